From an optimization exercise on the open Yosys and OpenROAD flow, aimed at small area, a short achievable clock period and few clock cycles per item; shortcuts taken in it are not production practice.
Where RTL was checked, it was by simulation tests only, not by an equivalence proof against the original.
Order is by start time. A run may have started before the one above it ended, and the first run may already hold edits.
Not every run is shown, and edits may drop behaviour that the tests do not exercise.
Function not checked in runs 6 to 10: the RTL went through the layout flow alone.
Power is estimated from default activity; no workload was simulated.

### flow/config.mk
export PLATFORM = sky130hd
export DESIGN_NAME = sha256_lane
export DESIGN_NICKNAME = sha256_lane
export VERILOG_FILES = /design/flow/design.v
export SDC_FILE = /design/flow/constraint.sdc
export NUM_CORES = 4
export LEC_CHECK = 0
export CAP_MARGIN = 30
export CORE_MARGIN = 2
export CORE_UTILIZATION = 30
export PLACE_DENSITY = 0.55
export SLEW_MARGIN = 40
### flow/constraint.sdc
create_clock -name core_clock -period 10.0 [get_ports {clk}]
set_input_delay 2.0000 -clock core_clock [delete_from_list [all_inputs] [get_ports {clk}]]
set_output_delay 2.0000 -clock core_clock [all_outputs]
set_load 0.01 [all_outputs]
### flow/design.v
module sha256_lane (
    input  wire         clk,
    input  wire         rst,
    input  wire         in_valid,
    output wire         in_ready,
    input  wire [31:0]  in_data,
    input  wire         in_last,
    input  wire [2:0]   in_nbytes,
    output wire         out_valid,
    output wire [255:0] out_digest
);
    localparam [2:0] S_LOAD     = 3'd0,    
                     S_PAD      = 3'd1,    
                     S_COMPRESS = 3'd2,    
                     S_UPDATE   = 3'd3,    
                     S_DONE     = 3'd4;    
    localparam [255:0] IV = {32'h6a09e667, 32'hbb67ae85, 32'h3c6ef372, 32'ha54ff53a,
                             32'h510e527f, 32'h9b05688c, 32'h1f83d9ab, 32'h5be0cd19};
    function [31:0] rotr(input [31:0] x, input integer n);
        rotr = (x >> n) | (x << (32 - n));
    endfunction
    reg [2:0]   state;
    reg [255:0] h;             
    reg [31:0]  a, b, c, d, e, f, g, hh;
    reg [31:0]  w [0:15];      
    reg [4:0]   widx;          
    reg [5:0]   round;
    reg [31:0]  nbytes;        
    reg         pad80;         
    reg         after_pad;     
    reg         final_blk;     
    reg [31:0] k_t;
    always @(*) begin
        case (round)
            6'd0: k_t = 32'h428a2f98; 6'd1: k_t = 32'h71374491;
            6'd2: k_t = 32'hb5c0fbcf; 6'd3: k_t = 32'he9b5dba5;
            6'd4: k_t = 32'h3956c25b; 6'd5: k_t = 32'h59f111f1;
            6'd6: k_t = 32'h923f82a4; 6'd7: k_t = 32'hab1c5ed5;
            6'd8: k_t = 32'hd807aa98; 6'd9: k_t = 32'h12835b01;
            6'd10: k_t = 32'h243185be; 6'd11: k_t = 32'h550c7dc3;
            6'd12: k_t = 32'h72be5d74; 6'd13: k_t = 32'h80deb1fe;
            6'd14: k_t = 32'h9bdc06a7; 6'd15: k_t = 32'hc19bf174;
            6'd16: k_t = 32'he49b69c1; 6'd17: k_t = 32'hefbe4786;
            6'd18: k_t = 32'h0fc19dc6; 6'd19: k_t = 32'h240ca1cc;
            6'd20: k_t = 32'h2de92c6f; 6'd21: k_t = 32'h4a7484aa;
            6'd22: k_t = 32'h5cb0a9dc; 6'd23: k_t = 32'h76f988da;
            6'd24: k_t = 32'h983e5152; 6'd25: k_t = 32'ha831c66d;
            6'd26: k_t = 32'hb00327c8; 6'd27: k_t = 32'hbf597fc7;
            6'd28: k_t = 32'hc6e00bf3; 6'd29: k_t = 32'hd5a79147;
            6'd30: k_t = 32'h06ca6351; 6'd31: k_t = 32'h14292967;
            6'd32: k_t = 32'h27b70a85; 6'd33: k_t = 32'h2e1b2138;
            6'd34: k_t = 32'h4d2c6dfc; 6'd35: k_t = 32'h53380d13;
            6'd36: k_t = 32'h650a7354; 6'd37: k_t = 32'h766a0abb;
            6'd38: k_t = 32'h81c2c92e; 6'd39: k_t = 32'h92722c85;
            6'd40: k_t = 32'ha2bfe8a1; 6'd41: k_t = 32'ha81a664b;
            6'd42: k_t = 32'hc24b8b70; 6'd43: k_t = 32'hc76c51a3;
            6'd44: k_t = 32'hd192e819; 6'd45: k_t = 32'hd6990624;
            6'd46: k_t = 32'hf40e3585; 6'd47: k_t = 32'h106aa070;
            6'd48: k_t = 32'h19a4c116; 6'd49: k_t = 32'h1e376c08;
            6'd50: k_t = 32'h2748774c; 6'd51: k_t = 32'h34b0bcb5;
            6'd52: k_t = 32'h391c0cb3; 6'd53: k_t = 32'h4ed8aa4a;
            6'd54: k_t = 32'h5b9cca4f; 6'd55: k_t = 32'h682e6ff3;
            6'd56: k_t = 32'h748f82ee; 6'd57: k_t = 32'h78a5636f;
            6'd58: k_t = 32'h84c87814; 6'd59: k_t = 32'h8cc70208;
            6'd60: k_t = 32'h90befffa; 6'd61: k_t = 32'ha4506ceb;
            6'd62: k_t = 32'hbef9a3f7; default: k_t = 32'hc67178f2;
        endcase
    end
    assign in_ready   = (state == S_LOAD);
    assign out_valid  = (state == S_DONE);
    assign out_digest = h;
    reg [31:0] last_word;
    always @(*) begin
        case (in_nbytes)
            3'd0:    last_word = 32'h80000000;
            3'd1:    last_word = {in_data[31:24], 24'h800000};
            3'd2:    last_word = {in_data[31:16], 16'h8000};
            3'd3:    last_word = {in_data[31:8], 8'h80};
            default: last_word = in_data;
        endcase
    end
    wire [31:0] s1    = rotr(e, 6) ^ rotr(e, 11) ^ rotr(e, 25);
    wire [31:0] ch    = (e & f) ^ (~e & g);
    wire [31:0] t1    = hh + s1 + ch + k_t + w[0];
    wire [31:0] s0    = rotr(a, 2) ^ rotr(a, 13) ^ rotr(a, 22);
    wire [31:0] maj   = (a & b) ^ (a & c) ^ (b & c);
    wire [31:0] t2    = s0 + maj;
    wire [31:0] ws0   = rotr(w[1], 7) ^ rotr(w[1], 18) ^ (w[1] >> 3);
    wire [31:0] ws1   = rotr(w[14], 17) ^ rotr(w[14], 19) ^ (w[14] >> 10);
    wire [31:0] wnext = ws1 + w[9] + ws0 + w[0];
    wire [63:0] bitlen = {29'd0, nbytes, 3'd0};
    integer i;
    always @(posedge clk) begin
        if (rst) begin
            state     <= S_LOAD;
            h         <= IV;
            widx      <= 5'd0;
            round     <= 6'd0;
            nbytes    <= 32'd0;
            pad80     <= 1'b0;
            after_pad <= 1'b0;
            final_blk <= 1'b0;
        end else begin
            case (state)
                S_LOAD: begin
                    if (in_valid) begin
                        if (in_last) begin
                            w[widx[3:0]] <= last_word;
                            nbytes       <= nbytes + {29'd0, in_nbytes};
                            pad80        <= (in_nbytes == 3'd4);
                            after_pad    <= 1'b1;
                        end else begin
                            w[widx[3:0]] <= in_data;
                            nbytes       <= nbytes + 32'd4;
                        end
                        if (widx == 5'd15) begin
                            widx  <= 5'd0;
                            state <= S_COMPRESS;
                            {a, b, c, d, e, f, g, hh} <= h;
                        end else begin
                            widx  <= widx + 5'd1;
                            state <= in_last ? S_PAD : S_LOAD;
                        end
                    end
                end
                S_PAD: begin
                    if (widx == 5'd14 && !pad80) begin
                        w[14]     <= bitlen[63:32];
                        w[15]     <= bitlen[31:0];
                        widx      <= 5'd0;
                        final_blk <= 1'b1;
                        state     <= S_COMPRESS;
                        {a, b, c, d, e, f, g, hh} <= h;
                    end else begin
                        w[widx[3:0]] <= pad80 ? 32'h80000000 : 32'd0;
                        pad80        <= 1'b0;
                        if (widx == 5'd15) begin
                            widx  <= 5'd0;
                            state <= S_COMPRESS;
                            {a, b, c, d, e, f, g, hh} <= h;
                        end else begin
                            widx <= widx + 5'd1;
                        end
                    end
                end
                S_COMPRESS: begin
                    hh <= g;
                    g  <= f;
                    f  <= e;
                    e  <= d + t1;
                    d  <= c;
                    c  <= b;
                    b  <= a;
                    a  <= t1 + t2;
                    for (i = 0; i < 15; i = i + 1)
                        w[i] <= w[i + 1];
                    w[15] <= wnext;
                    round <= round + 6'd1;
                    if (round == 6'd63)
                        state <= S_UPDATE;
                end
                S_UPDATE: begin
                    h <= {h[255:224] + a, h[223:192] + b, h[191:160] + c, h[159:128] + d,
                          h[127:96]  + e, h[95:64]    + f, h[63:32]    + g, h[31:0]    + hh};
                    if (final_blk)
                        state <= S_DONE;
                    else if (after_pad)
                        state <= S_PAD;
                    else
                        state <= S_LOAD;
                end
                S_DONE: begin
                    h         <= IV;
                    nbytes    <= 32'd0;
                    pad80     <= 1'b0;
                    after_pad <= 1'b0;
                    final_blk <= 1'b0;
                    state     <= S_LOAD;
                end
                default: state <= S_LOAD;
            endcase
        end
    end
endmodule
### flow/run.sh
#!/bin/bash
# synth_recipe.tcl (not shown) runs the flow's synth.tcl, then flattens the netlist and writes it again
# the make line also repeats each setting of config.mk as NAME=value (left out here)
make -C /OpenROAD-flow-scripts/flow DESIGN_CONFIG=/design/flow/config.mk WORK_HOME=/design/flow/orfs CLKGATE_MAP_FILE= SYNTH_SCRIPT=/design/flow/synth_recipe.tcl finish
==> results of run 1 <==
==> metrics by stage <==
stage / util / TNS (ns)
floorplan: - / -319.83
finish: 0.349 / 0
global placement: 0.329 / 0
global route: 0.349 / 0
detailed placement: 0.330 / 0
CTS: 0.348 / 0
==> state kept, by name, indices dropped and copies added (netlist names) <==
signal,cells
nbytes,32
d,32
b,32
h,256
state,3
hh,32
w,512
c,32
g,32
final_blk,1
round,6
e,32
k_t,32
after_pad,1
widx,5
a,32
pad80,1
f,32
==> cell type report <==
cell class	instances	area, um2
Fill cell	23800	154000
Timing Repair Buffer	399	3900
Clock buffer	193	3830
Antenna cell	5	12.5
Sequential cell	1105	29800
Clock inverter	62	589
Multi-Input combinational cell	5515	38600
Inverter	409	1540
Tap cell	3150	3940
==> critical path: cells and delay by family, from the launching register on <==
kind / cells / cell delay (ns)
AND/OR/NAND/NOR: 6 / 1.19
XOR/XNOR: 4 / 0.76
AO/OA/AOI/OAI: 11 / 2.48
flip-flops: 1 / 0.60
adder cells (fa/ha/maj): 6 / 2.56
buffers and inverters: 5 / 0.32
==> per-layer routing <==
| metal | GRT usage | routed length [um] | vias up |
|---|---|---|---|
| met2 | 0.352 | 125000 | 2485 |
| li1 | - | - | 26900 |
| met4 | 0.0875 | 12000 | 8 |
| met5 | 0.00179 | 100 | - |
| met1 | 0.304 | 120000 | 29500 |
| met3 | 0.0372 | 20900 | 426 |
==> cells in the final DEF (no fill, tap or decap), types with 42 or more instances in the layout <==
master and instances:
xor2_1 211, o21ai_0 393, inv_1 404, ha_1 395
and3_1 43, nand2_1 1205, edfxtp_1 768, buf_4 81
a21oi_1 444, o211ai_1 129, a31oi_1 48, xnor2_1 377
clkbuf_16 142, a211oi_1 43, nor2_1 340, fa_1 196
o21a_1 55, clkbuf_1 42, a22oi_1 319, a21o_1 447
nand3_1 109, dfxtp_1 337, o21bai_1 59, nor3_1 69
clkdlybuf4s50_1 295, nand2b_1 70
==> final timing paths <==
path | endpoint | cells after the start
worst max-delay path | a[31] | 32
worst min-delay path | final_blk | 2
worst max register to register | a[31] | 32
worst min register to register | final_blk | 2
==> logic make-up (layout without fill, tap and decap cells) <==
group           count (synthesis)  count (layout)  synth area share
compound gates               2231            2231             0.209
simple gates                 2045            2045             0.123
flops                        1105            1105             0.418
buf+inv                       838            1063            0.0443
fa+ha+maj                     596             596             0.125
xor+xnor                      588             588            0.0722
mux                            55              55           0.00804
other cells                     0               5                 0
==> flow_summary.toml, run 1 <==
[clock_network]
clk_pin_slew_ns = 0.07
hold_buffers = 0
cts_sinks = 1105
cts_inserted_buffers = 137
cts-root-buf = "clkbuf_16"
clock_path_buffers = 3
cts_tree = "built"
ctsResizeCount = 0
post_cts_buffers = 0
htreeDepth = 4
clk_latency_ns = 0.81

[yosys]
ys_warn_count = 1
synth_top_cell_by_area = "edfxtp_1"
synth.most_common_cell = "nand2_1"
yosys-top-cells-area = "edfxtp_1 32%, dfxtp_1 9.5%, ha_1 7.0%"
synth_ff_type = "edfxtp_1"
synth_area_um2 = 71300
synth_common_cells = "1,208 x nand2_1, 768 x edfxtp_1, 447 x a21o_1"
async_flop_share = 0
synth_edf_count = 768
ys_ff_latch = 1105
yosysTopAreaCellShare = 0.323
syn_area_per_cell_um2 = 9.56
ys_types = 96
syn_nets = 8090
syn_inst = 7458
ys_seq_area_frac = 0.418

[route]
num_vias = 59300
first_pass_iters = 6
postRouteWirelength_um = 279000
drc = 0
ant_nets = 0
routed_via_density = 5.47
drt_iter0_drc = 6498
routedWlPerCell_um = 25.7

[timing]
report.final.slew_viol_count = 0
hold-worst-slack_ns = 0.482
max_freq_mhz = 122
setup_viol = 0
rsz0062_at_grt = "false"
skew_ns = 0.0398
fin_ws_ns = 1.81
final.min_clock_period_ns = 8.19
fin_crit_sh = 0.819
max_slew_margin = 0.386
worstMarginPinSlew_ns = 0.911
hold_violations = 0

[finish]
design_area_um2 = 82200
area_growth_pct = 15.4
drive_above_1_share = 0.0535
fin_nets = 8199
stdcell_count = 10800

[placement]
dp_hpwl_um = 207000
pre_cts_ws_ns = 1.86
io_buffer_count = 296
dpl.cell_count = 10600
place_congestion = 0.928
place_area_um2 = 77800

[global_routing]
grt_use_total = 0.223
grt_start_max_net_pins = 111
grt_pass1_wl_um = 402000
grt_pass1_vias = 56800
grt_overflow = 0
antenna_found_initial = 16

[setup_path]
worstSetupPathType = "register to register"
end_kind = "register"
cp_common_cell = "inv_1"
required_ns = 10.54
slowest_delay_ns = 0.60
rr_startpoint = "e[27]"
start_kind = "register"
crit_slowest_cell = "edfxtp_1"
cp_max_fo = 7
reg2reg_slack_ns = 1.81
startpoint = "e[27]"
crit_arrival_ns = 8.72

[outcome]
outcome = "finished clean"

[die]
die_area_um2 = 242000
die-width_um = 491
die_h_um = 491
boundaryPins = 297
start_util = 0.302
core_um2 = 236000
num_rows = 178

[hold_path]
min_from = "final_blk"
hold_class = "register to register"

[run]
max_cap_violations = 0
Testbench counts, summed over its fixed seeds: cycles 1,879,200, bytes 1,481,700.
Power of run 1 is left out: the tool's default activity adds up to more than one toggle a clock period on the data nets, which glitch-free logic cannot reach.
==> inputs of run 2 (changes only) <==
==> flow/design.v (replaced) <==
module sha256_lane (
    input  wire         clk,
    input  wire         rst,
    input  wire         in_valid,
    output wire         in_ready,
    input  wire [31:0]  in_data,
    input  wire         in_last,
    input  wire [2:0]   in_nbytes,
    output wire         out_valid,
    output wire [255:0] out_digest
);
    localparam [31:0] IV0 = 32'h6a09e667, IV1 = 32'hbb67ae85,
                      IV2 = 32'h3c6ef372, IV3 = 32'ha54ff53a,
                      IV4 = 32'h510e527f, IV5 = 32'h9b05688c,
                      IV6 = 32'h1f83d9ab, IV7 = 32'h5be0cd19;
    function [31:0] rotr(input [31:0] x, input integer n);
        rotr = (x >> n) | (x << (32 - n));
    endfunction
    function [31:0] kconst(input [5:0] t);
        case (t)
            6'd0: kconst = 32'h428a2f98; 6'd1: kconst = 32'h71374491;
            6'd2: kconst = 32'hb5c0fbcf; 6'd3: kconst = 32'he9b5dba5;
            6'd4: kconst = 32'h3956c25b; 6'd5: kconst = 32'h59f111f1;
            6'd6: kconst = 32'h923f82a4; 6'd7: kconst = 32'hab1c5ed5;
            6'd8: kconst = 32'hd807aa98; 6'd9: kconst = 32'h12835b01;
            6'd10: kconst = 32'h243185be; 6'd11: kconst = 32'h550c7dc3;
            6'd12: kconst = 32'h72be5d74; 6'd13: kconst = 32'h80deb1fe;
            6'd14: kconst = 32'h9bdc06a7; 6'd15: kconst = 32'hc19bf174;
            6'd16: kconst = 32'he49b69c1; 6'd17: kconst = 32'hefbe4786;
            6'd18: kconst = 32'h0fc19dc6; 6'd19: kconst = 32'h240ca1cc;
            6'd20: kconst = 32'h2de92c6f; 6'd21: kconst = 32'h4a7484aa;
            6'd22: kconst = 32'h5cb0a9dc; 6'd23: kconst = 32'h76f988da;
            6'd24: kconst = 32'h983e5152; 6'd25: kconst = 32'ha831c66d;
            6'd26: kconst = 32'hb00327c8; 6'd27: kconst = 32'hbf597fc7;
            6'd28: kconst = 32'hc6e00bf3; 6'd29: kconst = 32'hd5a79147;
            6'd30: kconst = 32'h06ca6351; 6'd31: kconst = 32'h14292967;
            6'd32: kconst = 32'h27b70a85; 6'd33: kconst = 32'h2e1b2138;
            6'd34: kconst = 32'h4d2c6dfc; 6'd35: kconst = 32'h53380d13;
            6'd36: kconst = 32'h650a7354; 6'd37: kconst = 32'h766a0abb;
            6'd38: kconst = 32'h81c2c92e; 6'd39: kconst = 32'h92722c85;
            6'd40: kconst = 32'ha2bfe8a1; 6'd41: kconst = 32'ha81a664b;
            6'd42: kconst = 32'hc24b8b70; 6'd43: kconst = 32'hc76c51a3;
            6'd44: kconst = 32'hd192e819; 6'd45: kconst = 32'hd6990624;
            6'd46: kconst = 32'hf40e3585; 6'd47: kconst = 32'h106aa070;
            6'd48: kconst = 32'h19a4c116; 6'd49: kconst = 32'h1e376c08;
            6'd50: kconst = 32'h2748774c; 6'd51: kconst = 32'h34b0bcb5;
            6'd52: kconst = 32'h391c0cb3; 6'd53: kconst = 32'h4ed8aa4a;
            6'd54: kconst = 32'h5b9cca4f; 6'd55: kconst = 32'h682e6ff3;
            6'd56: kconst = 32'h748f82ee; 6'd57: kconst = 32'h78a5636f;
            6'd58: kconst = 32'h84c87814; 6'd59: kconst = 32'h8cc70208;
            6'd60: kconst = 32'h90befffa; 6'd61: kconst = 32'ha4506ceb;
            6'd62: kconst = 32'hbef9a3f7; default: kconst = 32'hc67178f2;
        endcase
    endfunction
    reg         run;       
    reg         idle;      
    reg  [5:0]  j;         
    reg  [3:0]  sc;        
    reg         inmsg;     
    reg         need80;    
    reg         lenok;     
    reg         lastblk;   
    reg         first;     
    reg         dv1, ov;   
    reg  [31:0] nbytes;    
    reg  [31:0] a, b, c, d, e, f, g, hh;
    reg  [31:0] p;                       
    reg  [31:0] wn;                      
    reg  [31:0] w [0:15];                
    reg  [31:0] ra0, ra1, ra2, ra3;      
    reg  [31:0] re0, re1, re2, re3;      
    wire fill     = (j[5:4] == 2'b00);           
    wire slot     = (sc == j[3:0] - 4'd1);       
    wire want     = run ? fill : slot;
    wire rdy      = want & inmsg;
    wire take_in  = rdy & in_valid;
    wire take_pad = run & fill & ~inmsg;
    wire bnd      = run & (j == 6'd0);           
    wire fin      = bnd & lastblk;               
    wire hadd     = run & (j == 6'd62 || j == 6'd63 || j == 6'd0);
    assign in_ready   = rdy;
    assign out_valid  = ov;
    assign out_digest = {ra0, ra1, ra2, ra3, re0, re1, re2, re3};
    wire        nbfull = in_nbytes[2];
    reg  [31:0] lastw;
    always @(*) begin
        case (in_nbytes[1:0])
            2'd0:    lastw = 32'h80000000;
            2'd1:    lastw = {in_data[31:24], 24'h800000};
            2'd2:    lastw = {in_data[31:16], 16'h8000};
            default: lastw = {in_data[31:8], 8'h80};
        endcase
    end
    wire [31:0] inw    = (in_last & ~nbfull) ? lastw : in_data;
    wire [63:0] bitlen = {29'd0, nbytes, 3'd0};
    wire [31:0] padw   = need80                      ? 32'h80000000 :
                         (lenok && j[3:0] == 4'd14)  ? bitlen[63:32] :
                         (lenok && j[3:0] == 4'd15)  ? bitlen[31:0]  : 32'd0;
    wire [31:0] wordin = inmsg ? inw : padw;
    wire [31:0] wnew   = (run & ~fill) ? wn : wordin;
    wire [31:0] gop = bnd  ? (lastblk ? IV7 : re1) :
                      idle ? IV7 : g;
    wire [31:0] s1  = rotr(e, 6) ^ rotr(e, 11) ^ rotr(e, 25);
    wire [31:0] ch  = (e & f) ^ (~e & g);
    wire [31:0] s0  = rotr(a, 2) ^ rotr(a, 13) ^ rotr(a, 22);
    wire [31:0] maj = (a & b) ^ (a & c) ^ (b & c);
    wire [31:0] h0op = bnd ? (first ? IV0 : ra2) : 32'd0;
    wire [31:0] h4op = bnd ? (first ? IV4 : re2) : 32'd0;
    wire [31:0] t_s = s1 ^ ch ^ p;
    wire [31:0] t_c = {(s1[30:0] & ch[30:0]) | (s1[30:0] & p[30:0]) | (ch[30:0] & p[30:0]), 1'b0};
    wire [31:0] u_s = s0 ^ maj ^ h0op;
    wire [31:0] u_c = {(s0[30:0] & maj[30:0]) | (s0[30:0] & h0op[30:0]) | (maj[30:0] & h0op[30:0]), 1'b0};
    wire [31:0] v_s = t_s ^ t_c ^ u_s;
    wire [31:0] v_c = {(t_s[30:0] & t_c[30:0]) | (t_s[30:0] & u_s[30:0]) | (t_c[30:0] & u_s[30:0]), 1'b0};
    wire [31:0] a_rnd = v_s + v_c + u_c;
    wire [31:0] x_s = t_s ^ t_c ^ d;
    wire [31:0] x_c = {(t_s[30:0] & t_c[30:0]) | (t_s[30:0] & d[30:0]) | (t_c[30:0] & d[30:0]), 1'b0};
    wire [31:0] e_rnd = x_s + x_c + h4op;
    wire [31:0] ivA = (j == 6'd62) ? IV3 : (j == 6'd63) ? IV2 : IV1;
    wire [31:0] ivE = (j == 6'd62) ? IV7 : (j == 6'd63) ? IV6 : IV5;
    wire [31:0] addA = ((hadd & first) ? ivA : ra3) + (hadd ? a : 32'd0);
    wire [31:0] addE = ((hadd & first) ? ivE : re3) + (hadd ? e : 32'd0);
    wire [31:0] ws0 = rotr(w[2], 7) ^ rotr(w[2], 18) ^ (w[2] >> 3);
    wire [31:0] ws1 = rotr(w[15], 17) ^ rotr(w[15], 19) ^ (w[15] >> 10);
    integer i;
    always @(posedge clk) begin
        for (i = 0; i < 15; i = i + 1)
            w[i] <= w[i + 1];
        w[15] <= (~run & ~slot) ? w[0] : wnew;
        wn    <= ws1 + w[10] + ws0 + w[1];
        p     <= gop + kconst(j) + wnew;
        if (idle | fin) begin
            {a, b, c, d, e, f, g, hh} <= {IV0, IV1, IV2, IV3, IV4, IV5, IV6, IV7};
        end else if (!run) begin
            {a, b, c, d, e, f, g, hh} <= {hh, a, b, c, d, e, f, g};
        end else if (bnd) begin
            {a, b, c, d, e, f, g, hh} <= {a_rnd, addA, ra0, ra1, e_rnd, addE, re0, re1};
        end else begin
            {a, b, c, d, e, f, g, hh} <= {a_rnd, a, b, c, e_rnd, e, f, g};
        end
        ra0 <= addA;  ra1 <= ra0;  ra2 <= ra1;  ra3 <= bnd ? a_rnd : ra2;
        re0 <= addE;  re1 <= re0;  re2 <= re1;  re3 <= bnd ? e_rnd : re2;
        if (rst) begin
            run     <= 1'b0;
            idle    <= 1'b1;
            j       <= 6'd0;
            sc      <= 4'd0;
            inmsg   <= 1'b1;
            need80  <= 1'b0;
            lenok   <= 1'b0;
            lastblk <= 1'b0;
            first   <= 1'b1;
            dv1     <= 1'b0;
            ov      <= 1'b0;
            nbytes  <= 32'd0;
        end else begin
            sc  <= sc + 4'd1;
            dv1 <= fin;
            ov  <= dv1;
            if (run) begin
                if (rdy & ~in_valid) begin
                    run  <= 1'b0;            
                    idle <= fin;             
                end else begin
                    j <= j + 6'd1;
                end
            end else if (take_in) begin
                run  <= 1'b1;
                idle <= 1'b0;
                j    <= j + 6'd1;
            end
            if (take_in) begin
                nbytes <= nbytes + (in_last ? (nbfull ? 32'd4 : {30'd0, in_nbytes[1:0]}) : 32'd4);
                if (in_last) begin
                    inmsg  <= 1'b0;
                    need80 <= nbfull;
                    lenok  <= ~nbfull && (j[3:0] <= 4'd13);
                end
            end
            if (take_pad) begin
                if (need80) begin
                    need80 <= 1'b0;
                    lenok  <= (j[3:0] <= 4'd13);
                end else if (j[3:0] == 4'd0) begin
                    lenok  <= 1'b1;
                end
                if (j[3:0] == 4'd15 && lenok) begin
                    lastblk <= 1'b1;
                    lenok   <= 1'b0;
                    inmsg   <= 1'b1;
                    nbytes  <= 32'd0;
                end
            end
            if (bnd) begin
                first   <= lastblk;
                lastblk <= 1'b0;
            end
        end
    end
endmodule
==> run 2 against run 1 <==
Still clean. Non-clock buffer count decreased by 43. Synthesized cell count decreased by 23%. Area after synthesis decreased by 24%. Global-route usage decreased by 1.2 points. Via count decreased by 30%. Critical path depth decreased by 11. Register-to-register slack improved by 1.0 ns. Worst setup slack improved by 1.0 ns. Core utilization increased by 0.86 points. Highest routed layer is now met4.
==> flow_summary.toml, run 2 <==
[outcome]
outcome = "finished clean"

[route]
postRouteWirelength_um = 197000
routedWlPerCell_um = 23.4
drc = 0
num_vias = 41300
ant_nets = 0
first_pass_iters = 6
drt_iter0_drc = 3711
routed_via_density = 4.91

[finish]
utilization = 0.357
area_growth_pct = 18.3
drive_above_1_share = 0.0572
final_common_cell = "dfxtp_1"
regMostFlops = "w"
largest_reg_flops = 512
design_area_um2 = 63800
fin_nets = 6467
layout_common_cells = "1,169 x dfxtp_1, 820 x nand2_1, 502 x inv_1, 299 x a21oi_1, 296 x clkdlybuf4s50_1"

[global_routing]
grtUsageMet1 = 0.265
grtUsageMet3 = 0.0318
grt_use_total = 0.211
busiest_layer = "met2"
grt_start_max_net_pins = 119
grt_overflow = 0
grt_pass1_wl_um = 285000
antenna_found_initial = 10
grtUsageMet2 = 0.341
grt_pass1_vias = 40800

[power]
ir_drop_v = 0.000165
power_density_nw_per_um2 = 201
p_leak_nw = 27.6

[yosys]
ys_warn_count = 2
synth_top_cell_by_area = "dfxtp_1"
synth_ff_type = "dfxtp_1"
synth_common_cells = "1,171 x dfxtp_1, 822 x nand2_1, 503 x inv_1"
ys_types = 84
async_flop_share = 0
synth_edf_count = 0
syn_nets = 6281
syn_area_per_cell_um2 = 9.38
ys_seq_area_frac = 0.435
yosysTopAreaCellShare = 0.435
yosys-top-cells-area = "dfxtp_1 43%, fa_1 10%, nand2_1 5.7%"
ys_ff_latch = 1171
synth_area_um2 = 53900
syn_inst = 5751
synth.most_common_cell = "dfxtp_1"

[clock_network]
htreeDepth = 4
ctsResizeCount = 0
clk_pin_slew_ns = 0.06
cts_tree = "built"
hold_buffers = 0
cts_inserted_buffers = 132
clock_path_buffers = 3
post_cts_buffers = 0
cts_sinks = 1171
cts-root-buf = "clkbuf_16"
clk_latency_ns = 0.79

[setup_path]
cp_cell_sequence = "inv_1 -> ha_1 -> nand4_1 -> buf_4 -> buf_4 -> nor2_1 -> fa_1 -> inv_1 -> fa_1 -> fa_1 -> inv_1 -> ha_1 -> a21oi_1 -> o21ai_0 -> a31o_2 -> or3_1 -> o21ai_0 -> o21ai_0 -> o41ai_1 -> xnor2_1 -> mux2_2"
start_kind = "register"
crit_arrival_ns = 7.82
crit_slowest_cell = "buf_4"
critical_path_buf_inv_count = 5
worstSetupPathType = "register to register"
slowest_delay_ns = 0.70
required_ns = 10.66
path_delay_family = "adder cells"
end_kind = "register"
cp_max_fo = 72

[placement]
place_congestion = 0.967
io_buffer_count = 296
dp_hpwl_um = 152000
place_area_um2 = 59300
pre_cts_ws_ns = 2.33

[timing]
hold_violations = 0
worstMarginPinSlew_ns = 0.875
totalNegativeSetupSlack_ns = 0
final.min_clock_period_ns = 7.16
max_slew_margin = 0.410
fin_crit_sh = 0.716
hold-worst-slack_ns = 0.303
report.final.slew_viol_count = 0
max_freq_mhz = 140
fin_ws_ns = 2.84
skew_ns = 0.0445
setup_viol = 0
rsz0062_at_grt = "false"

[run]
max_cap_violations = 0

[die]
die_h_um = 428
start_util = 0.302
core_um2 = 179000
die_area_um2 = 183000
die-width_um = 428
boundaryPins = 297
num_rows = 155

[hold_path]
hold_class = "register to register"
run 2: changes by cell type in the layout (fill, tap and decap cells not counted), moves of 95 or more:
cell / previous run / this run
dfxtp_1: 337 / 1169
edfxtp_1: 768 / 0
nand2_1: 1205 / 820
a21o_1: 447 / 109
a22oi_1: 319 / 32
ha_1: 395 / 209
a21oi_1: 444 / 299
o21ai_0: 393 / 294
inv_1: 404 / 502
o211ai_1: 129 / 34
run 2: per-stage QoR:
step / std cells / total power (W)
after floorplan: 5751 / 0.00686
after global placement: 8158 / 0.00783
after detailed placement: 8158 / 0.00786
after CTS: 8391 / 0.0129
after global routing: 8391 / 0.0134
final: 8397 / 0.0128
run 2: report_power, final:
part	internal (W)	leakage (nW)	switching, W
clock network	0.00297	2.21	0.00209
logic	0.00112	15.8	0.00150
registers	0.00489	9.52	0.000277
total	0.00898	27.6	0.00387
run 2: kinds of logic after synthesis:
kind of cell             share of synthesized area
adder cells (fa/ha/maj)                      0.155
flip-flops                                   0.435
multiplexers                                0.0148
XOR/XNOR                                    0.0749
AO/OA/AOI/OAI                                0.132
buffers and inverters                       0.0574
AND/OR/NAND/NOR                              0.131
run 2: path summary, 6_finish.rpt:
check             from         to  slack, ns  depth (start not counted)
max reg2reg       j[0]    ra3[30]       2.84                         21
min reg2reg  w[13][31]  w[12][31]       0.30                          0
min          w[13][31]  w[12][31]       0.30                          0
max               j[0]    ra3[30]       2.84                         21
run 2: cell type report:
cell class	count	area, um2
fill	18100	115000
multi-input combinational	3768	27500
sequential	1171	23400
clock buffer	169	3620
timing repair buffer	356	3450
tap	2355	2950
inverter	508	1910
clock inverter	64	908
antenna	6	15.0
run 2: per-layer routing:
metal	up-vias	routed length, um
li1	19300	-
met1	20000	82200
met2	1546	90400
met3	407	10400
met4	0	13700
met5	-	0
Testbench counts for the RTL of run 2, summed over its fixed seeds: cycles 1,484,944, bytes 1,481,700.
==> inputs of run 3 (changes only) <==
--- a/flow/design.v
+++ b/flow/design.v
@@ -62,7 +62,14 @@
     reg         lastblk;   
     reg         first;     
     reg         dv1, ov;   
-    reg  [31:0] nbytes;    
+    reg  [25:0] nblk;      
+    reg  [5:0]  lenlo;     
+    reg         bnd;       
+    reg         fin;       
+    reg         hadd;      
+    reg         wrnd;      
+    reg         sched;     
+    reg         ivld;      
     reg  [31:0] a, b, c, d, e, f, g, hh;
     reg  [31:0] p;                       
     reg  [31:0] wn;                      
@@ -75,9 +82,6 @@
     wire rdy      = want & inmsg;
     wire take_in  = rdy & in_valid;
     wire take_pad = run & fill & ~inmsg;
-    wire bnd      = run & (j == 6'd0);           
-    wire fin      = bnd & lastblk;               
-    wire hadd     = run & (j == 6'd62 || j == 6'd63 || j == 6'd0);
     assign in_ready   = rdy;
     assign out_valid  = ov;
     assign out_digest = {ra0, ra1, ra2, ra3, re0, re1, re2, re3};
@@ -92,30 +96,56 @@
         endcase
     end
     wire [31:0] inw    = (in_last & ~nbfull) ? lastw : in_data;
-    wire [63:0] bitlen = {29'd0, nbytes, 3'd0};
+    wire [34:0] bitlen = {nblk, lenlo, 3'd0};
     wire [31:0] padw   = need80                      ? 32'h80000000 :
-                         (lenok && j[3:0] == 4'd14)  ? bitlen[63:32] :
+                         (lenok && j[3:0] == 4'd14)  ? {29'd0, bitlen[34:32]} :
                          (lenok && j[3:0] == 4'd15)  ? bitlen[31:0]  : 32'd0;
     wire [31:0] wordin = inmsg ? inw : padw;
-    wire [31:0] wnew   = (run & ~fill) ? wn : wordin;
+    reg        run_n, idle_n;
+    reg  [5:0] j_n;
+    always @(*) begin
+        run_n  = run;
+        idle_n = idle;
+        j_n    = j;
+        if (run) begin
+            if (rdy & ~in_valid) begin
+                run_n  = 1'b0;           
+                idle_n = fin;            
+            end else begin
+                j_n = j + 6'd1;
+            end
+        end else if (take_in) begin
+            run_n  = 1'b1;
+            idle_n = 1'b0;
+            j_n    = j + 6'd1;
+        end
+        if (rst) begin
+            run_n  = 1'b0;
+            idle_n = 1'b1;
+            j_n    = 6'd0;
+        end
+    end
+    wire j_last = (j_n == 6'd0);
     wire [31:0] gop = bnd  ? (lastblk ? IV7 : re1) :
                       idle ? IV7 : g;
     wire [31:0] s1  = rotr(e, 6) ^ rotr(e, 11) ^ rotr(e, 25);
     wire [31:0] ch  = (e & f) ^ (~e & g);
     wire [31:0] s0  = rotr(a, 2) ^ rotr(a, 13) ^ rotr(a, 22);
     wire [31:0] maj = (a & b) ^ (a & c) ^ (b & c);
-    wire [31:0] h0op = bnd ? (first ? IV0 : ra2) : 32'd0;
-    wire [31:0] h4op = bnd ? (first ? IV4 : re2) : 32'd0;
-    wire [31:0] t_s = s1 ^ ch ^ p;
-    wire [31:0] t_c = {(s1[30:0] & ch[30:0]) | (s1[30:0] & p[30:0]) | (ch[30:0] & p[30:0]), 1'b0};
-    wire [31:0] u_s = s0 ^ maj ^ h0op;
-    wire [31:0] u_c = {(s0[30:0] & maj[30:0]) | (s0[30:0] & h0op[30:0]) | (maj[30:0] & h0op[30:0]), 1'b0};
-    wire [31:0] v_s = t_s ^ t_c ^ u_s;
-    wire [31:0] v_c = {(t_s[30:0] & t_c[30:0]) | (t_s[30:0] & u_s[30:0]) | (t_c[30:0] & u_s[30:0]), 1'b0};
-    wire [31:0] a_rnd = v_s + v_c + u_c;
-    wire [31:0] x_s = t_s ^ t_c ^ d;
-    wire [31:0] x_c = {(t_s[30:0] & t_c[30:0]) | (t_s[30:0] & d[30:0]) | (t_c[30:0] & d[30:0]), 1'b0};
-    wire [31:0] e_rnd = x_s + x_c + h4op;
+    wire [31:0] xa  = bnd ? (first ? IV0 : ra2) : wrnd ? w[15] : 32'd0;
+    wire [31:0] xe  = bnd ? (first ? IV4 : re2) : wrnd ? w[15] : 32'd0;
+    function [63:0] csa(input [31:0] x, input [31:0] y, input [31:0] z);
+        csa = {x ^ y ^ z, ((x & y) | (x & z) | (y & z)) << 1};
+    endfunction
+    wire [63:0] ca1 = csa(p, ch, s1);
+    wire [63:0] ca2 = csa(xa, maj, s0);
+    wire [63:0] ca3 = csa(ca1[63:32], ca1[31:0], ca2[63:32]);
+    wire [63:0] ca4 = csa(ca3[63:32], ca3[31:0], ca2[31:0]);
+    wire [31:0] a_rnd = ca4[63:32] + ca4[31:0];
+    wire [63:0] ce1 = csa(p, xe, d);
+    wire [63:0] ce2 = csa(ce1[63:32], ce1[31:0], ch);
+    wire [63:0] ce3 = csa(ce2[63:32], ce2[31:0], s1);
+    wire [31:0] e_rnd = ce3[63:32] + ce3[31:0];
     wire [31:0] ivA = (j == 6'd62) ? IV3 : (j == 6'd63) ? IV2 : IV1;
     wire [31:0] ivE = (j == 6'd62) ? IV7 : (j == 6'd63) ? IV6 : IV5;
     wire [31:0] addA = ((hadd & first) ? ivA : ra3) + (hadd ? a : 32'd0);
@@ -126,10 +156,10 @@
     always @(posedge clk) begin
         for (i = 0; i < 15; i = i + 1)
             w[i] <= w[i + 1];
-        w[15] <= (~run & ~slot) ? w[0] : wnew;
+        w[15] <= (~run & ~slot) ? w[0] : sched ? wn : wordin;
         wn    <= ws1 + w[10] + ws0 + w[1];
-        p     <= gop + kconst(j) + wnew;
-        if (idle | fin) begin
+        p     <= gop + kconst(j) + (fill ? 32'd0 : wn);
+        if (ivld) begin
             {a, b, c, d, e, f, g, hh} <= {IV0, IV1, IV2, IV3, IV4, IV5, IV6, IV7};
         end else if (!run) begin
             {a, b, c, d, e, f, g, hh} <= {hh, a, b, c, d, e, f, g};
@@ -140,10 +170,15 @@
         end
         ra0 <= addA;  ra1 <= ra0;  ra2 <= ra1;  ra3 <= bnd ? a_rnd : ra2;
         re0 <= addE;  re1 <= re0;  re2 <= re1;  re3 <= bnd ? e_rnd : re2;
+        run   <= run_n;
+        idle  <= idle_n;
+        j     <= j_n;
+        bnd   <= run_n & j_last;
+        hadd  <= run_n & (j_last | j_n == 6'd62 | j_n == 6'd63);
+        wrnd  <= run_n & (j_n != 6'd0) & (j_n <= 6'd16);
+        sched <= run_n & (j_n[5:4] != 2'b00);
+        ivld  <= idle_n | (run_n & j_last & lastblk & ~rst);
         if (rst) begin
-            run     <= 1'b0;
-            idle    <= 1'b1;
-            j       <= 6'd0;
             sc      <= 4'd0;
             inmsg   <= 1'b1;
             need80  <= 1'b0;
@@ -152,26 +187,18 @@
             first   <= 1'b1;
             dv1     <= 1'b0;
             ov      <= 1'b0;
-            nbytes  <= 32'd0;
+            fin     <= 1'b0;
+            nblk    <= 26'd0;
         end else begin
             sc  <= sc + 4'd1;
+            fin <= run_n & j_last & lastblk;
             dv1 <= fin;
             ov  <= dv1;
-            if (run) begin
-                if (rdy & ~in_valid) begin
-                    run  <= 1'b0;            
-                    idle <= fin;             
-                end else begin
-                    j <= j + 6'd1;
-                end
-            end else if (take_in) begin
-                run  <= 1'b1;
-                idle <= 1'b0;
-                j    <= j + 6'd1;
-            end
             if (take_in) begin
-                nbytes <= nbytes + (in_last ? (nbfull ? 32'd4 : {30'd0, in_nbytes[1:0]}) : 32'd4);
+                if (j[3:0] == 4'd15 && !(in_last && !nbfull))
+                    nblk <= nblk + 26'd1;
                 if (in_last) begin
+                    lenlo  <= nbfull ? {j[3:0] + 4'd1, 2'b00} : {j[3:0], in_nbytes[1:0]};
                     inmsg  <= 1'b0;
                     need80 <= nbfull;
                     lenok  <= ~nbfull && (j[3:0] <= 4'd13);
@@ -188,7 +215,7 @@
                     lastblk <= 1'b1;
                     lenok   <= 1'b0;
                     inmsg   <= 1'b1;
-                    nbytes  <= 32'd0;
+                    nblk    <= 26'd0;
                 end
             end
             if (bnd) begin
==> run 3 against run 2 <==
Still clean on timing, DRC and antenna. Combinational power increased by 63%. Sequential share of layout area decreased by 1.1 points. Sequential cell count rose by 6. First-iteration DRC count fell by 0.54%. Hold slack worse by 0.0033 ns. Routed wire length grew 15%. Clock-buffer cell count grew 6. Synthesized cell count rose by 4.1%. Cell count increased by 4.5%. Total power grew 16%.
==> flow_summary.toml, run 3 <==
[clock_network]
cts_inserted_buffers = 131
cts_sinks = 1177
htreeDepth = 4
clk_latency_ns = 0.81
clock_path_buffers = 3
cts-root-buf = "clkbuf_16"
clk_pin_slew_ns = 0.07
hold_buffers = 0
ctsResizeCount = 0
post_cts_buffers = 0
cts_tree = "built"

[setup_path]
cp_cell_sequence = "buf_4 -> a21oi_1 -> o21bai_1 -> fa_1 -> inv_1 -> fa_1 -> inv_1 -> fa_1 -> inv_1 -> ha_1 -> inv_1 -> fa_1 -> nor2b_1 -> o31a_1 -> o21a_1 -> o21bai_1 -> a21oi_1 -> o31a_1 -> o21ai_0 -> mux2i_1 -> o311ai_0"
required_ns = 10.65
reg2reg_slack_ns = 3.14
worstSetupEndpoint = "e[27]"
r2r.worst_path.cells = 21
worstReg2RegEnd = "e[27]"
path_delay_family = "compound AO/OA/AOI/OAI gates"
start_kind = "register"
startpoint = "bnd"
end_kind = "register"
cp_num_cells = 21
crit_arrival_ns = 7.51
rr_startpoint = "bnd"
critical_path_buf_inv_count = 5
cp_max_fo = 41
slowest_delay_ns = 0.78
crit_slowest_cell = "dfxtp_4"
worstSetupPathType = "register to register"

[yosys]
ys_seq_area_frac = 0.419
async_flop_share = 0
yosysTopAreaCellShare = 0.416
synth_xor_area_frac = 0.0680
syn_inst = 5987
synth.most_common_cell = "dfxtp_1"
synthSimpleGateAreaFrac = 0.127
synth_ff_type = "dfxtp_1"
synth_comb_area_leader = "adder cells"
syn_nets = 6544
yosys-top-cells-area = "dfxtp_1 42%, fa_1 11%, xnor2_1 4.6%"
syn_area_per_cell_um2 = 9.42
synth_edf_count = 6
ys_ff_latch = 1177
synth_compound_area_frac = 0.143
synth_common_cells = "1,171 x dfxtp_1, 678 x nand2_1, 612 x inv_1"
synth_area_um2 = 56400
ys_warn_count = 2
ys_types = 102
synth_top_cell_by_area = "dfxtp_1"
synthMuxAreaShare = 0.0225
synthAdderAreaFrac = 0.157

[global_routing]
grt_use_total = 0.233
grt_pass1_wl_um = 321000
antenna_found_initial = 12
grt_overflow = 0
grt_start_max_net_pins = 137
grt_pass1_vias = 43800

[timing]
hold-worst-slack_ns = 0.300
worstMarginPinSlew_ns = 0.946
max_freq_mhz = 146
final.min_clock_period_ns = 6.86
setup_viol = 0
hold_violations = 0
max_slew_margin = 0.364
totalNegativeSetupSlack_ns = 0
skew_ns = 0.0428
rsz0062_at_grt = "false"
fin_crit_sh = 0.686
report.final.slew_viol_count = 0

[route]
routed_via_density = 5.02
drt_iter0_drc = 3691
routedWlPerCell_um = 25.9
postRouteWirelength_um = 227000
first_pass_iters = 6
ant_nets = 0
drc = 0
num_vias = 44100

[finish]
drive_above_1_share = 0.0746
fin_nets = 6731
final_common_cell = "dfxtp_1"
layout_common_cells = "1,164 x dfxtp_1, 674 x nand2_1, 611 x inv_1, 331 x a21oi_1, 313 x nor2_1"
regMostFlops = "w"
design_area_um2 = 66300
utilization = 0.354
area_growth_pct = 17.6
largest_reg_flops = 512
fill_cells = 19100

[placement]
place_congestion = 0.970
place_area_um2 = 61900
io_buffer_count = 296
dp_hpwl_um = 176000

[outcome]
outcome = "finished clean"

[power]
p_leak_nw = 28.6
power_w = 0.0149
power_density_nw_per_um2 = 225
ir_drop_v = 0.000145

[run]
max_cap_violations = 0

[die]
die-width_um = 438
die_h_um = 438
start_util = 0.301
die_area_um2 = 191000
core_um2 = 187000
boundaryPins = 297
num_rows = 159

[hold_path]
hold_class = "register to register"
## run 3: worst min path at each step
stage / start / endpoint / cells after the start
after global placement: w[13][30] / w[12][30] / 0
after floorplan: w[11][0] / w[10][0] / 0
after global routing: w[9][17] / w[8][17] / 0
after detailed placement: w[9][0] / w[8][0] / 0
final: w[9][17] / w[8][17] / 0
after CTS: w[9][17] / w[8][17] / 0
## run 3: per-stage QoR
step	setup slack [ns]	instances
after floorplan	4.35	5987
after global placement	1.93	8536
after detailed placement	2.12	8536
after CTS	3.00	8770
after global routing	2.86	8770
final	3.14	8774
## run 3: cell families (layout without fill, tap and decap cells)
logic type,count (synthesis),count (layout)
xor gates and xnor gates,434,434
and+or+nand+nor,1570,1570
other,0,4
muxes,117,117
buffers and inverters,932,1220
AOI/OAI and AO/OA,1237,1237
adders and majority gates,520,520
DFF,1177,1177
## run 3: per-layer routing
layer | vias to the layer above | part of all wire | global-route usage
met1 | 21800 | 0.41 | 0.288
met5 | - | 0.00033 | 0
met2 | 1587 | 0.46 | 0.383
met4 | 12 | 0.064 | 0.133
li1 | 20200 | - | -
met3 | 448 | 0.059 | 0.0407
## run 3: worst reg2reg max path, stage by stage (launching register included)
cell	delay, ns
dfxtp_4	0.78
buf_4	0.73
a21oi_1	0.24
o21bai_1	0.24
fa_1	0.50
inv_1	0.05
fa_1	0.50
inv_1	0.06
fa_1	0.50
inv_1	0.04
ha_1	0.21
inv_1	0.09
fa_1	0.22
nor2b_1	0.07
o31a_1	0.28
o21a_1	0.24
o21bai_1	0.55
a21oi_1	0.32
o31a_1	0.40
o21ai_0	0.35
mux2i_1	0.23
o311ai_0	0.14
## run 3: final cells by class
class,count,area [um2],area share
Clock inverter,59,744,0.0112
Sequential cell,1177,23600,0.357
Tap cell,2495,3120,0.0471
Timing Repair Buffer,370,3530,0.0532
Clock buffer,175,3650,0.0550
Multi-Input combinational cell,3878,29300,0.442
Antenna cell,4,10.0,0.000151
Inverter,616,2310,0.0349
## run 3: power by group
group | leakage [nW] | switching, W | internal, W
Combinational | 16.9 | 0.00250 | 0.00178
Clock | 2.12 | 0.00212 | 0.00284
Sequential | 9.60 | 0.000553 | 0.00510
Total | 28.6 | 0.00518 | 0.00972
Testbench counts for the RTL of run 3, summed over its fixed seeds: cycles 1,484,944, bytes 1,481,700.
==> inputs of run 4 (changes only) <==
--- a/flow/config.mk
+++ b/flow/config.mk
@@ -9,4 +9,5 @@
 export CORE_MARGIN = 2
 export CORE_UTILIZATION = 30
 export PLACE_DENSITY = 0.55
+export SETUP_SLACK_MARGIN = 5
 export SLEW_MARGIN = 40
==> run 4 against run 3 <==
Largest cell class unchanged. Cell count up 1.7%. Largest power group unchanged. Register-to-register slack better by 1.7 ns. Critical path depth down 4. Non-clock buffer count up 136. First-iteration DRC count up 13%. Highest routed layer unchanged. Still clean. Combinational power up 28%. Sequential power about the same. Routed wire length up 4.5%. Maximum frequency up 32%. Area after synthesis unchanged.
==> flow_summary.toml, run 4 <==
[power]
power_w = 0.0163
p_leak_nw = 30.0
power_density_nw_per_um2 = 234
clkPwrFrac = 0.319
netSwitchingFraction = 0.348
seq_power_share = 0.345
p_int_w = 0.0106
pwr-share-comb = 0.336
p_switching_w = 0.00569
ir_drop_v = 0.000184

[route]
routed_via_density = 5.09
num_vias = 45500
drt_iter0_drc = 4164
postRouteWirelength_um = 237000
drc = 0
ant_nets = 0
first_pass_iters = 5
routedWlPerCell_um = 26.6

[clock_network]
cts_tree = "built"
htreeDepth = 4
hold_buffers = 0
clk_pin_slew_ns = 0.06
cts_inserted_buffers = 134
cts_sinks = 1177
cts-root-buf = "clkbuf_16"
clk_latency_ns = 0.80
clock_path_buffers = 3

[finish]
design_area_um2 = 69900
fin_nets = 6872
area_growth_pct = 23.9
regMostFlops = "w"
largest_reg_flops = 512
layout_common_cells = "1,101 x dfxtp_1, 655 x nand2_1, 590 x inv_1, 315 x a21oi_1, 307 x fa_1"
drive_above_1_share = 0.140
final_common_cell = "dfxtp_1"

[yosys]
synth_edf_count = 6
async_flop_share = 0
ys_ff_latch = 1177
syn_nets = 6544
synth_area_um2 = 56400
ys_seq_area_frac = 0.419
syn_inst = 5987
synth_common_cells = "1,171 x dfxtp_1, 678 x nand2_1, 612 x inv_1"
ys_types = 102
synth.most_common_cell = "dfxtp_1"
yosysTopAreaCellShare = 0.416
syn_area_per_cell_um2 = 9.42
synth_top_cell_by_area = "dfxtp_1"
yosys-top-cells-area = "dfxtp_1 42%, fa_1 11%, xnor2_1 4.6%"
ys_warn_count = 2
synth_ff_type = "dfxtp_1"

[global_routing]
antenna_found_initial = 7
grt_use_total = 0.242
grt_pass1_vias = 45000
grt_start_max_net_pins = 104
grt_pass1_wl_um = 332000
grt_overflow = 0

[timing]
hold_violations = 0
skew_ns = 0.0462
report.final.slew_viol_count = 0
rsz0062_at_grt = "true"
max_freq_mhz = 192
worstMarginPinSlew_ns = 0.914
setup_viol = 0
final.min_clock_period_ns = 5.20
totalNegativeSetupSlack_ns = 0
fin_crit_sh = 0.520
max_slew_margin = 0.390

[setup_path]
reg2reg_slack_ns = 4.80
startpoint = "e[23]"
worstSetupPathType = "register to register"
rr_startpoint = "e[23]"
start_kind = "register"
cp_cell_sequence = "xnor2_1 -> xnor2_1 -> fa_1 -> inv_1 -> fa_1 -> inv_1 -> fa_1 -> ha_4 -> and4_1 -> and2_1 -> o21a_1 -> nor2_1 -> o211ai_1 -> nor2_4 -> o21ai_0 -> a211o_1 -> a31o_2"
end_kind = "register"
crit_slowest_cell = "dfxtp_1"
r2r.worst_path.cells = 17
slowest_delay_ns = 0.69
required_ns = 10.68
worstReg2RegEnd = "a[27]"
worstSetupEndpoint = "a[27]"
cp_max_fo = 6
crit_arrival_ns = 5.88
cp_common_cell = "fa_1"

[outcome]
outcome = "finished clean"

[die]
start_util = 0.301
boundaryPins = 297
die_h_um = 438
num_rows = 159
core_um2 = 187000
die-width_um = 438
die_area_um2 = 191000

[hold_path]
hold_class = "register to register"

[placement]
place_congestion = 0.966
dp_hpwl_um = 178000
io_buffer_count = 296
place_area_um2 = 61900

[run]
max_cap_violations = 0
[run 4: cell families after synthesis]
| group | count (synthesis) | synth area share |
|---|---|---|
| fa+ha+maj | 520 | 0.157 |
| simple gates | 1570 | 0.127 |
| compound gates | 1237 | 0.143 |
| flops | 1177 | 0.419 |
| xor+xnor | 434 | 0.0680 |
| mux | 117 | 0.0225 |
| buf+inv | 932 | 0.0638 |
[run 4: through the flow]
stage | std cells | worst slack (ns) | hold WS (ns) | utilization
2_1_floorplan | 5987 | 5.00 | 0.310 | -
3_3_place_gp | 8528 | 3.01 | 0.310 | 0.330
3_5_place_dp | 8531 | 3.14 | 0.312 | 0.331
4_1_cts | 8867 | 4.88 | 0.309 | 0.367
5_1_grt | 8923 | 4.70 | 0.312 | 0.373
6_report | 8925 | 4.80 | 0.306 | 0.373
[run 4: critical path: cells and delay by family, from the launching register on]
kind,cells,cell delay [ns]
buffers and inverters,2,0.17
AOI/OAI and AO/OA,5,1.13
xor gates and xnor gates,2,0.58
and+or+nand+nor,4,0.84
DFF,1,0.69
adders and majority gates,4,1.68
[run 4: layer usage]
| metal | global-route usage | part of all wire | up-vias |
|---|---|---|---|
| li1 | - | - | 20500 |
| met1 | 0.300 | 0.40 | 22600 |
| met2 | 0.391 | 0.46 | 1798 |
| met3 | 0.0455 | 0.067 | 505 |
| met4 | 0.145 | 0.070 | 2 |
| met5 | 0 | 0.000051 | - |
[run 4: what timing repair did]
action | CTS | global route
setup endpoints to repair | 221 | 101
setup buffers | 79 | 53
pin swaps | 82 | 103
gates resized for setup | 277 | 181
gates cloned | 9 | 2
[run 4: how the worst min path moves through the flow]
stage	from	to	slack (ns)	cells after the start
6_report	w[3][13]	w[2][13]	0.31	0
5_1_grt	w[3][3]	w[2][3]	0.31	0
4_1_cts	w[9][13]	w[8][13]	0.31	0
3_5_place_dp	w[11][7]	w[10][7]	0.31	0
3_3_place_gp	w[8][24]	w[7][24]	0.31	0
2_1_floorplan	w[11][0]	w[10][0]	0.31	0
[run 4: final cells by class]
class,instances,area [um2]
well taps,2495,3120
repair buffers,506,5120
diodes,3,7.51
flip-flops and latches,1177,23700
multi-input cells,3880,30800
clock inverters,67,875
inverters,616,2350
fillers,18700,117000
clock buffers,181,3790
[run 4: power by group through the flow]
stage | sequential, W | clock, W | combinational (W)
final | 0.00564 | 0.00521 | 0.00548
after global routing | 0.00565 | 0.00549 | 0.00595
after CTS | 0.00564 | 0.00530 | 0.00481
after detailed placement | 0.00573 | 0 | 0.00423
after global placement | 0.00573 | 0 | 0.00423
after floorplan | 0.00548 | 0 | 0.00276
==> inputs of run 5 (changes only) <==
==> flow/flow/run.sh (new file) <==
#!/bin/bash
# Standard ORFS layout with two changes to how it is built:
#  - ports are buffered with the smallest buffer (buf_1) rather than the one
#    buffer_ports picks by default;
#  - clock tree synthesis inserts no dummy load cells.
set -euo pipefail
export BUFFER_PORTS_ARGS="-buffer_cell sky130_fd_sc_hd__buf_1"
export CTS_ARGS="-sink_clustering_enable -repair_clock_nets -dont_use_dummy_load"
bash standard.sh > standard.log 2>&1
==> flow/standard.sh (new file) <==
#!/bin/bash
# synth_recipe.tcl (not shown) runs the flow's synth.tcl, then flattens the netlist and writes it again
# the make line also repeats each setting of config.mk as NAME=value (left out here)
make -C /OpenROAD-flow-scripts/flow DESIGN_CONFIG=/design/flow/config.mk WORK_HOME=/design/flow/orfs CLKGATE_MAP_FILE= SYNTH_SCRIPT=/design/flow/synth_recipe.tcl "${@:-finish}"
removed: flow/run.sh
==> run 5 against run 4 <==
Worst setup slack improved by 0.011 ns. Combinational power is 14% lower. Largest cell class unchanged. Hold slack got worse by 0.058 ns. Global-route usage shrank 0.74 points.
==> flow_summary.toml, run 5 <==
[outcome]
outcome = "finished clean"

[finish]
multi_input_area_um2 = 30500
drive_above_1_share = 0.115
regMostFlops = "w"
design_area_um2 = 65800
layout_common_cells = "1,097 x dfxtp_1, 665 x nand2_1, 606 x inv_1, 313 x a21oi_1, 309 x fa_1"
fin_nets = 6825
largest_reg_flops = 512
area_growth_pct = 16.8
utilization = 0.352
final_common_cell = "dfxtp_1"
fill_cells = 19200
seqCellArea_um2 = 23800

[yosys]
synth.most_common_cell = "dfxtp_1"
synth_edf_count = 6
yosys-top-cells-area = "dfxtp_1 42%, fa_1 11%, xnor2_1 4.6%"
ys_ff_latch = 1177
ys_types = 102
synth_area_um2 = 56400
syn_inst = 5987
ys_warn_count = 2
yosysTopAreaCellShare = 0.416
ys_seq_area_frac = 0.419
synth_ff_type = "dfxtp_1"
syn_area_per_cell_um2 = 9.42
syn_nets = 6544
synth_common_cells = "1,171 x dfxtp_1, 678 x nand2_1, 612 x inv_1"
synth_top_cell_by_area = "dfxtp_1"
async_flop_share = 0

[die]
start_util = 0.301
num_rows = 159
core_um2 = 187000
die_area_um2 = 191000
boundaryPins = 297
die_h_um = 438
die-width_um = 438

[setup_path]
worstReg2RegEnd = "e[31]"
required_ns = 10.68
end_kind = "register"
start_kind = "register"
rr_startpoint = "w[15][0]"
crit_arrival_ns = 5.87
worstSetupPathType = "register to register"
r2r.worst_path.cells = 21
cp_max_fo = 4
reg2reg_slack_ns = 4.81

[power]
power_density_nw_per_um2 = 220
ir_drop_v = 0.000204
p_leak_nw = 28.3

[hold_path]
min_from = "w[6][16]"
hold_depth = 0
holdPathEnd = "w[5][16]"
hold_class = "register to register"

[route]
drc = 0
first_pass_iters = 6
ant_nets = 0
postRouteWirelength_um = 229000
routed_via_density = 5.10
routedWlPerCell_um = 26.2
num_vias = 44700
drt_iter0_drc = 4179

[global_routing]
grt_pass1_wl_um = 322000
grt_use_total = 0.235
grt_start_max_net_pins = 165
grt_pass1_vias = 44000
antenna_found_initial = 13
grt_overflow = 0

[timing]
max_slew_margin = 0.368
final.min_clock_period_ns = 5.19
setup_viol = 0
max_freq_mhz = 193
totalNegativeSetupSlack_ns = 0
rsz0062_at_grt = "true"
fin_crit_sh = 0.519
hold_violations = 0
skew_ns = 0.100
report.final.slew_viol_count = 0
worstMarginPinSlew_ns = 0.947

[clock_network]
htreeDepth = 4
cts_inserted_buffers = 134
hold_buffers = 0
cts_tree = "built"
clk_pin_slew_ns = 0.06
clk_latency_ns = 0.81
clock_path_buffers = 3
cts_sinks = 1177
cts-root-buf = "clkbuf_16"

[placement]
io_buffer_count = 296
dp_hpwl_um = 175000
place_area_um2 = 60100
place_congestion = 0.975

[run]
max_cap_violations = 0
## run 5: cell counts after synthesis
Identical to the previous run, type by type.
## run 5: layout make-up
cell class / count / area share
Antenna cell: 6 / 0.000228
Clock buffer: 134 / 0.0509
Inverter: 616 / 0.0354
Multi-Input combinational cell: 3878 / 0.463
Sequential cell: 1177 / 0.361
Tap cell: 2495 / 0.0474
Timing Repair Buffer: 461 / 0.0422
## run 5: kinds of logic (layout without fill, tap and decap cells)
family	count (synthesis)	in the layout	share of synthesized area
AOI/OAI and AO/OA	1237	1237	0.143
xor gates and xnor gates	434	434	0.0680
adders and majority gates	520	520	0.157
buffers and inverters	932	1211	0.0638
DFF	1177	1177	0.419
muxes	117	117	0.0225
other	0	6	0
and+or+nand+nor	1570	1570	0.127
## run 5: how the worst max path moves through the flow
stage                        start  endpoint  slack, ns  depth (start not counted)
after global routing           bnd   ra3[25]       4.69                         18
final                     w[15][0]     e[31]       4.81                         21
after global placement         bnd     e[27]       3.52                         21
after floorplan           in_valid  register       5.00                         14
after CTS                      bnd   ra3[25]       4.85                         18
after detailed placement       bnd     e[27]       3.47                         21
## run 5: what timing repair did
item                       in CTS  in global routing
pin swaps                      48                 50
setup endpoints to repair     196                111
cloned                          5                  1
setup buffers                  56                 29
gates resized for setup       251                138
## run 5: critical path: stages, from the launching register on
cell and delay [ns]:
dfxtp_2 0.53, nand2_1 0.26, nand2_2 0.18, o21ai_1 0.10
fa_1 0.37, inv_1 0.10, fa_1 0.40, inv_1 0.09
fa_1 0.43, inv_1 0.07, ha_1 0.18, inv_1 0.07
fa_1 0.46, nor2b_1 0.17, o31a_1 0.18, o21a_4 0.19
o21bai_4 0.12, a21oi_4 0.26, nor3_4 0.09, or3_1 0.40
a311oi_1 0.27, a31o_2 0.14
## run 5: through the flow
stage / std cells / setup WS [ns] / hold slack [ns] / total power, W
after floorplan: 5987 / 5.00 / 0.310 / 0.00824
after global placement: 8536 / 3.52 / 0.310 / 0.00972
after detailed placement: 8536 / 3.47 / 0.312 / 0.00971
after CTS: 8731 / 4.85 / 0.244 / 0.0143
after global routing: 8763 / 4.69 / 0.255 / 0.0152
final: 8767 / 4.81 / 0.248 / 0.0145
## run 5: metal layers
| metal | vias up | GRT usage | wire, um |
|---|---|---|---|
| li1 | 20300 | - | - |
| met1 | 22100 | 0.291 | 93200 |
| met2 | 1746 | 0.378 | 105000 |
| met3 | 514 | 0.0446 | 15400 |
| met4 | 6 | 0.143 | 16100 |
| met5 | - | 0 | 45 |
## run 5: power breakdown
part | internal, W | leakage, nW | switching, W
Sequential | 0.00510 | 9.62 | 0.000540
Combinational | 0.00191 | 17.0 | 0.00281
Clock | 0.00234 | 1.65 | 0.00181
==> inputs of run 6 (changes only) <==
--- a/flow/design.v
+++ b/flow/design.v
@@ -52,10 +52,33 @@
             6'd62: kconst = 32'hbef9a3f7; default: kconst = 32'hc67178f2;
         endcase
     endfunction
+    function [31:0] bkadd(input [31:0] u, input [31:0] v);
+        reg [31:0] gg, pp;
+        integer k, l;
+        begin
+            gg = u & v;
+            pp = u ^ v;
+            for (l = 1; l < 32; l = l * 2)
+                for (k = 2 * l - 1; k < 32; k = k + 2 * l) begin
+                    gg[k] = gg[k] | (pp[k] & gg[k - l]);
+                    pp[k] = pp[k] & pp[k - l];
+                end
+            for (l = 8; l >= 1; l = l / 2)
+                for (k = 3 * l - 1; k < 32; k = k + 2 * l) begin
+                    gg[k] = gg[k] | (pp[k] & gg[k - l]);
+                    pp[k] = pp[k] & pp[k - l];
+                end
+            bkadd = u ^ v ^ {gg[30:0], 1'b0};
+        end
+    endfunction
+    function [63:0] csa(input [31:0] x, input [31:0] y, input [31:0] z);
+        csa = {x ^ y ^ z, ((x & y) | (x & z) | (y & z)) << 1};
+    endfunction
     reg         run;       
     reg         idle;      
     reg  [5:0]  j;         
-    reg  [3:0]  sc;        
+    reg  [1:0]  sc;        
+    reg  [6:0]  stc;       
     reg         inmsg;     
     reg         need80;    
     reg         lenok;     
@@ -69,16 +92,15 @@
     reg         hadd;      
     reg         wrnd;      
     reg         sched;     
-    reg         ivld;      
     reg  [31:0] a, b, c, d, e, f, g, hh;
     reg  [31:0] p;                       
     reg  [31:0] wn;                      
-    reg  [31:0] w [0:15];                
+    reg  [31:0] w [1:15];                
     reg  [31:0] ra0, ra1, ra2, ra3;      
     reg  [31:0] re0, re1, re2, re3;      
     wire fill     = (j[5:4] == 2'b00);           
-    wire slot     = (sc == j[3:0] - 4'd1);       
-    wire want     = run ? fill : slot;
+    wire slot     = idle ? (sc == 2'd3) : (stc == 7'd119);
+    wire want     = run ? (fill & ~fin) : slot;
     wire rdy      = want & inmsg;
     wire take_in  = rdy & in_valid;
     wire take_pad = run & fill & ~inmsg;
@@ -108,9 +130,11 @@
         idle_n = idle;
         j_n    = j;
         if (run) begin
-            if (rdy & ~in_valid) begin
+            if (fin) begin
                 run_n  = 1'b0;           
-                idle_n = fin;            
+                idle_n = 1'b1;
+            end else if (fill & inmsg & ~in_valid) begin
+                run_n  = 1'b0;           
             end else begin
                 j_n = j + 6'd1;
             end
@@ -126,17 +150,15 @@
         end
     end
     wire j_last = (j_n == 6'd0);
-    wire [31:0] gop = bnd  ? (lastblk ? IV7 : re1) :
-                      idle ? IV7 : g;
+    wire [31:0] iva = (sc == 2'd0) ? IV3 : (sc == 2'd1) ? IV2 : (sc == 2'd2) ? IV1 : IV0;
+    wire [31:0] ive = (sc == 2'd0) ? IV7 : (sc == 2'd1) ? IV6 : (sc == 2'd2) ? IV5 : IV4;
+    wire [31:0] gop = bnd ? re1 : g;
     wire [31:0] s1  = rotr(e, 6) ^ rotr(e, 11) ^ rotr(e, 25);
     wire [31:0] ch  = (e & f) ^ (~e & g);
     wire [31:0] s0  = rotr(a, 2) ^ rotr(a, 13) ^ rotr(a, 22);
     wire [31:0] maj = (a & b) ^ (a & c) ^ (b & c);
     wire [31:0] xa  = bnd ? (first ? IV0 : ra2) : wrnd ? w[15] : 32'd0;
     wire [31:0] xe  = bnd ? (first ? IV4 : re2) : wrnd ? w[15] : 32'd0;
-    function [63:0] csa(input [31:0] x, input [31:0] y, input [31:0] z);
-        csa = {x ^ y ^ z, ((x & y) | (x & z) | (y & z)) << 1};
-    endfunction
     wire [63:0] ca1 = csa(p, ch, s1);
     wire [63:0] ca2 = csa(xa, maj, s0);
     wire [63:0] ca3 = csa(ca1[63:32], ca1[31:0], ca2[63:32]);
@@ -148,19 +170,22 @@
     wire [31:0] e_rnd = ce3[63:32] + ce3[31:0];
     wire [31:0] ivA = (j == 6'd62) ? IV3 : (j == 6'd63) ? IV2 : IV1;
     wire [31:0] ivE = (j == 6'd62) ? IV7 : (j == 6'd63) ? IV6 : IV5;
-    wire [31:0] addA = ((hadd & first) ? ivA : ra3) + (hadd ? a : 32'd0);
-    wire [31:0] addE = ((hadd & first) ? ivE : re3) + (hadd ? e : 32'd0);
+    wire [31:0] addA = bkadd((hadd & first) ? ivA : ra3, hadd ? a : 32'd0);
+    wire [31:0] addE = bkadd((hadd & first) ? ivE : re3, hadd ? e : 32'd0);
     wire [31:0] ws0 = rotr(w[2], 7) ^ rotr(w[2], 18) ^ (w[2] >> 3);
     wire [31:0] ws1 = rotr(w[15], 17) ^ rotr(w[15], 19) ^ (w[15] >> 10);
+    wire [63:0] wn_c1 = csa(ws1, w[10], ws0);
+    wire [63:0] wn_cs = csa(wn_c1[63:32], wn_c1[31:0], w[1]);
+    wire [63:0] p_cs  = csa(gop, kconst(j), fill ? 32'd0 : wn);
     integer i;
     always @(posedge clk) begin
-        for (i = 0; i < 15; i = i + 1)
+        for (i = 1; i < 15; i = i + 1)
             w[i] <= w[i + 1];
-        w[15] <= (~run & ~slot) ? w[0] : sched ? wn : wordin;
-        wn    <= ws1 + w[10] + ws0 + w[1];
-        p     <= gop + kconst(j) + (fill ? 32'd0 : wn);
-        if (ivld) begin
-            {a, b, c, d, e, f, g, hh} <= {IV0, IV1, IV2, IV3, IV4, IV5, IV6, IV7};
+        w[15] <= (take_in | take_pad) ? wordin : sched ? wn : w[1];
+        wn    <= bkadd(wn_cs[63:32], wn_cs[31:0]);
+        p     <= bkadd(p_cs[63:32], p_cs[31:0]);
+        if (idle) begin
+            {a, b, c, d, e, f, g, hh} <= {iva, a, b, c, ive, e, f, g};
         end else if (!run) begin
             {a, b, c, d, e, f, g, hh} <= {hh, a, b, c, d, e, f, g};
         end else if (bnd) begin
@@ -170,6 +195,7 @@
         end
         ra0 <= addA;  ra1 <= ra0;  ra2 <= ra1;  ra3 <= bnd ? a_rnd : ra2;
         re0 <= addE;  re1 <= re0;  re2 <= re1;  re3 <= bnd ? e_rnd : re2;
+        stc   <= (run | stc == 7'd119) ? 7'd0 : stc + 7'd1;
         run   <= run_n;
         idle  <= idle_n;
         j     <= j_n;
@@ -177,9 +203,8 @@
         hadd  <= run_n & (j_last | j_n == 6'd62 | j_n == 6'd63);
         wrnd  <= run_n & (j_n != 6'd0) & (j_n <= 6'd16);
         sched <= run_n & (j_n[5:4] != 2'b00);
-        ivld  <= idle_n | (run_n & j_last & lastblk & ~rst);
         if (rst) begin
-            sc      <= 4'd0;
+            sc      <= 2'd0;
             inmsg   <= 1'b1;
             need80  <= 1'b0;
             lenok   <= 1'b0;
@@ -190,7 +215,7 @@
             fin     <= 1'b0;
             nblk    <= 26'd0;
         end else begin
-            sc  <= sc + 4'd1;
+            sc  <= sc + 2'd1;
             fin <= run_n & j_last & lastblk;
             dv1 <= fin;
             ov  <= dv1;
--- a/flow/config.mk
+++ b/flow/config.mk
@@ -5,6 +5,7 @@
 export SDC_FILE = /design/flow/constraint.sdc
 export NUM_CORES = 4
 export LEC_CHECK = 0
+export ABC_AREA = 1
 export CAP_MARGIN = 30
 export CORE_MARGIN = 2
 export CORE_UTILIZATION = 30
==> run 6 against run 5 <==
Via count down 2.6%. Cell count up 2.7%. Critical path depth unchanged. Global-route usage increased by 1.4 points.
==> flow_summary.toml, run 6 <==
[setup_path]
cp_common_cell = "inv_1"
crit_slowest_cell = "fa_1"
required_ns = 10.67
worstSetupPathType = "register to register"
end_kind = "register"
start_kind = "register"
crit_arrival_ns = 5.58
slowest_delay_ns = 0.51
cp_cell_sequence = "buf_12 -> buf_12 -> nand2_2 -> nor2_1 -> a21oi_1 -> fa_1 -> inv_1 -> fa_1 -> inv_1 -> fa_1 -> inv_1 -> ha_1 -> inv_1 -> o21ai_1 -> a31oi_1 -> o21ai_0 -> nand2_1 -> nand3_1 -> or2_2 -> a21oi_1 -> o21ai_0"
cp_max_fo = 15

[timing]
report.final.slew_viol_count = 0
max_slew_margin = 0.410
setup_viol = 0
rsz0062_at_grt = "true"
max_freq_mhz = 204
hold_violations = 0
fin_crit_sh = 0.491
final.min_clock_period_ns = 4.91
skew_ns = 0.102
totalNegativeSetupSlack_ns = 0
worstMarginPinSlew_ns = 0.876
hold-worst-slack_ns = 0.268

[hold_path]
hold_class = "register to register"

[die]
die-width_um = 431
die_h_um = 431
num_rows = 156
boundaryPins = 297
die_area_um2 = 186000
core_um2 = 181000
start_util = 0.302

[global_routing]
grt_start_max_net_pins = 191
grt_pass1_vias = 42900
grt_use_total = 0.249
grt_pass1_wl_um = 324000
grt_overflow = 0
antenna_found_initial = 7

[placement]
dp_hpwl_um = 186000
io_buffer_count = 296
place_congestion = 0.980

[route]
routedWlPerCell_um = 26.1
drt_iter0_drc = 3819
num_vias = 43600
drc = 0
routed_via_density = 4.84
first_pass_iters = 6
ant_nets = 0
postRouteWirelength_um = 235000

[yosys]
syn_nets = 6931
async_flop_share = 0
yosys-top-cells-area = "dfxtp_1 42%, fa_1 14%, nand2_1 9.3%"
synth_edf_count = 6
synth_ff_type = "dfxtp_1"
ys_types = 63
yosysTopAreaCellShare = 0.419
syn_area_per_cell_um2 = 8.65
synth.most_common_cell = "nand2_1"
ys_warn_count = 2
syn_inst = 6315
ys_ff_latch = 1149
synth_top_cell_by_area = "dfxtp_1"
synth_common_cells = "1,352 x nand2_1, 1,143 x dfxtp_1, 1,056 x inv_1"
synth_area_um2 = 54600
ys_seq_area_frac = 0.422

[clock_network]
clock_path_buffers = 3
htreeDepth = 4
cts_inserted_buffers = 132
clk_latency_ns = 0.83
cts_tree = "built"
clk_pin_slew_ns = 0.06
cts-root-buf = "clkbuf_16"
cts_sinks = 1149

[outcome]
outcome = "finished clean"

[finish]
fill_cells = 18800
regMostFlops = "w"
final_common_cell = "nand2_1"
largest_reg_flops = 480
fin_nets = 7244
layout_common_cells = "1,315 x nand2_1, 1,041 x dfxtp_1, 1,040 x inv_1, 476 x o21ai_0, 363 x fa_1"
drive_above_1_share = 0.0928
area_growth_pct = 16.6

[run]
max_cap_violations = 0
-- run 6: changes by cell type in the layout (fill, tap and decap cells not counted), moves of 54 or more --
cell	delta
nand2_1	+650
inv_1	+434
o21ai_0	+258
a21oi_1	-141
xnor2_1	-140
a21o_1	-112
and2_1	-85
mux2_2	-77
a22oi_1	-75
dfxtp_1	-56
buf_4	-54
fa_1	+54
-- run 6: cells by family (layout without fill, tap and decap cells) --
kind of cell             Yosys count  after routing  synth area share
flip-flops                      1149           1149             0.422
AND/OR/NAND/NOR                 2022           2023             0.153
buffers and inverters           1297           1607            0.0918
XOR/XNOR                         371            371            0.0595
AO/OA/AOI/OAI                    892            892            0.0893
adder cells (fa/ha/maj)          579            579             0.183
multiplexers                       5              5          0.000916
other                              0              5                 0
-- run 6: layout make-up --
| type | count | area (um2) | share of cell area |
|---|---|---|---|
| inverter | 1073 | 4080 | 0.0641 |
| timing repair inverter | 1 | 8.76 | 0.000138 |
| tap | 2370 | 2970 | 0.0466 |
| clock buffer | 132 | 3300 | 0.0519 |
| timing repair buffer | 401 | 2320 | 0.0364 |
| sequential | 1149 | 23300 | 0.366 |
| antenna | 5 | 12.5 | 0.000196 |
| multi-input combinational | 3870 | 27700 | 0.435 |
-- run 6: critical path, delay by kind of cell (launching register included) --
family          cells  cell delay, ns
fa+ha+maj           4            1.80
simple gates        5            1.11
flops               1            0.41
buf+inv             6            0.56
compound gates      6            0.91
-- run 6: stage by stage --
step	instances	setup WS [ns]	area [um2]	util
floorplan	6315	5.26	54600	-
global placement	8795	3.33	58100	0.321
detailed placement	8796	3.54	58100	0.321
CTS	8954	5.00	62300	0.345
global route	8996	4.95	63700	0.352
finish	9001	5.09	63700	0.352
-- run 6: final timing paths --
path / slack, ns / cells past startpoint / to / from
setup / recovery: 5.09 / 21 / e[25] / wrnd
hold / removal: 0.27 / 0 / w[12][31] / w[13][31]
setup reg to reg: 5.09 / 21 / e[25] / wrnd
hold reg to reg: 0.27 / 0 / w[12][31] / w[13][31]
-- run 6: routing by layer --
metal  wire length (um)  GRT usage
met1              98500      0.320
met2             106000      0.395
met3              14600     0.0399
met4              15600      0.144
met5                 23          0
-- run 6: timing repair --
item	in CTS	in global routing
gates resized for setup	197	234
cloned	4	5
hold buffers	0	0
setup endpoints to repair	171	89
pin swaps	12	34
setup buffers	22	35
Power of run 6 is not shown: default switching activity piles up to over one toggle a cycle in this logic, so the estimate is an artifact.
==> inputs of run 7 (changes only) <==
==> flow/flow/run.sh (replaced) <==
#!/bin/bash
# Standard ORFS layout with two changes to how it is built:
#  - ports are buffered with the smallest buffer (buf_1) rather than the one
#    buffer_ports picks by default;
#  - clock tree synthesis inserts no dummy load cells and builds the tree
#    from clkbuf_4 and clkbuf_8 cells.
set -euo pipefail
export BUFFER_PORTS_ARGS="-buffer_cell sky130_fd_sc_hd__buf_1"
export CTS_ARGS="-sink_clustering_enable -repair_clock_nets -dont_use_dummy_load -buf_list {sky130_fd_sc_hd__clkbuf_4 sky130_fd_sc_hd__clkbuf_8}"
bash standard.sh > standard.log 2>&1
==> run 7 against run 6 <==
Sequential share of layout area increased by 0.25 points. Still clean on timing, DRC and antenna. Clock-buffer cell count grew 68. Via count is 0.93% higher. Clock skew up 0.023 ns. Die area unchanged. Core utilization is 0.26 points lower.
==> flow_summary.toml, run 7 <==
[finish]
final_common_cell = "nand2_1"
regMostFlops = "w"
drive_above_1_share = 0.103
fin_nets = 7319
layout_common_cells = "1,312 x nand2_1, 1,046 x dfxtp_1, 1,042 x inv_1, 477 x o21ai_0, 365 x fa_1"
largest_reg_flops = 480
area_growth_pct = 15.7
stdcell_count = 9076

[timing]
worstMarginPinSlew_ns = 0.846
hold_violations = 0
totalNegativeSetupSlack_ns = 0
setup_viol = 0
fin_crit_sh = 0.493
fin_ws_ns = 5.07
report.final.slew_viol_count = 0
max_freq_mhz = 203
final.min_clock_period_ns = 4.93
skew_ns = 0.125
rsz0062_at_grt = "true"
max_slew_margin = 0.430

[placement]
io_buffer_count = 296
dp_hpwl_um = 186000
pre_cts_ws_ns = 3.54
place_congestion = 0.980
dpl.cell_count = 8796

[setup_path]
worstReg2RegEnd = "e[31]"
rr_startpoint = "w[15][4]"
crit_arrival_ns = 5.75
required_ns = 10.82
reg2reg_slack_ns = 5.07
startpoint = "w[15][4]"
cp_max_fo = 4
worstSetupEndpoint = "e[31]"
start_kind = "register"
end_kind = "register"
worstSetupPathType = "register to register"
r2r.worst_path.cells = 23

[global_routing]
grt_pass1_vias = 43600
grt_use_total = 0.249
antenna_found_initial = 7
grt_pass1_wl_um = 326000
grt_start_max_net_pins = 191
grt_overflow = 0

[yosys]
ys_warn_count = 2
syn_inst = 6315
syn_area_per_cell_um2 = 8.65
synth_top_cell_by_area = "dfxtp_1"
async_flop_share = 0
synth.most_common_cell = "nand2_1"
yosysTopAreaCellShare = 0.419
synth_edf_count = 6
syn_nets = 6931
ys_seq_area_frac = 0.422
ys_ff_latch = 1149
yosys-top-cells-area = "dfxtp_1 42%, fa_1 14%, nand2_1 9.3%"
ys_types = 63
synth_ff_type = "dfxtp_1"
synth_area_um2 = 54600
synth_common_cells = "1,352 x nand2_1, 1,143 x dfxtp_1, 1,056 x inv_1"

[route]
first_pass_iters = 8
drt_iter0_drc = 3848
drc = 0
ant_nets = 0
routed_via_density = 4.85
postRouteWirelength_um = 235000
num_vias = 44000
routedWlPerCell_um = 25.9

[clock_network]
cts_inserted_buffers = 200
clock_path_buffers = 3
cts-root-buf = "clkbuf_8"
clk_pin_slew_ns = 0.06
cts_tree = "built"
clk_latency_ns = 0.99
htreeDepth = 4
hold_buffers = 0
cts_sinks = 1149

[hold_path]
hold_class = "register to register"

[die]
boundaryPins = 297
die_h_um = 431
die-width_um = 431
start_util = 0.302
num_rows = 156
die_area_um2 = 186000
core_um2 = 181000

[outcome]
outcome = "finished clean"

[run]
max_cap_violations = 0
run 7: worst min path at each step:
stage,startpoint,endpoint,slack (ns),cells past startpoint
final,w[13][31],w[12][31],0.27,0
after global routing,w[13][31],w[12][31],0.24,0
after detailed placement,w[11][0],w[10][0],0.31,0
after CTS,w[13][31],w[12][31],0.23,0
after floorplan,w[11][0],w[10][0],0.31,0
after global placement,w[8][9],w[7][9],0.31,0
run 7: cell type report:
| type | count | area, um2 |
|---|---|---|
| fillers | 18900 | 118000 |
| multi-input cells | 3870 | 27800 |
| flip-flops and latches | 1149 | 23300 |
| inverters | 1073 | 4080 |
| well taps | 2370 | 2970 |
| clock buffers | 200 | 2750 |
| repair buffers | 408 | 2360 |
| diodes | 5 | 12.5 |
| repair inverters | 1 | 8.76 |
run 7: cells by family (layout without fill, tap and decap cells):
group	after synthesis	in the layout	share of synthesized area
and+or+nand+nor	2022	2023	0.153
buffers and inverters	1297	1682	0.0918
DFF	1149	1149	0.422
AOI/OAI and AO/OA	892	892	0.0893
adders and majority gates	579	579	0.183
xor gates and xnor gates	371	371	0.0595
muxes	5	5	0.000916
other	0	5	0
run 7: timing repair:
action,4_1_cts,5_1_grt
cloned,5,3
resized for setup,217,221
setup buffers,26,39
pin swaps,12,31
endpoints found under the setup margin,172,74
run 7: worst max-delay path: stages, from the launching register on:
cell     delay [ns]
dfxtp_1        0.60
nand2_1        0.24
nor2_4         0.29
nor2_1         0.12
fa_1           0.51
inv_1          0.06
fa_1           0.52
fa_1           0.44
ha_1           0.37
a21oi_1        0.14
nand2_1        0.09
nand2_1        0.08
nand2_2        0.09
nand2_1        0.13
nand2_4        0.11
nand2_1        0.09
nand2_2        0.10
buf_4          0.16
nand4_1        0.08
nand3_2        0.09
or2_2          0.30
nand3_1        0.07
nand2_1        0.06
nand2_1        0.06
run 7: metal layers:
layer,vias up,global-route usage,part of all wire
met1,21600,0.321,0.42
met5,-,0,0.000055
met3,452,0.0422,0.062
met4,2,0.145,0.067
li1,20200,-,-
met2,1713,0.394,0.45
run 7: stage by stage:
step / hold slack, ns / area, um2 / util
6_report: 0.266 / 63200 / 0.350
5_1_grt: 0.244 / 63200 / 0.350
4_1_cts: 0.233 / 62000 / 0.343
3_5_place_dp: 0.312 / 58100 / 0.321
3_3_place_gp: 0.310 / 58100 / 0.321
2_1_floorplan: 0.310 / 54600 / -
Power of run 7 is left out for the same reason.
==> inputs of run 8 (changes only) <==
--- a/flow/design.v
+++ b/flow/design.v
@@ -92,10 +92,12 @@
     reg         hadd;      
     reg         wrnd;      
     reg         sched;     
+    reg         fh62, fh63, fh0;   
     reg  [31:0] a, b, c, d, e, f, g, hh;
     reg  [31:0] p;                       
     reg  [31:0] wn;                      
     reg  [31:0] w [1:15];                
+    reg  [31:0] xa, xe;                  
     reg  [31:0] ra0, ra1, ra2, ra3;      
     reg  [31:0] re0, re1, re2, re3;      
     wire fill     = (j[5:4] == 2'b00);           
@@ -150,6 +152,8 @@
         end
     end
     wire j_last = (j_n == 6'd0);
+    wire wrnd_n = run_n & (j_n != 6'd0) & (j_n <= 6'd16);
+    wire [31:0] w15_n = (take_in | take_pad) ? wordin : sched ? wn : w[1];
     wire [31:0] iva = (sc == 2'd0) ? IV3 : (sc == 2'd1) ? IV2 : (sc == 2'd2) ? IV1 : IV0;
     wire [31:0] ive = (sc == 2'd0) ? IV7 : (sc == 2'd1) ? IV6 : (sc == 2'd2) ? IV5 : IV4;
     wire [31:0] gop = bnd ? re1 : g;
@@ -157,8 +161,6 @@
     wire [31:0] ch  = (e & f) ^ (~e & g);
     wire [31:0] s0  = rotr(a, 2) ^ rotr(a, 13) ^ rotr(a, 22);
     wire [31:0] maj = (a & b) ^ (a & c) ^ (b & c);
-    wire [31:0] xa  = bnd ? (first ? IV0 : ra2) : wrnd ? w[15] : 32'd0;
-    wire [31:0] xe  = bnd ? (first ? IV4 : re2) : wrnd ? w[15] : 32'd0;
     wire [63:0] ca1 = csa(p, ch, s1);
     wire [63:0] ca2 = csa(xa, maj, s0);
     wire [63:0] ca3 = csa(ca1[63:32], ca1[31:0], ca2[63:32]);
@@ -168,10 +170,10 @@
     wire [63:0] ce2 = csa(ce1[63:32], ce1[31:0], ch);
     wire [63:0] ce3 = csa(ce2[63:32], ce2[31:0], s1);
     wire [31:0] e_rnd = ce3[63:32] + ce3[31:0];
-    wire [31:0] ivA = (j == 6'd62) ? IV3 : (j == 6'd63) ? IV2 : IV1;
-    wire [31:0] ivE = (j == 6'd62) ? IV7 : (j == 6'd63) ? IV6 : IV5;
-    wire [31:0] addA = bkadd((hadd & first) ? ivA : ra3, hadd ? a : 32'd0);
-    wire [31:0] addE = bkadd((hadd & first) ? ivE : re3, hadd ? e : 32'd0);
+    wire [31:0] opA  = fh62 ? IV3 : fh63 ? IV2 : fh0 ? IV1 : ra3;
+    wire [31:0] opE  = fh62 ? IV7 : fh63 ? IV6 : fh0 ? IV5 : re3;
+    wire [31:0] addA = bkadd(opA, hadd ? a : 32'd0);
+    wire [31:0] addE = bkadd(opE, hadd ? e : 32'd0);
     wire [31:0] ws0 = rotr(w[2], 7) ^ rotr(w[2], 18) ^ (w[2] >> 3);
     wire [31:0] ws1 = rotr(w[15], 17) ^ rotr(w[15], 19) ^ (w[15] >> 10);
     wire [63:0] wn_c1 = csa(ws1, w[10], ws0);
@@ -181,7 +183,9 @@
     always @(posedge clk) begin
         for (i = 1; i < 15; i = i + 1)
             w[i] <= w[i + 1];
-        w[15] <= (take_in | take_pad) ? wordin : sched ? wn : w[1];
+        w[15] <= w15_n;
+        xa    <= (run_n & j_last) ? (first ? IV0 : ra1) : wrnd_n ? w15_n : 32'd0;
+        xe    <= (run_n & j_last) ? (first ? IV4 : re1) : wrnd_n ? w15_n : 32'd0;
         wn    <= bkadd(wn_cs[63:32], wn_cs[31:0]);
         p     <= bkadd(p_cs[63:32], p_cs[31:0]);
         if (idle) begin
@@ -201,8 +205,11 @@
         j     <= j_n;
         bnd   <= run_n & j_last;
         hadd  <= run_n & (j_last | j_n == 6'd62 | j_n == 6'd63);
-        wrnd  <= run_n & (j_n != 6'd0) & (j_n <= 6'd16);
+        wrnd  <= wrnd_n;
         sched <= run_n & (j_n[5:4] != 2'b00);
+        fh62  <= run_n & first & (j_n == 6'd62);
+        fh63  <= run_n & first & (j_n == 6'd63);
+        fh0   <= run_n & first & j_last;
         if (rst) begin
             sc      <= 2'd0;
             inmsg   <= 1'b1;
==> flow/flow/run.sh (replaced) <==
#!/bin/bash
# Standard ORFS layout with three changes to how it is built:
#  - ports are buffered with the smallest buffer (buf_1) rather than the one
#    buffer_ports picks by default;
#  - clock tree synthesis inserts no dummy load cells and builds the tree
#    from clkbuf_4 and clkbuf_8 cells;
#  - timing repair aims for 6.5 ns of setup slack (the clock and its
#    constraints are unchanged; this only makes repair work harder).
set -euo pipefail
export BUFFER_PORTS_ARGS="-buffer_cell sky130_fd_sc_hd__buf_1"
export CTS_ARGS="-sink_clustering_enable -repair_clock_nets -dont_use_dummy_load -buf_list {sky130_fd_sc_hd__clkbuf_4 sky130_fd_sc_hd__clkbuf_8}"
export SETUP_SLACK_MARGIN=6.5
bash standard.sh > standard.log 2>&1
--- a/flow/config.mk
+++ b/flow/config.mk
@@ -10,5 +10,4 @@
 export CORE_MARGIN = 2
 export CORE_UTILIZATION = 30
 export PLACE_DENSITY = 0.55
-export SETUP_SLACK_MARGIN = 5
 export SLEW_MARGIN = 40
==> run 8 against run 7 <==
Sequential share of layout area down 3.0 points. Routed wire length up 9.8%. Non-clock buffer count up 467. Critical path type unchanged. Critical endpoint is now a[30]. Largest cell class unchanged.
==> flow_summary.toml, run 8 <==
[setup_path]
cp_common_cell = "inv_2"
start_kind = "register"
required_ns = 10.76
startpoint = "e[27]"
r2r.worst_path.cells = 23
crit_arrival_ns = 5.43
rr_startpoint = "e[27]"
slowest_delay_ns = 0.54
worstSetupPathType = "register to register"
cp_max_fo = 6
reg2reg_slack_ns = 5.33
crit_slowest_cell = "fa_1"
worstReg2RegEnd = "a[30]"
cp_cell_sequence = "xnor2_4 -> xor2_4 -> inv_2 -> fa_1 -> inv_2 -> fa_1 -> inv_1 -> fa_1 -> ha_2 -> inv_2 -> fa_2 -> inv_2 -> nand2_4 -> o21ai_4 -> nand2_1 -> o211ai_1 -> nand2_1 -> nand2_4 -> nand4_1 -> nand2_1 -> nand2_2 -> a21oi_2 -> o21ai_1"
end_kind = "register"

[clock_network]
cts-root-buf = "clkbuf_8"
cts_sinks = 1215
clk_latency_ns = 1.00
htreeDepth = 4
cts_inserted_buffers = 201
clk_pin_slew_ns = 0.06
clock_path_buffers = 3
hold_buffers = 0
cts_tree = "built"

[yosys]
synth_ff_type = "dfxtp_1"
syn_inst = 6299
ys_ff_latch = 1215
ys_seq_area_frac = 0.438
ys_types = 54
synth.most_common_cell = "nand2_1"
syn_nets = 6916
syn_area_per_cell_um2 = 8.85
async_flop_share = 0
ys_warn_count = 2
yosysTopAreaCellShare = 0.434
synth_edf_count = 6
yosys-top-cells-area = "dfxtp_1 43%, fa_1 13%, nand2_1 9.7%"
synth_area_um2 = 55700
synth_common_cells = "1,433 x nand2_1, 1,209 x dfxtp_1, 961 x inv_1"
synth_top_cell_by_area = "dfxtp_1"

[finish]
area_growth_pct = 34.1
design_area_um2 = 74700
regMostFlops = "w"
fill_cells = 18300
stdcell_count = 9644
largest_reg_flops = 480
drive_above_1_share = 0.315
fin_nets = 7774
layout_common_cells = "1,277 x nand2_1, 874 x inv_1, 866 x dfxtp_1, 391 x buf_4, 311 x fa_1"
final_common_cell = "nand2_1"

[timing]
setup_viol = 0
skew_ns = 0.120
final.min_clock_period_ns = 4.67
hold_violations = 0
max_slew_margin = 0.372
rsz0062_at_grt = "true"
totalNegativeSetupSlack_ns = 0
fin_crit_sh = 0.467
report.final.slew_viol_count = 0
worstMarginPinSlew_ns = 0.942
max_freq_mhz = 214

[placement]
io_buffer_count = 296
place_congestion = 1.01
place_area_um2 = 60300
dp_hpwl_um = 188000
dpl.cell_count = 8895

[die]
core_um2 = 185000
boundaryPins = 297
die-width_um = 435
num_rows = 158
die_h_um = 435
die_area_um2 = 189000
start_util = 0.301

[route]
routedWlPerCell_um = 26.8
drc = 0
drt_iter0_drc = 4728
first_pass_iters = 7
ant_nets = 0
routed_via_density = 4.94
num_vias = 47600
postRouteWirelength_um = 258000

[hold_path]
holdPathEnd = "w[10][31]"
hold_depth = 0
hold_class = "register to register"
min_from = "w[11][31]"

[outcome]
outcome = "finished clean"

[global_routing]
grt_start_max_net_pins = 130
grt_pass1_wl_um = 353000
grt_pass1_vias = 46800
grt_use_total = 0.263
grt_overflow = 0
antenna_found_initial = 17

[run]
max_cap_violations = 0
## run 8: worst max path at each step
stage                     slack (ns)  endpoint
after floorplan                 5.88     a[22]
after global placement          4.22    xa[28]
after detailed placement        4.09    xa[26]
after CTS                       5.40     a[30]
after global routing            5.23     a[30]
final                           5.33     a[30]
## run 8: critical path, delay by kind of cell, from the launching register on
family	cells	cell delay, ns
AOI/OAI and AO/OA	4	0.50
xor gates and xnor gates	2	0.47
adders and majority gates	5	2.06
buffers and inverters	5	0.32
DFF	1	0.41
and+or+nand+nor	7	0.80
## run 8: cells by family (layout without fill, tap and decap cells)
group / count (synthesis) / in the layout / synth area share
adders and majority gates: 609 / 609 / 0.185
and+or+nand+nor: 2099 / 2102 / 0.155
xor gates and xnor gates: 368 / 368 / 0.0578
other: 0 / 9 / 0
AOI/OAI and AO/OA: 788 / 789 / 0.0780
DFF: 1215 / 1215 / 0.438
buffers and inverters: 1205 / 2057 / 0.0833
muxes: 15 / 15 / 0.00274
## run 8: cell type report
class	count	area, um2	area share
timing repair buffer	875	7590	0.102
sequential	1215	25300	0.338
clock buffer	201	2770	0.0370
timing repair inverter	3	38.8	0.000519
inverter	978	3830	0.0512
antenna	9	22.5	0.000301
multi-input combinational	3883	32100	0.430
tap	2480	3100	0.0415
## run 8: timing repair
action	4_1_cts	5_1_grt
pin swaps	248	194
gates resized for setup	1688	404
cloned	11	5
setup buffers	386	137
endpoints found under the setup margin	736	372
endpoints found under the hold margin	0	0
## run 8: metal layers
layer	wire [um]	up-vias	GRT usage
met1	104000	23500	0.339
met4	17800	2	0.151
met2	115000	2367	0.416
met5	18	-	0
met3	21500	571	0.0469
li1	-	21200	-
## run 8: stage by stage
step | utilization | setup WS, ns | hold slack [ns]
floorplan | - | 5.88 | 0.310
detailed placement | 0.326 | 4.09 | 0.312
global route | 0.404 | 5.23 | 0.250
finish | 0.404 | 5.33 | 0.239
CTS | 0.389 | 5.40 | 0.230
global placement | 0.326 | 4.22 | 0.310
Power of run 8 is left out for the same reason.
==> inputs of run 9 (changes only) <==
==> flow/flow/run.sh (replaced) <==
#!/bin/bash
# Standard ORFS layout with two changes to how it is built:
#  - ports are buffered with the smallest buffer (buf_1) rather than the one
#    buffer_ports picks by default;
#  - clock tree synthesis inserts no dummy load cells and builds the tree
#    from clkbuf_4 and clkbuf_8 cells.
set -euo pipefail
export BUFFER_PORTS_ARGS="-buffer_cell sky130_fd_sc_hd__buf_1"
export CTS_ARGS="-sink_clustering_enable -repair_clock_nets -dont_use_dummy_load -buf_list {sky130_fd_sc_hd__clkbuf_4 sky130_fd_sc_hd__clkbuf_8}"
bash standard.sh > standard.log 2>&1
--- a/flow/config.mk
+++ b/flow/config.mk
@@ -10,4 +10,5 @@
 export CORE_MARGIN = 2
 export CORE_UTILIZATION = 30
 export PLACE_DENSITY = 0.55
+export SETUP_SLACK_MARGIN = 5
 export SLEW_MARGIN = 40
==> run 9 against run 8 <==
Still clean on timing, DRC and antenna. Worst setup slack got worse by 0.24 ns. Die area unchanged. First-iteration DRC count decreased by 17%.
==> flow_summary.toml, run 9 <==
[yosys]
ys_seq_area_frac = 0.438
synth.most_common_cell = "nand2_1"
yosys-top-cells-area = "dfxtp_1 43%, fa_1 13%, nand2_1 9.7%"
synth_common_cells = "1,433 x nand2_1, 1,209 x dfxtp_1, 961 x inv_1"
syn_inst = 6299
synth_ff_type = "dfxtp_1"
synth_edf_count = 6
yosysTopAreaCellShare = 0.434
syn_area_per_cell_um2 = 8.85
synth_top_cell_by_area = "dfxtp_1"
async_flop_share = 0
ys_ff_latch = 1215
syn_nets = 6916
ys_warn_count = 2
synth_area_um2 = 55700
ys_types = 54

[die]
start_util = 0.301
die_h_um = 435
core_um2 = 185000
num_rows = 158
boundaryPins = 297
die-width_um = 435
die_area_um2 = 189000

[setup_path]
rr_startpoint = "e[18]"
cp_max_fo = 5
crit_arrival_ns = 5.70
worstSetupPathType = "register to register"
required_ns = 10.78
end_kind = "register"
startpoint = "e[18]"
start_kind = "register"
r2r.worst_path.cells = 15

[timing]
report.final.slew_viol_count = 0
hold-worst-slack_ns = 0.238
rsz0062_at_grt = "true"
max_freq_mhz = 203
hold_violations = 0
worstMarginPinSlew_ns = 0.907
totalNegativeSetupSlack_ns = 0
max_slew_margin = 0.389
fin_crit_sh = 0.492
skew_ns = 0.122
setup_viol = 0
final.min_clock_period_ns = 4.92

[finish]
layout_common_cells = "1,427 x nand2_1, 1,141 x dfxtp_1, 956 x inv_1, 385 x o21ai_0, 367 x fa_1"
regMostFlops = "w"
multi_input_area_um2 = 27200
final_common_cell = "nand2_1"
drive_above_1_share = 0.0745
area_growth_pct = 13.1
design_area_um2 = 63000
fin_nets = 7259
largest_reg_flops = 480
seqCellArea_um2 = 24500
stdcell_count = 9124
fill_cells = 19400

[route]
num_vias = 43900
routed_via_density = 4.81
postRouteWirelength_um = 234000
routedWlPerCell_um = 25.6
first_pass_iters = 6
ant_nets = 0
drt_iter0_drc = 3909
drc = 0

[placement]
dp_hpwl_um = 185000
io_buffer_count = 296
place_area_um2 = 59500
dpl.cell_count = 8905
place_congestion = 1.00

[clock_network]
clk_latency_ns = 0.99
cts_sinks = 1215
cts_inserted_buffers = 197
cts_tree = "built"
cts-root-buf = "clkbuf_8"
htreeDepth = 4
clk_pin_slew_ns = 0.06
clock_path_buffers = 3

[run]
max_cap_violations = 0

[global_routing]
grt_start_max_net_pins = 123
grt_pass1_wl_um = 328000
grt_pass1_vias = 44000
grt_overflow = 0
antenna_found_initial = 11
grt_use_total = 0.243

[hold_path]
hold_class = "register to register"
min_from = "w[3][5]"
hold_depth = 0

[outcome]
outcome = "finished clean"
==> run 9: cell counts after synthesis <==
Identical to the previous run, type by type.
==> run 9: kinds of logic (layout without fill, tap and decap cells) <==
family / after synthesis / in the layout / share of synthesized area
xor+xnor: 368 / 368 / 0.0578
flops: 1215 / 1215 / 0.438
compound gates: 788 / 788 / 0.0780
other cells: 0 / 4 / 0
fa+ha+maj: 609 / 609 / 0.185
mux: 15 / 15 / 0.00274
simple gates: 2099 / 2099 / 0.155
buf+inv: 1205 / 1546 / 0.0833
==> run 9: final timing paths <==
check,endpoint,slack (ns)
hold / removal,w[2][5],0.24
setup reg to reg,a[29],5.08
setup / recovery,a[29],5.08
hold reg to reg,w[2][5],0.24
==> run 9: layout make-up <==
cell class	instances	share of cell area
antenna	4	0.000159
clock buffer	197	0.0430
inverter	978	0.0586
multi-input combinational	3879	0.431
sequential	1215	0.389
tap	2480	0.0492
timing repair buffer	371	0.0288
==> run 9: layer usage <==
layer	GRT usage	part of all wire	routed length [um]	vias up
li1	-	-	-	20200
met1	0.313	0.42	98900	21500
met2	0.375	0.44	103000	1837
met3	0.0570	0.076	17700	460
met4	0.133	0.061	14300	2
met5	0	0.000051	12	-
==> run 9: worst max-delay path, stage by stage (launching register included) <==
cell and delay (ns):
dfxtp_1 0.40, o21ai_0 0.75, fa_1 0.57, inv_1 0.09, fa_1 0.40, inv_1 0.08
fa_1 0.42, ha_1 0.40, a21oi_1 0.26, o21ai_0 0.22, a21oi_2 0.37, nor2_1 0.09
a211oi_1 0.39, nand3_1 0.16, nand3_1 0.12, nand2_1 0.06
==> run 9: metrics by stage <==
stage               setup slack [ns]   util
finish                          5.08  0.341
global route                    4.96  0.341
global placement                3.90  0.321
floorplan                       5.50      -
detailed placement              3.85  0.322
CTS                             4.94  0.338
==> run 9: repair_timing <==
| item | 4_1_cts | 5_1_grt |
|---|---|---|
| pin swaps | 2 | 12 |
| endpoints found under the setup margin | 92 | 82 |
| hold buffers | 0 | 0 |
| setup buffers | 4 | 14 |
| resized for setup | 72 | 124 |
Power of run 9 is left out for the same reason.
==> inputs of run 10 (changes only) <==
--- a/flow/design.v
+++ b/flow/design.v
@@ -78,7 +78,7 @@
     reg         idle;      
     reg  [5:0]  j;         
     reg  [1:0]  sc;        
-    reg  [6:0]  stc;       
+    reg  [8:0]  stc;       
     reg         inmsg;     
     reg         need80;    
     reg         lenok;     
@@ -93,7 +93,7 @@
     reg         wrnd;      
     reg         sched;     
     reg         fh62, fh63, fh0;   
-    reg  [31:0] a, b, c, d, e, f, g, hh;
+    reg  [31:0] a, b, c, d, e, f, g;      
     reg  [31:0] p;                       
     reg  [31:0] wn;                      
     reg  [31:0] w [1:15];                
@@ -101,7 +101,7 @@
     reg  [31:0] ra0, ra1, ra2, ra3;      
     reg  [31:0] re0, re1, re2, re3;      
     wire fill     = (j[5:4] == 2'b00);           
-    wire slot     = idle ? (sc == 2'd3) : (stc == 7'd119);
+    wire slot     = idle ? (sc == 2'd3) : (stc == 9'd419);
     wire want     = run ? (fill & ~fin) : slot;
     wire rdy      = want & inmsg;
     wire take_in  = rdy & in_valid;
@@ -166,9 +166,8 @@
     wire [63:0] ca3 = csa(ca1[63:32], ca1[31:0], ca2[63:32]);
     wire [63:0] ca4 = csa(ca3[63:32], ca3[31:0], ca2[31:0]);
     wire [31:0] a_rnd = ca4[63:32] + ca4[31:0];
-    wire [63:0] ce1 = csa(p, xe, d);
-    wire [63:0] ce2 = csa(ce1[63:32], ce1[31:0], ch);
-    wire [63:0] ce3 = csa(ce2[63:32], ce2[31:0], s1);
+    wire [63:0] ce2 = csa(ca1[63:32], ca1[31:0], xe);
+    wire [63:0] ce3 = csa(ce2[63:32], ce2[31:0], d);
     wire [31:0] e_rnd = ce3[63:32] + ce3[31:0];
     wire [31:0] opA  = fh62 ? IV3 : fh63 ? IV2 : fh0 ? IV1 : ra3;
     wire [31:0] opE  = fh62 ? IV7 : fh63 ? IV6 : fh0 ? IV5 : re3;
@@ -187,19 +186,20 @@
         xa    <= (run_n & j_last) ? (first ? IV0 : ra1) : wrnd_n ? w15_n : 32'd0;
         xe    <= (run_n & j_last) ? (first ? IV4 : re1) : wrnd_n ? w15_n : 32'd0;
         wn    <= bkadd(wn_cs[63:32], wn_cs[31:0]);
-        p     <= bkadd(p_cs[63:32], p_cs[31:0]);
+        if (run | idle)
+            p <= bkadd(p_cs[63:32], p_cs[31:0]);
         if (idle) begin
-            {a, b, c, d, e, f, g, hh} <= {iva, a, b, c, ive, e, f, g};
+            {a, b, c, d, e, f, g} <= {iva, a, b, c, ive, e, f};
         end else if (!run) begin
-            {a, b, c, d, e, f, g, hh} <= {hh, a, b, c, d, e, f, g};
+            {a, b, c, d, e, f, g} <= {g, a, b, c, d, e, f};
         end else if (bnd) begin
-            {a, b, c, d, e, f, g, hh} <= {a_rnd, addA, ra0, ra1, e_rnd, addE, re0, re1};
+            {a, b, c, d, e, f, g} <= {a_rnd, addA, ra0, ra1, e_rnd, addE, re0};
         end else begin
-            {a, b, c, d, e, f, g, hh} <= {a_rnd, a, b, c, e_rnd, e, f, g};
+            {a, b, c, d, e, f, g} <= {a_rnd, a, b, c, e_rnd, e, f};
         end
         ra0 <= addA;  ra1 <= ra0;  ra2 <= ra1;  ra3 <= bnd ? a_rnd : ra2;
         re0 <= addE;  re1 <= re0;  re2 <= re1;  re3 <= bnd ? e_rnd : re2;
-        stc   <= (run | stc == 7'd119) ? 7'd0 : stc + 7'd1;
+        stc   <= (run | stc == 9'd419) ? 9'd0 : stc + 9'd1;
         run   <= run_n;
         idle  <= idle_n;
         j     <= j_n;
==> run 10 against run 9 <==
Still clean on timing, DRC and antenna. Routed wire length down 5.4%. Critical path depth up 1. Register-to-register slack worse by 0.03 ns. Maximum frequency down 0.56%. Final area down 3.6%. First-iteration DRC count up 8.6%. Highest routed layer unchanged.
==> flow_summary.toml, run 10 <==
[outcome]
outcome = "finished clean"

[setup_path]
cp_cell_sequence = "xnor2_1 -> xor2_1 -> inv_1 -> fa_1 -> inv_1 -> fa_1 -> inv_1 -> fa_1 -> ha_1 -> a21oi_2 -> o21ai_0 -> a21oi_1 -> nand3_1 -> or2_2 -> nand3_1 -> o211ai_1"
path_delay_family = "adder cells"
start_kind = "register"
cp_max_fo = 7
end_kind = "register"
slowest_delay_ns = 0.67
crit_slowest_cell = "fa_1"
critical_path_buf_inv_count = 3
crit_arrival_ns = 5.70
required_ns = 10.76
worstSetupPathType = "register to register"

[finish]
regMostFlops = "w"
drive_above_1_share = 0.0737
fin_nets = 6882
area_growth_pct = 12.7
largest_reg_flops = 480
final_common_cell = "nand2_1"
layout_common_cells = "1,333 x nand2_1, 1,093 x dfxtp_1, 843 x inv_1, 340 x o21ai_0, 336 x fa_1"

[die]
start_util = 0.302
die_h_um = 428
num_rows = 155
boundaryPins = 297
die_area_um2 = 183000
core_um2 = 178000
die-width_um = 428

[clock_network]
cts_sinks = 1185
clk_pin_slew_ns = 0.06
clk_latency_ns = 0.99
cts_tree = "built"
htreeDepth = 4
hold_buffers = 0
cts_inserted_buffers = 197
cts-root-buf = "clkbuf_8"
clock_path_buffers = 3

[route]
drt_iter0_drc = 4245
drc = 0
ant_nets = 0
num_vias = 42200
routedWlPerCell_um = 25.6
first_pass_iters = 6
postRouteWirelength_um = 221000
routed_via_density = 4.88

[global_routing]
grt_overflow = 0
grt_use_total = 0.237
grt_pass1_vias = 41400
antenna_found_initial = 10
grt_start_max_net_pins = 95
grt_pass1_wl_um = 308000

[timing]
final.min_clock_period_ns = 4.94
fin_crit_sh = 0.494
rsz0062_at_grt = "false"
hold_violations = 0
max_freq_mhz = 202
totalNegativeSetupSlack_ns = 0
skew_ns = 0.150
max_slew_margin = 0.303
report.final.slew_viol_count = 0
setup_viol = 0
worstMarginPinSlew_ns = 1.04

[yosys]
yosys-top-cells-area = "dfxtp_1 43%, fa_1 13%, nand2_1 9.3%"
ys_warn_count = 2
synth_top_cell_by_area = "dfxtp_1"
synth.most_common_cell = "nand2_1"
ys_types = 55
syn_nets = 6563
synth_area_um2 = 53900
synth_edf_count = 38
syn_area_per_cell_um2 = 9.02
ys_seq_area_frac = 0.447
syn_inst = 5976
yosysTopAreaCellShare = 0.426
synth_common_cells = "1,340 x nand2_1, 1,147 x dfxtp_1, 848 x inv_1"
async_flop_share = 0
ys_ff_latch = 1185
synth_ff_type = "dfxtp_1"

[placement]
place_congestion = 1.00
io_buffer_count = 296
dp_hpwl_um = 176000

[hold_path]
hold_class = "register to register"

[run]
max_cap_violations = 0
run 10: cell types whose count changed after synthesis, moves of 24 or more:
cell,delta
inv_1,-113
nand2_1,-93
dfxtp_1,-62
o21ai_0,-54
nor2_1,-47
edfxtp_1,+32
fa_1,-31
xor2_1,-25
xnor2_1,+24
run 10: through the flow:
step                      hold WS, ns  cell area [um2]  instances   util  setup slack, ns
final                           0.271            60800       8653  0.341             5.06
after global routing            0.286            60800       8652  0.341             4.99
after CTS                       0.280            60400       8643  0.339             4.99
after detailed placement        0.312            57400       8440  0.322             3.94
after global placement          0.310            57400       8438  0.321             3.92
after floorplan                 0.310            53900       5976      -             5.31
run 10: cells by family (layout without fill, tap and decap cells):
| kind of cell | count (synthesis) | count (layout) | synth area share |
|---|---|---|---|
| and+or+nand+nor | 1999 | 1999 | 0.155 |
| other | 0 | 5 | 0 |
| buffers and inverters | 1098 | 1415 | 0.0786 |
| DFF | 1185 | 1185 | 0.447 |
| AOI/OAI and AO/OA | 738 | 738 | 0.0779 |
| muxes | 14 | 14 | 0.00265 |
| xor gates and xnor gates | 367 | 367 | 0.0596 |
| adders and majority gates | 575 | 575 | 0.179 |
run 10: metal layers:
metal	routed length, um	global-route usage	vias up
met5	34	0	-
met1	93400	0.310	20600
met3	15500	0.0386	466
li1	-	-	19300
met4	15100	0.144	6
met2	97200	0.366	1873
run 10: path summary, 6_finish.rpt:
kind                            startpoint        to  slack [ns]  cells past startpoint
worst max register to register       e[31]     a[21]        5.06                     16
worst min-delay path              w[4][27]  w[3][27]        0.27                      0
worst min register to register    w[4][27]  w[3][27]        0.27                      0
worst max-delay path                 e[31]     a[21]        5.06                     16
run 10: timing repair:
action                                  CTS  global route
endpoints found under the setup margin  186            88
pin swaps                                 9             8
resized for setup                        96            91
setup buffers                             6             5
cloned                                    0             0
run 10: area by class of cell:
| cell class | count | area, um2 |
|---|---|---|
| Antenna cell | 5 | 12.5 |
| Clock buffer | 197 | 2710 |
| Fill cell | 18500 | 118000 |
| Inverter | 866 | 3280 |
| Multi-Input combinational cell | 3693 | 26000 |
| Sequential cell | 1185 | 24200 |
| Tap cell | 2355 | 2950 |
| Timing Repair Buffer | 352 | 1590 |
Power of run 10 is left out for the same reason.
==> inputs of run 11 (changes only) <==
--- a/flow/design.v
+++ b/flow/design.v
@@ -15,42 +15,6 @@
                       IV6 = 32'h1f83d9ab, IV7 = 32'h5be0cd19;
     function [31:0] rotr(input [31:0] x, input integer n);
         rotr = (x >> n) | (x << (32 - n));
-    endfunction
-    function [31:0] kconst(input [5:0] t);
-        case (t)
-            6'd0: kconst = 32'h428a2f98; 6'd1: kconst = 32'h71374491;
-            6'd2: kconst = 32'hb5c0fbcf; 6'd3: kconst = 32'he9b5dba5;
-            6'd4: kconst = 32'h3956c25b; 6'd5: kconst = 32'h59f111f1;
-            6'd6: kconst = 32'h923f82a4; 6'd7: kconst = 32'hab1c5ed5;
-            6'd8: kconst = 32'hd807aa98; 6'd9: kconst = 32'h12835b01;
-            6'd10: kconst = 32'h243185be; 6'd11: kconst = 32'h550c7dc3;
-            6'd12: kconst = 32'h72be5d74; 6'd13: kconst = 32'h80deb1fe;
-            6'd14: kconst = 32'h9bdc06a7; 6'd15: kconst = 32'hc19bf174;
-            6'd16: kconst = 32'he49b69c1; 6'd17: kconst = 32'hefbe4786;
-            6'd18: kconst = 32'h0fc19dc6; 6'd19: kconst = 32'h240ca1cc;
-            6'd20: kconst = 32'h2de92c6f; 6'd21: kconst = 32'h4a7484aa;
-            6'd22: kconst = 32'h5cb0a9dc; 6'd23: kconst = 32'h76f988da;
-            6'd24: kconst = 32'h983e5152; 6'd25: kconst = 32'ha831c66d;
-            6'd26: kconst = 32'hb00327c8; 6'd27: kconst = 32'hbf597fc7;
-            6'd28: kconst = 32'hc6e00bf3; 6'd29: kconst = 32'hd5a79147;
-            6'd30: kconst = 32'h06ca6351; 6'd31: kconst = 32'h14292967;
-            6'd32: kconst = 32'h27b70a85; 6'd33: kconst = 32'h2e1b2138;
-            6'd34: kconst = 32'h4d2c6dfc; 6'd35: kconst = 32'h53380d13;
-            6'd36: kconst = 32'h650a7354; 6'd37: kconst = 32'h766a0abb;
-            6'd38: kconst = 32'h81c2c92e; 6'd39: kconst = 32'h92722c85;
-            6'd40: kconst = 32'ha2bfe8a1; 6'd41: kconst = 32'ha81a664b;
-            6'd42: kconst = 32'hc24b8b70; 6'd43: kconst = 32'hc76c51a3;
-            6'd44: kconst = 32'hd192e819; 6'd45: kconst = 32'hd6990624;
-            6'd46: kconst = 32'hf40e3585; 6'd47: kconst = 32'h106aa070;
-            6'd48: kconst = 32'h19a4c116; 6'd49: kconst = 32'h1e376c08;
-            6'd50: kconst = 32'h2748774c; 6'd51: kconst = 32'h34b0bcb5;
-            6'd52: kconst = 32'h391c0cb3; 6'd53: kconst = 32'h4ed8aa4a;
-            6'd54: kconst = 32'h5b9cca4f; 6'd55: kconst = 32'h682e6ff3;
-            6'd56: kconst = 32'h748f82ee; 6'd57: kconst = 32'h78a5636f;
-            6'd58: kconst = 32'h84c87814; 6'd59: kconst = 32'h8cc70208;
-            6'd60: kconst = 32'h90befffa; 6'd61: kconst = 32'ha4506ceb;
-            6'd62: kconst = 32'hbef9a3f7; default: kconst = 32'hc67178f2;
-        endcase
     endfunction
     function [31:0] bkadd(input [31:0] u, input [31:0] v);
         reg [31:0] gg, pp;
@@ -93,6 +57,7 @@
     reg         wrnd;      
     reg         sched;     
     reg         fh62, fh63, fh0;   
+    reg         h64;       
     reg  [31:0] a, b, c, d, e, f, g;      
     reg  [31:0] p;                       
     reg  [31:0] wn;                      
@@ -100,6 +65,43 @@
     reg  [31:0] xa, xe;                  
     reg  [31:0] ra0, ra1, ra2, ra3;      
     reg  [31:0] re0, re1, re2, re3;      
+    reg  [31:0] kt;
+    always @(*) begin
+            case (j)
+                6'd0: kt = 32'h428a2f98; 6'd1: kt = 32'h71374491;
+                6'd2: kt = 32'hb5c0fbcf; 6'd3: kt = 32'he9b5dba5;
+                6'd4: kt = 32'h3956c25b; 6'd5: kt = 32'h59f111f1;
+                6'd6: kt = 32'h923f82a4; 6'd7: kt = 32'hab1c5ed5;
+                6'd8: kt = 32'hd807aa98; 6'd9: kt = 32'h12835b01;
+                6'd10: kt = 32'h243185be; 6'd11: kt = 32'h550c7dc3;
+                6'd12: kt = 32'h72be5d74; 6'd13: kt = 32'h80deb1fe;
+                6'd14: kt = 32'h9bdc06a7; 6'd15: kt = 32'hc19bf174;
+                6'd16: kt = 32'he49b69c1; 6'd17: kt = 32'hefbe4786;
+                6'd18: kt = 32'h0fc19dc6; 6'd19: kt = 32'h240ca1cc;
+                6'd20: kt = 32'h2de92c6f; 6'd21: kt = 32'h4a7484aa;
+                6'd22: kt = 32'h5cb0a9dc; 6'd23: kt = 32'h76f988da;
+                6'd24: kt = 32'h983e5152; 6'd25: kt = 32'ha831c66d;
+                6'd26: kt = 32'hb00327c8; 6'd27: kt = 32'hbf597fc7;
+                6'd28: kt = 32'hc6e00bf3; 6'd29: kt = 32'hd5a79147;
+                6'd30: kt = 32'h06ca6351; 6'd31: kt = 32'h14292967;
+                6'd32: kt = 32'h27b70a85; 6'd33: kt = 32'h2e1b2138;
+                6'd34: kt = 32'h4d2c6dfc; 6'd35: kt = 32'h53380d13;
+                6'd36: kt = 32'h650a7354; 6'd37: kt = 32'h766a0abb;
+                6'd38: kt = 32'h81c2c92e; 6'd39: kt = 32'h92722c85;
+                6'd40: kt = 32'ha2bfe8a1; 6'd41: kt = 32'ha81a664b;
+                6'd42: kt = 32'hc24b8b70; 6'd43: kt = 32'hc76c51a3;
+                6'd44: kt = 32'hd192e819; 6'd45: kt = 32'hd6990624;
+                6'd46: kt = 32'hf40e3585; 6'd47: kt = 32'h106aa070;
+                6'd48: kt = 32'h19a4c116; 6'd49: kt = 32'h1e376c08;
+                6'd50: kt = 32'h2748774c; 6'd51: kt = 32'h34b0bcb5;
+                6'd52: kt = 32'h391c0cb3; 6'd53: kt = 32'h4ed8aa4a;
+                6'd54: kt = 32'h5b9cca4f; 6'd55: kt = 32'h682e6ff3;
+                6'd56: kt = 32'h748f82ee; 6'd57: kt = 32'h78a5636f;
+                6'd58: kt = 32'h84c87814; 6'd59: kt = 32'h8cc70208;
+                6'd60: kt = 32'h90befffa; 6'd61: kt = 32'ha4506ceb;
+                6'd62: kt = 32'hbef9a3f7; default: kt = 32'hc67178f2;
+            endcase
+    end
     wire fill     = (j[5:4] == 2'b00);           
     wire slot     = idle ? (sc == 2'd3) : (stc == 9'd419);
     wire want     = run ? (fill & ~fin) : slot;
@@ -169,15 +171,15 @@
     wire [63:0] ce2 = csa(ca1[63:32], ca1[31:0], xe);
     wire [63:0] ce3 = csa(ce2[63:32], ce2[31:0], d);
     wire [31:0] e_rnd = ce3[63:32] + ce3[31:0];
-    wire [31:0] opA  = fh62 ? IV3 : fh63 ? IV2 : fh0 ? IV1 : ra3;
-    wire [31:0] opE  = fh62 ? IV7 : fh63 ? IV6 : fh0 ? IV5 : re3;
-    wire [31:0] addA = bkadd(opA, hadd ? a : 32'd0);
-    wire [31:0] addE = bkadd(opE, hadd ? e : 32'd0);
+    wire [31:0] opA  = fh62 ? IV3 : fh63 ? IV2 : fh0 ? IV1 : h64 ? 32'd0 : ra3;
+    wire [31:0] opE  = fh62 ? IV7 : fh63 ? IV6 : fh0 ? IV5 : h64 ? 32'd0 : re3;
+    wire [31:0] addA = bkadd(opA, (hadd | h64) ? a : 32'd0);
+    wire [31:0] addE = bkadd(opE, (hadd | h64) ? e : 32'd0);
     wire [31:0] ws0 = rotr(w[2], 7) ^ rotr(w[2], 18) ^ (w[2] >> 3);
     wire [31:0] ws1 = rotr(w[15], 17) ^ rotr(w[15], 19) ^ (w[15] >> 10);
     wire [63:0] wn_c1 = csa(ws1, w[10], ws0);
     wire [63:0] wn_cs = csa(wn_c1[63:32], wn_c1[31:0], w[1]);
-    wire [63:0] p_cs  = csa(gop, kconst(j), fill ? 32'd0 : wn);
+    wire [63:0] p_cs  = csa(gop, kt, fill ? 32'd0 : wn);
     integer i;
     always @(posedge clk) begin
         for (i = 1; i < 15; i = i + 1)
@@ -197,8 +199,9 @@
         end else begin
             {a, b, c, d, e, f, g} <= {a_rnd, a, b, c, e_rnd, e, f};
         end
-        ra0 <= addA;  ra1 <= ra0;  ra2 <= ra1;  ra3 <= bnd ? a_rnd : ra2;
-        re0 <= addE;  re1 <= re0;  re2 <= re1;  re3 <= bnd ? e_rnd : re2;
+        ra0 <= addA;  ra1 <= ra0;  ra2 <= ra1;  ra3 <= ra2;
+        re0 <= addE;  re1 <= re0;  re2 <= re1;  re3 <= re2;
+        h64   <= bnd;
         stc   <= (run | stc == 9'd419) ? 9'd0 : stc + 9'd1;
         run   <= run_n;
         idle  <= idle_n;
==> run 11 against run 10 <==
Sequential share of layout area increased by 0.23 points. Critical path type unchanged. Global-route usage increased by 0.14 points. Sequential cell count increased by 1. Maximum frequency decreased by 0.24%.
==> flow_summary.toml, run 11 <==
[outcome]
outcome = "finished clean"

[global_routing]
grt_overflow = 0
antenna_found_initial = 14
grt_start_max_net_pins = 209
grt_use_total = 0.238
grt_pass1_wl_um = 305000
grt_pass1_vias = 41300

[timing]
setup_viol = 0
rsz0062_at_grt = "true"
worstMarginPinSlew_ns = 0.950
skew_ns = 0.130
fin_crit_sh = 0.496
final.min_clock_period_ns = 4.96
max_freq_mhz = 202
max_slew_margin = 0.367
report.final.slew_viol_count = 0
totalNegativeSetupSlack_ns = 0
hold_violations = 0

[route]
num_vias = 41900
drc = 0
first_pass_iters = 6
drt_iter0_drc = 4009
routedWlPerCell_um = 25.6
ant_nets = 0
routed_via_density = 4.89
postRouteWirelength_um = 220000

[yosys]
syn_area_per_cell_um2 = 9.07
synth_common_cells = "1,229 x nand2_1, 1,148 x dfxtp_1, 849 x inv_1"
ys_ff_latch = 1186
ys_warn_count = 2
synth_ff_type = "dfxtp_1"
ys_types = 55
ys_seq_area_frac = 0.452
yosysTopAreaCellShare = 0.430
synth.most_common_cell = "nand2_1"
yosys-top-cells-area = "dfxtp_1 43%, fa_1 13%, nand2_1 8.6%"
synth_top_cell_by_area = "dfxtp_1"
syn_nets = 6474
async_flop_share = 0
syn_inst = 5887
synth_edf_count = 38
synth_area_um2 = 53400

[hold_path]
hold_class = "register to register"
hold_depth = 0
min_from = "w[4][22]"
holdPathEnd = "w[3][22]"

[die]
core_um2 = 176000
die_h_um = 426
die_area_um2 = 181000
die-width_um = 426
start_util = 0.303
num_rows = 154
boundaryPins = 297

[run]
max_cap_violations = 0

[setup_path]
reg2reg_slack_ns = 5.04
crit_arrival_ns = 5.80
critical_path_buf_inv_count = 6
path_delay_family = "adder cells"
worstReg2RegEnd = "a[20]"
rr_startpoint = "a[0]"
r2r.worst_path.cells = 19
required_ns = 10.84
cp_max_fo = 5
slowest_delay_ns = 0.54
cp_common_cell = "inv_1"
start_kind = "register"
crit_slowest_cell = "fa_1"
worstSetupPathType = "register to register"
end_kind = "register"
cp_cell_sequence = "xnor2_1 -> xor2_1 -> inv_1 -> fa_1 -> inv_1 -> fa_1 -> inv_1 -> fa_1 -> ha_1 -> a21oi_1 -> o21ai_0 -> o21bai_1 -> buf_4 -> a21oi_2 -> o21bai_1 -> buf_4 -> xor2_1 -> o21ai_0 -> inv_1"

[clock_network]
cts_tree = "built"
clk_latency_ns = 0.96
cts-root-buf = "clkbuf_8"
clk_pin_slew_ns = 0.05
clock_path_buffers = 3
cts_inserted_buffers = 199
htreeDepth = 4
cts_sinks = 1186

[finish]
layout_common_cells = "1,217 x nand2_1, 1,071 x dfxtp_1, 841 x inv_1, 375 x o21ai_0, 336 x fa_1"
utilization = 0.343
final_common_cell = "nand2_1"
fill_cells = 18500
area_growth_pct = 13.4
drive_above_1_share = 0.0779
fin_nets = 6818
largest_reg_flops = 480
regMostFlops = "w"

[placement]
dp_hpwl_um = 177000
io_buffer_count = 296
place_congestion = 1.01
## run 11: cell types whose count changed after synthesis, sizes merged, moves of 17 or more
| cell | before | now |
|---|---|---|
| nand2 | 1352 | 1235 |
| nor2 | 221 | 262 |
| o21ai | 376 | 418 |
| a21oi | 187 | 231 |
| xnor2 | 183 | 166 |
| or2 | 26 | 7 |
| o221ai | 24 | 6 |
| nand4 | 94 | 74 |
## run 11: repair_timing
action	4_1_cts	5_1_grt
endpoints found under the setup margin	46	47
pin swaps	5	18
hold buffers	0	0
setup buffers	6	7
resized for setup	73	138
gates cloned	1	0
## run 11: area by class of cell
class,count,area [um2],share of cell area
Timing Repair Buffer,367,1710,0.0283
Tap cell,2340,2930,0.0484
Multi-Input combinational cell,3609,25600,0.423
Antenna cell,3,7.51,0.000124
Inverter,868,3270,0.0540
Clock buffer,199,2740,0.0452
Sequential cell,1186,24300,0.401
## run 11: routing by layer
| layer | global-route usage | share of wire | up-vias |
|---|---|---|---|
| li1 | - | - | 19000 |
| met1 | 0.321 | 0.43 | 20800 |
| met2 | 0.371 | 0.45 | 1709 |
| met3 | 0.0468 | 0.074 | 384 |
| met4 | 0.100 | 0.045 | 4 |
| met5 | 0 | 0.00012 | - |
## run 11: stage by stage
stage / instance area, um2 / hold slack (ns) / std cells / setup WS (ns)
after global routing: 60500 / 0.273 / 8572 / 4.96
after CTS: 60000 / 0.267 / 8561 / 5.00
after detailed placement: 57000 / 0.312 / 8355 / 4.28
after floorplan: 53400 / 0.310 / 5887 / 5.40
after global placement: 57000 / 0.310 / 8353 / 3.88
final: 60500 / 0.263 / 8572 / 5.04
## run 11: kinds of logic (layout without fill, tap and decap cells)
logic type / count (synthesis) / in the layout / synth area share
other cells: 0 / 3 / 0
mux: 14 / 14 / 0.00265
fa+ha+maj: 578 / 578 / 0.182
simple gates: 1870 / 1871 / 0.145
compound gates: 782 / 782 / 0.0804
flops: 1186 / 1186 / 0.452
xor+xnor: 364 / 364 / 0.0597
buf+inv: 1093 / 1434 / 0.0788
## run 11: worst max path at each step
stage                         from  cells after the start      to  slack [ns]
after global placement    in_valid                     12  xa[18]        3.88
after floorplan              e[12]                     25   e[23]        5.40
final                         a[0]                     19   a[20]        5.04
after detailed placement     a[23]                     22   a[24]        4.28
after CTS                     a[6]                     23   a[25]        5.00
after global routing          e[7]                     24   e[23]        4.96
Testbench counts for the RTL of run 11, summed over its fixed seeds: cycles 1,485,080, bytes 1,481,700.
Power of run 11 is left out for the same reason.
==> inputs of run 12 (changes only) <==
--- a/flow/config.mk
+++ b/flow/config.mk
@@ -8,7 +8,7 @@
 export ABC_AREA = 1
 export CAP_MARGIN = 30
 export CORE_MARGIN = 2
-export CORE_UTILIZATION = 30
-export PLACE_DENSITY = 0.55
+export CORE_UTILIZATION = 45
+export PLACE_DENSITY = 0.65
 export SETUP_SLACK_MARGIN = 5
 export SLEW_MARGIN = 40
==> run 12 against run 11 <==
Area after synthesis did not move. First-iteration DRC count rose by 21%. Critical path type unchanged. Sequential share of layout area rose by 0.64 points. Still clean. Register-to-register slack improved by 0.03 ns. Routed wire length fell by 4.4%. Core utilization rose by 16 points. Maximum frequency rose by 0.66%. Highest routed layer unchanged.
==> flow_summary.toml, run 12 <==
[finish]
layout_common_cells = "1,215 x nand2_1, 1,097 x dfxtp_1, 842 x inv_1, 367 x o21ai_0, 333 x fa_1"
final_common_cell = "nand2_1"
drive_above_1_share = 0.0758
area_growth_pct = 11.4
regMostFlops = "w"
fin_nets = 6820
largest_reg_flops = 480
fill_cells = 11300

[route]
drt_iter0_drc = 4870
routed_via_density = 5.47
routedWlPerCell_um = 27.0
postRouteWirelength_um = 210000
ant_nets = 0
drc = 0
first_pass_iters = 6
num_vias = 42500

[yosys]
synthSimpleGateAreaFrac = 0.145
synthMuxAreaShare = 0.00265
synth_xor_area_frac = 0.0597
async_flop_share = 0
synth_top_cell_by_area = "dfxtp_1"
synth_ff_type = "dfxtp_1"
yosys-top-cells-area = "dfxtp_1 43%, fa_1 13%, nand2_1 8.6%"
syn_area_per_cell_um2 = 9.07
synth_comb_area_leader = "adder cells"
ys_seq_area_frac = 0.452
synth_compound_area_frac = 0.0804
syn_nets = 6474
synth_common_cells = "1,229 x nand2_1, 1,148 x dfxtp_1, 849 x inv_1"
synth.most_common_cell = "nand2_1"
syn_inst = 5887
ys_warn_count = 2
ys_types = 55
synthAdderAreaFrac = 0.182
yosysTopAreaCellShare = 0.430
synth_edf_count = 38
ys_ff_latch = 1186
synth_area_um2 = 53400

[outcome]
outcome = "finished clean"

[clock_network]
clk_latency_ns = 0.92
hold_buffers = 0
cts_inserted_buffers = 191
cts-root-buf = "clkbuf_8"
clk_pin_slew_ns = 0.06
cts_tree = "built"
cts_sinks = 1186
clock_path_buffers = 3
htreeDepth = 4

[timing]
skew_ns = 0.0738
worstMarginPinSlew_ns = 0.972
max_freq_mhz = 203
fin_crit_sh = 0.492
rsz0062_at_grt = "true"
hold_violations = 0
final.min_clock_period_ns = 4.92
setup_viol = 0
max_slew_margin = 0.345
report.final.slew_viol_count = 0
totalNegativeSetupSlack_ns = 0

[run]
max_cap_violations = 0

[setup_path]
crit_slowest_cell = "fa_1"
end_kind = "register"
cp_cell_sequence = "xnor2_1 -> xor2_1 -> inv_1 -> fa_1 -> fa_1 -> fa_1 -> ha_1 -> a21oi_1 -> inv_1 -> a31oi_1 -> o221ai_1 -> a21oi_1 -> o21ai_0 -> o21ai_0 -> nand2_1"
cp_max_fo = 7
worstSetupPathType = "register to register"
cp_common_cell = "fa_1"
startpoint = "e[28]"
slowest_delay_ns = 0.59
path_delay_family = "adder cells"
rr_startpoint = "e[28]"
start_kind = "register"
required_ns = 10.73
crit_arrival_ns = 5.65
critical_path_buf_inv_count = 2

[hold_path]
hold_class = "register to register"
min_from = "w[14][5]"

[global_routing]
grt_pass1_wl_um = 294000
grt_pass1_vias = 40900
grt_start_max_net_pins = 209
grt_use_total = 0.342
antenna_found_initial = 16
grt_overflow = 0

[placement]
io_buffer_count = 296
place_congestion = 1.08
dp_hpwl_um = 168000

[die]
core_um2 = 118000
boundaryPins = 297
die_h_um = 349
die_area_um2 = 121000
num_rows = 126
start_util = 0.453
die-width_um = 349
==> run 12: cell counts after synthesis <==
Identical to the previous run, type by type.
==> run 12: worst paths after layout <==
check / end / slack [ns] / cells past startpoint
setup / recovery: e[28] / 5.08 / 15
hold / removal: w[13][5] / 0.27 / 0
setup reg to reg: e[28] / 5.08 / 15
hold reg to reg: w[13][5] / 0.27 / 0
==> run 12: routing by layer <==
layer	vias up	global-route usage	part of all wire
li1	19000	-	-
met1	20800	0.478	0.43
met2	2186	0.503	0.42
met3	413	0.0917	0.10
met4	14	0.138	0.044
met5	-	0	0.00045
==> run 12: cells by family (layout without fill, tap and decap cells) <==
logic type	count (synthesis)	after routing
adder cells (fa/ha/maj)	578	578
buffers and inverters	1093	1435
XOR/XNOR	364	364
AND/OR/NAND/NOR	1870	1872
AO/OA/AOI/OAI	782	782
flip-flops	1186	1186
multiplexers	14	14
other	0	6
==> run 12: final cells by class <==
class                           instances  area (um2)  area share
Timing Repair Buffer                  376        1780      0.0300
Tap cell                             1536        1920      0.0323
Clock buffer                          191        2630      0.0442
Antenna cell                            6        15.0    0.000252
Sequential cell                      1186       24200       0.407
Multi-Input combinational cell       3610       25700       0.431
Inverter                              868        3270      0.0550
==> run 12: what timing repair did <==
action / CTS / global route
setup buffers: 6 / 18
pin swaps: 4 / 14
setup endpoints to repair: 60 / 75
gates cloned: 1 / 1
gates resized for setup: 72 / 128
==> run 12: stage by stage <==
| step | setup slack, ns | std cells | util | cell area [um2] | hold slack (ns) |
|---|---|---|---|---|---|
| floorplan | 5.40 | 5887 | - | 53400 | 0.310 |
| global placement | 3.70 | 7547 | 0.475 | 56000 | 0.309 |
| detailed placement | 3.56 | 7548 | 0.475 | 56000 | 0.312 |
| CTS | 4.88 | 7746 | 0.499 | 58900 | 0.268 |
| global route | 4.98 | 7769 | 0.504 | 59500 | 0.274 |
| finish | 5.08 | 7773 | 0.505 | 59500 | 0.268 |
Power of run 12 is left out for the same reason.
==> inputs of run 13 (changes only) <==
==> flow/flow/run.sh (replaced) <==
#!/bin/bash
# Standard ORFS layout with two changes to how it is built:
#  - ports are buffered with the smallest buffer (buf_1) rather than the one
#    buffer_ports picks by default;
#  - clock tree synthesis inserts no dummy load cells and builds the tree
#    from clkbuf_8 cells, each leaf buffer driving up to 14 flip-flops.
set -euo pipefail
export BUFFER_PORTS_ARGS="-buffer_cell sky130_fd_sc_hd__buf_1"
export CTS_ARGS="-sink_clustering_enable -repair_clock_nets -dont_use_dummy_load -buf_list {sky130_fd_sc_hd__clkbuf_8} -sink_clustering_size 14 -sink_clustering_max_diameter 80"
bash standard.sh > standard.log 2>&1
--- a/flow/config.mk
+++ b/flow/config.mk
@@ -8,7 +8,7 @@
 export ABC_AREA = 1
 export CAP_MARGIN = 30
 export CORE_MARGIN = 2
-export CORE_UTILIZATION = 45
-export PLACE_DENSITY = 0.65
+export CORE_UTILIZATION = 30
+export PLACE_DENSITY = 0.55
 export SETUP_SLACK_MARGIN = 5
 export SLEW_MARGIN = 40
==> run 13 against run 12 <==
Still clean. Hold slack better by 0.0068 ns. Global-route usage shrank 11 points. Final area decreased by 0.18%. Synthesized cell count unchanged. Worst setup slack got worse by 0.032 ns. First-iteration DRC count fell by 18%. Sequential cell count unchanged. Maximum frequency shrank 0.64%. Die area rose by 49%. Clock-buffer cell count is 84 lower. Critical path type unchanged. Critical endpoint is now a[24]. Largest cell class unchanged.
==> flow_summary.toml, run 13 <==
[clock_network]
cts-root-buf = "clkbuf_8"
clock_path_buffers = 3
clk_latency_ns = 0.93
htreeDepth = 3
cts_tree = "built"
cts_inserted_buffers = 107
cts_sinks = 1186
clk_pin_slew_ns = 0.08

[finish]
drive_above_1_share = 0.0661
regMostFlops = "w"
layout_common_cells = "1,216 x nand2_1, 1,075 x dfxtp_1, 840 x inv_1, 374 x o21ai_0, 335 x fa_1"
fin_nets = 6733
area_growth_pct = 11.2
final_common_cell = "nand2_1"
largest_reg_flops = 480

[setup_path]
cp_cell_sequence = "xor2_1 -> inv_1 -> fa_1 -> inv_1 -> fa_1 -> inv_1 -> fa_1 -> ha_1 -> nand2_1 -> nor2_1 -> inv_1 -> o21bai_1 -> buf_4 -> a21oi_2 -> o21bai_1 -> nand2_1 -> nand3_1 -> nand3_1 -> nand2_1 -> nand2_1"
start_kind = "register"
required_ns = 10.76
cp_max_fo = 5
crit_slowest_cell = "dfxtp_1"
slowest_delay_ns = 0.82
crit_arrival_ns = 5.71
end_kind = "register"
worstSetupPathType = "register to register"

[global_routing]
grt_overflow = 0
grt_use_total = 0.236
grt_pass1_wl_um = 303000
grt_pass1_vias = 40600
antenna_found_initial = 14
grt_start_max_net_pins = 209

[die]
start_util = 0.303
die-width_um = 426
boundaryPins = 297
die_area_um2 = 181000
num_rows = 154
core_um2 = 176000
die_h_um = 426

[timing]
skew_ns = 0.137
fin_crit_sh = 0.495
final.min_clock_period_ns = 4.95
report.final.slew_viol_count = 0
totalNegativeSetupSlack_ns = 0
hold_violations = 0
rsz0062_at_grt = "false"
setup_viol = 0
max_freq_mhz = 202
max_slew_margin = 0.410
worstMarginPinSlew_ns = 0.884

[route]
routedWlPerCell_um = 25.8
first_pass_iters = 6
num_vias = 41500
ant_nets = 0
drc = 0
routed_via_density = 4.89
drt_iter0_drc = 3973
postRouteWirelength_um = 219000

[yosys]
ys_seq_area_frac = 0.452
yosys-top-cells-area = "dfxtp_1 43%, fa_1 13%, nand2_1 8.6%"
ys_warn_count = 2
syn_nets = 6474
yosysTopAreaCellShare = 0.430
synth_common_cells = "1,229 x nand2_1, 1,148 x dfxtp_1, 849 x inv_1"
synth_area_um2 = 53400
synth_edf_count = 38
ys_types = 55
synth_top_cell_by_area = "dfxtp_1"
syn_inst = 5887
syn_area_per_cell_um2 = 9.07
synth.most_common_cell = "nand2_1"
ys_ff_latch = 1186
synth_ff_type = "dfxtp_1"
async_flop_share = 0

[placement]
place_congestion = 1.01
io_buffer_count = 296
dp_hpwl_um = 177000

[hold_path]
hold_class = "register to register"

[run]
max_cap_violations = 0

[outcome]
outcome = "finished clean"
[run 13: cell count changes in the layout (fill, tap and decap cells not counted), sizes merged]
cell and change:
clkbuf -84, buf -2, diode -2, clkinvlp -1
inv +1, nor2 -1
[run 13: final timing paths]
check | start | endpoint | slack [ns] | depth (start not counted)
max | a[22] | a[24] | 5.05 | 20
min | w[4][19] | w[3][19] | 0.27 | 0
max reg2reg | a[22] | a[24] | 5.05 | 20
min reg2reg | w[4][19] | w[3][19] | 0.27 | 0
[run 13: routing by layer]
layer,track usage,wire length [um]
met2,0.373,98700
met1,0.320,94500
met5,0,31
met4,0.0932,9130
met3,0.0414,16300
[run 13: worst max-delay path, delay by kind of cell (launching register included)]
family / cells / cell delay [ns]
AO/OA/AOI/OAI: 3 / 0.49
XOR/XNOR: 1 / 0.25
adder cells (fa/ha/maj): 4 / 1.93
buffers and inverters: 5 / 0.53
flip-flops: 1 / 0.82
AND/OR/NAND/NOR: 7 / 0.82
[run 13: cells by family after synthesis]
| kind of cell | Yosys count | synth area share |
|---|---|---|
| and+or+nand+nor | 1870 | 0.145 |
| DFF | 1186 | 0.452 |
| buffers and inverters | 1093 | 0.0788 |
| AOI/OAI and AO/OA | 782 | 0.0804 |
| adders and majority gates | 578 | 0.182 |
| xor gates and xnor gates | 364 | 0.0597 |
| muxes | 14 | 0.00265 |
[run 13: timing repair]
item,in CTS,in global routing
hold buffers,0,0
endpoints found under the setup margin,44,49
pin swaps,7,30
gates cloned,1,0
setup buffers,7,13
gates resized for setup,88,135
[run 13: stage by stage]
stage	area, um2	hold slack (ns)	instances	worst slack (ns)	util
6_report	59400	0.274	8488	5.05	0.337
5_1_grt	59400	0.283	8486	4.97	0.336
4_1_cts	58800	0.268	8470	5.00	0.333
3_5_place_dp	57000	0.312	8355	4.28	0.323
3_3_place_gp	57000	0.310	8353	3.88	0.323
2_1_floorplan	53400	0.310	5887	5.40	-
[run 13: cell type report]
class | count | area (um2)
fillers | 18600 | 117000
flip-flops and latches | 1186 | 24300
repair buffers | 374 | 1760
diodes | 4 | 10.0
well taps | 2340 | 2930
clock buffers | 107 | 1470
multi-input cells | 3609 | 25700
inverters | 868 | 3270
Power of run 13 is left out for the same reason.
==> inputs of run 14 (changes only) <==
--- a/flow/config.mk
+++ b/flow/config.mk
@@ -8,7 +8,7 @@
 export ABC_AREA = 1
 export CAP_MARGIN = 30
 export CORE_MARGIN = 2
-export CORE_UTILIZATION = 30
-export PLACE_DENSITY = 0.55
+export CORE_UTILIZATION = 45
+export PLACE_DENSITY = 0.65
 export SETUP_SLACK_MARGIN = 5
 export SLEW_MARGIN = 40
==> run 14 against run 13 <==
Clock-buffer cell count decreased by 10. First-iteration DRC count grew 23%. Maximum frequency down 0.19%. Via count increased by 1.0%. Highest routed layer unchanged.
==> flow_summary.toml, run 14 <==
[die]
boundaryPins = 297
die_h_um = 349
core_um2 = 118000
num_rows = 126
die-width_um = 349
die_area_um2 = 121000
start_util = 0.453

[setup_path]
cp_cell_sequence = "xnor2_1 -> xor2_1 -> inv_1 -> fa_1 -> fa_1 -> inv_1 -> fa_1 -> inv_1 -> ha_1 -> a21oi_1 -> a21boi_0 -> nand2_1 -> nand2_1 -> nand3_4 -> a21oi_1 -> o21ai_0 -> o211ai_1 -> nand2_1"
worstReg2RegEnd = "e[21]"
required_ns = 10.62
end_kind = "register"
crit_arrival_ns = 5.58
rr_startpoint = "e[23]"
slowest_delay_ns = 0.53
reg2reg_slack_ns = 5.04
start_kind = "register"
crit_slowest_cell = "dfxtp_4"
r2r.worst_path.cells = 18
cp_max_fo = 6
worstSetupPathType = "register to register"

[finish]
fill_cells = 11400
area_growth_pct = 8.94
multi_input_area_um2 = 25600
largest_reg_flops = 480
drive_above_1_share = 0.0615
seqCellArea_um2 = 24200
regMostFlops = "w"
fin_nets = 6722
layout_common_cells = "1,217 x nand2_1, 1,092 x dfxtp_1, 842 x inv_1, 368 x o21ai_0, 331 x fa_1"
final_common_cell = "nand2_1"

[global_routing]
grt_pass1_vias = 40200
grt_use_total = 0.337
grt_start_max_net_pins = 209
grt_pass1_wl_um = 291000
antenna_found_initial = 16
grt_overflow = 0

[yosys]
async_flop_share = 0
synth_common_cells = "1,229 x nand2_1, 1,148 x dfxtp_1, 849 x inv_1"
synth_top_cell_by_area = "dfxtp_1"
syn_area_per_cell_um2 = 9.07
synth.most_common_cell = "nand2_1"
yosysTopAreaCellShare = 0.430
ys_types = 55
ys_seq_area_frac = 0.452
synth_ff_type = "dfxtp_1"
syn_inst = 5887
syn_nets = 6474
ys_warn_count = 2
synth_edf_count = 38
synth_area_um2 = 53400
yosys-top-cells-area = "dfxtp_1 43%, fa_1 13%, nand2_1 8.6%"
ys_ff_latch = 1186

[hold_path]
holdPathEnd = "w[4][4]"
min_from = "w[5][4]"
hold_class = "register to register"
hold_depth = 0

[timing]
hold_violations = 0
setup_viol = 0
max_slew_margin = 0.379
fin_crit_sh = 0.496
final.min_clock_period_ns = 4.96
totalNegativeSetupSlack_ns = 0
max_freq_mhz = 201
rsz0062_at_grt = "true"
skew_ns = 0.0707
report.final.slew_viol_count = 0
worstMarginPinSlew_ns = 0.922

[clock_network]
cts-root-buf = "clkbuf_8"
clock_path_buffers = 3
clk_latency_ns = 0.79
clk_pin_slew_ns = 0.10
hold_buffers = 0
htreeDepth = 3
cts_tree = "built"
cts_inserted_buffers = 97
cts_sinks = 1186

[route]
routed_via_density = 5.46
postRouteWirelength_um = 208000
num_vias = 41900
routedWlPerCell_um = 27.1
drt_iter0_drc = 4876
first_pass_iters = 5
ant_nets = 0
drc = 0

[run]
max_cap_violations = 0

[outcome]
outcome = "finished clean"

[placement]
place_congestion = 1.08
io_buffer_count = 296
dp_hpwl_um = 168000
[run 14: cell types whose count changed in the layout (fill, tap and decap cells not counted), sizes merged]
| cell | before | now |
|---|---|---|
| buf | 374 | 372 |
| clkinvlp | 2 | 3 |
| clkinv | 6 | 5 |
| diode | 4 | 6 |
| nor2 | 263 | 264 |
| clkbuf | 107 | 97 |
[run 14: logic make-up (layout without fill, tap and decap cells)]
logic type / count (synthesis) / count (layout) / share of synthesized area
flops: 1186 / 1186 / 0.452
xor+xnor: 364 / 364 / 0.0597
fa+ha+maj: 578 / 578 / 0.182
other cells: 0 / 6 / 0
compound gates: 782 / 782 / 0.0804
mux: 14 / 14 / 0.00265
simple gates: 1870 / 1872 / 0.145
buf+inv: 1093 / 1337 / 0.0788
[run 14: how the worst max path moves through the flow]
stage / from / end / slack (ns) / cells after the start
after detailed placement: in_valid / xa[22] / 3.56 / 14
after CTS: e[8] / a[26] / 5.00 / 25
after floorplan: e[12] / e[23] / 5.40 / 25
final: e[23] / e[21] / 5.04 / 18
after global placement: in_valid / xa[3] / 3.70 / 14
after global routing: e[0] / e[30] / 4.92 / 19
[run 14: critical path: cells and delay by family, from the launching register on]
| family | cells | cell delay (ns) |
|---|---|---|
| AO/OA/AOI/OAI | 5 | 1.27 |
| XOR/XNOR | 2 | 0.39 |
| adder cells (fa/ha/maj) | 4 | 1.88 |
| buffers and inverters | 3 | 0.20 |
| flip-flops | 1 | 0.53 |
| AND/OR/NAND/NOR | 4 | 0.50 |
[run 14: metrics by stage]
step / std cells / utilization / hold slack, ns / area [um2] / setup WS (ns)
after detailed placement: 7548 / 0.475 / 0.312 / 56000 / 3.56
after global routing: 7670 / 0.493 / 0.299 / 58200 / 4.92
after global placement: 7547 / 0.475 / 0.309 / 56000 / 3.70
final: 7675 / 0.493 / 0.294 / 58200 / 5.04
after CTS: 7651 / 0.488 / 0.290 / 57600 / 5.00
after floorplan: 5887 / - / 0.310 / 53400 / 5.40
[run 14: repair_timing]
item	CTS	global route
gates resized for setup	76	130
setup buffers	5	15
setup endpoints to repair	60	70
pin swaps	5	19
cloned	1	1
[run 14: layer usage]
layer  GRT usage  vias to the layer above  routed length [um]
li1            -                    18900                   -
met4       0.129                       16                9260
met2       0.502                     2122               88100
met5           0                        -                  85
met1       0.479                    20500               89700
met3      0.0744                      404               21000
[run 14: final cells by class]
type | count | area share
Tap cell | 1536 | 0.0330
Clock buffer | 97 | 0.0229
Antenna cell | 6 | 0.000258
Timing Repair Buffer | 372 | 0.0303
Inverter | 868 | 0.0562
Multi-Input combinational cell | 3610 | 0.441
Sequential cell | 1186 | 0.416
Power of run 14 is left out for the same reason.
==> inputs of run 15 (changes only) <==
==> flow/flow/run.sh (replaced) <==
#!/bin/bash
# Standard ORFS layout with two changes to how it is built:
#  - ports are buffered with the smallest buffer (buf_1) rather than the one
#    buffer_ports picks by default;
#  - clock tree synthesis inserts no dummy load cells and builds the tree
#    from clkbuf_8 cells, each leaf buffer driving up to 12 flip-flops.
set -euo pipefail
export BUFFER_PORTS_ARGS="-buffer_cell sky130_fd_sc_hd__buf_1"
export CTS_ARGS="-sink_clustering_enable -repair_clock_nets -dont_use_dummy_load -buf_list {sky130_fd_sc_hd__clkbuf_8} -sink_clustering_size 12 -sink_clustering_max_diameter 80"
bash standard.sh > standard.log 2>&1
==> run 15 against run 14 <==
Global-route usage increased by 0.24 points. Non-clock buffer count increased by 4. Final area up 0.33%. Via count up 0.25%. First-iteration DRC count fell by 4.5%. Clock skew is 0.067 ns higher. Die area is the same. Core utilization increased by 0.16 points. Worst setup slack better by 0.026 ns. Maximum frequency is 0.53% higher. Routed wire length increased by 0.34%. Still clean on timing, DRC and antenna. Largest cell class unchanged.
==> flow_summary.toml, run 15 <==
[die]
die_area_um2 = 121000
die_h_um = 349
die-width_um = 349
core_um2 = 118000
num_rows = 126
boundaryPins = 297
start_util = 0.453

[yosys]
synthSimpleGateAreaFrac = 0.145
syn_area_per_cell_um2 = 9.07
ys_types = 55
ys_seq_area_frac = 0.452
synth_top_cell_by_area = "dfxtp_1"
synth.most_common_cell = "nand2_1"
yosys-top-cells-area = "dfxtp_1 43%, fa_1 13%, nand2_1 8.6%"
syn_nets = 6474
synth_edf_count = 38
synth_xor_area_frac = 0.0597
syn_inst = 5887
synth_compound_area_frac = 0.0804
synth_common_cells = "1,229 x nand2_1, 1,148 x dfxtp_1, 849 x inv_1"
ys_ff_latch = 1186
synth_comb_area_leader = "adder cells"
async_flop_share = 0
ys_warn_count = 2
yosysTopAreaCellShare = 0.430
synth_area_um2 = 53400
synthAdderAreaFrac = 0.182
synth_ff_type = "dfxtp_1"
synthMuxAreaShare = 0.00265

[timing]
totalNegativeSetupSlack_ns = 0
worstMarginPinSlew_ns = 1.01
final.min_clock_period_ns = 4.94
max_slew_margin = 0.322
rsz0062_at_grt = "true"
hold-worst-slack_ns = 0.226
fin_ws_ns = 5.06
max_freq_mhz = 203
hold_violations = 0
setup_viol = 0
report.final.slew_viol_count = 0
skew_ns = 0.138
fin_crit_sh = 0.494

[outcome]
outcome = "finished clean"

[global_routing]
grt_use_total = 0.340
grt_pass1_vias = 40400
antenna_found_initial = 14
grt_pass1_wl_um = 293000
grt_overflow = 0
grt_start_max_net_pins = 209

[clock_network]
htreeDepth = 3
clock_path_buffers = 3
clk_pin_slew_ns = 0.10
cts_sinks = 1186
cts_tree = "built"
hold_buffers = 0
clk_latency_ns = 0.88
cts-root-buf = "clkbuf_8"
cts_inserted_buffers = 110

[route]
routedWlPerCell_um = 27.2
num_vias = 42000
first_pass_iters = 6
drc = 0
drt_iter0_drc = 4659
postRouteWirelength_um = 209000
ant_nets = 0
routed_via_density = 5.46

[setup_path]
worstSetupPathType = "register to register"
crit_slowest_cell = "fa_1"
startpoint = "e[28]"
cp_cell_sequence = "xnor2_1 -> xor2_1 -> inv_1 -> fa_1 -> inv_1 -> fa_1 -> inv_1 -> fa_1 -> ha_1 -> nand2_1 -> o21ai_0 -> a21oi_1 -> o21ai_0 -> a21oi_1 -> nand3_1 -> nand2_1 -> o21ai_0 -> nand2_1"
slowest_delay_ns = 0.73
cp_max_fo = 7
required_ns = 10.74
start_kind = "register"
path_delay_family = "adder cells"
critical_path_buf_inv_count = 3
end_kind = "register"
crit_arrival_ns = 5.68
rr_startpoint = "e[28]"

[placement]
dp_hpwl_um = 168000
io_buffer_count = 296
pre_cts_ws_ns = 3.56
place_congestion = 1.08

[finish]
final_common_cell = "nand2_1"
utilization = 0.495
fin_nets = 6739
layout_common_cells = "1,217 x nand2_1, 1,088 x dfxtp_1, 843 x inv_1, 370 x o21ai_0, 331 x fa_1"
largest_reg_flops = 480
fill_cells = 11400
drive_above_1_share = 0.0642
regMostFlops = "w"
area_growth_pct = 9.31

[run]
max_cap_violations = 0

[hold_path]
min_from = "w[13][3]"
hold_class = "register to register"
run 15: cell counts after synthesis:
No cell type changed its count.
run 15: final timing paths:
check	cells after the start	slack, ns	to
setup reg to reg	18	5.06	a[31]
hold reg to reg	0	0.23	w[12][3]
setup / recovery	18	5.06	a[31]
hold / removal	0	0.23	w[12][3]
run 15: per-layer routing:
metal	vias to the layer above	track usage	wire [um]
met5	-	0	62
met4	10	0.138	9380
met1	20700	0.480	90700
li1	18900	-	-
met2	2024	0.502	88700
met3	376	0.0790	19900
run 15: logic make-up (layout without fill, tap and decap cells):
| logic type | count (synthesis) | in the layout |
|---|---|---|
| flops | 1186 | 1186 |
| compound gates | 782 | 782 |
| mux | 14 | 14 |
| buf+inv | 1093 | 1354 |
| xor+xnor | 364 | 364 |
| simple gates | 1870 | 1872 |
| other cells | 0 | 3 |
| fa+ha+maj | 578 | 578 |
run 15: worst register-to-register path: cells and delay by family, from the launching register on:
family / cells / cell delay, ns
AOI/OAI and AO/OA: 5 / 1.16
xor gates and xnor gates: 2 / 0.56
adders and majority gates: 4 / 2.07
buffers and inverters: 3 / 0.30
DFF: 1 / 0.39
and+or+nand+nor: 4 / 0.37
run 15: final cells by class:
type | count | area (um2) | area share
multi-input combinational | 3610 | 25600 | 0.439
sequential | 1186 | 24200 | 0.415
inverter | 868 | 3270 | 0.0560
tap | 1536 | 1920 | 0.0329
timing repair buffer | 376 | 1800 | 0.0308
clock buffer | 110 | 1510 | 0.0259
antenna | 3 | 7.51 | 0.000129
run 15: stage by stage:
step / cells / area, um2
after global placement: 7547 / 56000
after global routing: 7687 / 58400
final: 7689 / 58400
after CTS: 7663 / 57700
after detailed placement: 7548 / 56000
after floorplan: 5887 / 53400
run 15: repair_timing:
item	in CTS	in global routing
gates resized for setup	66	139
setup buffers	3	21
endpoints found under the setup margin	58	68
cloned	2	0
pin swaps	4	15
Power of run 15 is left out for the same reason.
==> inputs of run 16 (changes only) <==
==> flow/flow/run.sh (replaced) <==
#!/bin/bash
# Standard ORFS layout with three changes to how it is built:
#  - synthesis maps adders with ABC like the rest of the logic instead of
#    extracting full and half adder cells (ADDER_MAP_FILE empty); the
#    registers are the standard synthesis's;
#  - ports are buffered with the smallest buffer (buf_1) rather than the one
#    buffer_ports picks by default;
#  - clock tree synthesis inserts no dummy load cells and builds the tree
#    from clkbuf_8 cells, each leaf buffer driving up to 14 flip-flops.
set -euo pipefail
export ADDER_MAP_FILE=
export BUFFER_PORTS_ARGS="-buffer_cell sky130_fd_sc_hd__buf_1"
export CTS_ARGS="-sink_clustering_enable -repair_clock_nets -dont_use_dummy_load -buf_list {sky130_fd_sc_hd__clkbuf_8} -sink_clustering_size 14 -sink_clustering_max_diameter 80"
bash standard.sh > standard.log 2>&1
==> run 16 against run 15 <==
Sequential share of layout area down 3.0 points. Cell count is 40% higher. Critical path depth decreased by 9. Maximum frequency rose by 2.1%. Largest cell class unchanged. Highest routed layer unchanged.
==> flow_summary.toml, run 16 <==
[yosys]
ys_ff_latch = 1186
synth_ff_type = "dfxtp_1"
syn_nets = 8771
synth_common_cells = "3,299 x nand2_1, 1,209 x inv_1, 1,148 x dfxtp_1"
syn_area_per_cell_um2 = 6.68
synth_edf_count = 38
ys_seq_area_frac = 0.414
syn_inst = 8732
ys_types = 70
yosys-top-cells-area = "dfxtp_1 39%, nand2_1 21%, inv_1 7.8%"
ys_warn_count = 2
yosysTopAreaCellShare = 0.394
synth_top_cell_by_area = "dfxtp_1"
async_flop_share = 0
synth_area_um2 = 58300
synth.most_common_cell = "nand2_1"

[route]
wl_met1_um = 98600
postRouteWirelength_um = 238000
num_vias = 56700
ant_nets = 0
drc = 0
routedWlPerCell_um = 22.1
routed_via_density = 5.28
first_pass_iters = 7
drt_iter0_drc = 5526
dr_wl_met3_um = 19900
routed.top_layer = "met5"
met2RoutedLength_um = 104000

[clock_network]
cts_sinks = 1186
clk_pin_slew_ns = 0.09
clk_latency_ns = 0.86
cts-root-buf = "clkbuf_8"
hold_buffers = 0
htreeDepth = 3
cts_inserted_buffers = 103
cts_tree = "built"
clock_path_buffers = 3

[placement]
pre_cts_ws_ns = 4.27
place_congestion = 1.03
dp_hpwl_um = 194000
io_buffer_count = 296

[finish]
fin_nets = 9035
largest_reg_flops = 480
regMostFlops = "w"
final_common_cell = "nand2_1"
layout_common_cells = "3,298 x nand2_1, 1,207 x inv_1, 1,144 x dfxtp_1, 676 x nand3_1, 457 x nor2_1"
drive_above_1_share = 0.0394
area_growth_pct = 7.43

[outcome]
outcome = "finished clean"

[setup_path]
crit_arrival_ns = 2.84
end_kind = "primary output"
cp_max_fo = 19
start_kind = "register"
worstSetupPathType = "register to primary output"
required_ns = 8.00

[die]
die-width_um = 364
core_um2 = 129000
die_h_um = 364
boundaryPins = 297
num_rows = 132
start_util = 0.452
die_area_um2 = 132000

[global_routing]
grt_overflow = 0
grt_start_max_net_pins = 178
antenna_found_initial = 27
grt_use_total = 0.352
grt_pass1_wl_um = 338000
grt_pass1_vias = 51600

[timing]
skew_ns = 0.0747
max_slew_margin = 0.376
fin_ws_ns = 5.16
report.final.slew_viol_count = 0
rsz0062_at_grt = "false"
worstMarginPinSlew_ns = 0.927
max_freq_mhz = 207
hold_violations = 0
fin_crit_sh = 0.484
totalNegativeSetupSlack_ns = 0
final.min_clock_period_ns = 4.84
setup_viol = 0

[hold_path]
hold_class = "register to register"

[run]
max_cap_violations = 0
## run 16: cell types whose count changed after synthesis, moves of 36 or more
cell,previous run,this run
nand3b_1,4,46
nor2_1,254,462
clkbuf_1,149,107
nand3_1,225,676
nand2_1,1229,3299
xor2_1,198,234
o21ai_0,405,445
or2_2,7,47
ha_1,210,0
nand2_2,5,46
fa_1,338,0
inv_1,849,1209
## run 16: worst max-delay path, stage by stage (launching register included)
cell     delay (ns)
dfxtp_2        0.32
buf_4          0.22
inv_4          0.22
nor2_2         0.09
nor2_4         0.27
nand3_1        0.28
nand2_1        0.15
nand2_2        0.08
inv_1          0.09
buf_1          0.25
## run 16: final timing paths
path / cells after the start / end / slack, ns / start
max: 9 / in_ready / 5.16 / idle
min: 0 / w[7][9] / 0.29 / w[8][9]
max reg2reg: 19 / e[7] / 5.25 / e[27]
min reg2reg: 0 / w[7][9] / 0.29 / w[8][9]
## run 16: repair_timing
action	4_1_cts	5_1_grt
setup buffers	0	7
gates resized for setup	0	2
endpoints found under the setup margin	0	28
## run 16: logic make-up after synthesis
kind of cell / synth area share
adders and majority gates: 0.000172
buffers and inverters: 0.0942
xor gates and xnor gates: 0.0631
muxes: 0.000687
AOI/OAI and AO/OA: 0.0886
DFF: 0.414
and+or+nand+nor: 0.339
## run 16: metal layers
layer  vias to the layer above  GRT usage
li1                      27600          -
met1                     26300      0.456
met2                      2318      0.553
met3                       538     0.0606
met4                        14      0.198
met5                         -          0
## run 16: layout make-up
type                            count  area (um2)
Fill cell                       13300       66400
Multi-Input combinational cell   6125       28700
Sequential cell                  1186       24100
Inverter                         1237        4650
Tap cell                         1742        2180
Timing Repair Buffer              343        1490
Clock buffer                      103        1420
Antenna cell                        7        17.5
## run 16: stage by stage
step | util | hold slack [ns] | cell area, um2 | instances
after CTS | 0.485 | 0.271 | 62500 | 10700
after global placement | 0.474 | 0.310 | 61100 | 10600
final | 0.486 | 0.294 | 62600 | 10700
after global routing | 0.485 | 0.289 | 62600 | 10700
after floorplan | - | 0.310 | 58300 | 8732
after detailed placement | 0.474 | 0.312 | 61100 | 10600
Power of run 16 is not shown: the default activity estimate is doubtful for this run.
==> inputs of run 17 (changes only) <==
--- a/flow/design.v
+++ b/flow/design.v
@@ -50,12 +50,14 @@
     reg         first;     
     reg         dv1, ov;   
     reg  [25:0] nblk;      
+    reg         inc;       
     reg  [5:0]  lenlo;     
     reg         bnd;       
     reg         fin;       
     reg         hadd;      
-    reg         wrnd;      
     reg         sched;     
+    reg         slotq;     
+    reg         rdyq;      
     reg         fh62, fh63, fh0;   
     reg         h64;       
     reg  [31:0] a, b, c, d, e, f, g;      
@@ -63,49 +65,50 @@
     reg  [31:0] wn;                      
     reg  [31:0] w [1:15];                
     reg  [31:0] xa, xe;                  
+    reg  [31:0] kt;                      
     reg  [31:0] ra0, ra1, ra2, ra3;      
     reg  [31:0] re0, re1, re2, re3;      
-    reg  [31:0] kt;
+    wire [5:0]  kaddr = idle ? {5'd0, sc != 2'd2} : j + 6'd1;
+    reg  [31:0] kn;
     always @(*) begin
-            case (j)
-                6'd0: kt = 32'h428a2f98; 6'd1: kt = 32'h71374491;
-                6'd2: kt = 32'hb5c0fbcf; 6'd3: kt = 32'he9b5dba5;
-                6'd4: kt = 32'h3956c25b; 6'd5: kt = 32'h59f111f1;
-                6'd6: kt = 32'h923f82a4; 6'd7: kt = 32'hab1c5ed5;
-                6'd8: kt = 32'hd807aa98; 6'd9: kt = 32'h12835b01;
-                6'd10: kt = 32'h243185be; 6'd11: kt = 32'h550c7dc3;
-                6'd12: kt = 32'h72be5d74; 6'd13: kt = 32'h80deb1fe;
-                6'd14: kt = 32'h9bdc06a7; 6'd15: kt = 32'hc19bf174;
-                6'd16: kt = 32'he49b69c1; 6'd17: kt = 32'hefbe4786;
-                6'd18: kt = 32'h0fc19dc6; 6'd19: kt = 32'h240ca1cc;
-                6'd20: kt = 32'h2de92c6f; 6'd21: kt = 32'h4a7484aa;
-                6'd22: kt = 32'h5cb0a9dc; 6'd23: kt = 32'h76f988da;
-                6'd24: kt = 32'h983e5152; 6'd25: kt = 32'ha831c66d;
-                6'd26: kt = 32'hb00327c8; 6'd27: kt = 32'hbf597fc7;
-                6'd28: kt = 32'hc6e00bf3; 6'd29: kt = 32'hd5a79147;
-                6'd30: kt = 32'h06ca6351; 6'd31: kt = 32'h14292967;
-                6'd32: kt = 32'h27b70a85; 6'd33: kt = 32'h2e1b2138;
-                6'd34: kt = 32'h4d2c6dfc; 6'd35: kt = 32'h53380d13;
-                6'd36: kt = 32'h650a7354; 6'd37: kt = 32'h766a0abb;
-                6'd38: kt = 32'h81c2c92e; 6'd39: kt = 32'h92722c85;
-                6'd40: kt = 32'ha2bfe8a1; 6'd41: kt = 32'ha81a664b;
-                6'd42: kt = 32'hc24b8b70; 6'd43: kt = 32'hc76c51a3;
-                6'd44: kt = 32'hd192e819; 6'd45: kt = 32'hd6990624;
-                6'd46: kt = 32'hf40e3585; 6'd47: kt = 32'h106aa070;
-                6'd48: kt = 32'h19a4c116; 6'd49: kt = 32'h1e376c08;
-                6'd50: kt = 32'h2748774c; 6'd51: kt = 32'h34b0bcb5;
-                6'd52: kt = 32'h391c0cb3; 6'd53: kt = 32'h4ed8aa4a;
-                6'd54: kt = 32'h5b9cca4f; 6'd55: kt = 32'h682e6ff3;
-                6'd56: kt = 32'h748f82ee; 6'd57: kt = 32'h78a5636f;
-                6'd58: kt = 32'h84c87814; 6'd59: kt = 32'h8cc70208;
-                6'd60: kt = 32'h90befffa; 6'd61: kt = 32'ha4506ceb;
-                6'd62: kt = 32'hbef9a3f7; default: kt = 32'hc67178f2;
-            endcase
+        case (kaddr)
+                6'd0: kn = 32'h428a2f98; 6'd1: kn = 32'h71374491;
+                6'd2: kn = 32'hb5c0fbcf; 6'd3: kn = 32'he9b5dba5;
+                6'd4: kn = 32'h3956c25b; 6'd5: kn = 32'h59f111f1;
+                6'd6: kn = 32'h923f82a4; 6'd7: kn = 32'hab1c5ed5;
+                6'd8: kn = 32'hd807aa98; 6'd9: kn = 32'h12835b01;
+                6'd10: kn = 32'h243185be; 6'd11: kn = 32'h550c7dc3;
+                6'd12: kn = 32'h72be5d74; 6'd13: kn = 32'h80deb1fe;
+                6'd14: kn = 32'h9bdc06a7; 6'd15: kn = 32'hc19bf174;
+                6'd16: kn = 32'he49b69c1; 6'd17: kn = 32'hefbe4786;
+                6'd18: kn = 32'h0fc19dc6; 6'd19: kn = 32'h240ca1cc;
+                6'd20: kn = 32'h2de92c6f; 6'd21: kn = 32'h4a7484aa;
+                6'd22: kn = 32'h5cb0a9dc; 6'd23: kn = 32'h76f988da;
+                6'd24: kn = 32'h983e5152; 6'd25: kn = 32'ha831c66d;
+                6'd26: kn = 32'hb00327c8; 6'd27: kn = 32'hbf597fc7;
+                6'd28: kn = 32'hc6e00bf3; 6'd29: kn = 32'hd5a79147;
+                6'd30: kn = 32'h06ca6351; 6'd31: kn = 32'h14292967;
+                6'd32: kn = 32'h27b70a85; 6'd33: kn = 32'h2e1b2138;
+                6'd34: kn = 32'h4d2c6dfc; 6'd35: kn = 32'h53380d13;
+                6'd36: kn = 32'h650a7354; 6'd37: kn = 32'h766a0abb;
+                6'd38: kn = 32'h81c2c92e; 6'd39: kn = 32'h92722c85;
+                6'd40: kn = 32'ha2bfe8a1; 6'd41: kn = 32'ha81a664b;
+                6'd42: kn = 32'hc24b8b70; 6'd43: kn = 32'hc76c51a3;
+                6'd44: kn = 32'hd192e819; 6'd45: kn = 32'hd6990624;
+                6'd46: kn = 32'hf40e3585; 6'd47: kn = 32'h106aa070;
+                6'd48: kn = 32'h19a4c116; 6'd49: kn = 32'h1e376c08;
+                6'd50: kn = 32'h2748774c; 6'd51: kn = 32'h34b0bcb5;
+                6'd52: kn = 32'h391c0cb3; 6'd53: kn = 32'h4ed8aa4a;
+                6'd54: kn = 32'h5b9cca4f; 6'd55: kn = 32'h682e6ff3;
+                6'd56: kn = 32'h748f82ee; 6'd57: kn = 32'h78a5636f;
+                6'd58: kn = 32'h84c87814; 6'd59: kn = 32'h8cc70208;
+                6'd60: kn = 32'h90befffa; 6'd61: kn = 32'ha4506ceb;
+                6'd62: kn = 32'hbef9a3f7; default: kn = 32'hc67178f2;
+        endcase
     end
     wire fill     = (j[5:4] == 2'b00);           
-    wire slot     = idle ? (sc == 2'd3) : (stc == 9'd419);
-    wire want     = run ? (fill & ~fin) : slot;
-    wire rdy      = want & inmsg;
+    wire slot     = slotq;
+    wire rdy      = rdyq;
     wire take_in  = rdy & in_valid;
     wire take_pad = run & fill & ~inmsg;
     assign in_ready   = rdy;
@@ -154,8 +157,12 @@
         end
     end
     wire j_last = (j_n == 6'd0);
-    wire wrnd_n = run_n & (j_n != 6'd0) & (j_n <= 6'd16);
-    wire [31:0] w15_n = (take_in | take_pad) ? wordin : sched ? wn : w[1];
+    wire [8:0] stc_n = (run | stc == 9'd419) ? 9'd0 : stc + 9'd1;
+    wire slot_n  = ~rst & (((run & fin) | (~run & idle)) ? (sc == 2'd2) : (stc_n == 9'd419));
+    wire fin_n   = ~rst & run & (j == 6'd63) & lastblk;
+    wire inmsg_n = rst | ((take_in & in_last) ? 1'b0 :
+                          (take_pad & j[3:0] == 4'd15 & lenok) ? 1'b1 : inmsg);
+    wire [31:0] w15_n = (take_in | take_pad) ? wordin : (sched & run) ? wn : w[1];
     wire [31:0] iva = (sc == 2'd0) ? IV3 : (sc == 2'd1) ? IV2 : (sc == 2'd2) ? IV1 : IV0;
     wire [31:0] ive = (sc == 2'd0) ? IV7 : (sc == 2'd1) ? IV6 : (sc == 2'd2) ? IV5 : IV4;
     wire [31:0] gop = bnd ? re1 : g;
@@ -167,10 +174,10 @@
     wire [63:0] ca2 = csa(xa, maj, s0);
     wire [63:0] ca3 = csa(ca1[63:32], ca1[31:0], ca2[63:32]);
     wire [63:0] ca4 = csa(ca3[63:32], ca3[31:0], ca2[31:0]);
-    wire [31:0] a_rnd = ca4[63:32] + ca4[31:0];
+    wire [31:0] a_rnd = bkadd(ca4[63:32], ca4[31:0]);
     wire [63:0] ce2 = csa(ca1[63:32], ca1[31:0], xe);
     wire [63:0] ce3 = csa(ce2[63:32], ce2[31:0], d);
-    wire [31:0] e_rnd = ce3[63:32] + ce3[31:0];
+    wire [31:0] e_rnd = bkadd(ce3[63:32], ce3[31:0]);
     wire [31:0] opA  = fh62 ? IV3 : fh63 ? IV2 : fh0 ? IV1 : h64 ? 32'd0 : ra3;
     wire [31:0] opE  = fh62 ? IV7 : fh63 ? IV6 : fh0 ? IV5 : h64 ? 32'd0 : re3;
     wire [31:0] addA = bkadd(opA, (hadd | h64) ? a : 32'd0);
@@ -185,8 +192,9 @@
         for (i = 1; i < 15; i = i + 1)
             w[i] <= w[i + 1];
         w[15] <= w15_n;
-        xa    <= (run_n & j_last) ? (first ? IV0 : ra1) : wrnd_n ? w15_n : 32'd0;
-        xe    <= (run_n & j_last) ? (first ? IV4 : re1) : wrnd_n ? w15_n : 32'd0;
+        kt    <= kn;
+        xa    <= (run & j == 6'd63) ? (first ? IV0 : ra1) : (fill | ~run) ? wordin : 32'd0;
+        xe    <= (run & j == 6'd63) ? (first ? IV4 : re1) : (fill | ~run) ? wordin : 32'd0;
         wn    <= bkadd(wn_cs[63:32], wn_cs[31:0]);
         if (run | idle)
             p <= bkadd(p_cs[63:32], p_cs[31:0]);
@@ -202,17 +210,18 @@
         ra0 <= addA;  ra1 <= ra0;  ra2 <= ra1;  ra3 <= ra2;
         re0 <= addE;  re1 <= re0;  re2 <= re1;  re3 <= re2;
         h64   <= bnd;
-        stc   <= (run | stc == 9'd419) ? 9'd0 : stc + 9'd1;
+        stc   <= stc_n;
         run   <= run_n;
         idle  <= idle_n;
         j     <= j_n;
-        bnd   <= run_n & j_last;
-        hadd  <= run_n & (j_last | j_n == 6'd62 | j_n == 6'd63);
-        wrnd  <= wrnd_n;
-        sched <= run_n & (j_n[5:4] != 2'b00);
-        fh62  <= run_n & first & (j_n == 6'd62);
-        fh63  <= run_n & first & (j_n == 6'd63);
-        fh0   <= run_n & first & j_last;
+        bnd   <= ~rst & run & (j == 6'd63);
+        hadd  <= ~rst & run & (j == 6'd61 | j == 6'd62 | j == 6'd63);
+        sched <= ~rst & ((run & (j >= 6'd15) & (j != 6'd63)) | (~run & ~idle & (j == 6'd15)));
+        fh62  <= ~rst & run & first & (j == 6'd61);
+        fh63  <= ~rst & run & first & (j == 6'd62);
+        fh0   <= ~rst & run & first & (j == 6'd63);
+        slotq <= slot_n;
+        rdyq  <= inmsg_n & (run_n ? ((j_n[5:4] == 2'b00) & ~fin_n) : slot_n);
         if (rst) begin
             sc      <= 2'd0;
             inmsg   <= 1'b1;
@@ -224,14 +233,16 @@
             ov      <= 1'b0;
             fin     <= 1'b0;
             nblk    <= 26'd0;
+            inc     <= 1'b0;
         end else begin
             sc  <= sc + 2'd1;
-            fin <= run_n & j_last & lastblk;
+            inc <= take_in & (j[3:0] == 4'd15) & ~(in_last & ~nbfull);
+            if (inc)
+                nblk <= nblk + 26'd1;
+            fin <= fin_n;
             dv1 <= fin;
             ov  <= dv1;
             if (take_in) begin
-                if (j[3:0] == 4'd15 && !(in_last && !nbfull))
-                    nblk <= nblk + 26'd1;
                 if (in_last) begin
                     lenlo  <= nbfull ? {j[3:0] + 4'd1, 2'b00} : {j[3:0], in_nbytes[1:0]};
                     inmsg  <= 1'b0;
==> run 17 against run 16 <==
Highest routed layer unchanged. Sequential cell count grew 2. Largest cell class unchanged. Clock skew grew 0.0083 ns. Still clean. Routed wire length shrank 6.1%.
==> flow_summary.toml, run 17 <==
[die]
boundaryPins = 297
die-width_um = 357
die_h_um = 357
num_rows = 129
start_util = 0.453
core_um2 = 124000
die_area_um2 = 127000

[run]
max_cap_violations = 0

[finish]
fill_cells = 12700
fin_nets = 8236
final_common_cell = "nand2_1"
area_growth_pct = 7.36
layout_common_cells = "2,697 x nand2_1, 1,145 x dfxtp_1, 992 x inv_1, 492 x nand3_1, 480 x o21ai_0"
regMostFlops = "w"
largest_reg_flops = 480
design_area_um2 = 60200
drive_above_1_share = 0.0555

[clock_network]
htreeDepth = 3
clock_path_buffers = 3
clk_latency_ns = 0.85
post_cts_buffers = 0
clk_pin_slew_ns = 0.11
hold_buffers = 0
cts_sinks = 1188
ctsResizeCount = 0
cts_tree = "built"
cts_inserted_buffers = 101
cts-root-buf = "clkbuf_8"

[power]
p_switching_w = 0.00827
clkPwrFrac = 0.141
power_w = 0.0176
seq_power_share = 0.338
netSwitchingFraction = 0.469
p_int_w = 0.00937
pwr-share-comb = 0.521
p_leak_nw = 30.2
power_density_nw_per_um2 = 293
ir_drop_v = 0.000191

[yosys]
synth_area_um2 = 56100
ys_seq_area_frac = 0.431
syn_inst = 7933
ys_warn_count = 2
syn_area_per_cell_um2 = 7.07
yosys-top-cells-area = "dfxtp_1 41%, nand2_1 18%, inv_1 6.7%"
synth_common_cells = "2,698 x nand2_1, 1,150 x dfxtp_1, 997 x inv_1"
ys_ff_latch = 1188
ys_types = 70
async_flop_share = 0
synth.most_common_cell = "nand2_1"
yosysTopAreaCellShare = 0.411
synth_top_cell_by_area = "dfxtp_1"
syn_nets = 7972
synth_edf_count = 38
synth_ff_type = "dfxtp_1"

[global_routing]
antenna_found_initial = 23
grt_pass1_wl_um = 313000
grt_start_max_net_pins = 180
grt_overflow = 0
grt_use_total = 0.341
grt_pass1_vias = 46500

[setup_path]
startpoint = "a[24]"
worstSetupPathType = "register to register"
start_kind = "register"
rr_startpoint = "a[24]"
cp_max_fo = 6
crit_arrival_ns = 5.50
end_kind = "register"
required_ns = 10.73

[timing]
max_freq_mhz = 210
max_slew_margin = 0.391
setup_viol = 0
fin_crit_sh = 0.477
hold_violations = 0
report.final.slew_viol_count = 0
worstMarginPinSlew_ns = 0.905
final.min_clock_period_ns = 4.77
rsz0062_at_grt = "false"
totalNegativeSetupSlack_ns = 0
skew_ns = 0.0830

[hold_path]
min_from = "w[5][1]"
hold_class = "register to register"

[placement]
place_congestion = 1.04
place_area_um2 = 58800
dp_hpwl_um = 177000
io_buffer_count = 296

[route]
postRouteWirelength_um = 223000
routedWlPerCell_um = 22.7
first_pass_iters = 7
num_vias = 52100
drc = 0
ant_nets = 0
routed_via_density = 5.30
drt_iter0_drc = 5203

[outcome]
outcome = "finished clean"
-- run 17: changes by cell type after synthesis, moves of 27 or more --
cell,previous run,this run
a21oi_1,247,216
a31oi_1,16,43
inv_1,1209,997
inv_2,24,53
nand2_1,3299,2698
nand2_2,46,76
nand3_1,676,492
nand4_1,81,49
nor2_1,462,414
o21ai_0,445,482
or2_2,47,78
xnor2_1,173,206
xor2_1,234,302
-- run 17: cells by family (layout without fill, tap and decap cells) --
kind of cell    count (synthesis)  after routing  share of synthesized area
xor+xnor                      522            522                     0.0836
flops                        1188           1188                      0.431
buf+inv                      1235           1497                     0.0860
mux                             8              8                    0.00143
compound gates                960            960                     0.0963
other cells                     0              6                          0
simple gates                 4017           4017                      0.301
fa+ha+maj                       3              3                   0.000536
-- run 17: layout make-up --
class                      instances  area, um2  area share
sequential                      1188      24200       0.402
timing repair buffer             338       1440      0.0239
tap                             1637       2050      0.0340
multi-input combinational       5510      27100       0.451
inverter                        1058       3980      0.0662
clock buffer                     101       1390      0.0231
antenna                            6       15.0    0.000249
-- run 17: power by group through the flow --
stage | Sequential, W | Combinational, W | Clock (W)
final | 0.00596 | 0.00919 | 0.00249
after global routing | 0.00599 | 0.0104 | 0.00270
after CTS | 0.00594 | 0.00907 | 0.00255
after detailed placement | 0.00604 | 0.00903 | 0
after global placement | 0.00603 | 0.00889 | 0
after floorplan | 0.00573 | 0.00708 | 0
-- run 17: layer usage --
layer	wire (um)	vias up	track usage
li1	-	25300	-
met2	97000	2255	0.530
met3	18700	496	0.0537
met4	14300	10	0.192
met1	93400	24100	0.451
met5	69	-	0
-- run 17: stage by stage --
stage	utilization	cells	hold slack (ns)	setup slack (ns)
finish	0.487	9838	0.300	5.23
global route	0.487	9834	0.280	5.13
CTS	0.487	9832	0.271	5.25
floorplan	-	7933	0.310	6.83
global placement	0.475	9731	0.310	5.09
detailed placement	0.475	9731	0.312	5.30
-- run 17: final timing paths --
kind | to | slack [ns] | cells after the start
setup / recovery | a[31] | 5.23 | 26
hold / removal | w[4][1] | 0.30 | 0
setup reg to reg | a[31] | 5.23 | 26
hold reg to reg | w[4][1] | 0.30 | 0
-- run 17: worst max-delay path, cell delays in order, from the launching register on --
cell and delay (ns):
dfxtp_1 0.74, inv_1 0.40, nand2_1 0.17, nand3_1 0.38
nand2_1 0.27, xor2_1 0.22, nand2_1 0.13, nand2_1 0.07
nand2_1 0.08, nand3_1 0.11, nand3_1 0.10, o21ai_1 0.37
nand3_1 0.17, nand3_2 0.20, nand2_1 0.09, nand2_2 0.22
nand2_2 0.12, nand2_4 0.11, nand2_4 0.08, nand2_4 0.07
nand2_2 0.07, nand2_2 0.06, nand2_2 0.06, nand3_1 0.06
nand3_1 0.13, nand2_1 0.11, nand2_1 0.06
Testbench counts for the RTL of run 17, summed over its fixed seeds: cycles 1,485,080, bytes 1,481,700.
==> inputs of run 18 (changes only) <==
==> flow/flow/run.sh (replaced) <==
#!/bin/bash
# Standard ORFS layout with four changes to how it is built:
#  - synthesis maps adders with ABC like the rest of the logic instead of
#    extracting full and half adder cells (ADDER_MAP_FILE empty); the
#    registers are the standard synthesis's;
#  - ports are buffered with the smallest buffer (buf_1) rather than the one
#    buffer_ports picks by default;
#  - clock tree synthesis inserts no dummy load cells and builds the tree
#    from clkbuf_8 cells, each leaf buffer driving up to 14 flip-flops;
#  - timing repair aims for 6.2 ns of setup slack (the clock and its
#    constraints are unchanged; this only makes repair work harder).
set -euo pipefail
export ADDER_MAP_FILE=
export BUFFER_PORTS_ARGS="-buffer_cell sky130_fd_sc_hd__buf_1"
export CTS_ARGS="-sink_clustering_enable -repair_clock_nets -dont_use_dummy_load -buf_list {sky130_fd_sc_hd__clkbuf_8} -sink_clustering_size 14 -sink_clustering_max_diameter 80"
export SETUP_SLACK_MARGIN=6.2
bash standard.sh > standard.log 2>&1
--- a/flow/config.mk
+++ b/flow/config.mk
@@ -10,5 +10,4 @@
 export CORE_MARGIN = 2
 export CORE_UTILIZATION = 45
 export PLACE_DENSITY = 0.65
-export SETUP_SLACK_MARGIN = 5
 export SLEW_MARGIN = 40
==> run 18 against run 17 <==
Area after synthesis unchanged. Register-to-register slack better by 1.0 ns. Combinational power grew 8.2%. Sequential cell count unchanged. Synthesized cell count unchanged. Total power grew 4.3%. Critical endpoint is now out_digest[28]. Sequential share of layout area is 1.8 points lower. Routed wire length increased by 2.0%. Cell count up 1.4%.
==> flow_summary.toml, run 18 <==
[global_routing]
grt_pass1_wl_um = 316000
antenna_found_initial = 26
grt_start_max_net_pins = 180
grt_overflow = 0
grt_use_total = 0.344
grt_pass1_vias = 46800

[clock_network]
cts_tree = "built"
hold_buffers = 0
htreeDepth = 3
clock_path_buffers = 3
cts_inserted_buffers = 101
cts_sinks = 1188
clk_latency_ns = 0.85
clk_pin_slew_ns = 0.11
cts-root-buf = "clkbuf_8"

[power]
pwr-share-comb = 0.540
power_w = 0.0184
netSwitchingFraction = 0.471
seq_power_share = 0.324
ir_drop_v = 0.000204
p_switching_w = 0.00866
p_leak_nw = 31.3
p_int_w = 0.00974
power_density_nw_per_um2 = 289
clkPwrFrac = 0.135

[route]
routed_via_density = 5.34
postRouteWirelength_um = 228000
drt_iter0_drc = 5088
first_pass_iters = 8
drc = 0
routedWlPerCell_um = 22.8
ant_nets = 0
num_vias = 53300

[setup_path]
r2r.worst_path.cells = 25
reg2reg_slack_ns = 6.28
crit_arrival_ns = 1.73
crit_slowest_cell = "dfxtp_1"
path_delay_family = "flip-flops"
cp_max_fo = 2
critical_path_buf_inv_count = 1
worstSetupPathType = "register to primary output"
start_kind = "register"
end_kind = "primary output"
cp_cell_sequence = "buf_1"
slowest_delay_ns = 0.65
required_ns = 8.00
rr_startpoint = "e[2]"
startpoint = "re3[28]"
worstReg2RegEnd = "e[13]"

[yosys]
synth_common_cells = "2,698 x nand2_1, 1,150 x dfxtp_1, 997 x inv_1"
syn_inst = 7933
ys_warn_count = 2
synth_ff_type = "dfxtp_1"
ys_ff_latch = 1188
syn_area_per_cell_um2 = 7.07
yosys-top-cells-area = "dfxtp_1 41%, nand2_1 18%, inv_1 6.7%"
syn_nets = 7972
synth_area_um2 = 56100
synth_edf_count = 38
async_flop_share = 0
yosysTopAreaCellShare = 0.411
synth.most_common_cell = "nand2_1"
ys_types = 70
ys_seq_area_frac = 0.431
synth_top_cell_by_area = "dfxtp_1"

[die]
die_area_um2 = 127000
core_um2 = 124000
die_h_um = 357
start_util = 0.453
num_rows = 129
boundaryPins = 297
die-width_um = 357

[outcome]
outcome = "finished clean"

[run]
max_cap_violations = 0

[timing]
report.final.slew_viol_count = 0
fin_crit_sh = 0.373
max_freq_mhz = 268
skew_ns = 0.0801
totalNegativeSetupSlack_ns = 0
setup_viol = 0
final.min_clock_period_ns = 3.73
worstMarginPinSlew_ns = 0.936
max_slew_margin = 0.375
hold_violations = 0
rsz0062_at_grt = "true"

[finish]
fill_cells = 12400
seqCellArea_um2 = 24400
multi_input_area_um2 = 28800
layout_common_cells = "2,549 x nand2_1, 1,053 x dfxtp_1, 964 x inv_1, 470 x o21ai_0, 430 x nand3_1"
area_growth_pct = 13.6
utilization = 0.515
largest_reg_flops = 480
stdcell_count = 9976
fin_nets = 8376
regMostFlops = "w"
drive_above_1_share = 0.124
final_common_cell = "nand2_1"

[hold_path]
hold_class = "register to register"
holdPathEnd = "w[4][1]"
hold_depth = 0
min_from = "w[5][1]"

[placement]
place_congestion = 1.04
dp_hpwl_um = 177000
io_buffer_count = 296
dpl.cell_count = 9731
run 18: worst max-delay path by stage:
stage                                 to  slack, ns  cells after the start
final                     out_digest[28]       6.27                      1
after CTS                          b[31]       6.19                     29
after global placement             b[31]       5.09                     29
after floorplan                   xe[20]       6.83                     10
after detailed placement           b[31]       5.30                     29
after global routing               e[31]       6.07                     33
run 18: through the flow:
step                hold slack [ns]  setup WS [ns]  cell area [um2]
floorplan                     0.310           6.83            56100
global placement              0.310           5.09            58800
detailed placement            0.312           5.30            58800
CTS                           0.271           6.19            61100
global route                  0.280           6.07            63700
finish                        0.297           6.27            63700
run 18: kinds of logic after synthesis:
family                   after synthesis  share of synthesized area
buffers and inverters               1235                     0.0860
flip-flops                          1188                      0.431
XOR/XNOR                             522                     0.0836
AO/OA/AOI/OAI                        960                     0.0963
adder cells (fa/ha/maj)                3                   0.000536
AND/OR/NAND/NOR                     4017                      0.301
multiplexers                           8                    0.00143
run 18: cell type report:
cell class / count / share of cell area
sequential: 1188 / 0.384
timing repair buffer: 477 / 0.0437
tap: 1637 / 0.0322
antenna: 4 / 0.000157
multi-input combinational: 5510 / 0.453
timing repair inverter: 1 / 0.000138
inverter: 1058 / 0.0654
clock buffer: 101 / 0.0218
run 18: per-layer routing:
layer  GRT usage  vias to the layer above  part of all wire
met2       0.533                     2394              0.43
met5           0                        -           0.00047
li1            -                    25500                 -
met1       0.451                    24700              0.41
met4       0.198                       16             0.072
met3      0.0592                      602             0.090
run 18: power groups by stage:
stage          clock network, W  registers, W  logic (W)
2_1_floorplan                 0       0.00573    0.00708
3_3_place_gp                  0       0.00603    0.00889
3_5_place_dp                  0       0.00604    0.00903
4_1_cts                 0.00255       0.00594    0.00920
5_1_grt                 0.00270       0.00600     0.0111
6_report                0.00249       0.00597    0.00994
run 18: repair_timing:
action | 4_1_cts | 5_1_grt
setup buffers | 32 | 102
resized for setup | 221 | 433
gates cloned | 2 | 4
endpoints found under the setup margin | 189 | 120
pin swaps | 3 | 98
==> inputs of run 19 (changes only) <==
--- a/flow/flow/run.sh
+++ b/flow/flow/run.sh
@@ -7,11 +7,11 @@
 #    buffer_ports picks by default;
 #  - clock tree synthesis inserts no dummy load cells and builds the tree
 #    from clkbuf_8 cells, each leaf buffer driving up to 14 flip-flops;
-#  - timing repair aims for 6.2 ns of setup slack (the clock and its
+#  - timing repair aims for 6.5 ns of setup slack (the clock and its
 #    constraints are unchanged; this only makes repair work harder).
 set -euo pipefail
 export ADDER_MAP_FILE=
 export BUFFER_PORTS_ARGS="-buffer_cell sky130_fd_sc_hd__buf_1"
 export CTS_ARGS="-sink_clustering_enable -repair_clock_nets -dont_use_dummy_load -buf_list {sky130_fd_sc_hd__clkbuf_8} -sink_clustering_size 14 -sink_clustering_max_diameter 80"
-export SETUP_SLACK_MARGIN=6.2
+export SETUP_SLACK_MARGIN=6.5
 bash standard.sh > standard.log 2>&1
==> run 19 against run 18 <==
Clock skew is 0.0042 ns higher. Non-clock buffer count is 115 higher. Sequential power hardly changed. Clock-buffer cell count stayed put. Critical path depth is 26 higher. Maximum frequency is 3.0% higher. Cell count is 1.2% higher. Worst setup slack better by 0.11 ns. Sequential share of layout area is 1.5 points lower. First-iteration DRC count is 2.0% higher. Register-to-register slack better by 0.099 ns. Hold slack better by 0.0072 ns. Critical path type is now register to register. Critical endpoint is now e[27].
==> flow_summary.toml, run 19 <==
[hold_path]
hold_depth = 0
hold_class = "register to register"
min_from = "w[5][1]"
holdPathEnd = "w[4][1]"

[clock_network]
clock_path_buffers = 3
clk_pin_slew_ns = 0.11
cts_inserted_buffers = 101
cts-root-buf = "clkbuf_8"
cts_sinks = 1188
clk_latency_ns = 0.86
cts_tree = "built"
hold_buffers = 0
htreeDepth = 3

[setup_path]
slowest_delay_ns = 0.39
crit_slowest_cell = "dfxtp_4"
required_ns = 10.71
rr_startpoint = "e[28]"
worstSetupPathType = "register to register"
crit_arrival_ns = 4.34
startpoint = "e[28]"
reg2reg_slack_ns = 6.38
start_kind = "register"
worstReg2RegEnd = "e[27]"
r2r.worst_path.cells = 27
end_kind = "register"
critical_path_buf_inv_count = 5
cp_max_fo = 4
path_delay_family = "simple AND/OR/NAND/NOR gates"

[finish]
regMostFlops = "w"
fin_nets = 8491
area_growth_pct = 19.6
final_common_cell = "nand2_1"
layout_common_cells = "2,332 x nand2_1, 943 x inv_1, 926 x dfxtp_1, 443 x o21ai_0, 373 x nand3_1"
largest_reg_flops = 480
drive_above_1_share = 0.197
utilization = 0.542

[route]
ant_nets = 0
drt_iter0_drc = 5191
postRouteWirelength_um = 233000
num_vias = 54200
routed_via_density = 5.37
drc = 0
first_pass_iters = 6
routedWlPerCell_um = 23.1

[die]
die_h_um = 357
boundaryPins = 297
die-width_um = 357
die_area_um2 = 127000
num_rows = 129
start_util = 0.453
core_um2 = 124000

[timing]
rsz0062_at_grt = "true"
worstMarginPinSlew_ns = 0.908
max_freq_mhz = 276
report.final.slew_viol_count = 0
skew_ns = 0.0843
hold_violations = 0
setup_viol = 0
final.min_clock_period_ns = 3.62
totalNegativeSetupSlack_ns = 0
fin_crit_sh = 0.362
max_slew_margin = 0.394

[power]
p_leak_nw = 32.6
power_w = 0.0201
power_density_nw_per_um2 = 300
ir_drop_v = 0.000246

[outcome]
outcome = "finished clean"

[placement]
io_buffer_count = 296
place_congestion = 1.04
dp_hpwl_um = 177000

[yosys]
yosys-top-cells-area = "dfxtp_1 41%, nand2_1 18%, inv_1 6.7%"
async_flop_share = 0
ys_types = 70
synth.most_common_cell = "nand2_1"
ys_ff_latch = 1188
ys_warn_count = 2
synth_common_cells = "2,698 x nand2_1, 1,150 x dfxtp_1, 997 x inv_1"
syn_inst = 7933
synth_edf_count = 38
syn_area_per_cell_um2 = 7.07
synth_ff_type = "dfxtp_1"
syn_nets = 7972
synth_top_cell_by_area = "dfxtp_1"
ys_seq_area_frac = 0.431
synth_area_um2 = 56100
yosysTopAreaCellShare = 0.411

[global_routing]
grt_overflow = 0
grt_use_total = 0.350
antenna_found_initial = 26
grt_pass1_wl_um = 322000
grt_start_max_net_pins = 180
grt_pass1_vias = 47800

[run]
max_cap_violations = 0
-- run 19: repair_timing --
action | in CTS | in global routing
resized for setup | 661 | 729
setup buffers | 117 | 130
endpoints found under the setup margin | 363 | 156
gates cloned | 7 | 1
pin swaps | 72 | 219
-- run 19: stage by stage --
stage / instances / cell area, um2 / setup slack [ns] / hold slack [ns]
global placement: 9731 / 58800 / 5.09 / 0.310
global route: 10100 / 67000 / 6.22 / 0.275
floorplan: 7933 / 56100 / 6.83 / 0.310
finish: 10100 / 67000 / 6.38 / 0.304
detailed placement: 9731 / 58800 / 5.30 / 0.312
CTS: 9956 / 63400 / 6.41 / 0.271
-- run 19: power by group --
group	switching (W)	internal [W]
Clock	0.00160	0.000898
Sequential	0.000568	0.00541
Combinational	0.00739	0.00425
Total	0.00956	0.0106
-- run 19: how the worst max path moves through the flow --
stage | depth (start not counted) | end | slack (ns)
after floorplan | 10 | xe[20] | 6.83
after CTS | 25 | e[27] | 6.41
after detailed placement | 29 | b[31] | 5.30
final | 27 | e[27] | 6.38
after global routing | 27 | e[27] | 6.22
after global placement | 29 | b[31] | 5.09
-- run 19: kinds of logic (layout without fill, tap and decap cells) --
family / Yosys count / in the layout / share of synthesized area
AOI/OAI and AO/OA: 960 / 960 / 0.0963
xor gates and xnor gates: 522 / 522 / 0.0836
adders and majority gates: 3 / 3 / 0.000536
buffers and inverters: 1235 / 1752 / 0.0860
DFF: 1188 / 1188 / 0.431
muxes: 8 / 8 / 0.00143
other: 0 / 5 / 0
and+or+nand+nor: 4017 / 4017 / 0.301
-- run 19: routing by layer --
metal | share of wire | GRT usage
met5 | 0.00040 | 0
met4 | 0.073 | 0.205
met3 | 0.089 | 0.0613
met2 | 0.43 | 0.545
met1 | 0.40 | 0.456
-- run 19: layout make-up --
cell class	count	area (um2)
Antenna cell	5	12.5
Clock buffer	101	1390
Fill cell	12100	56600
Inverter	1058	4220
Multi-Input combinational cell	5510	30800
Sequential cell	1188	24700
Tap cell	1637	2050
Timing Repair Buffer	592	3890
Timing Repair inverter	1	8.76
-- run 19: worst register-to-register path: stages (launching register included) --
cell and delay, ns:
dfxtp_4 0.39, buf_6 0.15, xnor2_4 0.27, xor2_4 0.17
buf_6 0.15, o21ai_4 0.26, buf_4 0.16, nand2_1 0.05
nand3_2 0.10, inv_1 0.06, nand2_2 0.08, nand2_1 0.05
nand2_1 0.09, inv_1 0.05, nand2_1 0.07, nand2_2 0.07
nor2_2 0.15, nand2_2 0.09, nor2_4 0.14, nand2_8 0.07
nand2_8 0.10, nand2_4 0.07, o21ai_4 0.15, nand2_2 0.09
nand3_2 0.08, nand2_2 0.06, o21ai_4 0.25, nand2_1 0.07

what the ideal ports hide:
Ports are ideal in the flow. The routed layouts listed here were re-timed in OpenROAD. Step 1 assumes that a clkbuf_16 drives the clock port and a buf_2 every other input. Step 2 also shifts input and output timing later by t, the mid clock arrival at the registers, as if the neighbouring blocks saw the same clock. a / b / c = ideal ports / drivers / drivers and shift; a / b = the first two.
run | shift t [ns] | setup slack, ns | latest minus earliest clock arrival (ns)
run 1 | 0.879 | 1.812 / 1.812 / 1.812 | 0.041 / 0.041
run 2 | 0.846 | 2.839 / 2.839 / 2.290 | 0.046 / 0.046
run 3 | 0.881 | 3.137 / 3.137 / 2.713 | 0.046 / 0.045
run 4 | 0.868 | 4.797 / 4.797 / 4.180 | 0.050 / 0.050
run 5 | 0.854 | 4.808 / 4.808 / 4.265 | 0.108 / 0.108
run 6 | 0.865 | 5.094 / 5.094 / 4.394 | 0.110 / 0.110
run 7 | 1.010 | 5.066 / 5.021 / 4.303 | 0.133 / 0.133
run 8 | 1.026 | 5.326 / 5.326 / 5.326 | 0.128 / 0.128
run 9 | 1.010 | 5.084 / 5.084 / 4.282 | 0.123 / 0.123
run 10 | 0.994 | 5.056 / 5.056 / 4.345 | 0.151 / 0.150
run 11 | 0.975 | 5.044 / 5.044 / 4.339 | 0.144 / 0.144
run 12 | 0.957 | 5.077 / 5.077 / 4.244 | 0.077 / 0.077
run 13 | 0.927 | 5.045 / 5.045 / 4.347 | 0.153 / 0.153
run 14 | 0.823 | 5.036 / 5.036 / 4.355 | 0.082 / 0.081
run 15 | 0.881 | 5.062 / 5.062 / 4.347 | 0.138 / 0.138
run 16 | 0.899 | 5.164 / 5.084 / 4.455 | 0.099 / 0.099
run 17 | 0.907 | 5.234 / 5.234 / 5.234 | 0.121 / 0.121
run 18 | 0.906 | 6.271 / 6.197 / 5.630 | 0.120 / 0.119
run 19 | 0.914 | 6.379 / 6.379 / 5.692 | 0.116 / 0.116
After both steps every run listed still meets setup and hold. The setup slack of run 12, which loses most, moves by 0.000 ns with the drivers and by -0.833 ns with both steps.
